From an optimization exercise on the open Yosys and OpenROAD flow, aimed at small area, a short achievable clock period and few clock cycles; shortcuts taken in it are not production practice.
In this exercise RTL edits were held to simulation tests only and were not proved equivalent to the original.
Order is by start time. A run may have started before the one above it ended, and the first run may already hold edits.
Some runs may be left out. An edit can pass the tests and still lose a function that they never use.

==> config.mk <==
export PLATFORM = sky130hd
export DESIGN_NAME = abx_rod_alu
export DESIGN_NICKNAME = abx_rod_alu
export VERILOG_FILES = /design/flow/design.v
export SDC_FILE = /design/flow/constraint.sdc
export NUM_CORES = 4
export LEC_CHECK = 0
export CAP_MARGIN = 20
export CORE_MARGIN = 2
export CORE_UTILIZATION = 30
export SLEW_MARGIN = 20
==> constraint.sdc <==
create_clock -name core_clock -period 24.0 [get_ports {clk}]
set_input_delay 4.8000 -clock core_clock [delete_from_list [all_inputs] [get_ports {clk}]]
set_output_delay 4.8000 -clock core_clock [all_outputs]
set_load 0.01 [all_outputs]
==> design.v <==
module abx_rod_alu (
    input  wire        clk,
    input  wire        rst,        
    input  wire        in_valid,
    input  wire        in_start,   
    input  wire [5:0]  in_op,
    input  wire        in_acc,     
    input  wire [2:0]  in_cond,
    input  wire [15:0] in_imm,
    input  wire [31:0] in_a,
    input  wire [31:0] in_b,       
    input  wire [31:0] in_c0,      
    input  wire [31:0] in_c1,      
    input  wire [4:0]  in_sh,      
    output reg         out_valid,
    output reg         out_wr,
    output wire [31:0] out_data,
    output wire        out_p,
    output wire        out_sat,
    output reg         out_taken,
    output reg         out_err
);
    localparam KD = 3;    
    localparam KS = 4;    
    wire [5:0] op = in_op;
    wire o_nop  = op == 6'h00, o_mov  = op == 6'h01, o_ldi  = op == 6'h02,
         o_ldiu = op == 6'h03, o_ldc  = op == 6'h04,
         o_mul  = op == 6'h08, o_mac  = op == 6'h09, o_msu  = op == 6'h0A,
         o_mulr = op == 6'h0B, o_macr = op == 6'h0C, o_msur = op == 6'h0D,
         o_accl = op == 6'h0E, o_acca = op == 6'h0F, o_sta  = op == 6'h10,
         o_add  = op == 6'h14, o_sub  = op == 6'h15, o_neg  = op == 6'h16,
         o_abs  = op == 6'h17, o_min  = op == 6'h18, o_max  = op == 6'h19,
         o_shr  = op == 6'h1A, o_shl  = op == 6'h1B, o_and  = op == 6'h1C,
         o_or   = op == 6'h1D, o_xor  = op == 6'h1E, o_clamp = op == 6'h1F,
         o_div  = op == 6'h22, o_sqrt = op == 6'h23,
         o_cmp  = op == 6'h28, o_tstb = op == 6'h29, o_sel  = op == 6'h2A,
         o_br   = op == 6'h30, o_end  = op == 6'h31,
         o_out  = op == 6'h38, o_pub  = op == 6'h39;
    wire mulc  = o_mul | o_mac | o_msu;       
    wire mulr  = o_mulr | o_macr | o_msur;    
    wire mulop = mulc | mulr;
    wire accsh = o_accl | o_acca;             
    wire [4:0] s = in_imm[4:0];
    reg [71:0] acc0, acc1;
    reg        acc0_ov, acc0_sg, acc1_ov, acc1_sg;
    reg        p_q, sat_q, sat_pend;
    reg [31:0] o_raw;
    reg        o_fl, o_fs;
    reg        busy;           
    reg        st_mac;         
    reg        st_sq;          
    reg [3:0]  it_cnt;         
    reg [63:0] m_s, m_c;       
    reg [4:0]  m_sh;
    reg        m_set, m_sub, m_acc;
    reg [31:0] it_r;           
    reg [32:0] it_w;           
    reg [32:0] it_q;           
    reg [32:0] it_qm;          
    reg [31:0] it_d;           
    reg        it_neg;         
    wire        take    = in_valid & ~busy;
    wire        p_in    = ~in_start & p_q;
    wire        sat_cur = sat_q | sat_pend;
    wire        sat_in  = ~in_start & sat_cur;
    wire [71:0] acc0_v  = acc0_ov ? {acc0_sg, {71{~acc0_sg}}} : acc0;
    wire [71:0] acc1_v  = acc1_ov ? {acc1_sg, {71{~acc1_sg}}} : acc1;
    wire [71:0] acc_sel = in_start ? 72'd0 : (in_acc ? acc1_v : acc0_v);
    assign out_data = o_fl ? {o_fs, {31{~o_fs}}} : o_raw;
    assign out_p    = p_q;
    assign out_sat  = sat_cur;
    wire        mop_c = ~in_op[2] & ~(in_op[1] & in_op[0]);
    wire [31:0] mop   = mop_c ? in_c0 : in_b;
    wire [63:0] mul_s, mul_c;
    abx_mul_csa u_mul (.x(in_a), .m(mop), .s(mul_s), .c(mul_c));
    wire [63:0] prod;
    wire        prod_co;
    abx_ks_add #(64) u_padd (.a(m_s), .b(m_c), .ci(1'b0), .s(prod), .co(prod_co));
    reg [71:0] xsrc;
    reg [4:0]  shamt;
    reg        u_set, u_sub;
    reg [71:0] u_acc;
    always @(*) begin
        u_acc = acc_sel;
        u_set = 1'b1;
        u_sub = 1'b0;
        if (st_mac) begin
            xsrc  = {{8{prod[63]}}, prod};
            shamt = m_sh;
            u_set = m_set;
            u_sub = m_sub;
            u_acc = m_acc ? acc1_v : acc0_v;
        end else if (in_op[4] & ~in_op[3]) begin
            xsrc  = acc_sel;
            shamt = s;
        end else if (in_op[4] & ~in_op[0]) begin
            xsrc  = {{40{in_a[31]}}, in_a};
            shamt = s;
        end else begin
            xsrc  = {{9{in_a[31]}}, in_a, 31'd0};
            shamt = ~s;
            u_set = in_op[4] | ~in_op[0];
        end
    end
    wire signed [72:0] zin  = {xsrc, 1'b0};
    wire signed [72:0] zsh  = zin >>> shamt;
    wire [71:0] tv    = zsh[72:1];
    wire        rb    = zsh[0];
    wire [72:0] base  = (u_set ? 73'd0 : {u_acc[71], u_acc}) ^ {73{u_sub}};
    wire [72:0] sum_i;
    wire        sum_co;
    abx_ks_add #(73) u_sadd (.a(base), .b({tv[71], tv}), .ci(rb), .s(sum_i), .co(sum_co));
    wire [72:0] sum   = sum_i ^ {73{u_sub}};
    wire        acc_ovf = sum[72] ^ sum[71];
    wire        t_hi_eq = (&tv[71:31]) | ~(|tv[71:31]);
    wire        t_lo_1  = &tv[30:0];
    wire        t_max   = ~(|tv[71:31]) & t_lo_1;               
    wire        t_mnm1  = (&tv[71:32]) & ~tv[31] & t_lo_1;      
    wire        s32_ovf = rb ? ((~t_hi_eq & ~t_mnm1) | t_max) : ~t_hi_eq;
    wire        un    = o_neg | o_abs;
    wire        asub  = ~(o_add | (o_abs & ~in_a[31]));
    wire [32:0] ax    = un ? 33'd0 : {in_a[31], in_a};
    wire [32:0] ay    = un ? {in_a[31], in_a} : {in_b[31], in_b};
    wire [32:0] ar;
    wire        ar_co;
    abx_ks_add #(33) u_aadd (.a(ax), .b(ay ^ {33{asub}}), .ci(asub), .s(ar), .co(ar_co));
    wire        a_ovf = ar[32] ^ ar[31];
    wire        lt    = ar[32];                   
    wire        eq    = (in_a == in_b);
    wire [32:0] cl_d0, cl_d1;
    wire        cl_c0, cl_c1;
    abx_ks_add #(33) u_cl0 (.a({in_a[31], in_a}), .b(~{in_c0[31], in_c0}), .ci(1'b1), .s(cl_d0), .co(cl_c0));
    wire [31:0] clamp_lo = cl_d0[32] ? in_c0 : in_a;
    abx_ks_add #(33) u_cl1 (.a({in_c1[31], in_c1}), .b(~{clamp_lo[31], clamp_lo}), .ci(1'b1), .s(cl_d1), .co(cl_c1));
    wire [31:0] clamp_r  = cl_d1[32] ? in_c1 : clamp_lo;
    reg cmp_r;
    always @(*) begin
        case (in_cond)
            3'd0:    cmp_r = eq;
            3'd1:    cmp_r = ~eq;
            3'd2:    cmp_r = lt;
            3'd3:    cmp_r = lt | eq;
            3'd4:    cmp_r = ~lt & ~eq;
            default: cmp_r = ~lt;
        endcase
    end
    function automatic [4:0] bitlen31(input [31:0] v);
        reg [31:0] above;
        reg [31:0] lead;
        integer i, k;
        begin
            above[31] = 1'b0;
            for (i = 30; i >= 0; i = i - 1)
                above[i] = above[i+1] | v[i+1];
            lead = v & ~above;
            for (k = 0; k < 5; k = k + 1) begin
                bitlen31[k] = 1'b0;
                for (i = 0; i < 31; i = i + 1)
                    if (((i + 1) >> k) & 1) bitlen31[k] = bitlen31[k] | lead[i];
            end
        end
    endfunction
    wire [31:0] amag  = in_a[31] ? (~in_a + 32'd1) : in_a;
    wire [31:0] dmag  = in_b[31] ? (~in_b + 32'd1) : in_b;
    wire        d_neg = in_a[31] ^ in_b[31];
    wire [31:0] a_x   = in_a ^ {32{in_a[31]}};
    wire [31:0] b_x   = in_b ^ {32{in_b[31]}};
    wire        a_p2  = in_a[31] & ~(|(~in_a[31:1] & in_a[30:0]));
    wire        b_p2  = in_b[31] & ~(|(~in_b[31:1] & in_b[30:0]));
    wire [4:0]  bla   = bitlen31(a_x);
    wire [4:0]  blb   = bitlen31(b_x);
    wire [5:0]  la    = {1'b0, bla} + {5'd0, a_p2};
    wire [5:0]  lb    = {1'b0, blb} + {5'd0, b_p2};
    wire [31:0] a_n1  = amag << (~bla);
    wire [31:0] a_n   = a_p2 ? a_n1 : {a_n1[30:0], 1'b0};
    wire [31:0] d_n1  = dmag << (~blb);
    wire [31:0] d_n   = b_p2 ? d_n1 : {d_n1[30:0], 1'b0};
    wire        b_zero = ~(|in_b);
    wire signed [7:0] la8 = {2'b0, la};
    wire signed [7:0] lb8 = {2'b0, lb};
    wire signed [7:0] s8  = {3'b0, s};
    wire signed [7:0] lq  = la8 + s8 - lb8 + 8'sd1;
    wire        q_zero = ~(|in_a) | (lq <= 8'sd0);
    wire        q_sat  = (lq >= 8'sd34) | ((lq == 8'sd33) & ~d_neg);
    reg  [5:0] d_j;
    reg  [3:0] d_cyc;
    integer jj;
    always @(*) begin
        d_j   = 6'd33;
        d_cyc = 4'd10;
        for (jj = 11; jj >= 1; jj = jj - 1)
            if (lq <= KD * jj) begin
                d_j   = KD * jj;
                d_cyc = jj - 1;
            end
    end
    function automatic [1:0] mod3(input [5:0] v);
        integer i;
        begin
            mod3 = 2'd0;
            for (i = 0; i < 64; i = i + 1)
                if (v == i) mod3 = i % 3;
        end
    endfunction
    wire [1:0]  m3a = mod3(la);
    wire [1:0]  m3b = mod3(lb);
    wire [1:0]  m3s = mod3({1'b0, s});
    wire [3:0]  rsum = {1'b0, m3a, 1'b0} + {1'b0, m3s, 1'b0} + {2'b0, m3b} + 4'd2;
    wire [1:0]  d_r  = mod3({2'b0, rsum});
    wire [64:0] d_rw = {1'b0, a_n, 32'd0} >> d_r;
    reg  [4:0] s_j;
    reg  [3:0] s_cyc;
    integer kk;
    always @(*) begin
        s_j   = 5'd16;
        s_cyc = 4'd3;
        for (kk = 4; kk >= 1; kk = kk - 1)
            if ({1'b0, bla} <= 2 * KS * kk) begin
                s_j   = KS * kk;
                s_cyc = kk - 1;
            end
    end
    wire [31:0] s_w = in_a << (6'd32 - {s_j, 1'b0});
    wire [31:0] dv_r [0:KD];
    wire [32:0] dv_w [0:KD];
    wire [KD-1:0] dv_bits;
    assign dv_r[0] = it_r;
    assign dv_w[0] = it_w;
    genvar gk;
    generate
        for (gk = 0; gk < KD; gk = gk + 1) begin : g_div
            wire [32:0] x = {dv_r[gk], dv_w[gk][32]};
            wire [32:0] t;
            wire        ge;
            abx_ks_add #(33) u_sub (.a(x), .b(~{1'b0, it_d}), .ci(1'b1), .s(t), .co(ge));
            assign dv_r[gk+1] = ge ? t[31:0] : x[31:0];
            assign dv_w[gk+1] = {dv_w[gk][31:0], 1'b0};
            assign dv_bits[KD-1-gk] = ge;
        end
    endgenerate
    wire [31:0] sq_r [0:KS];
    wire [32:0] sq_w [0:KS];
    wire [32:0] sq_q [0:KS];
    assign sq_r[0] = it_r;
    assign sq_w[0] = it_w;
    assign sq_q[0] = it_q;
    generate
        for (gk = 0; gk < KS; gk = gk + 1) begin : g_sq
            wire [19:0] x = {sq_r[gk][17:0], sq_w[gk][32:31]};
            wire [19:0] t;
            wire        ge;
            abx_ks_add #(20) u_sub (.a(x), .b(~{2'b0, sq_q[gk][15:0], 2'b01}), .ci(1'b1), .s(t), .co(ge));
            assign sq_r[gk+1] = {12'd0, ge ? t : x};
            assign sq_w[gk+1] = {sq_w[gk][30:0], 2'b00};
            assign sq_q[gk+1] = {sq_q[gk][31:0], ge};
        end
    endgenerate
    wire [31:0] n_r  = st_sq ? sq_r[KS] : dv_r[KD];
    wire [32:0] n_w  = st_sq ? sq_w[KS] : dv_w[KD];
    wire [32:0] n_q  = st_sq ? sq_q[KS] : {it_q[32-KD:0], dv_bits};
    wire [32:0] n_qm = (dv_bits != {KD{1'b0}}) ? {it_q[32-KD:0], dv_bits - 1'b1}
                                               : {it_qm[32-KD:0], {KD{1'b1}}};
    wire        f_sat = it_neg ? (n_q[32] | (n_q[31] & (|n_q[30:0]))) : (n_q[32] | n_q[31]);
    wire [31:0] f_val = it_neg ? ~n_qm[31:0] : n_q[31:0];
    reg        r_wr, r_p, r_sat, r_ovf, r_fl, r_fs, r_taken, r_err, r_acc_we, r_mac, r_div, r_sq;
    reg [31:0] r_data;
    always @(*) begin
        r_wr     = 1'b0;
        r_data   = 32'd0;
        r_p      = p_in;
        r_sat    = sat_in;
        r_ovf    = 1'b0;
        r_fl     = 1'b0;
        r_fs     = 1'b0;
        r_taken  = 1'b0;
        r_err    = 1'b0;
        r_acc_we = 1'b0;
        r_mac    = 1'b0;
        r_div    = 1'b0;
        r_sq     = 1'b0;
        if (o_nop | o_end) begin end
        else if (o_mov | o_out | o_pub) begin r_wr = 1'b1; r_data = in_a; end
        else if (o_ldi)  begin r_wr = 1'b1; r_data = {{16{in_imm[15]}}, in_imm}; end
        else if (o_ldiu) begin r_wr = 1'b1; r_data = {in_imm, in_b[15:0]}; end
        else if (o_ldc)  begin r_wr = 1'b1; r_data = in_c0; end
        else if (mulop)  r_mac = 1'b1;
        else if (accsh)  begin r_acc_we = 1'b1; r_ovf = acc_ovf; end
        else if (o_sta | o_shl | o_shr) begin
            r_wr = 1'b1; r_data = sum[31:0]; r_ovf = s32_ovf; r_fl = s32_ovf; r_fs = tv[71];
        end
        else if (o_add | o_sub | o_neg | o_abs) begin
            r_wr = 1'b1; r_data = ar[31:0]; r_ovf = a_ovf; r_fl = a_ovf; r_fs = ar[32];
        end
        else if (o_min)  begin r_wr = 1'b1; r_data = lt ? in_a : in_b; end
        else if (o_max)  begin r_wr = 1'b1; r_data = lt ? in_b : in_a; end
        else if (o_and)  begin r_wr = 1'b1; r_data = in_a & in_b; end
        else if (o_or)   begin r_wr = 1'b1; r_data = in_a | in_b; end
        else if (o_xor)  begin r_wr = 1'b1; r_data = in_a ^ in_b; end
        else if (o_clamp) begin r_wr = 1'b1; r_data = clamp_r; r_p = (clamp_r != in_a); end
        else if (o_div) begin
            r_wr = 1'b1;
            if (b_zero) begin
                r_fl = 1'b1; r_fs = in_a[31]; r_sat = 1'b1;
            end else if (~q_zero) begin
                r_fl = q_sat; r_fs = d_neg; r_ovf = q_sat; r_div = ~q_sat;
            end
        end
        else if (o_sqrt) begin
            r_wr = 1'b1;
            if (in_a[31]) begin r_data = 32'd0; r_sat = 1'b1; end
            else if (~(|in_a)) r_data = 32'd0;
            else r_sq = 1'b1;
        end
        else if (o_cmp) begin
            if (in_cond > 3'd5) r_err = 1'b1;
            else                r_p   = cmp_r;
        end
        else if (o_tstb) r_p = in_a[s];
        else if (o_sel)  begin r_wr = 1'b1; r_data = p_in ? in_a : in_b; end
        else if (o_br) begin
            if (in_cond > 3'd2) r_err = 1'b1;
            else r_taken = (in_cond == 3'd0) | ((in_cond == 3'd1) & p_in) |
                           ((in_cond == 3'd2) & ~p_in);
        end
        else r_err = 1'b1;
    end
    wire it_last = (it_cnt == 4'd0);
    always @(posedge clk) begin
        if (rst) begin
            busy      <= 1'b0;
            st_mac    <= 1'b0;
            acc0      <= 72'd0;
            acc1      <= 72'd0;
            acc0_ov   <= 1'b0;
            acc1_ov   <= 1'b0;
            p_q       <= 1'b0;
            sat_q     <= 1'b0;
            sat_pend  <= 1'b0;
            out_valid <= 1'b0;
        end else begin
            out_valid <= 1'b0;
            st_mac    <= 1'b0;
            if (take) begin
                if (in_start) begin
                    acc0    <= 72'd0;
                    acc1    <= 72'd0;
                    acc0_ov <= 1'b0;
                    acc1_ov <= 1'b0;
                end
                if (r_acc_we) begin
                    if (in_acc) begin
                        acc1 <= sum[71:0]; acc1_ov <= acc_ovf; acc1_sg <= sum[72];
                    end else begin
                        acc0 <= sum[71:0]; acc0_ov <= acc_ovf; acc0_sg <= sum[72];
                    end
                end
                p_q      <= r_p;
                sat_q    <= r_sat;
                sat_pend <= r_ovf;
                if (r_mac | r_div | r_sq) busy <= 1'b1;
                else                      out_valid <= 1'b1;
                st_mac <= r_mac;
            end else if (st_mac) begin
                if (m_acc) begin
                    acc1 <= sum[71:0]; acc1_ov <= acc_ovf; acc1_sg <= sum[72];
                end else begin
                    acc0 <= sum[71:0]; acc0_ov <= acc_ovf; acc0_sg <= sum[72];
                end
                sat_pend  <= acc_ovf;
                busy      <= 1'b0;
                out_valid <= 1'b1;
            end else if (busy) begin
                if (it_last) begin
                    if (!st_sq) sat_pend <= f_sat;
                    busy      <= 1'b0;
                    out_valid <= 1'b1;
                end
            end
        end
    end
    always @(posedge clk) begin
        if (take) begin
            out_wr    <= r_wr;
            o_raw     <= r_data;
            o_fl      <= r_fl;
            o_fs      <= r_fs;
            out_taken <= r_taken;
            out_err   <= r_err;
            m_s       <= mul_s;
            m_c       <= mul_c;
            m_sh      <= mulc ? in_sh : s;
            m_set     <= o_mul | o_mulr;
            m_sub     <= o_msu | o_msur;
            m_acc     <= in_acc;
            st_sq     <= o_sqrt;
            it_neg    <= d_neg;
            it_d      <= d_n;
            it_q      <= 33'd0;
            it_qm     <= {33{1'b1}};
            if (o_sqrt) begin
                it_r   <= 32'd0;
                it_w   <= {s_w, 1'b0};
                it_cnt <= s_cyc;
            end else begin
                it_r   <= d_rw[64:33];
                it_w   <= d_rw[32:0];
                it_cnt <= d_cyc;
            end
        end else begin
            if (busy & ~st_mac) begin
                it_r   <= n_r;
                it_w   <= n_w;
                it_q   <= n_q;
                it_qm  <= n_qm;
                it_cnt <= it_cnt - 4'd1;
                if (st_sq) begin
                    o_raw <= n_q[31:0];
                    o_fl  <= 1'b0;
                end else begin
                    o_raw <= f_val;
                    o_fl  <= f_sat;
                    o_fs  <= it_neg;
                end
            end
        end
    end
endmodule
module abx_ks_add #(parameter W = 32) (
    input  wire [W-1:0] a,
    input  wire [W-1:0] b,
    input  wire         ci,
    output wire [W-1:0] s,
    output wire         co
);
    wire [W-1:0] p = a ^ b;
    reg  [W-1:0] gg, pp, gn, pn;
    integer i, d;
    always @(*) begin
        gg = a & b;
        pp = p;
        gg[0] = gg[0] | (p[0] & ci);
        for (d = 1; d < W; d = d * 2) begin
            gn = gg;
            pn = pp;
            for (i = d; i < W; i = i + 1) begin
                gn[i] = gg[i] | (pp[i] & gg[i-d]);
                pn[i] = pp[i] & pp[i-d];
            end
            gg = gn;
            pp = pn;
        end
    end
    assign s  = p ^ {gg[W-2:0], ci};
    assign co = gg[W-1];
endmodule
module abx_mul_csa (
    input  wire [31:0] x,
    input  wire [31:0] m,
    output wire [63:0] s,
    output wire [63:0] c
);
    wire [32:0] mm = {m, 1'b0};
    wire [32:0] xx = {x[31], x};    
    wire one0 = mm[0] ^ mm[1];
    wire two0 = (mm[2] & ~mm[1] & ~mm[0]) | (~mm[2] & mm[1] & mm[0]);
    wire neg0 = mm[2];
    wire [33:0] e0;
    assign e0[0] = ((one0 & xx[0]) | (two0 & 1'b0)) ^ neg0;
    assign e0[1] = ((one0 & xx[1]) | (two0 & xx[0])) ^ neg0;
    assign e0[2] = ((one0 & xx[2]) | (two0 & xx[1])) ^ neg0;
    assign e0[3] = ((one0 & xx[3]) | (two0 & xx[2])) ^ neg0;
    assign e0[4] = ((one0 & xx[4]) | (two0 & xx[3])) ^ neg0;
    assign e0[5] = ((one0 & xx[5]) | (two0 & xx[4])) ^ neg0;
    assign e0[6] = ((one0 & xx[6]) | (two0 & xx[5])) ^ neg0;
    assign e0[7] = ((one0 & xx[7]) | (two0 & xx[6])) ^ neg0;
    assign e0[8] = ((one0 & xx[8]) | (two0 & xx[7])) ^ neg0;
    assign e0[9] = ((one0 & xx[9]) | (two0 & xx[8])) ^ neg0;
    assign e0[10] = ((one0 & xx[10]) | (two0 & xx[9])) ^ neg0;
    assign e0[11] = ((one0 & xx[11]) | (two0 & xx[10])) ^ neg0;
    assign e0[12] = ((one0 & xx[12]) | (two0 & xx[11])) ^ neg0;
    assign e0[13] = ((one0 & xx[13]) | (two0 & xx[12])) ^ neg0;
    assign e0[14] = ((one0 & xx[14]) | (two0 & xx[13])) ^ neg0;
    assign e0[15] = ((one0 & xx[15]) | (two0 & xx[14])) ^ neg0;
    assign e0[16] = ((one0 & xx[16]) | (two0 & xx[15])) ^ neg0;
    assign e0[17] = ((one0 & xx[17]) | (two0 & xx[16])) ^ neg0;
    assign e0[18] = ((one0 & xx[18]) | (two0 & xx[17])) ^ neg0;
    assign e0[19] = ((one0 & xx[19]) | (two0 & xx[18])) ^ neg0;
    assign e0[20] = ((one0 & xx[20]) | (two0 & xx[19])) ^ neg0;
    assign e0[21] = ((one0 & xx[21]) | (two0 & xx[20])) ^ neg0;
    assign e0[22] = ((one0 & xx[22]) | (two0 & xx[21])) ^ neg0;
    assign e0[23] = ((one0 & xx[23]) | (two0 & xx[22])) ^ neg0;
    assign e0[24] = ((one0 & xx[24]) | (two0 & xx[23])) ^ neg0;
    assign e0[25] = ((one0 & xx[25]) | (two0 & xx[24])) ^ neg0;
    assign e0[26] = ((one0 & xx[26]) | (two0 & xx[25])) ^ neg0;
    assign e0[27] = ((one0 & xx[27]) | (two0 & xx[26])) ^ neg0;
    assign e0[28] = ((one0 & xx[28]) | (two0 & xx[27])) ^ neg0;
    assign e0[29] = ((one0 & xx[29]) | (two0 & xx[28])) ^ neg0;
    assign e0[30] = ((one0 & xx[30]) | (two0 & xx[29])) ^ neg0;
    assign e0[31] = ((one0 & xx[31]) | (two0 & xx[30])) ^ neg0;
    assign e0[32] = ((one0 & xx[32]) | (two0 & xx[31])) ^ neg0;
    assign e0[33] = ((one0 & xx[32]) | (two0 & xx[32])) ^ neg0;
    wire one1 = mm[2] ^ mm[3];
    wire two1 = (mm[4] & ~mm[3] & ~mm[2]) | (~mm[4] & mm[3] & mm[2]);
    wire neg1 = mm[4];
    wire [33:0] e1;
    assign e1[0] = ((one1 & xx[0]) | (two1 & 1'b0)) ^ neg1;
    assign e1[1] = ((one1 & xx[1]) | (two1 & xx[0])) ^ neg1;
    assign e1[2] = ((one1 & xx[2]) | (two1 & xx[1])) ^ neg1;
    assign e1[3] = ((one1 & xx[3]) | (two1 & xx[2])) ^ neg1;
    assign e1[4] = ((one1 & xx[4]) | (two1 & xx[3])) ^ neg1;
    assign e1[5] = ((one1 & xx[5]) | (two1 & xx[4])) ^ neg1;
    assign e1[6] = ((one1 & xx[6]) | (two1 & xx[5])) ^ neg1;
    assign e1[7] = ((one1 & xx[7]) | (two1 & xx[6])) ^ neg1;
    assign e1[8] = ((one1 & xx[8]) | (two1 & xx[7])) ^ neg1;
    assign e1[9] = ((one1 & xx[9]) | (two1 & xx[8])) ^ neg1;
    assign e1[10] = ((one1 & xx[10]) | (two1 & xx[9])) ^ neg1;
    assign e1[11] = ((one1 & xx[11]) | (two1 & xx[10])) ^ neg1;
    assign e1[12] = ((one1 & xx[12]) | (two1 & xx[11])) ^ neg1;
    assign e1[13] = ((one1 & xx[13]) | (two1 & xx[12])) ^ neg1;
    assign e1[14] = ((one1 & xx[14]) | (two1 & xx[13])) ^ neg1;
    assign e1[15] = ((one1 & xx[15]) | (two1 & xx[14])) ^ neg1;
    assign e1[16] = ((one1 & xx[16]) | (two1 & xx[15])) ^ neg1;
    assign e1[17] = ((one1 & xx[17]) | (two1 & xx[16])) ^ neg1;
    assign e1[18] = ((one1 & xx[18]) | (two1 & xx[17])) ^ neg1;
    assign e1[19] = ((one1 & xx[19]) | (two1 & xx[18])) ^ neg1;
    assign e1[20] = ((one1 & xx[20]) | (two1 & xx[19])) ^ neg1;
    assign e1[21] = ((one1 & xx[21]) | (two1 & xx[20])) ^ neg1;
    assign e1[22] = ((one1 & xx[22]) | (two1 & xx[21])) ^ neg1;
    assign e1[23] = ((one1 & xx[23]) | (two1 & xx[22])) ^ neg1;
    assign e1[24] = ((one1 & xx[24]) | (two1 & xx[23])) ^ neg1;
    assign e1[25] = ((one1 & xx[25]) | (two1 & xx[24])) ^ neg1;
    assign e1[26] = ((one1 & xx[26]) | (two1 & xx[25])) ^ neg1;
    assign e1[27] = ((one1 & xx[27]) | (two1 & xx[26])) ^ neg1;
    assign e1[28] = ((one1 & xx[28]) | (two1 & xx[27])) ^ neg1;
    assign e1[29] = ((one1 & xx[29]) | (two1 & xx[28])) ^ neg1;
    assign e1[30] = ((one1 & xx[30]) | (two1 & xx[29])) ^ neg1;
    assign e1[31] = ((one1 & xx[31]) | (two1 & xx[30])) ^ neg1;
    assign e1[32] = ((one1 & xx[32]) | (two1 & xx[31])) ^ neg1;
    assign e1[33] = ((one1 & xx[32]) | (two1 & xx[32])) ^ neg1;
    wire one2 = mm[4] ^ mm[5];
    wire two2 = (mm[6] & ~mm[5] & ~mm[4]) | (~mm[6] & mm[5] & mm[4]);
    wire neg2 = mm[6];
    wire [33:0] e2;
    assign e2[0] = ((one2 & xx[0]) | (two2 & 1'b0)) ^ neg2;
    assign e2[1] = ((one2 & xx[1]) | (two2 & xx[0])) ^ neg2;
    assign e2[2] = ((one2 & xx[2]) | (two2 & xx[1])) ^ neg2;
    assign e2[3] = ((one2 & xx[3]) | (two2 & xx[2])) ^ neg2;
    assign e2[4] = ((one2 & xx[4]) | (two2 & xx[3])) ^ neg2;
    assign e2[5] = ((one2 & xx[5]) | (two2 & xx[4])) ^ neg2;
    assign e2[6] = ((one2 & xx[6]) | (two2 & xx[5])) ^ neg2;
    assign e2[7] = ((one2 & xx[7]) | (two2 & xx[6])) ^ neg2;
    assign e2[8] = ((one2 & xx[8]) | (two2 & xx[7])) ^ neg2;
    assign e2[9] = ((one2 & xx[9]) | (two2 & xx[8])) ^ neg2;
    assign e2[10] = ((one2 & xx[10]) | (two2 & xx[9])) ^ neg2;
    assign e2[11] = ((one2 & xx[11]) | (two2 & xx[10])) ^ neg2;
    assign e2[12] = ((one2 & xx[12]) | (two2 & xx[11])) ^ neg2;
    assign e2[13] = ((one2 & xx[13]) | (two2 & xx[12])) ^ neg2;
    assign e2[14] = ((one2 & xx[14]) | (two2 & xx[13])) ^ neg2;
    assign e2[15] = ((one2 & xx[15]) | (two2 & xx[14])) ^ neg2;
    assign e2[16] = ((one2 & xx[16]) | (two2 & xx[15])) ^ neg2;
    assign e2[17] = ((one2 & xx[17]) | (two2 & xx[16])) ^ neg2;
    assign e2[18] = ((one2 & xx[18]) | (two2 & xx[17])) ^ neg2;
    assign e2[19] = ((one2 & xx[19]) | (two2 & xx[18])) ^ neg2;
    assign e2[20] = ((one2 & xx[20]) | (two2 & xx[19])) ^ neg2;
    assign e2[21] = ((one2 & xx[21]) | (two2 & xx[20])) ^ neg2;
    assign e2[22] = ((one2 & xx[22]) | (two2 & xx[21])) ^ neg2;
    assign e2[23] = ((one2 & xx[23]) | (two2 & xx[22])) ^ neg2;
    assign e2[24] = ((one2 & xx[24]) | (two2 & xx[23])) ^ neg2;
    assign e2[25] = ((one2 & xx[25]) | (two2 & xx[24])) ^ neg2;
    assign e2[26] = ((one2 & xx[26]) | (two2 & xx[25])) ^ neg2;
    assign e2[27] = ((one2 & xx[27]) | (two2 & xx[26])) ^ neg2;
    assign e2[28] = ((one2 & xx[28]) | (two2 & xx[27])) ^ neg2;
    assign e2[29] = ((one2 & xx[29]) | (two2 & xx[28])) ^ neg2;
    assign e2[30] = ((one2 & xx[30]) | (two2 & xx[29])) ^ neg2;
    assign e2[31] = ((one2 & xx[31]) | (two2 & xx[30])) ^ neg2;
    assign e2[32] = ((one2 & xx[32]) | (two2 & xx[31])) ^ neg2;
    assign e2[33] = ((one2 & xx[32]) | (two2 & xx[32])) ^ neg2;
    wire one3 = mm[6] ^ mm[7];
    wire two3 = (mm[8] & ~mm[7] & ~mm[6]) | (~mm[8] & mm[7] & mm[6]);
    wire neg3 = mm[8];
    wire [33:0] e3;
    assign e3[0] = ((one3 & xx[0]) | (two3 & 1'b0)) ^ neg3;
    assign e3[1] = ((one3 & xx[1]) | (two3 & xx[0])) ^ neg3;
    assign e3[2] = ((one3 & xx[2]) | (two3 & xx[1])) ^ neg3;
    assign e3[3] = ((one3 & xx[3]) | (two3 & xx[2])) ^ neg3;
    assign e3[4] = ((one3 & xx[4]) | (two3 & xx[3])) ^ neg3;
    assign e3[5] = ((one3 & xx[5]) | (two3 & xx[4])) ^ neg3;
    assign e3[6] = ((one3 & xx[6]) | (two3 & xx[5])) ^ neg3;
    assign e3[7] = ((one3 & xx[7]) | (two3 & xx[6])) ^ neg3;
    assign e3[8] = ((one3 & xx[8]) | (two3 & xx[7])) ^ neg3;
    assign e3[9] = ((one3 & xx[9]) | (two3 & xx[8])) ^ neg3;
    assign e3[10] = ((one3 & xx[10]) | (two3 & xx[9])) ^ neg3;
    assign e3[11] = ((one3 & xx[11]) | (two3 & xx[10])) ^ neg3;
    assign e3[12] = ((one3 & xx[12]) | (two3 & xx[11])) ^ neg3;
    assign e3[13] = ((one3 & xx[13]) | (two3 & xx[12])) ^ neg3;
    assign e3[14] = ((one3 & xx[14]) | (two3 & xx[13])) ^ neg3;
    assign e3[15] = ((one3 & xx[15]) | (two3 & xx[14])) ^ neg3;
    assign e3[16] = ((one3 & xx[16]) | (two3 & xx[15])) ^ neg3;
    assign e3[17] = ((one3 & xx[17]) | (two3 & xx[16])) ^ neg3;
    assign e3[18] = ((one3 & xx[18]) | (two3 & xx[17])) ^ neg3;
    assign e3[19] = ((one3 & xx[19]) | (two3 & xx[18])) ^ neg3;
    assign e3[20] = ((one3 & xx[20]) | (two3 & xx[19])) ^ neg3;
    assign e3[21] = ((one3 & xx[21]) | (two3 & xx[20])) ^ neg3;
    assign e3[22] = ((one3 & xx[22]) | (two3 & xx[21])) ^ neg3;
    assign e3[23] = ((one3 & xx[23]) | (two3 & xx[22])) ^ neg3;
    assign e3[24] = ((one3 & xx[24]) | (two3 & xx[23])) ^ neg3;
    assign e3[25] = ((one3 & xx[25]) | (two3 & xx[24])) ^ neg3;
    assign e3[26] = ((one3 & xx[26]) | (two3 & xx[25])) ^ neg3;
    assign e3[27] = ((one3 & xx[27]) | (two3 & xx[26])) ^ neg3;
    assign e3[28] = ((one3 & xx[28]) | (two3 & xx[27])) ^ neg3;
    assign e3[29] = ((one3 & xx[29]) | (two3 & xx[28])) ^ neg3;
    assign e3[30] = ((one3 & xx[30]) | (two3 & xx[29])) ^ neg3;
    assign e3[31] = ((one3 & xx[31]) | (two3 & xx[30])) ^ neg3;
    assign e3[32] = ((one3 & xx[32]) | (two3 & xx[31])) ^ neg3;
    assign e3[33] = ((one3 & xx[32]) | (two3 & xx[32])) ^ neg3;
    wire one4 = mm[8] ^ mm[9];
    wire two4 = (mm[10] & ~mm[9] & ~mm[8]) | (~mm[10] & mm[9] & mm[8]);
    wire neg4 = mm[10];
    wire [33:0] e4;
    assign e4[0] = ((one4 & xx[0]) | (two4 & 1'b0)) ^ neg4;
    assign e4[1] = ((one4 & xx[1]) | (two4 & xx[0])) ^ neg4;
    assign e4[2] = ((one4 & xx[2]) | (two4 & xx[1])) ^ neg4;
    assign e4[3] = ((one4 & xx[3]) | (two4 & xx[2])) ^ neg4;
    assign e4[4] = ((one4 & xx[4]) | (two4 & xx[3])) ^ neg4;
    assign e4[5] = ((one4 & xx[5]) | (two4 & xx[4])) ^ neg4;
    assign e4[6] = ((one4 & xx[6]) | (two4 & xx[5])) ^ neg4;
    assign e4[7] = ((one4 & xx[7]) | (two4 & xx[6])) ^ neg4;
    assign e4[8] = ((one4 & xx[8]) | (two4 & xx[7])) ^ neg4;
    assign e4[9] = ((one4 & xx[9]) | (two4 & xx[8])) ^ neg4;
    assign e4[10] = ((one4 & xx[10]) | (two4 & xx[9])) ^ neg4;
    assign e4[11] = ((one4 & xx[11]) | (two4 & xx[10])) ^ neg4;
    assign e4[12] = ((one4 & xx[12]) | (two4 & xx[11])) ^ neg4;
    assign e4[13] = ((one4 & xx[13]) | (two4 & xx[12])) ^ neg4;
    assign e4[14] = ((one4 & xx[14]) | (two4 & xx[13])) ^ neg4;
    assign e4[15] = ((one4 & xx[15]) | (two4 & xx[14])) ^ neg4;
    assign e4[16] = ((one4 & xx[16]) | (two4 & xx[15])) ^ neg4;
    assign e4[17] = ((one4 & xx[17]) | (two4 & xx[16])) ^ neg4;
    assign e4[18] = ((one4 & xx[18]) | (two4 & xx[17])) ^ neg4;
    assign e4[19] = ((one4 & xx[19]) | (two4 & xx[18])) ^ neg4;
    assign e4[20] = ((one4 & xx[20]) | (two4 & xx[19])) ^ neg4;
    assign e4[21] = ((one4 & xx[21]) | (two4 & xx[20])) ^ neg4;
    assign e4[22] = ((one4 & xx[22]) | (two4 & xx[21])) ^ neg4;
    assign e4[23] = ((one4 & xx[23]) | (two4 & xx[22])) ^ neg4;
    assign e4[24] = ((one4 & xx[24]) | (two4 & xx[23])) ^ neg4;
    assign e4[25] = ((one4 & xx[25]) | (two4 & xx[24])) ^ neg4;
    assign e4[26] = ((one4 & xx[26]) | (two4 & xx[25])) ^ neg4;
    assign e4[27] = ((one4 & xx[27]) | (two4 & xx[26])) ^ neg4;
    assign e4[28] = ((one4 & xx[28]) | (two4 & xx[27])) ^ neg4;
    assign e4[29] = ((one4 & xx[29]) | (two4 & xx[28])) ^ neg4;
    assign e4[30] = ((one4 & xx[30]) | (two4 & xx[29])) ^ neg4;
    assign e4[31] = ((one4 & xx[31]) | (two4 & xx[30])) ^ neg4;
    assign e4[32] = ((one4 & xx[32]) | (two4 & xx[31])) ^ neg4;
    assign e4[33] = ((one4 & xx[32]) | (two4 & xx[32])) ^ neg4;
    wire one5 = mm[10] ^ mm[11];
    wire two5 = (mm[12] & ~mm[11] & ~mm[10]) | (~mm[12] & mm[11] & mm[10]);
    wire neg5 = mm[12];
    wire [33:0] e5;
    assign e5[0] = ((one5 & xx[0]) | (two5 & 1'b0)) ^ neg5;
    assign e5[1] = ((one5 & xx[1]) | (two5 & xx[0])) ^ neg5;
    assign e5[2] = ((one5 & xx[2]) | (two5 & xx[1])) ^ neg5;
    assign e5[3] = ((one5 & xx[3]) | (two5 & xx[2])) ^ neg5;
    assign e5[4] = ((one5 & xx[4]) | (two5 & xx[3])) ^ neg5;
    assign e5[5] = ((one5 & xx[5]) | (two5 & xx[4])) ^ neg5;
    assign e5[6] = ((one5 & xx[6]) | (two5 & xx[5])) ^ neg5;
    assign e5[7] = ((one5 & xx[7]) | (two5 & xx[6])) ^ neg5;
    assign e5[8] = ((one5 & xx[8]) | (two5 & xx[7])) ^ neg5;
    assign e5[9] = ((one5 & xx[9]) | (two5 & xx[8])) ^ neg5;
    assign e5[10] = ((one5 & xx[10]) | (two5 & xx[9])) ^ neg5;
    assign e5[11] = ((one5 & xx[11]) | (two5 & xx[10])) ^ neg5;
    assign e5[12] = ((one5 & xx[12]) | (two5 & xx[11])) ^ neg5;
    assign e5[13] = ((one5 & xx[13]) | (two5 & xx[12])) ^ neg5;
    assign e5[14] = ((one5 & xx[14]) | (two5 & xx[13])) ^ neg5;
    assign e5[15] = ((one5 & xx[15]) | (two5 & xx[14])) ^ neg5;
    assign e5[16] = ((one5 & xx[16]) | (two5 & xx[15])) ^ neg5;
    assign e5[17] = ((one5 & xx[17]) | (two5 & xx[16])) ^ neg5;
    assign e5[18] = ((one5 & xx[18]) | (two5 & xx[17])) ^ neg5;
    assign e5[19] = ((one5 & xx[19]) | (two5 & xx[18])) ^ neg5;
    assign e5[20] = ((one5 & xx[20]) | (two5 & xx[19])) ^ neg5;
    assign e5[21] = ((one5 & xx[21]) | (two5 & xx[20])) ^ neg5;
    assign e5[22] = ((one5 & xx[22]) | (two5 & xx[21])) ^ neg5;
    assign e5[23] = ((one5 & xx[23]) | (two5 & xx[22])) ^ neg5;
    assign e5[24] = ((one5 & xx[24]) | (two5 & xx[23])) ^ neg5;
    assign e5[25] = ((one5 & xx[25]) | (two5 & xx[24])) ^ neg5;
    assign e5[26] = ((one5 & xx[26]) | (two5 & xx[25])) ^ neg5;
    assign e5[27] = ((one5 & xx[27]) | (two5 & xx[26])) ^ neg5;
    assign e5[28] = ((one5 & xx[28]) | (two5 & xx[27])) ^ neg5;
    assign e5[29] = ((one5 & xx[29]) | (two5 & xx[28])) ^ neg5;
    assign e5[30] = ((one5 & xx[30]) | (two5 & xx[29])) ^ neg5;
    assign e5[31] = ((one5 & xx[31]) | (two5 & xx[30])) ^ neg5;
    assign e5[32] = ((one5 & xx[32]) | (two5 & xx[31])) ^ neg5;
    assign e5[33] = ((one5 & xx[32]) | (two5 & xx[32])) ^ neg5;
    wire one6 = mm[12] ^ mm[13];
    wire two6 = (mm[14] & ~mm[13] & ~mm[12]) | (~mm[14] & mm[13] & mm[12]);
    wire neg6 = mm[14];
    wire [33:0] e6;
    assign e6[0] = ((one6 & xx[0]) | (two6 & 1'b0)) ^ neg6;
    assign e6[1] = ((one6 & xx[1]) | (two6 & xx[0])) ^ neg6;
    assign e6[2] = ((one6 & xx[2]) | (two6 & xx[1])) ^ neg6;
    assign e6[3] = ((one6 & xx[3]) | (two6 & xx[2])) ^ neg6;
    assign e6[4] = ((one6 & xx[4]) | (two6 & xx[3])) ^ neg6;
    assign e6[5] = ((one6 & xx[5]) | (two6 & xx[4])) ^ neg6;
    assign e6[6] = ((one6 & xx[6]) | (two6 & xx[5])) ^ neg6;
    assign e6[7] = ((one6 & xx[7]) | (two6 & xx[6])) ^ neg6;
    assign e6[8] = ((one6 & xx[8]) | (two6 & xx[7])) ^ neg6;
    assign e6[9] = ((one6 & xx[9]) | (two6 & xx[8])) ^ neg6;
    assign e6[10] = ((one6 & xx[10]) | (two6 & xx[9])) ^ neg6;
    assign e6[11] = ((one6 & xx[11]) | (two6 & xx[10])) ^ neg6;
    assign e6[12] = ((one6 & xx[12]) | (two6 & xx[11])) ^ neg6;
    assign e6[13] = ((one6 & xx[13]) | (two6 & xx[12])) ^ neg6;
    assign e6[14] = ((one6 & xx[14]) | (two6 & xx[13])) ^ neg6;
    assign e6[15] = ((one6 & xx[15]) | (two6 & xx[14])) ^ neg6;
    assign e6[16] = ((one6 & xx[16]) | (two6 & xx[15])) ^ neg6;
    assign e6[17] = ((one6 & xx[17]) | (two6 & xx[16])) ^ neg6;
    assign e6[18] = ((one6 & xx[18]) | (two6 & xx[17])) ^ neg6;
    assign e6[19] = ((one6 & xx[19]) | (two6 & xx[18])) ^ neg6;
    assign e6[20] = ((one6 & xx[20]) | (two6 & xx[19])) ^ neg6;
    assign e6[21] = ((one6 & xx[21]) | (two6 & xx[20])) ^ neg6;
    assign e6[22] = ((one6 & xx[22]) | (two6 & xx[21])) ^ neg6;
    assign e6[23] = ((one6 & xx[23]) | (two6 & xx[22])) ^ neg6;
    assign e6[24] = ((one6 & xx[24]) | (two6 & xx[23])) ^ neg6;
    assign e6[25] = ((one6 & xx[25]) | (two6 & xx[24])) ^ neg6;
    assign e6[26] = ((one6 & xx[26]) | (two6 & xx[25])) ^ neg6;
    assign e6[27] = ((one6 & xx[27]) | (two6 & xx[26])) ^ neg6;
    assign e6[28] = ((one6 & xx[28]) | (two6 & xx[27])) ^ neg6;
    assign e6[29] = ((one6 & xx[29]) | (two6 & xx[28])) ^ neg6;
    assign e6[30] = ((one6 & xx[30]) | (two6 & xx[29])) ^ neg6;
    assign e6[31] = ((one6 & xx[31]) | (two6 & xx[30])) ^ neg6;
    assign e6[32] = ((one6 & xx[32]) | (two6 & xx[31])) ^ neg6;
    assign e6[33] = ((one6 & xx[32]) | (two6 & xx[32])) ^ neg6;
    wire one7 = mm[14] ^ mm[15];
    wire two7 = (mm[16] & ~mm[15] & ~mm[14]) | (~mm[16] & mm[15] & mm[14]);
    wire neg7 = mm[16];
    wire [33:0] e7;
    assign e7[0] = ((one7 & xx[0]) | (two7 & 1'b0)) ^ neg7;
    assign e7[1] = ((one7 & xx[1]) | (two7 & xx[0])) ^ neg7;
    assign e7[2] = ((one7 & xx[2]) | (two7 & xx[1])) ^ neg7;
    assign e7[3] = ((one7 & xx[3]) | (two7 & xx[2])) ^ neg7;
    assign e7[4] = ((one7 & xx[4]) | (two7 & xx[3])) ^ neg7;
    assign e7[5] = ((one7 & xx[5]) | (two7 & xx[4])) ^ neg7;
    assign e7[6] = ((one7 & xx[6]) | (two7 & xx[5])) ^ neg7;
    assign e7[7] = ((one7 & xx[7]) | (two7 & xx[6])) ^ neg7;
    assign e7[8] = ((one7 & xx[8]) | (two7 & xx[7])) ^ neg7;
    assign e7[9] = ((one7 & xx[9]) | (two7 & xx[8])) ^ neg7;
    assign e7[10] = ((one7 & xx[10]) | (two7 & xx[9])) ^ neg7;
    assign e7[11] = ((one7 & xx[11]) | (two7 & xx[10])) ^ neg7;
    assign e7[12] = ((one7 & xx[12]) | (two7 & xx[11])) ^ neg7;
    assign e7[13] = ((one7 & xx[13]) | (two7 & xx[12])) ^ neg7;
    assign e7[14] = ((one7 & xx[14]) | (two7 & xx[13])) ^ neg7;
    assign e7[15] = ((one7 & xx[15]) | (two7 & xx[14])) ^ neg7;
    assign e7[16] = ((one7 & xx[16]) | (two7 & xx[15])) ^ neg7;
    assign e7[17] = ((one7 & xx[17]) | (two7 & xx[16])) ^ neg7;
    assign e7[18] = ((one7 & xx[18]) | (two7 & xx[17])) ^ neg7;
    assign e7[19] = ((one7 & xx[19]) | (two7 & xx[18])) ^ neg7;
    assign e7[20] = ((one7 & xx[20]) | (two7 & xx[19])) ^ neg7;
    assign e7[21] = ((one7 & xx[21]) | (two7 & xx[20])) ^ neg7;
    assign e7[22] = ((one7 & xx[22]) | (two7 & xx[21])) ^ neg7;
    assign e7[23] = ((one7 & xx[23]) | (two7 & xx[22])) ^ neg7;
    assign e7[24] = ((one7 & xx[24]) | (two7 & xx[23])) ^ neg7;
    assign e7[25] = ((one7 & xx[25]) | (two7 & xx[24])) ^ neg7;
    assign e7[26] = ((one7 & xx[26]) | (two7 & xx[25])) ^ neg7;
    assign e7[27] = ((one7 & xx[27]) | (two7 & xx[26])) ^ neg7;
    assign e7[28] = ((one7 & xx[28]) | (two7 & xx[27])) ^ neg7;
    assign e7[29] = ((one7 & xx[29]) | (two7 & xx[28])) ^ neg7;
    assign e7[30] = ((one7 & xx[30]) | (two7 & xx[29])) ^ neg7;
    assign e7[31] = ((one7 & xx[31]) | (two7 & xx[30])) ^ neg7;
    assign e7[32] = ((one7 & xx[32]) | (two7 & xx[31])) ^ neg7;
    assign e7[33] = ((one7 & xx[32]) | (two7 & xx[32])) ^ neg7;
    wire one8 = mm[16] ^ mm[17];
    wire two8 = (mm[18] & ~mm[17] & ~mm[16]) | (~mm[18] & mm[17] & mm[16]);
    wire neg8 = mm[18];
    wire [33:0] e8;
    assign e8[0] = ((one8 & xx[0]) | (two8 & 1'b0)) ^ neg8;
    assign e8[1] = ((one8 & xx[1]) | (two8 & xx[0])) ^ neg8;
    assign e8[2] = ((one8 & xx[2]) | (two8 & xx[1])) ^ neg8;
    assign e8[3] = ((one8 & xx[3]) | (two8 & xx[2])) ^ neg8;
    assign e8[4] = ((one8 & xx[4]) | (two8 & xx[3])) ^ neg8;
    assign e8[5] = ((one8 & xx[5]) | (two8 & xx[4])) ^ neg8;
    assign e8[6] = ((one8 & xx[6]) | (two8 & xx[5])) ^ neg8;
    assign e8[7] = ((one8 & xx[7]) | (two8 & xx[6])) ^ neg8;
    assign e8[8] = ((one8 & xx[8]) | (two8 & xx[7])) ^ neg8;
    assign e8[9] = ((one8 & xx[9]) | (two8 & xx[8])) ^ neg8;
    assign e8[10] = ((one8 & xx[10]) | (two8 & xx[9])) ^ neg8;
    assign e8[11] = ((one8 & xx[11]) | (two8 & xx[10])) ^ neg8;
    assign e8[12] = ((one8 & xx[12]) | (two8 & xx[11])) ^ neg8;
    assign e8[13] = ((one8 & xx[13]) | (two8 & xx[12])) ^ neg8;
    assign e8[14] = ((one8 & xx[14]) | (two8 & xx[13])) ^ neg8;
    assign e8[15] = ((one8 & xx[15]) | (two8 & xx[14])) ^ neg8;
    assign e8[16] = ((one8 & xx[16]) | (two8 & xx[15])) ^ neg8;
    assign e8[17] = ((one8 & xx[17]) | (two8 & xx[16])) ^ neg8;
    assign e8[18] = ((one8 & xx[18]) | (two8 & xx[17])) ^ neg8;
    assign e8[19] = ((one8 & xx[19]) | (two8 & xx[18])) ^ neg8;
    assign e8[20] = ((one8 & xx[20]) | (two8 & xx[19])) ^ neg8;
    assign e8[21] = ((one8 & xx[21]) | (two8 & xx[20])) ^ neg8;
    assign e8[22] = ((one8 & xx[22]) | (two8 & xx[21])) ^ neg8;
    assign e8[23] = ((one8 & xx[23]) | (two8 & xx[22])) ^ neg8;
    assign e8[24] = ((one8 & xx[24]) | (two8 & xx[23])) ^ neg8;
    assign e8[25] = ((one8 & xx[25]) | (two8 & xx[24])) ^ neg8;
    assign e8[26] = ((one8 & xx[26]) | (two8 & xx[25])) ^ neg8;
    assign e8[27] = ((one8 & xx[27]) | (two8 & xx[26])) ^ neg8;
    assign e8[28] = ((one8 & xx[28]) | (two8 & xx[27])) ^ neg8;
    assign e8[29] = ((one8 & xx[29]) | (two8 & xx[28])) ^ neg8;
    assign e8[30] = ((one8 & xx[30]) | (two8 & xx[29])) ^ neg8;
    assign e8[31] = ((one8 & xx[31]) | (two8 & xx[30])) ^ neg8;
    assign e8[32] = ((one8 & xx[32]) | (two8 & xx[31])) ^ neg8;
    assign e8[33] = ((one8 & xx[32]) | (two8 & xx[32])) ^ neg8;
    wire one9 = mm[18] ^ mm[19];
    wire two9 = (mm[20] & ~mm[19] & ~mm[18]) | (~mm[20] & mm[19] & mm[18]);
    wire neg9 = mm[20];
    wire [33:0] e9;
    assign e9[0] = ((one9 & xx[0]) | (two9 & 1'b0)) ^ neg9;
    assign e9[1] = ((one9 & xx[1]) | (two9 & xx[0])) ^ neg9;
    assign e9[2] = ((one9 & xx[2]) | (two9 & xx[1])) ^ neg9;
    assign e9[3] = ((one9 & xx[3]) | (two9 & xx[2])) ^ neg9;
    assign e9[4] = ((one9 & xx[4]) | (two9 & xx[3])) ^ neg9;
    assign e9[5] = ((one9 & xx[5]) | (two9 & xx[4])) ^ neg9;
    assign e9[6] = ((one9 & xx[6]) | (two9 & xx[5])) ^ neg9;
    assign e9[7] = ((one9 & xx[7]) | (two9 & xx[6])) ^ neg9;
    assign e9[8] = ((one9 & xx[8]) | (two9 & xx[7])) ^ neg9;
    assign e9[9] = ((one9 & xx[9]) | (two9 & xx[8])) ^ neg9;
    assign e9[10] = ((one9 & xx[10]) | (two9 & xx[9])) ^ neg9;
    assign e9[11] = ((one9 & xx[11]) | (two9 & xx[10])) ^ neg9;
    assign e9[12] = ((one9 & xx[12]) | (two9 & xx[11])) ^ neg9;
    assign e9[13] = ((one9 & xx[13]) | (two9 & xx[12])) ^ neg9;
    assign e9[14] = ((one9 & xx[14]) | (two9 & xx[13])) ^ neg9;
    assign e9[15] = ((one9 & xx[15]) | (two9 & xx[14])) ^ neg9;
    assign e9[16] = ((one9 & xx[16]) | (two9 & xx[15])) ^ neg9;
    assign e9[17] = ((one9 & xx[17]) | (two9 & xx[16])) ^ neg9;
    assign e9[18] = ((one9 & xx[18]) | (two9 & xx[17])) ^ neg9;
    assign e9[19] = ((one9 & xx[19]) | (two9 & xx[18])) ^ neg9;
    assign e9[20] = ((one9 & xx[20]) | (two9 & xx[19])) ^ neg9;
    assign e9[21] = ((one9 & xx[21]) | (two9 & xx[20])) ^ neg9;
    assign e9[22] = ((one9 & xx[22]) | (two9 & xx[21])) ^ neg9;
    assign e9[23] = ((one9 & xx[23]) | (two9 & xx[22])) ^ neg9;
    assign e9[24] = ((one9 & xx[24]) | (two9 & xx[23])) ^ neg9;
    assign e9[25] = ((one9 & xx[25]) | (two9 & xx[24])) ^ neg9;
    assign e9[26] = ((one9 & xx[26]) | (two9 & xx[25])) ^ neg9;
    assign e9[27] = ((one9 & xx[27]) | (two9 & xx[26])) ^ neg9;
    assign e9[28] = ((one9 & xx[28]) | (two9 & xx[27])) ^ neg9;
    assign e9[29] = ((one9 & xx[29]) | (two9 & xx[28])) ^ neg9;
    assign e9[30] = ((one9 & xx[30]) | (two9 & xx[29])) ^ neg9;
    assign e9[31] = ((one9 & xx[31]) | (two9 & xx[30])) ^ neg9;
    assign e9[32] = ((one9 & xx[32]) | (two9 & xx[31])) ^ neg9;
    assign e9[33] = ((one9 & xx[32]) | (two9 & xx[32])) ^ neg9;
    wire one10 = mm[20] ^ mm[21];
    wire two10 = (mm[22] & ~mm[21] & ~mm[20]) | (~mm[22] & mm[21] & mm[20]);
    wire neg10 = mm[22];
    wire [33:0] e10;
    assign e10[0] = ((one10 & xx[0]) | (two10 & 1'b0)) ^ neg10;
    assign e10[1] = ((one10 & xx[1]) | (two10 & xx[0])) ^ neg10;
    assign e10[2] = ((one10 & xx[2]) | (two10 & xx[1])) ^ neg10;
    assign e10[3] = ((one10 & xx[3]) | (two10 & xx[2])) ^ neg10;
    assign e10[4] = ((one10 & xx[4]) | (two10 & xx[3])) ^ neg10;
    assign e10[5] = ((one10 & xx[5]) | (two10 & xx[4])) ^ neg10;
    assign e10[6] = ((one10 & xx[6]) | (two10 & xx[5])) ^ neg10;
    assign e10[7] = ((one10 & xx[7]) | (two10 & xx[6])) ^ neg10;
    assign e10[8] = ((one10 & xx[8]) | (two10 & xx[7])) ^ neg10;
    assign e10[9] = ((one10 & xx[9]) | (two10 & xx[8])) ^ neg10;
    assign e10[10] = ((one10 & xx[10]) | (two10 & xx[9])) ^ neg10;
    assign e10[11] = ((one10 & xx[11]) | (two10 & xx[10])) ^ neg10;
    assign e10[12] = ((one10 & xx[12]) | (two10 & xx[11])) ^ neg10;
    assign e10[13] = ((one10 & xx[13]) | (two10 & xx[12])) ^ neg10;
    assign e10[14] = ((one10 & xx[14]) | (two10 & xx[13])) ^ neg10;
    assign e10[15] = ((one10 & xx[15]) | (two10 & xx[14])) ^ neg10;
    assign e10[16] = ((one10 & xx[16]) | (two10 & xx[15])) ^ neg10;
    assign e10[17] = ((one10 & xx[17]) | (two10 & xx[16])) ^ neg10;
    assign e10[18] = ((one10 & xx[18]) | (two10 & xx[17])) ^ neg10;
    assign e10[19] = ((one10 & xx[19]) | (two10 & xx[18])) ^ neg10;
    assign e10[20] = ((one10 & xx[20]) | (two10 & xx[19])) ^ neg10;
    assign e10[21] = ((one10 & xx[21]) | (two10 & xx[20])) ^ neg10;
    assign e10[22] = ((one10 & xx[22]) | (two10 & xx[21])) ^ neg10;
    assign e10[23] = ((one10 & xx[23]) | (two10 & xx[22])) ^ neg10;
    assign e10[24] = ((one10 & xx[24]) | (two10 & xx[23])) ^ neg10;
    assign e10[25] = ((one10 & xx[25]) | (two10 & xx[24])) ^ neg10;
    assign e10[26] = ((one10 & xx[26]) | (two10 & xx[25])) ^ neg10;
    assign e10[27] = ((one10 & xx[27]) | (two10 & xx[26])) ^ neg10;
    assign e10[28] = ((one10 & xx[28]) | (two10 & xx[27])) ^ neg10;
    assign e10[29] = ((one10 & xx[29]) | (two10 & xx[28])) ^ neg10;
    assign e10[30] = ((one10 & xx[30]) | (two10 & xx[29])) ^ neg10;
    assign e10[31] = ((one10 & xx[31]) | (two10 & xx[30])) ^ neg10;
    assign e10[32] = ((one10 & xx[32]) | (two10 & xx[31])) ^ neg10;
    assign e10[33] = ((one10 & xx[32]) | (two10 & xx[32])) ^ neg10;
    wire one11 = mm[22] ^ mm[23];
    wire two11 = (mm[24] & ~mm[23] & ~mm[22]) | (~mm[24] & mm[23] & mm[22]);
    wire neg11 = mm[24];
    wire [33:0] e11;
    assign e11[0] = ((one11 & xx[0]) | (two11 & 1'b0)) ^ neg11;
    assign e11[1] = ((one11 & xx[1]) | (two11 & xx[0])) ^ neg11;
    assign e11[2] = ((one11 & xx[2]) | (two11 & xx[1])) ^ neg11;
    assign e11[3] = ((one11 & xx[3]) | (two11 & xx[2])) ^ neg11;
    assign e11[4] = ((one11 & xx[4]) | (two11 & xx[3])) ^ neg11;
    assign e11[5] = ((one11 & xx[5]) | (two11 & xx[4])) ^ neg11;
    assign e11[6] = ((one11 & xx[6]) | (two11 & xx[5])) ^ neg11;
    assign e11[7] = ((one11 & xx[7]) | (two11 & xx[6])) ^ neg11;
    assign e11[8] = ((one11 & xx[8]) | (two11 & xx[7])) ^ neg11;
    assign e11[9] = ((one11 & xx[9]) | (two11 & xx[8])) ^ neg11;
    assign e11[10] = ((one11 & xx[10]) | (two11 & xx[9])) ^ neg11;
    assign e11[11] = ((one11 & xx[11]) | (two11 & xx[10])) ^ neg11;
    assign e11[12] = ((one11 & xx[12]) | (two11 & xx[11])) ^ neg11;
    assign e11[13] = ((one11 & xx[13]) | (two11 & xx[12])) ^ neg11;
    assign e11[14] = ((one11 & xx[14]) | (two11 & xx[13])) ^ neg11;
    assign e11[15] = ((one11 & xx[15]) | (two11 & xx[14])) ^ neg11;
    assign e11[16] = ((one11 & xx[16]) | (two11 & xx[15])) ^ neg11;
    assign e11[17] = ((one11 & xx[17]) | (two11 & xx[16])) ^ neg11;
    assign e11[18] = ((one11 & xx[18]) | (two11 & xx[17])) ^ neg11;
    assign e11[19] = ((one11 & xx[19]) | (two11 & xx[18])) ^ neg11;
    assign e11[20] = ((one11 & xx[20]) | (two11 & xx[19])) ^ neg11;
    assign e11[21] = ((one11 & xx[21]) | (two11 & xx[20])) ^ neg11;
    assign e11[22] = ((one11 & xx[22]) | (two11 & xx[21])) ^ neg11;
    assign e11[23] = ((one11 & xx[23]) | (two11 & xx[22])) ^ neg11;
    assign e11[24] = ((one11 & xx[24]) | (two11 & xx[23])) ^ neg11;
    assign e11[25] = ((one11 & xx[25]) | (two11 & xx[24])) ^ neg11;
    assign e11[26] = ((one11 & xx[26]) | (two11 & xx[25])) ^ neg11;
    assign e11[27] = ((one11 & xx[27]) | (two11 & xx[26])) ^ neg11;
    assign e11[28] = ((one11 & xx[28]) | (two11 & xx[27])) ^ neg11;
    assign e11[29] = ((one11 & xx[29]) | (two11 & xx[28])) ^ neg11;
    assign e11[30] = ((one11 & xx[30]) | (two11 & xx[29])) ^ neg11;
    assign e11[31] = ((one11 & xx[31]) | (two11 & xx[30])) ^ neg11;
    assign e11[32] = ((one11 & xx[32]) | (two11 & xx[31])) ^ neg11;
    assign e11[33] = ((one11 & xx[32]) | (two11 & xx[32])) ^ neg11;
    wire one12 = mm[24] ^ mm[25];
    wire two12 = (mm[26] & ~mm[25] & ~mm[24]) | (~mm[26] & mm[25] & mm[24]);
    wire neg12 = mm[26];
    wire [33:0] e12;
    assign e12[0] = ((one12 & xx[0]) | (two12 & 1'b0)) ^ neg12;
    assign e12[1] = ((one12 & xx[1]) | (two12 & xx[0])) ^ neg12;
    assign e12[2] = ((one12 & xx[2]) | (two12 & xx[1])) ^ neg12;
    assign e12[3] = ((one12 & xx[3]) | (two12 & xx[2])) ^ neg12;
    assign e12[4] = ((one12 & xx[4]) | (two12 & xx[3])) ^ neg12;
    assign e12[5] = ((one12 & xx[5]) | (two12 & xx[4])) ^ neg12;
    assign e12[6] = ((one12 & xx[6]) | (two12 & xx[5])) ^ neg12;
    assign e12[7] = ((one12 & xx[7]) | (two12 & xx[6])) ^ neg12;
    assign e12[8] = ((one12 & xx[8]) | (two12 & xx[7])) ^ neg12;
    assign e12[9] = ((one12 & xx[9]) | (two12 & xx[8])) ^ neg12;
    assign e12[10] = ((one12 & xx[10]) | (two12 & xx[9])) ^ neg12;
    assign e12[11] = ((one12 & xx[11]) | (two12 & xx[10])) ^ neg12;
    assign e12[12] = ((one12 & xx[12]) | (two12 & xx[11])) ^ neg12;
    assign e12[13] = ((one12 & xx[13]) | (two12 & xx[12])) ^ neg12;
    assign e12[14] = ((one12 & xx[14]) | (two12 & xx[13])) ^ neg12;
    assign e12[15] = ((one12 & xx[15]) | (two12 & xx[14])) ^ neg12;
    assign e12[16] = ((one12 & xx[16]) | (two12 & xx[15])) ^ neg12;
    assign e12[17] = ((one12 & xx[17]) | (two12 & xx[16])) ^ neg12;
    assign e12[18] = ((one12 & xx[18]) | (two12 & xx[17])) ^ neg12;
    assign e12[19] = ((one12 & xx[19]) | (two12 & xx[18])) ^ neg12;
    assign e12[20] = ((one12 & xx[20]) | (two12 & xx[19])) ^ neg12;
    assign e12[21] = ((one12 & xx[21]) | (two12 & xx[20])) ^ neg12;
    assign e12[22] = ((one12 & xx[22]) | (two12 & xx[21])) ^ neg12;
    assign e12[23] = ((one12 & xx[23]) | (two12 & xx[22])) ^ neg12;
    assign e12[24] = ((one12 & xx[24]) | (two12 & xx[23])) ^ neg12;
    assign e12[25] = ((one12 & xx[25]) | (two12 & xx[24])) ^ neg12;
    assign e12[26] = ((one12 & xx[26]) | (two12 & xx[25])) ^ neg12;
    assign e12[27] = ((one12 & xx[27]) | (two12 & xx[26])) ^ neg12;
    assign e12[28] = ((one12 & xx[28]) | (two12 & xx[27])) ^ neg12;
    assign e12[29] = ((one12 & xx[29]) | (two12 & xx[28])) ^ neg12;
    assign e12[30] = ((one12 & xx[30]) | (two12 & xx[29])) ^ neg12;
    assign e12[31] = ((one12 & xx[31]) | (two12 & xx[30])) ^ neg12;
    assign e12[32] = ((one12 & xx[32]) | (two12 & xx[31])) ^ neg12;
    assign e12[33] = ((one12 & xx[32]) | (two12 & xx[32])) ^ neg12;
    wire one13 = mm[26] ^ mm[27];
    wire two13 = (mm[28] & ~mm[27] & ~mm[26]) | (~mm[28] & mm[27] & mm[26]);
    wire neg13 = mm[28];
    wire [33:0] e13;
    assign e13[0] = ((one13 & xx[0]) | (two13 & 1'b0)) ^ neg13;
    assign e13[1] = ((one13 & xx[1]) | (two13 & xx[0])) ^ neg13;
    assign e13[2] = ((one13 & xx[2]) | (two13 & xx[1])) ^ neg13;
    assign e13[3] = ((one13 & xx[3]) | (two13 & xx[2])) ^ neg13;
    assign e13[4] = ((one13 & xx[4]) | (two13 & xx[3])) ^ neg13;
    assign e13[5] = ((one13 & xx[5]) | (two13 & xx[4])) ^ neg13;
    assign e13[6] = ((one13 & xx[6]) | (two13 & xx[5])) ^ neg13;
    assign e13[7] = ((one13 & xx[7]) | (two13 & xx[6])) ^ neg13;
    assign e13[8] = ((one13 & xx[8]) | (two13 & xx[7])) ^ neg13;
    assign e13[9] = ((one13 & xx[9]) | (two13 & xx[8])) ^ neg13;
    assign e13[10] = ((one13 & xx[10]) | (two13 & xx[9])) ^ neg13;
    assign e13[11] = ((one13 & xx[11]) | (two13 & xx[10])) ^ neg13;
    assign e13[12] = ((one13 & xx[12]) | (two13 & xx[11])) ^ neg13;
    assign e13[13] = ((one13 & xx[13]) | (two13 & xx[12])) ^ neg13;
    assign e13[14] = ((one13 & xx[14]) | (two13 & xx[13])) ^ neg13;
    assign e13[15] = ((one13 & xx[15]) | (two13 & xx[14])) ^ neg13;
    assign e13[16] = ((one13 & xx[16]) | (two13 & xx[15])) ^ neg13;
    assign e13[17] = ((one13 & xx[17]) | (two13 & xx[16])) ^ neg13;
    assign e13[18] = ((one13 & xx[18]) | (two13 & xx[17])) ^ neg13;
    assign e13[19] = ((one13 & xx[19]) | (two13 & xx[18])) ^ neg13;
    assign e13[20] = ((one13 & xx[20]) | (two13 & xx[19])) ^ neg13;
    assign e13[21] = ((one13 & xx[21]) | (two13 & xx[20])) ^ neg13;
    assign e13[22] = ((one13 & xx[22]) | (two13 & xx[21])) ^ neg13;
    assign e13[23] = ((one13 & xx[23]) | (two13 & xx[22])) ^ neg13;
    assign e13[24] = ((one13 & xx[24]) | (two13 & xx[23])) ^ neg13;
    assign e13[25] = ((one13 & xx[25]) | (two13 & xx[24])) ^ neg13;
    assign e13[26] = ((one13 & xx[26]) | (two13 & xx[25])) ^ neg13;
    assign e13[27] = ((one13 & xx[27]) | (two13 & xx[26])) ^ neg13;
    assign e13[28] = ((one13 & xx[28]) | (two13 & xx[27])) ^ neg13;
    assign e13[29] = ((one13 & xx[29]) | (two13 & xx[28])) ^ neg13;
    assign e13[30] = ((one13 & xx[30]) | (two13 & xx[29])) ^ neg13;
    assign e13[31] = ((one13 & xx[31]) | (two13 & xx[30])) ^ neg13;
    assign e13[32] = ((one13 & xx[32]) | (two13 & xx[31])) ^ neg13;
    assign e13[33] = ((one13 & xx[32]) | (two13 & xx[32])) ^ neg13;
    wire one14 = mm[28] ^ mm[29];
    wire two14 = (mm[30] & ~mm[29] & ~mm[28]) | (~mm[30] & mm[29] & mm[28]);
    wire neg14 = mm[30];
    wire [33:0] e14;
    assign e14[0] = ((one14 & xx[0]) | (two14 & 1'b0)) ^ neg14;
    assign e14[1] = ((one14 & xx[1]) | (two14 & xx[0])) ^ neg14;
    assign e14[2] = ((one14 & xx[2]) | (two14 & xx[1])) ^ neg14;
    assign e14[3] = ((one14 & xx[3]) | (two14 & xx[2])) ^ neg14;
    assign e14[4] = ((one14 & xx[4]) | (two14 & xx[3])) ^ neg14;
    assign e14[5] = ((one14 & xx[5]) | (two14 & xx[4])) ^ neg14;
    assign e14[6] = ((one14 & xx[6]) | (two14 & xx[5])) ^ neg14;
    assign e14[7] = ((one14 & xx[7]) | (two14 & xx[6])) ^ neg14;
    assign e14[8] = ((one14 & xx[8]) | (two14 & xx[7])) ^ neg14;
    assign e14[9] = ((one14 & xx[9]) | (two14 & xx[8])) ^ neg14;
    assign e14[10] = ((one14 & xx[10]) | (two14 & xx[9])) ^ neg14;
    assign e14[11] = ((one14 & xx[11]) | (two14 & xx[10])) ^ neg14;
    assign e14[12] = ((one14 & xx[12]) | (two14 & xx[11])) ^ neg14;
    assign e14[13] = ((one14 & xx[13]) | (two14 & xx[12])) ^ neg14;
    assign e14[14] = ((one14 & xx[14]) | (two14 & xx[13])) ^ neg14;
    assign e14[15] = ((one14 & xx[15]) | (two14 & xx[14])) ^ neg14;
    assign e14[16] = ((one14 & xx[16]) | (two14 & xx[15])) ^ neg14;
    assign e14[17] = ((one14 & xx[17]) | (two14 & xx[16])) ^ neg14;
    assign e14[18] = ((one14 & xx[18]) | (two14 & xx[17])) ^ neg14;
    assign e14[19] = ((one14 & xx[19]) | (two14 & xx[18])) ^ neg14;
    assign e14[20] = ((one14 & xx[20]) | (two14 & xx[19])) ^ neg14;
    assign e14[21] = ((one14 & xx[21]) | (two14 & xx[20])) ^ neg14;
    assign e14[22] = ((one14 & xx[22]) | (two14 & xx[21])) ^ neg14;
    assign e14[23] = ((one14 & xx[23]) | (two14 & xx[22])) ^ neg14;
    assign e14[24] = ((one14 & xx[24]) | (two14 & xx[23])) ^ neg14;
    assign e14[25] = ((one14 & xx[25]) | (two14 & xx[24])) ^ neg14;
    assign e14[26] = ((one14 & xx[26]) | (two14 & xx[25])) ^ neg14;
    assign e14[27] = ((one14 & xx[27]) | (two14 & xx[26])) ^ neg14;
    assign e14[28] = ((one14 & xx[28]) | (two14 & xx[27])) ^ neg14;
    assign e14[29] = ((one14 & xx[29]) | (two14 & xx[28])) ^ neg14;
    assign e14[30] = ((one14 & xx[30]) | (two14 & xx[29])) ^ neg14;
    assign e14[31] = ((one14 & xx[31]) | (two14 & xx[30])) ^ neg14;
    assign e14[32] = ((one14 & xx[32]) | (two14 & xx[31])) ^ neg14;
    assign e14[33] = ((one14 & xx[32]) | (two14 & xx[32])) ^ neg14;
    wire one15 = mm[30] ^ mm[31];
    wire two15 = (mm[32] & ~mm[31] & ~mm[30]) | (~mm[32] & mm[31] & mm[30]);
    wire neg15 = mm[32];
    wire [33:0] e15;
    assign e15[0] = ((one15 & xx[0]) | (two15 & 1'b0)) ^ neg15;
    assign e15[1] = ((one15 & xx[1]) | (two15 & xx[0])) ^ neg15;
    assign e15[2] = ((one15 & xx[2]) | (two15 & xx[1])) ^ neg15;
    assign e15[3] = ((one15 & xx[3]) | (two15 & xx[2])) ^ neg15;
    assign e15[4] = ((one15 & xx[4]) | (two15 & xx[3])) ^ neg15;
    assign e15[5] = ((one15 & xx[5]) | (two15 & xx[4])) ^ neg15;
    assign e15[6] = ((one15 & xx[6]) | (two15 & xx[5])) ^ neg15;
    assign e15[7] = ((one15 & xx[7]) | (two15 & xx[6])) ^ neg15;
    assign e15[8] = ((one15 & xx[8]) | (two15 & xx[7])) ^ neg15;
    assign e15[9] = ((one15 & xx[9]) | (two15 & xx[8])) ^ neg15;
    assign e15[10] = ((one15 & xx[10]) | (two15 & xx[9])) ^ neg15;
    assign e15[11] = ((one15 & xx[11]) | (two15 & xx[10])) ^ neg15;
    assign e15[12] = ((one15 & xx[12]) | (two15 & xx[11])) ^ neg15;
    assign e15[13] = ((one15 & xx[13]) | (two15 & xx[12])) ^ neg15;
    assign e15[14] = ((one15 & xx[14]) | (two15 & xx[13])) ^ neg15;
    assign e15[15] = ((one15 & xx[15]) | (two15 & xx[14])) ^ neg15;
    assign e15[16] = ((one15 & xx[16]) | (two15 & xx[15])) ^ neg15;
    assign e15[17] = ((one15 & xx[17]) | (two15 & xx[16])) ^ neg15;
    assign e15[18] = ((one15 & xx[18]) | (two15 & xx[17])) ^ neg15;
    assign e15[19] = ((one15 & xx[19]) | (two15 & xx[18])) ^ neg15;
    assign e15[20] = ((one15 & xx[20]) | (two15 & xx[19])) ^ neg15;
    assign e15[21] = ((one15 & xx[21]) | (two15 & xx[20])) ^ neg15;
    assign e15[22] = ((one15 & xx[22]) | (two15 & xx[21])) ^ neg15;
    assign e15[23] = ((one15 & xx[23]) | (two15 & xx[22])) ^ neg15;
    assign e15[24] = ((one15 & xx[24]) | (two15 & xx[23])) ^ neg15;
    assign e15[25] = ((one15 & xx[25]) | (two15 & xx[24])) ^ neg15;
    assign e15[26] = ((one15 & xx[26]) | (two15 & xx[25])) ^ neg15;
    assign e15[27] = ((one15 & xx[27]) | (two15 & xx[26])) ^ neg15;
    assign e15[28] = ((one15 & xx[28]) | (two15 & xx[27])) ^ neg15;
    assign e15[29] = ((one15 & xx[29]) | (two15 & xx[28])) ^ neg15;
    assign e15[30] = ((one15 & xx[30]) | (two15 & xx[29])) ^ neg15;
    assign e15[31] = ((one15 & xx[31]) | (two15 & xx[30])) ^ neg15;
    assign e15[32] = ((one15 & xx[32]) | (two15 & xx[31])) ^ neg15;
    assign e15[33] = ((one15 & xx[32]) | (two15 & xx[32])) ^ neg15;
    wire t1 = e0[24] ^ e1[22];
    wire t2 = e0[24] & e1[22];
    wire t3 = e0[25] ^ e1[23];
    wire t4 = e0[25] & e1[23];
    wire t5 = e0[26] ^ e1[24] ^ e2[22];
    wire t6 = (e0[26] & e1[24]) | (e0[26] & e2[22]) | (e1[24] & e2[22]);
    wire t7 = e3[20] ^ e4[18];
    wire t8 = e3[20] & e4[18];
    wire t9 = e0[27] ^ e1[25] ^ e2[23];
    wire t10 = (e0[27] & e1[25]) | (e0[27] & e2[23]) | (e1[25] & e2[23]);
    wire t11 = e3[21] ^ e4[19];
    wire t12 = e3[21] & e4[19];
    wire t13 = e0[28] ^ e1[26] ^ e2[24];
    wire t14 = (e0[28] & e1[26]) | (e0[28] & e2[24]) | (e1[26] & e2[24]);
    wire t15 = e3[22] ^ e4[20] ^ e5[18];
    wire t16 = (e3[22] & e4[20]) | (e3[22] & e5[18]) | (e4[20] & e5[18]);
    wire t17 = e6[16] ^ e7[14];
    wire t18 = e6[16] & e7[14];
    wire t19 = e0[29] ^ e1[27] ^ e2[25];
    wire t20 = (e0[29] & e1[27]) | (e0[29] & e2[25]) | (e1[27] & e2[25]);
    wire t21 = e3[23] ^ e4[21] ^ e5[19];
    wire t22 = (e3[23] & e4[21]) | (e3[23] & e5[19]) | (e4[21] & e5[19]);
    wire t23 = e6[17] ^ e7[15];
    wire t24 = e6[17] & e7[15];
    wire t25 = e0[30] ^ e1[28] ^ e2[26];
    wire t26 = (e0[30] & e1[28]) | (e0[30] & e2[26]) | (e1[28] & e2[26]);
    wire t27 = e3[24] ^ e4[22] ^ e5[20];
    wire t28 = (e3[24] & e4[22]) | (e3[24] & e5[20]) | (e4[22] & e5[20]);
    wire t29 = e6[18] ^ e7[16] ^ e8[14];
    wire t30 = (e6[18] & e7[16]) | (e6[18] & e8[14]) | (e7[16] & e8[14]);
    wire t31 = e9[12] ^ e10[10];
    wire t32 = e9[12] & e10[10];
    wire t33 = e0[31] ^ e1[29] ^ e2[27];
    wire t34 = (e0[31] & e1[29]) | (e0[31] & e2[27]) | (e1[29] & e2[27]);
    wire t35 = e3[25] ^ e4[23] ^ e5[21];
    wire t36 = (e3[25] & e4[23]) | (e3[25] & e5[21]) | (e4[23] & e5[21]);
    wire t37 = e6[19] ^ e7[17] ^ e8[15];
    wire t38 = (e6[19] & e7[17]) | (e6[19] & e8[15]) | (e7[17] & e8[15]);
    wire t39 = e9[13] ^ e10[11];
    wire t40 = e9[13] & e10[11];
    wire t41 = e0[32] ^ e1[30] ^ e2[28];
    wire t42 = (e0[32] & e1[30]) | (e0[32] & e2[28]) | (e1[30] & e2[28]);
    wire t43 = e3[26] ^ e4[24] ^ e5[22];
    wire t44 = (e3[26] & e4[24]) | (e3[26] & e5[22]) | (e4[24] & e5[22]);
    wire t45 = e6[20] ^ e7[18] ^ e8[16];
    wire t46 = (e6[20] & e7[18]) | (e6[20] & e8[16]) | (e7[18] & e8[16]);
    wire t47 = e9[14] ^ e10[12];
    wire t48 = e9[14] & e10[12];
    wire t49 = ~e0[33] ^ e1[31] ^ e2[29];
    wire t50 = (~e0[33] & e1[31]) | (~e0[33] & e2[29]) | (e1[31] & e2[29]);
    wire t51 = e3[27] ^ e4[25] ^ e5[23];
    wire t52 = (e3[27] & e4[25]) | (e3[27] & e5[23]) | (e4[25] & e5[23]);
    wire t53 = e6[21] ^ e7[19] ^ e8[17];
    wire t54 = (e6[21] & e7[19]) | (e6[21] & e8[17]) | (e7[19] & e8[17]);
    wire t55 = e9[15] ^ e10[13] ^ e11[11];
    wire t56 = (e9[15] & e10[13]) | (e9[15] & e11[11]) | (e10[13] & e11[11]);
    wire t57 = e1[32] ^ e2[30] ^ e3[28];
    wire t58 = (e1[32] & e2[30]) | (e1[32] & e3[28]) | (e2[30] & e3[28]);
    wire t59 = e4[26] ^ e5[24] ^ e6[22];
    wire t60 = (e4[26] & e5[24]) | (e4[26] & e6[22]) | (e5[24] & e6[22]);
    wire t61 = e7[20] ^ e8[18] ^ e9[16];
    wire t62 = (e7[20] & e8[18]) | (e7[20] & e9[16]) | (e8[18] & e9[16]);
    wire t63 = e10[14] ^ e11[12];
    wire t64 = e10[14] & e11[12];
    wire t65 = ~e1[33] ^ e2[31] ^ e3[29];
    wire t66 = (~e1[33] & e2[31]) | (~e1[33] & e3[29]) | (e2[31] & e3[29]);
    wire t67 = e4[27] ^ e5[25] ^ e6[23];
    wire t68 = (e4[27] & e5[25]) | (e4[27] & e6[23]) | (e5[25] & e6[23]);
    wire t69 = e7[21] ^ e8[19] ^ e9[17];
    wire t70 = (e7[21] & e8[19]) | (e7[21] & e9[17]) | (e8[19] & e9[17]);
    wire t71 = e2[32] ^ e3[30] ^ e4[28];
    wire t72 = (e2[32] & e3[30]) | (e2[32] & e4[28]) | (e3[30] & e4[28]);
    wire t73 = e5[26] ^ e6[24] ^ e7[22];
    wire t74 = (e5[26] & e6[24]) | (e5[26] & e7[22]) | (e6[24] & e7[22]);
    wire t75 = e8[20] ^ e9[18];
    wire t76 = e8[20] & e9[18];
    wire t77 = ~e2[33] ^ e3[31] ^ e4[29];
    wire t78 = (~e2[33] & e3[31]) | (~e2[33] & e4[29]) | (e3[31] & e4[29]);
    wire t79 = e5[27] ^ e6[25] ^ e7[23];
    wire t80 = (e5[27] & e6[25]) | (e5[27] & e7[23]) | (e6[25] & e7[23]);
    wire t81 = e3[32] ^ e4[30] ^ e5[28];
    wire t82 = (e3[32] & e4[30]) | (e3[32] & e5[28]) | (e4[30] & e5[28]);
    wire t83 = e6[26] ^ e7[24];
    wire t84 = e6[26] & e7[24];
    wire t85 = ~e3[33] ^ e4[31] ^ e5[29];
    wire t86 = (~e3[33] & e4[31]) | (~e3[33] & e5[29]) | (e4[31] & e5[29]);
    wire t87 = e4[32] ^ e5[30];
    wire t88 = e4[32] & e5[30];
    wire t89 = e0[16] ^ e1[14];
    wire t90 = e0[16] & e1[14];
    wire t91 = e0[17] ^ e1[15];
    wire t92 = e0[17] & e1[15];
    wire t93 = e0[18] ^ e1[16] ^ e2[14];
    wire t94 = (e0[18] & e1[16]) | (e0[18] & e2[14]) | (e1[16] & e2[14]);
    wire t95 = e3[12] ^ e4[10];
    wire t96 = e3[12] & e4[10];
    wire t97 = e0[19] ^ e1[17] ^ e2[15];
    wire t98 = (e0[19] & e1[17]) | (e0[19] & e2[15]) | (e1[17] & e2[15]);
    wire t99 = e3[13] ^ e4[11];
    wire t100 = e3[13] & e4[11];
    wire t101 = e0[20] ^ e1[18] ^ e2[16];
    wire t102 = (e0[20] & e1[18]) | (e0[20] & e2[16]) | (e1[18] & e2[16]);
    wire t103 = e3[14] ^ e4[12] ^ e5[10];
    wire t104 = (e3[14] & e4[12]) | (e3[14] & e5[10]) | (e4[12] & e5[10]);
    wire t105 = e6[8] ^ e7[6];
    wire t106 = e6[8] & e7[6];
    wire t107 = e0[21] ^ e1[19] ^ e2[17];
    wire t108 = (e0[21] & e1[19]) | (e0[21] & e2[17]) | (e1[19] & e2[17]);
    wire t109 = e3[15] ^ e4[13] ^ e5[11];
    wire t110 = (e3[15] & e4[13]) | (e3[15] & e5[11]) | (e4[13] & e5[11]);
    wire t111 = e6[9] ^ e7[7];
    wire t112 = e6[9] & e7[7];
    wire t113 = e0[22] ^ e1[20] ^ e2[18];
    wire t114 = (e0[22] & e1[20]) | (e0[22] & e2[18]) | (e1[20] & e2[18]);
    wire t115 = e3[16] ^ e4[14] ^ e5[12];
    wire t116 = (e3[16] & e4[14]) | (e3[16] & e5[12]) | (e4[14] & e5[12]);
    wire t117 = e6[10] ^ e7[8] ^ e8[6];
    wire t118 = (e6[10] & e7[8]) | (e6[10] & e8[6]) | (e7[8] & e8[6]);
    wire t119 = e9[4] ^ e10[2];
    wire t120 = e9[4] & e10[2];
    wire t121 = e0[23] ^ e1[21] ^ e2[19];
    wire t122 = (e0[23] & e1[21]) | (e0[23] & e2[19]) | (e1[21] & e2[19]);
    wire t123 = e3[17] ^ e4[15] ^ e5[13];
    wire t124 = (e3[17] & e4[15]) | (e3[17] & e5[13]) | (e4[15] & e5[13]);
    wire t125 = e6[11] ^ e7[9] ^ e8[7];
    wire t126 = (e6[11] & e7[9]) | (e6[11] & e8[7]) | (e7[9] & e8[7]);
    wire t127 = e9[5] ^ e10[3];
    wire t128 = e9[5] & e10[3];
    wire t129 = t1 ^ e2[20] ^ e3[18];
    wire t130 = (t1 & e2[20]) | (t1 & e3[18]) | (e2[20] & e3[18]);
    wire t131 = e4[16] ^ e5[14] ^ e6[12];
    wire t132 = (e4[16] & e5[14]) | (e4[16] & e6[12]) | (e5[14] & e6[12]);
    wire t133 = e7[10] ^ e8[8] ^ e9[6];
    wire t134 = (e7[10] & e8[8]) | (e7[10] & e9[6]) | (e8[8] & e9[6]);
    wire t135 = e10[4] ^ e11[2] ^ e12[0];
    wire t136 = (e10[4] & e11[2]) | (e10[4] & e12[0]) | (e11[2] & e12[0]);
    wire t137 = t2 ^ t3 ^ e2[21];
    wire t138 = (t2 & t3) | (t2 & e2[21]) | (t3 & e2[21]);
    wire t139 = e3[19] ^ e4[17] ^ e5[15];
    wire t140 = (e3[19] & e4[17]) | (e3[19] & e5[15]) | (e4[17] & e5[15]);
    wire t141 = e6[13] ^ e7[11] ^ e8[9];
    wire t142 = (e6[13] & e7[11]) | (e6[13] & e8[9]) | (e7[11] & e8[9]);
    wire t143 = e9[7] ^ e10[5] ^ e11[3];
    wire t144 = (e9[7] & e10[5]) | (e9[7] & e11[3]) | (e10[5] & e11[3]);
    wire t145 = t4 ^ t5 ^ t7;
    wire t146 = (t4 & t5) | (t4 & t7) | (t5 & t7);
    wire t147 = e5[16] ^ e6[14] ^ e7[12];
    wire t148 = (e5[16] & e6[14]) | (e5[16] & e7[12]) | (e6[14] & e7[12]);
    wire t149 = e8[10] ^ e9[8] ^ e10[6];
    wire t150 = (e8[10] & e9[8]) | (e8[10] & e10[6]) | (e9[8] & e10[6]);
    wire t151 = e11[4] ^ e12[2] ^ e13[0];
    wire t152 = (e11[4] & e12[2]) | (e11[4] & e13[0]) | (e12[2] & e13[0]);
    wire t153 = t6 ^ t8 ^ t9;
    wire t154 = (t6 & t8) | (t6 & t9) | (t8 & t9);
    wire t155 = t11 ^ e5[17] ^ e6[15];
    wire t156 = (t11 & e5[17]) | (t11 & e6[15]) | (e5[17] & e6[15]);
    wire t157 = e7[13] ^ e8[11] ^ e9[9];
    wire t158 = (e7[13] & e8[11]) | (e7[13] & e9[9]) | (e8[11] & e9[9]);
    wire t159 = e10[7] ^ e11[5] ^ e12[3];
    wire t160 = (e10[7] & e11[5]) | (e10[7] & e12[3]) | (e11[5] & e12[3]);
    wire t161 = t10 ^ t12 ^ t13;
    wire t162 = (t10 & t12) | (t10 & t13) | (t12 & t13);
    wire t163 = t15 ^ t17 ^ e8[12];
    wire t164 = (t15 & t17) | (t15 & e8[12]) | (t17 & e8[12]);
    wire t165 = e9[10] ^ e10[8] ^ e11[6];
    wire t166 = (e9[10] & e10[8]) | (e9[10] & e11[6]) | (e10[8] & e11[6]);
    wire t167 = e12[4] ^ e13[2] ^ e14[0];
    wire t168 = (e12[4] & e13[2]) | (e12[4] & e14[0]) | (e13[2] & e14[0]);
    wire t169 = t14 ^ t16 ^ t18;
    wire t170 = (t14 & t16) | (t14 & t18) | (t16 & t18);
    wire t171 = t19 ^ t21 ^ t23;
    wire t172 = (t19 & t21) | (t19 & t23) | (t21 & t23);
    wire t173 = e8[13] ^ e9[11] ^ e10[9];
    wire t174 = (e8[13] & e9[11]) | (e8[13] & e10[9]) | (e9[11] & e10[9]);
    wire t175 = e11[7] ^ e12[5] ^ e13[3];
    wire t176 = (e11[7] & e12[5]) | (e11[7] & e13[3]) | (e12[5] & e13[3]);
    wire t177 = t20 ^ t22 ^ t24;
    wire t178 = (t20 & t22) | (t20 & t24) | (t22 & t24);
    wire t179 = t25 ^ t27 ^ t29;
    wire t180 = (t25 & t27) | (t25 & t29) | (t27 & t29);
    wire t181 = t31 ^ e11[8] ^ e12[6];
    wire t182 = (t31 & e11[8]) | (t31 & e12[6]) | (e11[8] & e12[6]);
    wire t183 = e13[4] ^ e14[2] ^ e15[0];
    wire t184 = (e13[4] & e14[2]) | (e13[4] & e15[0]) | (e14[2] & e15[0]);
    wire t185 = t26 ^ t28 ^ t30;
    wire t186 = (t26 & t28) | (t26 & t30) | (t28 & t30);
    wire t187 = t32 ^ t33 ^ t35;
    wire t188 = (t32 & t33) | (t32 & t35) | (t33 & t35);
    wire t189 = t37 ^ t39 ^ e11[9];
    wire t190 = (t37 & t39) | (t37 & e11[9]) | (t39 & e11[9]);
    wire t191 = e12[7] ^ e13[5] ^ e14[3];
    wire t192 = (e12[7] & e13[5]) | (e12[7] & e14[3]) | (e13[5] & e14[3]);
    wire t193 = t34 ^ t36 ^ t38;
    wire t194 = (t34 & t36) | (t34 & t38) | (t36 & t38);
    wire t195 = t40 ^ t41 ^ t43;
    wire t196 = (t40 & t41) | (t40 & t43) | (t41 & t43);
    wire t197 = t45 ^ t47 ^ e11[10];
    wire t198 = (t45 & t47) | (t45 & e11[10]) | (t47 & e11[10]);
    wire t199 = e12[8] ^ e13[6] ^ e14[4];
    wire t200 = (e12[8] & e13[6]) | (e12[8] & e14[4]) | (e13[6] & e14[4]);
    wire t201 = t42 ^ t44 ^ t46;
    wire t202 = (t42 & t44) | (t42 & t46) | (t44 & t46);
    wire t203 = t48 ^ t49 ^ t51;
    wire t204 = (t48 & t49) | (t48 & t51) | (t49 & t51);
    wire t205 = t53 ^ t55 ^ e12[9];
    wire t206 = (t53 & t55) | (t53 & e12[9]) | (t55 & e12[9]);
    wire t207 = e13[7] ^ e14[5] ^ e15[3];
    wire t208 = (e13[7] & e14[5]) | (e13[7] & e15[3]) | (e14[5] & e15[3]);
    wire t209 = t50 ^ t52 ^ t54;
    wire t210 = (t50 & t52) | (t50 & t54) | (t52 & t54);
    wire t211 = t56 ^ t57 ^ t59;
    wire t212 = (t56 & t57) | (t56 & t59) | (t57 & t59);
    wire t213 = t61 ^ t63 ^ e12[10];
    wire t214 = (t61 & t63) | (t61 & e12[10]) | (t63 & e12[10]);
    wire t215 = e13[8] ^ e14[6] ^ e15[4];
    wire t216 = (e13[8] & e14[6]) | (e13[8] & e15[4]) | (e14[6] & e15[4]);
    wire t217 = t58 ^ t60 ^ t62;
    wire t218 = (t58 & t60) | (t58 & t62) | (t60 & t62);
    wire t219 = t64 ^ t65 ^ t67;
    wire t220 = (t64 & t65) | (t64 & t67) | (t65 & t67);
    wire t221 = t69 ^ e10[15] ^ e11[13];
    wire t222 = (t69 & e10[15]) | (t69 & e11[13]) | (e10[15] & e11[13]);
    wire t223 = e12[11] ^ e13[9] ^ e14[7];
    wire t224 = (e12[11] & e13[9]) | (e12[11] & e14[7]) | (e13[9] & e14[7]);
    wire t225 = t66 ^ t68 ^ t70;
    wire t226 = (t66 & t68) | (t66 & t70) | (t68 & t70);
    wire t227 = t71 ^ t73 ^ t75;
    wire t228 = (t71 & t73) | (t71 & t75) | (t73 & t75);
    wire t229 = e10[16] ^ e11[14] ^ e12[12];
    wire t230 = (e10[16] & e11[14]) | (e10[16] & e12[12]) | (e11[14] & e12[12]);
    wire t231 = e13[10] ^ e14[8] ^ e15[6];
    wire t232 = (e13[10] & e14[8]) | (e13[10] & e15[6]) | (e14[8] & e15[6]);
    wire t233 = t72 ^ t74 ^ t76;
    wire t234 = (t72 & t74) | (t72 & t76) | (t74 & t76);
    wire t235 = t77 ^ t79 ^ e8[21];
    wire t236 = (t77 & t79) | (t77 & e8[21]) | (t79 & e8[21]);
    wire t237 = e9[19] ^ e10[17] ^ e11[15];
    wire t238 = (e9[19] & e10[17]) | (e9[19] & e11[15]) | (e10[17] & e11[15]);
    wire t239 = e12[13] ^ e13[11] ^ e14[9];
    wire t240 = (e12[13] & e13[11]) | (e12[13] & e14[9]) | (e13[11] & e14[9]);
    wire t241 = t78 ^ t80 ^ t81;
    wire t242 = (t78 & t80) | (t78 & t81) | (t80 & t81);
    wire t243 = t83 ^ e8[22] ^ e9[20];
    wire t244 = (t83 & e8[22]) | (t83 & e9[20]) | (e8[22] & e9[20]);
    wire t245 = e10[18] ^ e11[16] ^ e12[14];
    wire t246 = (e10[18] & e11[16]) | (e10[18] & e12[14]) | (e11[16] & e12[14]);
    wire t247 = e13[12] ^ e14[10] ^ e15[8];
    wire t248 = (e13[12] & e14[10]) | (e13[12] & e15[8]) | (e14[10] & e15[8]);
    wire t249 = t82 ^ t84 ^ t85;
    wire t250 = (t82 & t84) | (t82 & t85) | (t84 & t85);
    wire t251 = e6[27] ^ e7[25] ^ e8[23];
    wire t252 = (e6[27] & e7[25]) | (e6[27] & e8[23]) | (e7[25] & e8[23]);
    wire t253 = e9[21] ^ e10[19] ^ e11[17];
    wire t254 = (e9[21] & e10[19]) | (e9[21] & e11[17]) | (e10[19] & e11[17]);
    wire t255 = e12[15] ^ e13[13] ^ e14[11];
    wire t256 = (e12[15] & e13[13]) | (e12[15] & e14[11]) | (e13[13] & e14[11]);
    wire t257 = t86 ^ t87 ^ e6[28];
    wire t258 = (t86 & t87) | (t86 & e6[28]) | (t87 & e6[28]);
    wire t259 = e7[26] ^ e8[24] ^ e9[22];
    wire t260 = (e7[26] & e8[24]) | (e7[26] & e9[22]) | (e8[24] & e9[22]);
    wire t261 = e10[20] ^ e11[18] ^ e12[16];
    wire t262 = (e10[20] & e11[18]) | (e10[20] & e12[16]) | (e11[18] & e12[16]);
    wire t263 = e13[14] ^ e14[12] ^ e15[10];
    wire t264 = (e13[14] & e14[12]) | (e13[14] & e15[10]) | (e14[12] & e15[10]);
    wire t265 = t88 ^ ~e4[33] ^ e5[31];
    wire t266 = (t88 & ~e4[33]) | (t88 & e5[31]) | (~e4[33] & e5[31]);
    wire t267 = e6[29] ^ e7[27] ^ e8[25];
    wire t268 = (e6[29] & e7[27]) | (e6[29] & e8[25]) | (e7[27] & e8[25]);
    wire t269 = e9[23] ^ e10[21] ^ e11[19];
    wire t270 = (e9[23] & e10[21]) | (e9[23] & e11[19]) | (e10[21] & e11[19]);
    wire t271 = e12[17] ^ e13[15] ^ e14[13];
    wire t272 = (e12[17] & e13[15]) | (e12[17] & e14[13]) | (e13[15] & e14[13]);
    wire t273 = e5[32] ^ e6[30] ^ e7[28];
    wire t274 = (e5[32] & e6[30]) | (e5[32] & e7[28]) | (e6[30] & e7[28]);
    wire t275 = e8[26] ^ e9[24] ^ e10[22];
    wire t276 = (e8[26] & e9[24]) | (e8[26] & e10[22]) | (e9[24] & e10[22]);
    wire t277 = e11[20] ^ e12[18] ^ e13[16];
    wire t278 = (e11[20] & e12[18]) | (e11[20] & e13[16]) | (e12[18] & e13[16]);
    wire t279 = e14[14] ^ e15[12];
    wire t280 = e14[14] & e15[12];
    wire t281 = ~e5[33] ^ e6[31] ^ e7[29];
    wire t282 = (~e5[33] & e6[31]) | (~e5[33] & e7[29]) | (e6[31] & e7[29]);
    wire t283 = e8[27] ^ e9[25] ^ e10[23];
    wire t284 = (e8[27] & e9[25]) | (e8[27] & e10[23]) | (e9[25] & e10[23]);
    wire t285 = e11[21] ^ e12[19] ^ e13[17];
    wire t286 = (e11[21] & e12[19]) | (e11[21] & e13[17]) | (e12[19] & e13[17]);
    wire t287 = e6[32] ^ e7[30] ^ e8[28];
    wire t288 = (e6[32] & e7[30]) | (e6[32] & e8[28]) | (e7[30] & e8[28]);
    wire t289 = e9[26] ^ e10[24] ^ e11[22];
    wire t290 = (e9[26] & e10[24]) | (e9[26] & e11[22]) | (e10[24] & e11[22]);
    wire t291 = e12[20] ^ e13[18];
    wire t292 = e12[20] & e13[18];
    wire t293 = ~e6[33] ^ e7[31] ^ e8[29];
    wire t294 = (~e6[33] & e7[31]) | (~e6[33] & e8[29]) | (e7[31] & e8[29]);
    wire t295 = e9[27] ^ e10[25] ^ e11[23];
    wire t296 = (e9[27] & e10[25]) | (e9[27] & e11[23]) | (e10[25] & e11[23]);
    wire t297 = e7[32] ^ e8[30] ^ e9[28];
    wire t298 = (e7[32] & e8[30]) | (e7[32] & e9[28]) | (e8[30] & e9[28]);
    wire t299 = e10[26] ^ e11[24];
    wire t300 = e10[26] & e11[24];
    wire t301 = ~e7[33] ^ e8[31] ^ e9[29];
    wire t302 = (~e7[33] & e8[31]) | (~e7[33] & e9[29]) | (e8[31] & e9[29]);
    wire t303 = e8[32] ^ e9[30];
    wire t304 = e8[32] & e9[30];
    wire t305 = e0[10] ^ e1[8];
    wire t306 = e0[10] & e1[8];
    wire t307 = e0[11] ^ e1[9];
    wire t308 = e0[11] & e1[9];
    wire t309 = e0[12] ^ e1[10] ^ e2[8];
    wire t310 = (e0[12] & e1[10]) | (e0[12] & e2[8]) | (e1[10] & e2[8]);
    wire t311 = e3[6] ^ e4[4];
    wire t312 = e3[6] & e4[4];
    wire t313 = e0[13] ^ e1[11] ^ e2[9];
    wire t314 = (e0[13] & e1[11]) | (e0[13] & e2[9]) | (e1[11] & e2[9]);
    wire t315 = e3[7] ^ e4[5];
    wire t316 = e3[7] & e4[5];
    wire t317 = e0[14] ^ e1[12] ^ e2[10];
    wire t318 = (e0[14] & e1[12]) | (e0[14] & e2[10]) | (e1[12] & e2[10]);
    wire t319 = e3[8] ^ e4[6] ^ e5[4];
    wire t320 = (e3[8] & e4[6]) | (e3[8] & e5[4]) | (e4[6] & e5[4]);
    wire t321 = e6[2] ^ e7[0];
    wire t322 = e6[2] & e7[0];
    wire t323 = e0[15] ^ e1[13] ^ e2[11];
    wire t324 = (e0[15] & e1[13]) | (e0[15] & e2[11]) | (e1[13] & e2[11]);
    wire t325 = e3[9] ^ e4[7] ^ e5[5];
    wire t326 = (e3[9] & e4[7]) | (e3[9] & e5[5]) | (e4[7] & e5[5]);
    wire t327 = e6[3] ^ e7[1];
    wire t328 = e6[3] & e7[1];
    wire t329 = t89 ^ e2[12] ^ e3[10];
    wire t330 = (t89 & e2[12]) | (t89 & e3[10]) | (e2[12] & e3[10]);
    wire t331 = e4[8] ^ e5[6] ^ e6[4];
    wire t332 = (e4[8] & e5[6]) | (e4[8] & e6[4]) | (e5[6] & e6[4]);
    wire t333 = e7[2] ^ e8[0] ^ neg8;
    wire t334 = (e7[2] & e8[0]) | (e7[2] & neg8) | (e8[0] & neg8);
    wire t335 = t90 ^ t91 ^ e2[13];
    wire t336 = (t90 & t91) | (t90 & e2[13]) | (t91 & e2[13]);
    wire t337 = e3[11] ^ e4[9] ^ e5[7];
    wire t338 = (e3[11] & e4[9]) | (e3[11] & e5[7]) | (e4[9] & e5[7]);
    wire t339 = e6[5] ^ e7[3] ^ e8[1];
    wire t340 = (e6[5] & e7[3]) | (e6[5] & e8[1]) | (e7[3] & e8[1]);
    wire t341 = t92 ^ t93 ^ t95;
    wire t342 = (t92 & t93) | (t92 & t95) | (t93 & t95);
    wire t343 = e5[8] ^ e6[6] ^ e7[4];
    wire t344 = (e5[8] & e6[6]) | (e5[8] & e7[4]) | (e6[6] & e7[4]);
    wire t345 = e8[2] ^ e9[0] ^ neg9;
    wire t346 = (e8[2] & e9[0]) | (e8[2] & neg9) | (e9[0] & neg9);
    wire t347 = t94 ^ t96 ^ t97;
    wire t348 = (t94 & t96) | (t94 & t97) | (t96 & t97);
    wire t349 = t99 ^ e5[9] ^ e6[7];
    wire t350 = (t99 & e5[9]) | (t99 & e6[7]) | (e5[9] & e6[7]);
    wire t351 = e7[5] ^ e8[3] ^ e9[1];
    wire t352 = (e7[5] & e8[3]) | (e7[5] & e9[1]) | (e8[3] & e9[1]);
    wire t353 = t98 ^ t100 ^ t101;
    wire t354 = (t98 & t100) | (t98 & t101) | (t100 & t101);
    wire t355 = t103 ^ t105 ^ e8[4];
    wire t356 = (t103 & t105) | (t103 & e8[4]) | (t105 & e8[4]);
    wire t357 = e9[2] ^ e10[0] ^ neg10;
    wire t358 = (e9[2] & e10[0]) | (e9[2] & neg10) | (e10[0] & neg10);
    wire t359 = t102 ^ t104 ^ t106;
    wire t360 = (t102 & t104) | (t102 & t106) | (t104 & t106);
    wire t361 = t107 ^ t109 ^ t111;
    wire t362 = (t107 & t109) | (t107 & t111) | (t109 & t111);
    wire t363 = e8[5] ^ e9[3] ^ e10[1];
    wire t364 = (e8[5] & e9[3]) | (e8[5] & e10[1]) | (e9[3] & e10[1]);
    wire t365 = t108 ^ t110 ^ t112;
    wire t366 = (t108 & t110) | (t108 & t112) | (t110 & t112);
    wire t367 = t113 ^ t115 ^ t117;
    wire t368 = (t113 & t115) | (t113 & t117) | (t115 & t117);
    wire t369 = t119 ^ e11[0] ^ neg11;
    wire t370 = (t119 & e11[0]) | (t119 & neg11) | (e11[0] & neg11);
    wire t371 = t114 ^ t116 ^ t118;
    wire t372 = (t114 & t116) | (t114 & t118) | (t116 & t118);
    wire t373 = t120 ^ t121 ^ t123;
    wire t374 = (t120 & t121) | (t120 & t123) | (t121 & t123);
    wire t375 = t125 ^ t127 ^ e11[1];
    wire t376 = (t125 & t127) | (t125 & e11[1]) | (t127 & e11[1]);
    wire t377 = t122 ^ t124 ^ t126;
    wire t378 = (t122 & t124) | (t122 & t126) | (t124 & t126);
    wire t379 = t128 ^ t129 ^ t131;
    wire t380 = (t128 & t129) | (t128 & t131) | (t129 & t131);
    wire t381 = t133 ^ t135 ^ neg12;
    wire t382 = (t133 & t135) | (t133 & neg12) | (t135 & neg12);
    wire t383 = t130 ^ t132 ^ t134;
    wire t384 = (t130 & t132) | (t130 & t134) | (t132 & t134);
    wire t385 = t136 ^ t137 ^ t139;
    wire t386 = (t136 & t137) | (t136 & t139) | (t137 & t139);
    wire t387 = t141 ^ t143 ^ e12[1];
    wire t388 = (t141 & t143) | (t141 & e12[1]) | (t143 & e12[1]);
    wire t389 = t138 ^ t140 ^ t142;
    wire t390 = (t138 & t140) | (t138 & t142) | (t140 & t142);
    wire t391 = t144 ^ t145 ^ t147;
    wire t392 = (t144 & t145) | (t144 & t147) | (t145 & t147);
    wire t393 = t149 ^ t151 ^ neg13;
    wire t394 = (t149 & t151) | (t149 & neg13) | (t151 & neg13);
    wire t395 = t146 ^ t148 ^ t150;
    wire t396 = (t146 & t148) | (t146 & t150) | (t148 & t150);
    wire t397 = t152 ^ t153 ^ t155;
    wire t398 = (t152 & t153) | (t152 & t155) | (t153 & t155);
    wire t399 = t157 ^ t159 ^ e13[1];
    wire t400 = (t157 & t159) | (t157 & e13[1]) | (t159 & e13[1]);
    wire t401 = t154 ^ t156 ^ t158;
    wire t402 = (t154 & t156) | (t154 & t158) | (t156 & t158);
    wire t403 = t160 ^ t161 ^ t163;
    wire t404 = (t160 & t161) | (t160 & t163) | (t161 & t163);
    wire t405 = t165 ^ t167 ^ neg14;
    wire t406 = (t165 & t167) | (t165 & neg14) | (t167 & neg14);
    wire t407 = t162 ^ t164 ^ t166;
    wire t408 = (t162 & t164) | (t162 & t166) | (t164 & t166);
    wire t409 = t168 ^ t169 ^ t171;
    wire t410 = (t168 & t169) | (t168 & t171) | (t169 & t171);
    wire t411 = t173 ^ t175 ^ e14[1];
    wire t412 = (t173 & t175) | (t173 & e14[1]) | (t175 & e14[1]);
    wire t413 = t170 ^ t172 ^ t174;
    wire t414 = (t170 & t172) | (t170 & t174) | (t172 & t174);
    wire t415 = t176 ^ t177 ^ t179;
    wire t416 = (t176 & t177) | (t176 & t179) | (t177 & t179);
    wire t417 = t181 ^ t183 ^ neg15;
    wire t418 = (t181 & t183) | (t181 & neg15) | (t183 & neg15);
    wire t419 = t178 ^ t180 ^ t182;
    wire t420 = (t178 & t180) | (t178 & t182) | (t180 & t182);
    wire t421 = t184 ^ t185 ^ t187;
    wire t422 = (t184 & t185) | (t184 & t187) | (t185 & t187);
    wire t423 = t189 ^ t191 ^ e15[1];
    wire t424 = (t189 & t191) | (t189 & e15[1]) | (t191 & e15[1]);
    wire t425 = t186 ^ t188 ^ t190;
    wire t426 = (t186 & t188) | (t186 & t190) | (t188 & t190);
    wire t427 = t192 ^ t193 ^ t195;
    wire t428 = (t192 & t193) | (t192 & t195) | (t193 & t195);
    wire t429 = t197 ^ t199 ^ e15[2];
    wire t430 = (t197 & t199) | (t197 & e15[2]) | (t199 & e15[2]);
    wire t431 = t194 ^ t196 ^ t198;
    wire t432 = (t194 & t196) | (t194 & t198) | (t196 & t198);
    wire t433 = t200 ^ t201 ^ t203;
    wire t434 = (t200 & t201) | (t200 & t203) | (t201 & t203);
    wire t435 = t205 ^ t207 ^ 1'b1;
    wire t436 = (t205 & t207) | (t205 & 1'b1) | (t207 & 1'b1);
    wire t437 = t202 ^ t204 ^ t206;
    wire t438 = (t202 & t204) | (t202 & t206) | (t204 & t206);
    wire t439 = t208 ^ t209 ^ t211;
    wire t440 = (t208 & t209) | (t208 & t211) | (t209 & t211);
    wire t441 = t213 ^ t215 ^ 1'b1;
    wire t442 = (t213 & t215) | (t213 & 1'b1) | (t215 & 1'b1);
    wire t443 = t210 ^ t212 ^ t214;
    wire t444 = (t210 & t212) | (t210 & t214) | (t212 & t214);
    wire t445 = t216 ^ t217 ^ t219;
    wire t446 = (t216 & t217) | (t216 & t219) | (t217 & t219);
    wire t447 = t221 ^ t223 ^ e15[5];
    wire t448 = (t221 & t223) | (t221 & e15[5]) | (t223 & e15[5]);
    wire t449 = t218 ^ t220 ^ t222;
    wire t450 = (t218 & t220) | (t218 & t222) | (t220 & t222);
    wire t451 = t224 ^ t225 ^ t227;
    wire t452 = (t224 & t225) | (t224 & t227) | (t225 & t227);
    wire t453 = t229 ^ t231 ^ 1'b1;
    wire t454 = (t229 & t231) | (t229 & 1'b1) | (t231 & 1'b1);
    wire t455 = t226 ^ t228 ^ t230;
    wire t456 = (t226 & t228) | (t226 & t230) | (t228 & t230);
    wire t457 = t232 ^ t233 ^ t235;
    wire t458 = (t232 & t233) | (t232 & t235) | (t233 & t235);
    wire t459 = t237 ^ t239 ^ e15[7];
    wire t460 = (t237 & t239) | (t237 & e15[7]) | (t239 & e15[7]);
    wire t461 = t234 ^ t236 ^ t238;
    wire t462 = (t234 & t236) | (t234 & t238) | (t236 & t238);
    wire t463 = t240 ^ t241 ^ t243;
    wire t464 = (t240 & t241) | (t240 & t243) | (t241 & t243);
    wire t465 = t245 ^ t247 ^ 1'b1;
    wire t466 = (t245 & t247) | (t245 & 1'b1) | (t247 & 1'b1);
    wire t467 = t242 ^ t244 ^ t246;
    wire t468 = (t242 & t244) | (t242 & t246) | (t244 & t246);
    wire t469 = t248 ^ t249 ^ t251;
    wire t470 = (t248 & t249) | (t248 & t251) | (t249 & t251);
    wire t471 = t253 ^ t255 ^ e15[9];
    wire t472 = (t253 & t255) | (t253 & e15[9]) | (t255 & e15[9]);
    wire t473 = t250 ^ t252 ^ t254;
    wire t474 = (t250 & t252) | (t250 & t254) | (t252 & t254);
    wire t475 = t256 ^ t257 ^ t259;
    wire t476 = (t256 & t257) | (t256 & t259) | (t257 & t259);
    wire t477 = t261 ^ t263 ^ 1'b1;
    wire t478 = (t261 & t263) | (t261 & 1'b1) | (t263 & 1'b1);
    wire t479 = t258 ^ t260 ^ t262;
    wire t480 = (t258 & t260) | (t258 & t262) | (t260 & t262);
    wire t481 = t264 ^ t265 ^ t267;
    wire t482 = (t264 & t265) | (t264 & t267) | (t265 & t267);
    wire t483 = t269 ^ t271 ^ e15[11];
    wire t484 = (t269 & t271) | (t269 & e15[11]) | (t271 & e15[11]);
    wire t485 = t266 ^ t268 ^ t270;
    wire t486 = (t266 & t268) | (t266 & t270) | (t268 & t270);
    wire t487 = t272 ^ t273 ^ t275;
    wire t488 = (t272 & t273) | (t272 & t275) | (t273 & t275);
    wire t489 = t277 ^ t279 ^ 1'b1;
    wire t490 = (t277 & t279) | (t277 & 1'b1) | (t279 & 1'b1);
    wire t491 = t274 ^ t276 ^ t278;
    wire t492 = (t274 & t276) | (t274 & t278) | (t276 & t278);
    wire t493 = t280 ^ t281 ^ t283;
    wire t494 = (t280 & t281) | (t280 & t283) | (t281 & t283);
    wire t495 = t285 ^ e14[15] ^ e15[13];
    wire t496 = (t285 & e14[15]) | (t285 & e15[13]) | (e14[15] & e15[13]);
    wire t497 = t282 ^ t284 ^ t286;
    wire t498 = (t282 & t284) | (t282 & t286) | (t284 & t286);
    wire t499 = t287 ^ t289 ^ t291;
    wire t500 = (t287 & t289) | (t287 & t291) | (t289 & t291);
    wire t501 = e14[16] ^ e15[14] ^ 1'b1;
    wire t502 = (e14[16] & e15[14]) | (e14[16] & 1'b1) | (e15[14] & 1'b1);
    wire t503 = t288 ^ t290 ^ t292;
    wire t504 = (t288 & t290) | (t288 & t292) | (t290 & t292);
    wire t505 = t293 ^ t295 ^ e12[21];
    wire t506 = (t293 & t295) | (t293 & e12[21]) | (t295 & e12[21]);
    wire t507 = e13[19] ^ e14[17] ^ e15[15];
    wire t508 = (e13[19] & e14[17]) | (e13[19] & e15[15]) | (e14[17] & e15[15]);
    wire t509 = t294 ^ t296 ^ t297;
    wire t510 = (t294 & t296) | (t294 & t297) | (t296 & t297);
    wire t511 = t299 ^ e12[22] ^ e13[20];
    wire t512 = (t299 & e12[22]) | (t299 & e13[20]) | (e12[22] & e13[20]);
    wire t513 = e14[18] ^ e15[16] ^ 1'b1;
    wire t514 = (e14[18] & e15[16]) | (e14[18] & 1'b1) | (e15[16] & 1'b1);
    wire t515 = t298 ^ t300 ^ t301;
    wire t516 = (t298 & t300) | (t298 & t301) | (t300 & t301);
    wire t517 = e10[27] ^ e11[25] ^ e12[23];
    wire t518 = (e10[27] & e11[25]) | (e10[27] & e12[23]) | (e11[25] & e12[23]);
    wire t519 = e13[21] ^ e14[19] ^ e15[17];
    wire t520 = (e13[21] & e14[19]) | (e13[21] & e15[17]) | (e14[19] & e15[17]);
    wire t521 = t302 ^ t303 ^ e10[28];
    wire t522 = (t302 & t303) | (t302 & e10[28]) | (t303 & e10[28]);
    wire t523 = e11[26] ^ e12[24] ^ e13[22];
    wire t524 = (e11[26] & e12[24]) | (e11[26] & e13[22]) | (e12[24] & e13[22]);
    wire t525 = e14[20] ^ e15[18] ^ 1'b1;
    wire t526 = (e14[20] & e15[18]) | (e14[20] & 1'b1) | (e15[18] & 1'b1);
    wire t527 = t304 ^ ~e8[33] ^ e9[31];
    wire t528 = (t304 & ~e8[33]) | (t304 & e9[31]) | (~e8[33] & e9[31]);
    wire t529 = e10[29] ^ e11[27] ^ e12[25];
    wire t530 = (e10[29] & e11[27]) | (e10[29] & e12[25]) | (e11[27] & e12[25]);
    wire t531 = e13[23] ^ e14[21] ^ e15[19];
    wire t532 = (e13[23] & e14[21]) | (e13[23] & e15[19]) | (e14[21] & e15[19]);
    wire t533 = e9[32] ^ e10[30] ^ e11[28];
    wire t534 = (e9[32] & e10[30]) | (e9[32] & e11[28]) | (e10[30] & e11[28]);
    wire t535 = e12[26] ^ e13[24] ^ e14[22];
    wire t536 = (e12[26] & e13[24]) | (e12[26] & e14[22]) | (e13[24] & e14[22]);
    wire t537 = e15[20] ^ 1'b1;
    wire t538 = e15[20] & 1'b1;
    wire t539 = ~e9[33] ^ e10[31] ^ e11[29];
    wire t540 = (~e9[33] & e10[31]) | (~e9[33] & e11[29]) | (e10[31] & e11[29]);
    wire t541 = e12[27] ^ e13[25] ^ e14[23];
    wire t542 = (e12[27] & e13[25]) | (e12[27] & e14[23]) | (e13[25] & e14[23]);
    wire t543 = e10[32] ^ e11[30] ^ e12[28];
    wire t544 = (e10[32] & e11[30]) | (e10[32] & e12[28]) | (e11[30] & e12[28]);
    wire t545 = e13[26] ^ e14[24];
    wire t546 = e13[26] & e14[24];
    wire t547 = ~e10[33] ^ e11[31] ^ e12[29];
    wire t548 = (~e10[33] & e11[31]) | (~e10[33] & e12[29]) | (e11[31] & e12[29]);
    wire t549 = e11[32] ^ e12[30];
    wire t550 = e11[32] & e12[30];
    wire t551 = e0[6] ^ e1[4];
    wire t552 = e0[6] & e1[4];
    wire t553 = e0[7] ^ e1[5];
    wire t554 = e0[7] & e1[5];
    wire t555 = e0[8] ^ e1[6] ^ e2[4];
    wire t556 = (e0[8] & e1[6]) | (e0[8] & e2[4]) | (e1[6] & e2[4]);
    wire t557 = e3[2] ^ e4[0];
    wire t558 = e3[2] & e4[0];
    wire t559 = e0[9] ^ e1[7] ^ e2[5];
    wire t560 = (e0[9] & e1[7]) | (e0[9] & e2[5]) | (e1[7] & e2[5]);
    wire t561 = e3[3] ^ e4[1];
    wire t562 = e3[3] & e4[1];
    wire t563 = t305 ^ e2[6] ^ e3[4];
    wire t564 = (t305 & e2[6]) | (t305 & e3[4]) | (e2[6] & e3[4]);
    wire t565 = e4[2] ^ e5[0] ^ neg5;
    wire t566 = (e4[2] & e5[0]) | (e4[2] & neg5) | (e5[0] & neg5);
    wire t567 = t306 ^ t307 ^ e2[7];
    wire t568 = (t306 & t307) | (t306 & e2[7]) | (t307 & e2[7]);
    wire t569 = e3[5] ^ e4[3] ^ e5[1];
    wire t570 = (e3[5] & e4[3]) | (e3[5] & e5[1]) | (e4[3] & e5[1]);
    wire t571 = t308 ^ t309 ^ t311;
    wire t572 = (t308 & t309) | (t308 & t311) | (t309 & t311);
    wire t573 = e5[2] ^ e6[0] ^ neg6;
    wire t574 = (e5[2] & e6[0]) | (e5[2] & neg6) | (e6[0] & neg6);
    wire t575 = t310 ^ t312 ^ t313;
    wire t576 = (t310 & t312) | (t310 & t313) | (t312 & t313);
    wire t577 = t315 ^ e5[3] ^ e6[1];
    wire t578 = (t315 & e5[3]) | (t315 & e6[1]) | (e5[3] & e6[1]);
    wire t579 = t314 ^ t316 ^ t317;
    wire t580 = (t314 & t316) | (t314 & t317) | (t316 & t317);
    wire t581 = t319 ^ t321 ^ neg7;
    wire t582 = (t319 & t321) | (t319 & neg7) | (t321 & neg7);
    wire t583 = t318 ^ t320 ^ t322;
    wire t584 = (t318 & t320) | (t318 & t322) | (t320 & t322);
    wire t585 = t323 ^ t325 ^ t327;
    wire t586 = (t323 & t325) | (t323 & t327) | (t325 & t327);
    wire t587 = t324 ^ t326 ^ t328;
    wire t588 = (t324 & t326) | (t324 & t328) | (t326 & t328);
    wire t589 = t329 ^ t331 ^ t333;
    wire t590 = (t329 & t331) | (t329 & t333) | (t331 & t333);
    wire t591 = t330 ^ t332 ^ t334;
    wire t592 = (t330 & t332) | (t330 & t334) | (t332 & t334);
    wire t593 = t335 ^ t337 ^ t339;
    wire t594 = (t335 & t337) | (t335 & t339) | (t337 & t339);
    wire t595 = t336 ^ t338 ^ t340;
    wire t596 = (t336 & t338) | (t336 & t340) | (t338 & t340);
    wire t597 = t341 ^ t343 ^ t345;
    wire t598 = (t341 & t343) | (t341 & t345) | (t343 & t345);
    wire t599 = t342 ^ t344 ^ t346;
    wire t600 = (t342 & t344) | (t342 & t346) | (t344 & t346);
    wire t601 = t347 ^ t349 ^ t351;
    wire t602 = (t347 & t349) | (t347 & t351) | (t349 & t351);
    wire t603 = t348 ^ t350 ^ t352;
    wire t604 = (t348 & t350) | (t348 & t352) | (t350 & t352);
    wire t605 = t353 ^ t355 ^ t357;
    wire t606 = (t353 & t355) | (t353 & t357) | (t355 & t357);
    wire t607 = t354 ^ t356 ^ t358;
    wire t608 = (t354 & t356) | (t354 & t358) | (t356 & t358);
    wire t609 = t359 ^ t361 ^ t363;
    wire t610 = (t359 & t361) | (t359 & t363) | (t361 & t363);
    wire t611 = t360 ^ t362 ^ t364;
    wire t612 = (t360 & t362) | (t360 & t364) | (t362 & t364);
    wire t613 = t365 ^ t367 ^ t369;
    wire t614 = (t365 & t367) | (t365 & t369) | (t367 & t369);
    wire t615 = t366 ^ t368 ^ t370;
    wire t616 = (t366 & t368) | (t366 & t370) | (t368 & t370);
    wire t617 = t371 ^ t373 ^ t375;
    wire t618 = (t371 & t373) | (t371 & t375) | (t373 & t375);
    wire t619 = t372 ^ t374 ^ t376;
    wire t620 = (t372 & t374) | (t372 & t376) | (t374 & t376);
    wire t621 = t377 ^ t379 ^ t381;
    wire t622 = (t377 & t379) | (t377 & t381) | (t379 & t381);
    wire t623 = t378 ^ t380 ^ t382;
    wire t624 = (t378 & t380) | (t378 & t382) | (t380 & t382);
    wire t625 = t383 ^ t385 ^ t387;
    wire t626 = (t383 & t385) | (t383 & t387) | (t385 & t387);
    wire t627 = t384 ^ t386 ^ t388;
    wire t628 = (t384 & t386) | (t384 & t388) | (t386 & t388);
    wire t629 = t389 ^ t391 ^ t393;
    wire t630 = (t389 & t391) | (t389 & t393) | (t391 & t393);
    wire t631 = t390 ^ t392 ^ t394;
    wire t632 = (t390 & t392) | (t390 & t394) | (t392 & t394);
    wire t633 = t395 ^ t397 ^ t399;
    wire t634 = (t395 & t397) | (t395 & t399) | (t397 & t399);
    wire t635 = t396 ^ t398 ^ t400;
    wire t636 = (t396 & t398) | (t396 & t400) | (t398 & t400);
    wire t637 = t401 ^ t403 ^ t405;
    wire t638 = (t401 & t403) | (t401 & t405) | (t403 & t405);
    wire t639 = t402 ^ t404 ^ t406;
    wire t640 = (t402 & t404) | (t402 & t406) | (t404 & t406);
    wire t641 = t407 ^ t409 ^ t411;
    wire t642 = (t407 & t409) | (t407 & t411) | (t409 & t411);
    wire t643 = t408 ^ t410 ^ t412;
    wire t644 = (t408 & t410) | (t408 & t412) | (t410 & t412);
    wire t645 = t413 ^ t415 ^ t417;
    wire t646 = (t413 & t415) | (t413 & t417) | (t415 & t417);
    wire t647 = t414 ^ t416 ^ t418;
    wire t648 = (t414 & t416) | (t414 & t418) | (t416 & t418);
    wire t649 = t419 ^ t421 ^ t423;
    wire t650 = (t419 & t421) | (t419 & t423) | (t421 & t423);
    wire t651 = t420 ^ t422 ^ t424;
    wire t652 = (t420 & t422) | (t420 & t424) | (t422 & t424);
    wire t653 = t425 ^ t427 ^ t429;
    wire t654 = (t425 & t427) | (t425 & t429) | (t427 & t429);
    wire t655 = t426 ^ t428 ^ t430;
    wire t656 = (t426 & t428) | (t426 & t430) | (t428 & t430);
    wire t657 = t431 ^ t433 ^ t435;
    wire t658 = (t431 & t433) | (t431 & t435) | (t433 & t435);
    wire t659 = t432 ^ t434 ^ t436;
    wire t660 = (t432 & t434) | (t432 & t436) | (t434 & t436);
    wire t661 = t437 ^ t439 ^ t441;
    wire t662 = (t437 & t439) | (t437 & t441) | (t439 & t441);
    wire t663 = t438 ^ t440 ^ t442;
    wire t664 = (t438 & t440) | (t438 & t442) | (t440 & t442);
    wire t665 = t443 ^ t445 ^ t447;
    wire t666 = (t443 & t445) | (t443 & t447) | (t445 & t447);
    wire t667 = t444 ^ t446 ^ t448;
    wire t668 = (t444 & t446) | (t444 & t448) | (t446 & t448);
    wire t669 = t449 ^ t451 ^ t453;
    wire t670 = (t449 & t451) | (t449 & t453) | (t451 & t453);
    wire t671 = t450 ^ t452 ^ t454;
    wire t672 = (t450 & t452) | (t450 & t454) | (t452 & t454);
    wire t673 = t455 ^ t457 ^ t459;
    wire t674 = (t455 & t457) | (t455 & t459) | (t457 & t459);
    wire t675 = t456 ^ t458 ^ t460;
    wire t676 = (t456 & t458) | (t456 & t460) | (t458 & t460);
    wire t677 = t461 ^ t463 ^ t465;
    wire t678 = (t461 & t463) | (t461 & t465) | (t463 & t465);
    wire t679 = t462 ^ t464 ^ t466;
    wire t680 = (t462 & t464) | (t462 & t466) | (t464 & t466);
    wire t681 = t467 ^ t469 ^ t471;
    wire t682 = (t467 & t469) | (t467 & t471) | (t469 & t471);
    wire t683 = t468 ^ t470 ^ t472;
    wire t684 = (t468 & t470) | (t468 & t472) | (t470 & t472);
    wire t685 = t473 ^ t475 ^ t477;
    wire t686 = (t473 & t475) | (t473 & t477) | (t475 & t477);
    wire t687 = t474 ^ t476 ^ t478;
    wire t688 = (t474 & t476) | (t474 & t478) | (t476 & t478);
    wire t689 = t479 ^ t481 ^ t483;
    wire t690 = (t479 & t481) | (t479 & t483) | (t481 & t483);
    wire t691 = t480 ^ t482 ^ t484;
    wire t692 = (t480 & t482) | (t480 & t484) | (t482 & t484);
    wire t693 = t485 ^ t487 ^ t489;
    wire t694 = (t485 & t487) | (t485 & t489) | (t487 & t489);
    wire t695 = t486 ^ t488 ^ t490;
    wire t696 = (t486 & t488) | (t486 & t490) | (t488 & t490);
    wire t697 = t491 ^ t493 ^ t495;
    wire t698 = (t491 & t493) | (t491 & t495) | (t493 & t495);
    wire t699 = t492 ^ t494 ^ t496;
    wire t700 = (t492 & t494) | (t492 & t496) | (t494 & t496);
    wire t701 = t497 ^ t499 ^ t501;
    wire t702 = (t497 & t499) | (t497 & t501) | (t499 & t501);
    wire t703 = t498 ^ t500 ^ t502;
    wire t704 = (t498 & t500) | (t498 & t502) | (t500 & t502);
    wire t705 = t503 ^ t505 ^ t507;
    wire t706 = (t503 & t505) | (t503 & t507) | (t505 & t507);
    wire t707 = t504 ^ t506 ^ t508;
    wire t708 = (t504 & t506) | (t504 & t508) | (t506 & t508);
    wire t709 = t509 ^ t511 ^ t513;
    wire t710 = (t509 & t511) | (t509 & t513) | (t511 & t513);
    wire t711 = t510 ^ t512 ^ t514;
    wire t712 = (t510 & t512) | (t510 & t514) | (t512 & t514);
    wire t713 = t515 ^ t517 ^ t519;
    wire t714 = (t515 & t517) | (t515 & t519) | (t517 & t519);
    wire t715 = t516 ^ t518 ^ t520;
    wire t716 = (t516 & t518) | (t516 & t520) | (t518 & t520);
    wire t717 = t521 ^ t523 ^ t525;
    wire t718 = (t521 & t523) | (t521 & t525) | (t523 & t525);
    wire t719 = t522 ^ t524 ^ t526;
    wire t720 = (t522 & t524) | (t522 & t526) | (t524 & t526);
    wire t721 = t527 ^ t529 ^ t531;
    wire t722 = (t527 & t529) | (t527 & t531) | (t529 & t531);
    wire t723 = t528 ^ t530 ^ t532;
    wire t724 = (t528 & t530) | (t528 & t532) | (t530 & t532);
    wire t725 = t533 ^ t535 ^ t537;
    wire t726 = (t533 & t535) | (t533 & t537) | (t535 & t537);
    wire t727 = t534 ^ t536 ^ t538;
    wire t728 = (t534 & t536) | (t534 & t538) | (t536 & t538);
    wire t729 = t539 ^ t541 ^ e15[21];
    wire t730 = (t539 & t541) | (t539 & e15[21]) | (t541 & e15[21]);
    wire t731 = t540 ^ t542 ^ t543;
    wire t732 = (t540 & t542) | (t540 & t543) | (t542 & t543);
    wire t733 = t545 ^ e15[22] ^ 1'b1;
    wire t734 = (t545 & e15[22]) | (t545 & 1'b1) | (e15[22] & 1'b1);
    wire t735 = t544 ^ t546 ^ t547;
    wire t736 = (t544 & t546) | (t544 & t547) | (t546 & t547);
    wire t737 = e13[27] ^ e14[25] ^ e15[23];
    wire t738 = (e13[27] & e14[25]) | (e13[27] & e15[23]) | (e14[25] & e15[23]);
    wire t739 = t548 ^ t549 ^ e13[28];
    wire t740 = (t548 & t549) | (t548 & e13[28]) | (t549 & e13[28]);
    wire t741 = e14[26] ^ e15[24] ^ 1'b1;
    wire t742 = (e14[26] & e15[24]) | (e14[26] & 1'b1) | (e15[24] & 1'b1);
    wire t743 = t550 ^ ~e11[33] ^ e12[31];
    wire t744 = (t550 & ~e11[33]) | (t550 & e12[31]) | (~e11[33] & e12[31]);
    wire t745 = e13[29] ^ e14[27] ^ e15[25];
    wire t746 = (e13[29] & e14[27]) | (e13[29] & e15[25]) | (e14[27] & e15[25]);
    wire t747 = e12[32] ^ e13[30] ^ e14[28];
    wire t748 = (e12[32] & e13[30]) | (e12[32] & e14[28]) | (e13[30] & e14[28]);
    wire t749 = e15[26] ^ 1'b1;
    wire t750 = e15[26] & 1'b1;
    wire t751 = ~e12[33] ^ e13[31] ^ e14[29];
    wire t752 = (~e12[33] & e13[31]) | (~e12[33] & e14[29]) | (e13[31] & e14[29]);
    wire t753 = e13[32] ^ e14[30];
    wire t754 = e13[32] & e14[30];
    wire t755 = e0[4] ^ e1[2];
    wire t756 = e0[4] & e1[2];
    wire t757 = e0[5] ^ e1[3];
    wire t758 = e0[5] & e1[3];
    wire t759 = t551 ^ e2[2] ^ e3[0];
    wire t760 = (t551 & e2[2]) | (t551 & e3[0]) | (e2[2] & e3[0]);
    wire t761 = t552 ^ t553 ^ e2[3];
    wire t762 = (t552 & t553) | (t552 & e2[3]) | (t553 & e2[3]);
    wire t763 = t554 ^ t555 ^ t557;
    wire t764 = (t554 & t555) | (t554 & t557) | (t555 & t557);
    wire t765 = t556 ^ t558 ^ t559;
    wire t766 = (t556 & t558) | (t556 & t559) | (t558 & t559);
    wire t767 = t560 ^ t562 ^ t563;
    wire t768 = (t560 & t562) | (t560 & t563) | (t562 & t563);
    wire t769 = t564 ^ t566 ^ t567;
    wire t770 = (t564 & t566) | (t564 & t567) | (t566 & t567);
    wire t771 = t568 ^ t570 ^ t571;
    wire t772 = (t568 & t570) | (t568 & t571) | (t570 & t571);
    wire t773 = t572 ^ t574 ^ t575;
    wire t774 = (t572 & t574) | (t572 & t575) | (t574 & t575);
    wire t775 = t576 ^ t578 ^ t579;
    wire t776 = (t576 & t578) | (t576 & t579) | (t578 & t579);
    wire t777 = t580 ^ t582 ^ t583;
    wire t778 = (t580 & t582) | (t580 & t583) | (t582 & t583);
    wire t779 = t584 ^ t586 ^ t587;
    wire t780 = (t584 & t586) | (t584 & t587) | (t586 & t587);
    wire t781 = t588 ^ t590 ^ t591;
    wire t782 = (t588 & t590) | (t588 & t591) | (t590 & t591);
    wire t783 = t592 ^ t594 ^ t595;
    wire t784 = (t592 & t594) | (t592 & t595) | (t594 & t595);
    wire t785 = t596 ^ t598 ^ t599;
    wire t786 = (t596 & t598) | (t596 & t599) | (t598 & t599);
    wire t787 = t600 ^ t602 ^ t603;
    wire t788 = (t600 & t602) | (t600 & t603) | (t602 & t603);
    wire t789 = t604 ^ t606 ^ t607;
    wire t790 = (t604 & t606) | (t604 & t607) | (t606 & t607);
    wire t791 = t608 ^ t610 ^ t611;
    wire t792 = (t608 & t610) | (t608 & t611) | (t610 & t611);
    wire t793 = t612 ^ t614 ^ t615;
    wire t794 = (t612 & t614) | (t612 & t615) | (t614 & t615);
    wire t795 = t616 ^ t618 ^ t619;
    wire t796 = (t616 & t618) | (t616 & t619) | (t618 & t619);
    wire t797 = t620 ^ t622 ^ t623;
    wire t798 = (t620 & t622) | (t620 & t623) | (t622 & t623);
    wire t799 = t624 ^ t626 ^ t627;
    wire t800 = (t624 & t626) | (t624 & t627) | (t626 & t627);
    wire t801 = t628 ^ t630 ^ t631;
    wire t802 = (t628 & t630) | (t628 & t631) | (t630 & t631);
    wire t803 = t632 ^ t634 ^ t635;
    wire t804 = (t632 & t634) | (t632 & t635) | (t634 & t635);
    wire t805 = t636 ^ t638 ^ t639;
    wire t806 = (t636 & t638) | (t636 & t639) | (t638 & t639);
    wire t807 = t640 ^ t642 ^ t643;
    wire t808 = (t640 & t642) | (t640 & t643) | (t642 & t643);
    wire t809 = t644 ^ t646 ^ t647;
    wire t810 = (t644 & t646) | (t644 & t647) | (t646 & t647);
    wire t811 = t648 ^ t650 ^ t651;
    wire t812 = (t648 & t650) | (t648 & t651) | (t650 & t651);
    wire t813 = t652 ^ t654 ^ t655;
    wire t814 = (t652 & t654) | (t652 & t655) | (t654 & t655);
    wire t815 = t656 ^ t658 ^ t659;
    wire t816 = (t656 & t658) | (t656 & t659) | (t658 & t659);
    wire t817 = t660 ^ t662 ^ t663;
    wire t818 = (t660 & t662) | (t660 & t663) | (t662 & t663);
    wire t819 = t664 ^ t666 ^ t667;
    wire t820 = (t664 & t666) | (t664 & t667) | (t666 & t667);
    wire t821 = t668 ^ t670 ^ t671;
    wire t822 = (t668 & t670) | (t668 & t671) | (t670 & t671);
    wire t823 = t672 ^ t674 ^ t675;
    wire t824 = (t672 & t674) | (t672 & t675) | (t674 & t675);
    wire t825 = t676 ^ t678 ^ t679;
    wire t826 = (t676 & t678) | (t676 & t679) | (t678 & t679);
    wire t827 = t680 ^ t682 ^ t683;
    wire t828 = (t680 & t682) | (t680 & t683) | (t682 & t683);
    wire t829 = t684 ^ t686 ^ t687;
    wire t830 = (t684 & t686) | (t684 & t687) | (t686 & t687);
    wire t831 = t688 ^ t690 ^ t691;
    wire t832 = (t688 & t690) | (t688 & t691) | (t690 & t691);
    wire t833 = t692 ^ t694 ^ t695;
    wire t834 = (t692 & t694) | (t692 & t695) | (t694 & t695);
    wire t835 = t696 ^ t698 ^ t699;
    wire t836 = (t696 & t698) | (t696 & t699) | (t698 & t699);
    wire t837 = t700 ^ t702 ^ t703;
    wire t838 = (t700 & t702) | (t700 & t703) | (t702 & t703);
    wire t839 = t704 ^ t706 ^ t707;
    wire t840 = (t704 & t706) | (t704 & t707) | (t706 & t707);
    wire t841 = t708 ^ t710 ^ t711;
    wire t842 = (t708 & t710) | (t708 & t711) | (t710 & t711);
    wire t843 = t712 ^ t714 ^ t715;
    wire t844 = (t712 & t714) | (t712 & t715) | (t714 & t715);
    wire t845 = t716 ^ t718 ^ t719;
    wire t846 = (t716 & t718) | (t716 & t719) | (t718 & t719);
    wire t847 = t720 ^ t722 ^ t723;
    wire t848 = (t720 & t722) | (t720 & t723) | (t722 & t723);
    wire t849 = t724 ^ t726 ^ t727;
    wire t850 = (t724 & t726) | (t724 & t727) | (t726 & t727);
    wire t851 = t728 ^ t730 ^ t731;
    wire t852 = (t728 & t730) | (t728 & t731) | (t730 & t731);
    wire t853 = t732 ^ t734 ^ t735;
    wire t854 = (t732 & t734) | (t732 & t735) | (t734 & t735);
    wire t855 = t736 ^ t738 ^ t739;
    wire t856 = (t736 & t738) | (t736 & t739) | (t738 & t739);
    wire t857 = t740 ^ t742 ^ t743;
    wire t858 = (t740 & t742) | (t740 & t743) | (t742 & t743);
    wire t859 = t744 ^ t746 ^ t747;
    wire t860 = (t744 & t746) | (t744 & t747) | (t746 & t747);
    wire t861 = t748 ^ t750 ^ t751;
    wire t862 = (t748 & t750) | (t748 & t751) | (t750 & t751);
    wire t863 = t752 ^ t753 ^ e15[28];
    wire t864 = (t752 & t753) | (t752 & e15[28]) | (t753 & e15[28]);
    wire t865 = t754 ^ ~e13[33] ^ e14[31];
    wire t866 = (t754 & ~e13[33]) | (t754 & e14[31]) | (~e13[33] & e14[31]);
    wire t867 = e14[32] ^ e15[30];
    wire t868 = e14[32] & e15[30];
    wire t869 = e0[2] ^ e1[0];
    wire t870 = e0[2] & e1[0];
    wire t871 = e0[3] ^ e1[1];
    wire t872 = e0[3] & e1[1];
    wire t873 = t755 ^ e2[0] ^ neg2;
    wire t874 = (t755 & e2[0]) | (t755 & neg2) | (e2[0] & neg2);
    wire t875 = t756 ^ t757 ^ e2[1];
    wire t876 = (t756 & t757) | (t756 & e2[1]) | (t757 & e2[1]);
    wire t877 = t758 ^ t759 ^ neg3;
    wire t878 = (t758 & t759) | (t758 & neg3) | (t759 & neg3);
    wire t879 = t760 ^ t761 ^ e3[1];
    wire t880 = (t760 & t761) | (t760 & e3[1]) | (t761 & e3[1]);
    wire t881 = t762 ^ t763 ^ neg4;
    wire t882 = (t762 & t763) | (t762 & neg4) | (t763 & neg4);
    wire t883 = t764 ^ t765 ^ t561;
    wire t884 = (t764 & t765) | (t764 & t561) | (t765 & t561);
    wire t885 = t766 ^ t767 ^ t565;
    wire t886 = (t766 & t767) | (t766 & t565) | (t767 & t565);
    wire t887 = t768 ^ t769 ^ t569;
    wire t888 = (t768 & t769) | (t768 & t569) | (t769 & t569);
    wire t889 = t770 ^ t771 ^ t573;
    wire t890 = (t770 & t771) | (t770 & t573) | (t771 & t573);
    wire t891 = t772 ^ t773 ^ t577;
    wire t892 = (t772 & t773) | (t772 & t577) | (t773 & t577);
    wire t893 = t774 ^ t775 ^ t581;
    wire t894 = (t774 & t775) | (t774 & t581) | (t775 & t581);
    wire t895 = t776 ^ t777 ^ t585;
    wire t896 = (t776 & t777) | (t776 & t585) | (t777 & t585);
    wire t897 = t778 ^ t779 ^ t589;
    wire t898 = (t778 & t779) | (t778 & t589) | (t779 & t589);
    wire t899 = t780 ^ t781 ^ t593;
    wire t900 = (t780 & t781) | (t780 & t593) | (t781 & t593);
    wire t901 = t782 ^ t783 ^ t597;
    wire t902 = (t782 & t783) | (t782 & t597) | (t783 & t597);
    wire t903 = t784 ^ t785 ^ t601;
    wire t904 = (t784 & t785) | (t784 & t601) | (t785 & t601);
    wire t905 = t786 ^ t787 ^ t605;
    wire t906 = (t786 & t787) | (t786 & t605) | (t787 & t605);
    wire t907 = t788 ^ t789 ^ t609;
    wire t908 = (t788 & t789) | (t788 & t609) | (t789 & t609);
    wire t909 = t790 ^ t791 ^ t613;
    wire t910 = (t790 & t791) | (t790 & t613) | (t791 & t613);
    wire t911 = t792 ^ t793 ^ t617;
    wire t912 = (t792 & t793) | (t792 & t617) | (t793 & t617);
    wire t913 = t794 ^ t795 ^ t621;
    wire t914 = (t794 & t795) | (t794 & t621) | (t795 & t621);
    wire t915 = t796 ^ t797 ^ t625;
    wire t916 = (t796 & t797) | (t796 & t625) | (t797 & t625);
    wire t917 = t798 ^ t799 ^ t629;
    wire t918 = (t798 & t799) | (t798 & t629) | (t799 & t629);
    wire t919 = t800 ^ t801 ^ t633;
    wire t920 = (t800 & t801) | (t800 & t633) | (t801 & t633);
    wire t921 = t802 ^ t803 ^ t637;
    wire t922 = (t802 & t803) | (t802 & t637) | (t803 & t637);
    wire t923 = t804 ^ t805 ^ t641;
    wire t924 = (t804 & t805) | (t804 & t641) | (t805 & t641);
    wire t925 = t806 ^ t807 ^ t645;
    wire t926 = (t806 & t807) | (t806 & t645) | (t807 & t645);
    wire t927 = t808 ^ t809 ^ t649;
    wire t928 = (t808 & t809) | (t808 & t649) | (t809 & t649);
    wire t929 = t810 ^ t811 ^ t653;
    wire t930 = (t810 & t811) | (t810 & t653) | (t811 & t653);
    wire t931 = t812 ^ t813 ^ t657;
    wire t932 = (t812 & t813) | (t812 & t657) | (t813 & t657);
    wire t933 = t814 ^ t815 ^ t661;
    wire t934 = (t814 & t815) | (t814 & t661) | (t815 & t661);
    wire t935 = t816 ^ t817 ^ t665;
    wire t936 = (t816 & t817) | (t816 & t665) | (t817 & t665);
    wire t937 = t818 ^ t819 ^ t669;
    wire t938 = (t818 & t819) | (t818 & t669) | (t819 & t669);
    wire t939 = t820 ^ t821 ^ t673;
    wire t940 = (t820 & t821) | (t820 & t673) | (t821 & t673);
    wire t941 = t822 ^ t823 ^ t677;
    wire t942 = (t822 & t823) | (t822 & t677) | (t823 & t677);
    wire t943 = t824 ^ t825 ^ t681;
    wire t944 = (t824 & t825) | (t824 & t681) | (t825 & t681);
    wire t945 = t826 ^ t827 ^ t685;
    wire t946 = (t826 & t827) | (t826 & t685) | (t827 & t685);
    wire t947 = t828 ^ t829 ^ t689;
    wire t948 = (t828 & t829) | (t828 & t689) | (t829 & t689);
    wire t949 = t830 ^ t831 ^ t693;
    wire t950 = (t830 & t831) | (t830 & t693) | (t831 & t693);
    wire t951 = t832 ^ t833 ^ t697;
    wire t952 = (t832 & t833) | (t832 & t697) | (t833 & t697);
    wire t953 = t834 ^ t835 ^ t701;
    wire t954 = (t834 & t835) | (t834 & t701) | (t835 & t701);
    wire t955 = t836 ^ t837 ^ t705;
    wire t956 = (t836 & t837) | (t836 & t705) | (t837 & t705);
    wire t957 = t838 ^ t839 ^ t709;
    wire t958 = (t838 & t839) | (t838 & t709) | (t839 & t709);
    wire t959 = t840 ^ t841 ^ t713;
    wire t960 = (t840 & t841) | (t840 & t713) | (t841 & t713);
    wire t961 = t842 ^ t843 ^ t717;
    wire t962 = (t842 & t843) | (t842 & t717) | (t843 & t717);
    wire t963 = t844 ^ t845 ^ t721;
    wire t964 = (t844 & t845) | (t844 & t721) | (t845 & t721);
    wire t965 = t846 ^ t847 ^ t725;
    wire t966 = (t846 & t847) | (t846 & t725) | (t847 & t725);
    wire t967 = t848 ^ t849 ^ t729;
    wire t968 = (t848 & t849) | (t848 & t729) | (t849 & t729);
    wire t969 = t850 ^ t851 ^ t733;
    wire t970 = (t850 & t851) | (t850 & t733) | (t851 & t733);
    wire t971 = t852 ^ t853 ^ t737;
    wire t972 = (t852 & t853) | (t852 & t737) | (t853 & t737);
    wire t973 = t854 ^ t855 ^ t741;
    wire t974 = (t854 & t855) | (t854 & t741) | (t855 & t741);
    wire t975 = t856 ^ t857 ^ t745;
    wire t976 = (t856 & t857) | (t856 & t745) | (t857 & t745);
    wire t977 = t858 ^ t859 ^ t749;
    wire t978 = (t858 & t859) | (t858 & t749) | (t859 & t749);
    wire t979 = t860 ^ t861 ^ e15[27];
    wire t980 = (t860 & t861) | (t860 & e15[27]) | (t861 & e15[27]);
    wire t981 = t862 ^ t863 ^ 1'b1;
    wire t982 = (t862 & t863) | (t862 & 1'b1) | (t863 & 1'b1);
    wire t983 = t864 ^ t865 ^ e15[29];
    wire t984 = (t864 & t865) | (t864 & e15[29]) | (t865 & e15[29]);
    wire t985 = t866 ^ t867 ^ 1'b1;
    wire t986 = (t866 & t867) | (t866 & 1'b1) | (t867 & 1'b1);
    wire t987 = t868 ^ ~e14[33] ^ e15[31];
    wire t988 = (t868 & ~e14[33]) | (t868 & e15[31]) | (~e14[33] & e15[31]);
    wire t989 = e15[32] ^ 1'b1;
    wire t990 = e15[32] & 1'b1;
    assign s[0] = e0[0];
    assign c[0] = neg0;
    assign s[1] = e0[1];
    assign c[1] = 1'b0;
    assign s[2] = t869;
    assign c[2] = neg1;
    assign s[3] = t870;
    assign c[3] = t871;
    assign s[4] = t872;
    assign c[4] = t873;
    assign s[5] = t874;
    assign c[5] = t875;
    assign s[6] = t876;
    assign c[6] = t877;
    assign s[7] = t878;
    assign c[7] = t879;
    assign s[8] = t880;
    assign c[8] = t881;
    assign s[9] = t882;
    assign c[9] = t883;
    assign s[10] = t884;
    assign c[10] = t885;
    assign s[11] = t886;
    assign c[11] = t887;
    assign s[12] = t888;
    assign c[12] = t889;
    assign s[13] = t890;
    assign c[13] = t891;
    assign s[14] = t892;
    assign c[14] = t893;
    assign s[15] = t894;
    assign c[15] = t895;
    assign s[16] = t896;
    assign c[16] = t897;
    assign s[17] = t898;
    assign c[17] = t899;
    assign s[18] = t900;
    assign c[18] = t901;
    assign s[19] = t902;
    assign c[19] = t903;
    assign s[20] = t904;
    assign c[20] = t905;
    assign s[21] = t906;
    assign c[21] = t907;
    assign s[22] = t908;
    assign c[22] = t909;
    assign s[23] = t910;
    assign c[23] = t911;
    assign s[24] = t912;
    assign c[24] = t913;
    assign s[25] = t914;
    assign c[25] = t915;
    assign s[26] = t916;
    assign c[26] = t917;
    assign s[27] = t918;
    assign c[27] = t919;
    assign s[28] = t920;
    assign c[28] = t921;
    assign s[29] = t922;
    assign c[29] = t923;
    assign s[30] = t924;
    assign c[30] = t925;
    assign s[31] = t926;
    assign c[31] = t927;
    assign s[32] = t928;
    assign c[32] = t929;
    assign s[33] = t930;
    assign c[33] = t931;
    assign s[34] = t932;
    assign c[34] = t933;
    assign s[35] = t934;
    assign c[35] = t935;
    assign s[36] = t936;
    assign c[36] = t937;
    assign s[37] = t938;
    assign c[37] = t939;
    assign s[38] = t940;
    assign c[38] = t941;
    assign s[39] = t942;
    assign c[39] = t943;
    assign s[40] = t944;
    assign c[40] = t945;
    assign s[41] = t946;
    assign c[41] = t947;
    assign s[42] = t948;
    assign c[42] = t949;
    assign s[43] = t950;
    assign c[43] = t951;
    assign s[44] = t952;
    assign c[44] = t953;
    assign s[45] = t954;
    assign c[45] = t955;
    assign s[46] = t956;
    assign c[46] = t957;
    assign s[47] = t958;
    assign c[47] = t959;
    assign s[48] = t960;
    assign c[48] = t961;
    assign s[49] = t962;
    assign c[49] = t963;
    assign s[50] = t964;
    assign c[50] = t965;
    assign s[51] = t966;
    assign c[51] = t967;
    assign s[52] = t968;
    assign c[52] = t969;
    assign s[53] = t970;
    assign c[53] = t971;
    assign s[54] = t972;
    assign c[54] = t973;
    assign s[55] = t974;
    assign c[55] = t975;
    assign s[56] = t976;
    assign c[56] = t977;
    assign s[57] = t978;
    assign c[57] = t979;
    assign s[58] = t980;
    assign c[58] = t981;
    assign s[59] = t982;
    assign c[59] = t983;
    assign s[60] = t984;
    assign c[60] = t985;
    assign s[61] = t986;
    assign c[61] = t987;
    assign s[62] = t988;
    assign c[62] = t989;
    assign s[63] = t990;
    assign c[63] = ~e15[33];
endmodule
==> flow/run.sh <==
#!/bin/bash
# Layout flow: the standard layout (standard.sh), with the timing repair
# steps aiming for setup slack of SETUP_SLACK_MARGIN ns below the clock period
# so that they also shorten paths that already meet it.  The clock period and
# constraints are the standard flow's.  make's full output goes to standard.log here; ORFS
# keeps each step's log under orfs/logs.
set -euo pipefail
bash standard.sh SETUP_SLACK_MARGIN=11.5 finish > standard.log 2>&1
==> standard.sh <==
#!/bin/bash
# synth_recipe.tcl (not shown) runs the flow's synth.tcl, then flattens the netlist and writes it again
# the make line also repeats each setting of config.mk as NAME=value (left out here)
make -C /OpenROAD-flow-scripts/flow DESIGN_CONFIG=/design/flow/config.mk WORK_HOME=/design/flow/orfs CLKGATE_MAP_FILE= SYNTH_SCRIPT=/design/flow/synth_recipe.tcl "${@:-finish}"
==> reports/qor.csv, run 1 <==
stage;metric;value;unit
run_status;outcome;timing/DRC/antenna clean;
sta;WHS;477.7;ps
job;max cap viols;0;
worst_setup_path;Setup CP Type;primary input to register;
route;DR WL/cell;32.29;um
route;Pre-antenna DRT Iters;10;
worst_setup_path;Reg2Reg Setup Slack;12040;ps
worst_setup_path;FF-to-FF Start;it_d[1];
sta;Worst Skew;80.15;ps
place;GP Congestion;1.062;
die;chip height;568.5;um
layout;ratio of cells with drive above 1 in the final layout;0.09138;
sta;setup TNS;0;ps
die;die area;323200;um2
global_routing;total global-route track usage;0.3252;
synthesis;register area share after synthesis;0.1305;
worst_setup_path;slowest stage delay, CP;830;ps
worst_setup_path;crit path DAT;12940;ps
clock_network;clk slew on worst S/H paths;60;ps
worst_hold_path;Hold Path End;acc0[68];
synthesis;Syn Area/Cell;7.097;um2
global_routing;initial antenna violation count;80;
layout;nets;14120;
clock_network;TritonCTS clock tree;done;
synthesis;warnings from Yosys;5;
worst_setup_path;Worst Reg2Reg Path Length in Cells;61;
place;DP Area;101400;um2
place;Final HPWL DP;404100;um
sta;Setup Viol. Count Final;0;
sta;Worst-Margin Slew;1277;ps
synthesis;Post-synth ARST share;0;
global_routing;vias in the first global route;98170;
layout;area delta synth->final;11.92;%
route;total wire length;557400;um
die;site row count;207;
sta;count of final hold-check violations;0;
worst_setup_path;critical path's slowest cell;clkdlybuf4s50_1;
die;total core area;317500;um2
clock_network;Max clock buf depth;3;
global_routing;global-route wire length before repair;766200;um
layout;Post-Layout Inst Area;107000;um2
clock_network;H-tree depth;3;
worst_setup_path;R2R Path End;o_raw[9];
die;die width;568.5;um
clock_network;cts bufs inserted;67;
sta;Slew HR;0.1488;
clock_network;clock sinks;486;
route;Detail Route Antenna Nets;0;
place;Port Buffers;200;
global_routing;GR Overflow Total;0;
worst_setup_path;crit-path max FO;45;
synthesis;cells after synthesis;13470;
layout;most common cell after layout, fill and taps aside;nor2_1;
route;Remaining DRCs;0;
worst_setup_path;Data required, critical path;24460;ps
worst_hold_path;HP Class;register to register;
worst_setup_path;Worst setup EP type;register;
sta;Final Max Tran Viols;0;
sta;fmax;80.10;MHz
clock_network;Clock Tree Root;clkbuf_16;
synthesis;Post-synth EDFFs;275;
sta;final period utilization;0.5202;
die;Starting Density;0.3011;
worst_hold_path;HP Start;acc0[68];
global_routing;largest net degree at the start of global routing;148;
clock_network;clock latency (worst-skew pair);750;ps
sta;RSZ-0062 raised after global routing;no;
route;initial DRC count;17840;
worst_setup_path;startpoint types;primary input;
die;io pins;201;
route;Vias;111500;
synthesis;Primary FF master, synth;edfxtp_1;
sta;crit path time final;12480;ps
route;via/cell ratio;6.456;
synthesis;synthesized area;95610;um2
synthesis;Post-Syn Nets;14610;
synthesis;Unique masters post-synth;103;
synthesis;post-synthesis register bit count;486;
layout;commonest non-fill, non-tap cells in the layout;nor2_1 (1,587), o21ai_0 (1,124), a21oi_1 (1,067);
worst_hold_path;worst hold stages;2;
## registers in the layout (all words and copies together) (netlist names), 32 cells and up
register  flops
it_w         32
it_d         32
it_r         32
acc1         72
acc0         72
m_s          64
o_raw        32
m_c          62
## cells by family (layout without fill, tap and decap cells)
logic type	count (synthesis)	count (layout)	share of synthesized area
flip-flops	486	486	0.1305
other	0	52	0
AND/OR/NAND/NOR	3804	3805	0.1761
AO/OA/AOI/OAI	4947	4954	0.3361
adder cells (fa/ha/maj)	983	983	0.1627
multiplexers	486	486	0.05390
buffers and inverters	2168	1720	0.08571
XOR/XNOR	599	599	0.05495
## synthesized netlist by cell type, drive strengths merged (113+ instances only)
master,instances,share of area
mux2i,372,0.039
a21oi,1119,0.059
o21a,129,0.010
ha,541,0.071
a221oi,223,0.020
a22oi,439,0.034
o211ai,195,0.015
xnor2,481,0.044
edfxtp,275,0.086
nand2,1025,0.040
buf,157,0.0068
fa,436,0.091
a21o,204,0.016
nand3,210,0.011
o21ai,1196,0.063
inv,883,0.035
xor2,118,0.011
nor3,217,0.011
clkbuf,1104,0.043
nand2b,113,0.0074
o22ai,197,0.013
a211oi,494,0.039
dfxtp,211,0.044
nor2,1632,0.064
## per-stage QoR
step           setup slack [ps]  cells    util
5_1_grt                   11430  17240  0.3368
4_1_cts                   11440  17140  0.3312
2_1_floorplan             11470  13470       -
6_report                  11520  17270  0.3370
3_3_place_gp               7995  16970  0.3194
3_5_place_dp               7919  16970  0.3194
## repair_timing
item / CTS / global route
gates cloned: 9 / 17
gates resized for setup: 214 / 228
pin swaps: 21 / 54
setup endpoints to repair: 197 / 118
hold buffers: 0 / 0
setup buffers: 31 / 59
## area by class of cell
cell class | count | area, um2
antenna | 52 | 130.1
clock buffer | 83 | 1798
multi-input combinational | 10830 | 76980
sequential | 486 | 12490
timing repair buffer | 688 | 6317
fill | 34100 | 210500
inverter | 907 | 3496
timing repair inverter | 1 | 5.005
tap | 4180 | 5230
clock inverter | 41 | 564.3
## layer usage
metal  wire length, um  GRT usage
met1            216200     0.4258
met2            220100     0.4519
met3             73720     0.1000
met4             46890     0.2225
met5               513   0.005950
## critical path, delay by kind of cell
kind	cells	cell delay, ps
simple gates	5	630
fa+ha+maj	2	600
compound gates	19	4010
buf+inv	5	1740
mux	2	1120
## how the worst max path moves through the flow
stage | start | endpoint | slack, ps | cells after the start
global route | it_d[1] | o_raw[18] | 11430 | 61
detailed placement | in_op[4] | sat_pend | 7920 | 35
CTS | in_op[3] | sat_pend | 11440 | 36
floorplan | in_a[31] | it_r[17] | 11470 | 40
global placement | in_op[4] | sat_pend | 7990 | 35
finish | in_c0[3] | o_raw[29] | 11520 | 33
Testbench counts, summed over its fixed seeds: cycles 39,064.
Power of run 1 is not shown: the default activity estimate is doubtful for this run.
==> run 2, diff against run 1 <==
--- a/design.v
+++ b/design.v
@@ -46,30 +46,40 @@
     reg        p_q, sat_q, sat_pend;
     reg [31:0] o_raw;
-    reg        o_fl, o_fs;
+    reg        o_fl, o_fs, o_dv;
     reg        busy;           
-    reg        st_mac;         
+    reg        st2;            
+    reg        st2_out;        
     reg        st_sq;          
+    reg        st_dset;        
     reg [3:0]  it_cnt;         
     reg [63:0] m_s, m_c;       
     reg [4:0]  m_sh;
     reg        m_set, m_sub, m_acc;
+    reg        m_accw;         
+    reg        m_sta;          
     reg [31:0] it_r;           
     reg [32:0] it_w;           
     reg [32:0] it_q;           
-    reg [32:0] it_qm;          
     reg [31:0] it_d;           
     reg        it_neg;         
     wire        take    = in_valid & ~busy;
     wire        p_in    = ~in_start & p_q;
-    wire        sat_cur = sat_q | sat_pend;
+    wire        q_sat_f = ~st_sq & (it_neg ? (it_q[32] | (it_q[31] & (|it_q[30:0])))
+                                           : (it_q[32] | it_q[31]));
+    wire [31:0] q_neg   = ~it_q[31:0] + 32'd1;
+    wire [31:0] q_val   = q_sat_f ? {it_neg, {31{~it_neg}}} : it_neg ? q_neg : it_q[31:0];
+    wire        sat_cur = sat_q | sat_pend | (o_dv & q_sat_f);
     wire        sat_in  = ~in_start & sat_cur;
     wire [71:0] acc0_v  = acc0_ov ? {acc0_sg, {71{~acc0_sg}}} : acc0;
     wire [71:0] acc1_v  = acc1_ov ? {acc1_sg, {71{~acc1_sg}}} : acc1;
-    wire [71:0] acc_sel = in_start ? 72'd0 : (in_acc ? acc1_v : acc0_v);
-    assign out_data = o_fl ? {o_fs, {31{~o_fs}}} : o_raw;
+    wire        acc0_sm = (acc0_v[71] == acc0_v[70]);
+    wire        acc1_sm = (acc1_v[71] == acc1_v[70]);
+    assign out_data = o_dv ? q_val : o_fl ? {o_fs, {31{~o_fs}}} : o_raw;
     assign out_p    = p_q;
     assign out_sat  = sat_cur;
     wire        mop_c = ~in_op[2] & ~(in_op[1] & in_op[0]);
-    wire [31:0] mop   = mop_c ? in_c0 : in_b;
+    wire        mop_p = (in_op[2] & in_op[1]) | in_op[4];
+    wire [31:0] pow2  = 32'd1 << (o_shr ? 5'd0 : s);
+    wire [31:0] mop   = mop_p ? pow2 : mop_c ? in_c0 : in_b;
     wire [63:0] mul_s, mul_c;
     abx_mul_csa u_mul (.x(in_a), .m(mop), .s(mul_s), .c(mul_c));
@@ -77,30 +87,9 @@
     wire        prod_co;
     abx_ks_add #(64) u_padd (.a(m_s), .b(m_c), .ci(1'b0), .s(prod), .co(prod_co));
-    reg [71:0] xsrc;
-    reg [4:0]  shamt;
-    reg        u_set, u_sub;
-    reg [71:0] u_acc;
-    always @(*) begin
-        u_acc = acc_sel;
-        u_set = 1'b1;
-        u_sub = 1'b0;
-        if (st_mac) begin
-            xsrc  = {{8{prod[63]}}, prod};
-            shamt = m_sh;
-            u_set = m_set;
-            u_sub = m_sub;
-            u_acc = m_acc ? acc1_v : acc0_v;
-        end else if (in_op[4] & ~in_op[3]) begin
-            xsrc  = acc_sel;
-            shamt = s;
-        end else if (in_op[4] & ~in_op[0]) begin
-            xsrc  = {{40{in_a[31]}}, in_a};
-            shamt = s;
-        end else begin
-            xsrc  = {{9{in_a[31]}}, in_a, 31'd0};
-            shamt = ~s;
-            u_set = in_op[4] | ~in_op[0];
-        end
-    end
+    wire [71:0] u_acc = m_acc ? acc1_v : acc0_v;
+    wire [71:0] xsrc  = m_sta ? u_acc : {{8{prod[63]}}, prod};
+    wire [4:0]  shamt = m_sh;
+    wire        u_set = m_set;
+    wire        u_sub = m_sub;
     wire signed [72:0] zin  = {xsrc, 1'b0};
     wire signed [72:0] zsh  = zin >>> shamt;
@@ -113,9 +102,5 @@
     wire [72:0] sum   = sum_i ^ {73{u_sub}};
     wire        acc_ovf = sum[72] ^ sum[71];
-    wire        t_hi_eq = (&tv[71:31]) | ~(|tv[71:31]);
-    wire        t_lo_1  = &tv[30:0];
-    wire        t_max   = ~(|tv[71:31]) & t_lo_1;               
-    wire        t_mnm1  = (&tv[71:32]) & ~tv[31] & t_lo_1;      
-    wire        s32_ovf = rb ? ((~t_hi_eq & ~t_mnm1) | t_max) : ~t_hi_eq;
+    wire        s32_ovf = ~((&sum[72:31]) | ~(|sum[72:31]));
     wire        un    = o_neg | o_abs;
     wire        asub  = ~(o_add | (o_abs & ~in_a[31]));
@@ -128,10 +113,15 @@
     wire        lt    = ar[32];                   
     wire        eq    = (in_a == in_b);
-    wire [32:0] cl_d0, cl_d1;
-    wire        cl_c0, cl_c1;
+    wire [32:0] cl_d0, cl_d1, cl_d2;
+    wire        cl_c0, cl_c1, cl_c2;
     abx_ks_add #(33) u_cl0 (.a({in_a[31], in_a}), .b(~{in_c0[31], in_c0}), .ci(1'b1), .s(cl_d0), .co(cl_c0));
-    wire [31:0] clamp_lo = cl_d0[32] ? in_c0 : in_a;
-    abx_ks_add #(33) u_cl1 (.a({in_c1[31], in_c1}), .b(~{clamp_lo[31], clamp_lo}), .ci(1'b1), .s(cl_d1), .co(cl_c1));
-    wire [31:0] clamp_r  = cl_d1[32] ? in_c1 : clamp_lo;
+    abx_ks_add #(33) u_cl1 (.a({in_c1[31], in_c1}), .b(~{in_a[31], in_a}), .ci(1'b1), .s(cl_d1), .co(cl_c1));
+    abx_ks_add #(33) u_cl2 (.a({in_c1[31], in_c1}), .b(~{in_c0[31], in_c0}), .ci(1'b1), .s(cl_d2), .co(cl_c2));
+    wire        a_lt_c0  = cl_d0[32];
+    wire        a_gt_c1  = cl_d1[32];
+    wire        c0_gt_c1 = cl_d2[32];
+    wire        a_eq_c1  = (in_a == in_c1);
+    wire [31:0] clamp_r  = a_gt_c1 ? in_c1 : a_lt_c0 ? (c0_gt_c1 ? in_c1 : in_c0) : in_a;
+    wire        clamp_p  = a_gt_c1 | (a_lt_c0 & ~a_eq_c1);
     reg cmp_r;
     always @(*) begin
@@ -161,11 +151,14 @@
         end
     endfunction
-    wire [31:0] amag  = in_a[31] ? (~in_a + 32'd1) : in_a;
-    wire [31:0] dmag  = in_b[31] ? (~in_b + 32'd1) : in_b;
-    wire        d_neg = in_a[31] ^ in_b[31];
-    wire [31:0] a_x   = in_a ^ {32{in_a[31]}};
-    wire [31:0] b_x   = in_b ^ {32{in_b[31]}};
-    wire        a_p2  = in_a[31] & ~(|(~in_a[31:1] & in_a[30:0]));
-    wire        b_p2  = in_b[31] & ~(|(~in_b[31:1] & in_b[30:0]));
+    wire [31:0] da    = it_r;
+    wire [31:0] db    = it_d;
+    wire [4:0]  dsh   = m_sh;
+    wire [31:0] amag  = da[31] ? (~da + 32'd1) : da;
+    wire [31:0] dmag  = db[31] ? (~db + 32'd1) : db;
+    wire        d_neg = da[31] ^ db[31];
+    wire [31:0] a_x   = da ^ {32{da[31]}};
+    wire [31:0] b_x   = db ^ {32{db[31]}};
+    wire        a_p2  = da[31] & ~(|(~da[31:1] & da[30:0]));
+    wire        b_p2  = db[31] & ~(|(~db[31:1] & db[30:0]));
     wire [4:0]  bla   = bitlen31(a_x);
     wire [4:0]  blb   = bitlen31(b_x);
@@ -176,10 +169,10 @@
     wire [31:0] d_n1  = dmag << (~blb);
     wire [31:0] d_n   = b_p2 ? d_n1 : {d_n1[30:0], 1'b0};
-    wire        b_zero = ~(|in_b);
+    wire        b_zero = ~(|db);
     wire signed [7:0] la8 = {2'b0, la};
     wire signed [7:0] lb8 = {2'b0, lb};
-    wire signed [7:0] s8  = {3'b0, s};
+    wire signed [7:0] s8  = {3'b0, dsh};
     wire signed [7:0] lq  = la8 + s8 - lb8 + 8'sd1;
-    wire        q_zero = ~(|in_a) | (lq <= 8'sd0);
+    wire        q_zero = ~(|da) | (lq <= 8'sd0);
     wire        q_sat  = (lq >= 8'sd34) | ((lq == 8'sd33) & ~d_neg);
     reg  [5:0] d_j;
@@ -205,8 +198,9 @@
     wire [1:0]  m3a = mod3(la);
     wire [1:0]  m3b = mod3(lb);
-    wire [1:0]  m3s = mod3({1'b0, s});
+    wire [1:0]  m3s = mod3({1'b0, dsh});
     wire [3:0]  rsum = {1'b0, m3a, 1'b0} + {1'b0, m3s, 1'b0} + {2'b0, m3b} + 4'd2;
     wire [1:0]  d_r  = mod3({2'b0, rsum});
     wire [64:0] d_rw = {1'b0, a_n, 32'd0} >> d_r;
+    wire [4:0]  sqla  = bitlen31(in_a);
     reg  [4:0] s_j;
     reg  [3:0] s_cyc;
@@ -216,5 +210,5 @@
         s_cyc = 4'd3;
         for (kk = 4; kk >= 1; kk = kk - 1)
-            if ({1'b0, bla} <= 2 * KS * kk) begin
+            if ({1'b0, sqla} <= 2 * KS * kk) begin
                 s_j   = KS * kk;
                 s_cyc = kk - 1;
@@ -259,9 +253,5 @@
     wire [32:0] n_w  = st_sq ? sq_w[KS] : dv_w[KD];
     wire [32:0] n_q  = st_sq ? sq_q[KS] : {it_q[32-KD:0], dv_bits};
-    wire [32:0] n_qm = (dv_bits != {KD{1'b0}}) ? {it_q[32-KD:0], dv_bits - 1'b1}
-                                               : {it_qm[32-KD:0], {KD{1'b1}}};
-    wire        f_sat = it_neg ? (n_q[32] | (n_q[31] & (|n_q[30:0]))) : (n_q[32] | n_q[31]);
-    wire [31:0] f_val = it_neg ? ~n_qm[31:0] : n_q[31:0];
-    reg        r_wr, r_p, r_sat, r_ovf, r_fl, r_fs, r_taken, r_err, r_acc_we, r_mac, r_div, r_sq;
+    reg        r_wr, r_p, r_sat, r_ovf, r_fl, r_fs, r_taken, r_err, r_st2, r_st2_out, r_div, r_sq;
     reg [31:0] r_data;
     always @(*) begin
@@ -275,6 +265,6 @@
         r_taken  = 1'b0;
         r_err    = 1'b0;
-        r_acc_we = 1'b0;
-        r_mac    = 1'b0;
+        r_st2    = 1'b0;
+        r_st2_out = 1'b0;
         r_div    = 1'b0;
         r_sq     = 1'b0;
@@ -284,8 +274,11 @@
         else if (o_ldiu) begin r_wr = 1'b1; r_data = {in_imm, in_b[15:0]}; end
         else if (o_ldc)  begin r_wr = 1'b1; r_data = in_c0; end
-        else if (mulop)  r_mac = 1'b1;
-        else if (accsh)  begin r_acc_we = 1'b1; r_ovf = acc_ovf; end
+        else if (mulop | accsh) begin
+            r_st2 = 1'b1;
+            r_st2_out = ~(sat_in | o_mul | o_mulr | o_accl | in_start |
+                          (in_acc ? acc1_sm : acc0_sm));
+        end
         else if (o_sta | o_shl | o_shr) begin
-            r_wr = 1'b1; r_data = sum[31:0]; r_ovf = s32_ovf; r_fl = s32_ovf; r_fs = tv[71];
+            r_wr = 1'b1; r_st2 = 1'b1; r_st2_out = 1'b1;
         end
         else if (o_add | o_sub | o_neg | o_abs) begin
@@ -297,12 +290,7 @@
         else if (o_or)   begin r_wr = 1'b1; r_data = in_a | in_b; end
         else if (o_xor)  begin r_wr = 1'b1; r_data = in_a ^ in_b; end
-        else if (o_clamp) begin r_wr = 1'b1; r_data = clamp_r; r_p = (clamp_r != in_a); end
+        else if (o_clamp) begin r_wr = 1'b1; r_data = clamp_r; r_p = clamp_p; end
         else if (o_div) begin
-            r_wr = 1'b1;
-            if (b_zero) begin
-                r_fl = 1'b1; r_fs = in_a[31]; r_sat = 1'b1;
-            end else if (~q_zero) begin
-                r_fl = q_sat; r_fs = d_neg; r_ovf = q_sat; r_div = ~q_sat;
-            end
+            r_wr = 1'b1; r_div = 1'b1;
         end
         else if (o_sqrt) begin
@@ -329,5 +317,5 @@
         if (rst) begin
             busy      <= 1'b0;
-            st_mac    <= 1'b0;
+            st2       <= 1'b0;
             acc0      <= 72'd0;
             acc1      <= 72'd0;
@@ -337,8 +325,21 @@
             sat_q     <= 1'b0;
             sat_pend  <= 1'b0;
+            o_dv      <= 1'b0;
             out_valid <= 1'b0;
         end else begin
             out_valid <= 1'b0;
-            st_mac    <= 1'b0;
+            st2       <= 1'b0;
+            if (st2 & m_accw & ~(take & in_start)) begin
+                if (m_acc) begin
+                    acc1 <= sum[71:0]; acc1_ov <= acc_ovf; acc1_sg <= sum[72];
+                end else begin
+                    acc0 <= sum[71:0]; acc0_ov <= acc_ovf; acc0_sg <= sum[72];
+                end
+            end
+            if (st2 & st2_out) begin
+                sat_pend  <= m_accw ? acc_ovf : s32_ovf;
+                busy      <= 1'b0;
+                out_valid <= 1'b1;
+            end
             if (take) begin
                 if (in_start) begin
@@ -348,29 +349,20 @@
                     acc1_ov <= 1'b0;
                 end
-                if (r_acc_we) begin
-                    if (in_acc) begin
-                        acc1 <= sum[71:0]; acc1_ov <= acc_ovf; acc1_sg <= sum[72];
-                    end else begin
-                        acc0 <= sum[71:0]; acc0_ov <= acc_ovf; acc0_sg <= sum[72];
-                    end
-                end
+                o_dv     <= 1'b0;
                 p_q      <= r_p;
                 sat_q    <= r_sat;
                 sat_pend <= r_ovf;
-                if (r_mac | r_div | r_sq) busy <= 1'b1;
-                else                      out_valid <= 1'b1;
-                st_mac <= r_mac;
-            end else if (st_mac) begin
-                if (m_acc) begin
-                    acc1 <= sum[71:0]; acc1_ov <= acc_ovf; acc1_sg <= sum[72];
-                end else begin
-                    acc0 <= sum[71:0]; acc0_ov <= acc_ovf; acc0_sg <= sum[72];
+                st2      <= r_st2;
+                if (r_st2_out | r_div | r_sq) busy <= 1'b1;
+                else                          out_valid <= 1'b1;
+            end else if (busy & st_dset) begin
+                if (b_zero | q_zero | q_sat) begin
+                    sat_pend  <= b_zero | q_sat;
+                    busy      <= 1'b0;
+                    out_valid <= 1'b1;
                 end
-                sat_pend  <= acc_ovf;
-                busy      <= 1'b0;
-                out_valid <= 1'b1;
-            end else if (busy) begin
+            end else if (busy & ~st2) begin
                 if (it_last) begin
-                    if (!st_sq) sat_pend <= f_sat;
+                    o_dv      <= 1'b1;
                     busy      <= 1'b0;
                     out_valid <= 1'b1;
@@ -389,37 +381,43 @@
             m_s       <= mul_s;
             m_c       <= mul_c;
-            m_sh      <= mulc ? in_sh : s;
-            m_set     <= o_mul | o_mulr;
-            m_sub     <= o_msu | o_msur;
+            m_sh      <= mulc ? in_sh : (mulr | o_sta | o_shr | o_div) ? s : 5'd0;
+            m_set     <= ~(o_mac | o_msu | o_macr | o_msur | o_acca);
+            m_sub     <= o_msu | o_msur | ((accsh | o_shl) & (s == 5'd31));
             m_acc     <= in_acc;
+            m_accw    <= mulop | accsh;
+            m_sta     <= o_sta;
+            st2_out   <= r_st2_out;
             st_sq     <= o_sqrt;
-            it_neg    <= d_neg;
-            it_d      <= d_n;
+            st_dset   <= o_div;
             it_q      <= 33'd0;
-            it_qm     <= {33{1'b1}};
             if (o_sqrt) begin
+                it_neg <= 1'b0;
                 it_r   <= 32'd0;
                 it_w   <= {s_w, 1'b0};
                 it_cnt <= s_cyc;
             end else begin
-                it_r   <= d_rw[64:33];
-                it_w   <= d_rw[32:0];
-                it_cnt <= d_cyc;
+                it_r   <= in_a;
+                it_d   <= in_b;
             end
+        end else if (busy & st_dset) begin
+            st_dset <= 1'b0;
+            o_fl    <= b_zero | q_sat;
+            o_fs    <= b_zero ? da[31] : d_neg;
+            it_neg  <= d_neg;
+            it_d    <= d_n;
+            it_r    <= d_rw[64:33];
+            it_w    <= d_rw[32:0];
+            it_cnt  <= d_cyc;
         end else begin
-            if (busy & ~st_mac) begin
+            if (st2 & st2_out & ~m_accw) begin
+                o_raw <= sum[31:0];
+                o_fl  <= s32_ovf;
+                o_fs  <= sum[72];
+            end
+            if (busy & ~st2 & ~st_dset) begin
                 it_r   <= n_r;
                 it_w   <= n_w;
                 it_q   <= n_q;
-                it_qm  <= n_qm;
                 it_cnt <= it_cnt - 4'd1;
-                if (st_sq) begin
-                    o_raw <= n_q[31:0];
-                    o_fl  <= 1'b0;
-                end else begin
-                    o_raw <= f_val;
-                    o_fl  <= f_sat;
-                    o_fs  <= it_neg;
-                end
             end
         end
--- a/flow/run.sh
+++ b/flow/run.sh
@@ -6,3 +6,3 @@
 # keeps each step's log under orfs/logs.
 set -euo pipefail
-bash standard.sh SETUP_SLACK_MARGIN=11.5 finish > standard.log 2>&1
+bash standard.sh SETUP_SLACK_MARGIN=13 finish > standard.log 2>&1
==> run 2 against run 1 <==
Against the previous run: first-iteration DRC count decreased by 11%; fmax increased by 13%; still clean; sequential share of layout area increased by 0.29 points; critical endpoint is now o_raw[16].
==> reports/qor.csv, run 2 <==
stage;metric;value;unit
sta;Slew HR;0.1297;
place;GP Congestion;1.061;
global_routing;total global-route track usage;0.2978;
layout;commonest non-fill, non-tap cells in the layout;nor2_1 (1,369), a21oi_1 (1,121), nand2_1 (1,064);
die;chip height;549.6;um
layout;area delta synth->final;13.38;%
layout;storage element area;12110;um2
worst_setup_path;Worst setup EP type;register;
sta;Final Max Tran Viols;0;
clock_network;clk slew on worst S/H paths;60;ps
synthesis;Post-synth ARST share;0;
sta;Worst Skew;53.37;ps
route;Remaining DRCs;0;
route;Detail Route Antenna Nets;0;
clock_network;clock latency (worst-skew pair);740;ps
synthesis;count leader, synth;nor2_1;
sta;setup TNS;0;ps
clock_network;Max clock buf depth;3;
layout;nets;13110;
worst_setup_path;startpoint types;primary input;
synthesis;Syn Area/Cell;7.281;um2
sta;Worst-Margin Slew;1296;ps
worst_setup_path;cell mode on critical path;o21a_1;
place;Final HPWL DP;346300;um
die;io pins;201;
synthesis;synthesized area;89300;um2
synthesis;post-synthesis register bit count;465;
global_routing;global-route wire length before repair;664800;um
worst_setup_path;crit path DAT;11470;ps
sta;final period utilization;0.4596;
synthesis;Unique masters post-synth;120;
sta;fmax;90.65;MHz
route;via/cell ratio;6.317;
clock_network;CTS Hold Bufs;0;
route;Pre-antenna DRT Iters;9;
synthesis;top cells by count, synth;nor2_1 (1,418), a21oi_1 (1,177), nand2_1 (1,078), clkbuf_1 (945), o21ai_0 (846);
sta;RSZ-0062 raised after global routing;yes;
worst_hold_path;HP Class;register to register;
run_status;outcome;timing/DRC/antenna clean;
clock_network;cts bufs inserted;61;
synthesis;area share of the largest cell type after synthesis;0.09774;
worst_setup_path;Data required, critical path;24440;ps
layout;top flop regs;acc0: 72 flops, acc1: 72 flops, m_s: 64 flops;
job;max cap viols;0;
sta;Setup Viol. Count Final;0;
synthesis;Synth area leaders;fa_1 (9.8%), edfxtp_1 (9.4%), ha_1 (8.0%);
synthesis;Post-synth EDFFs;279;
worst_setup_path;slowest stage delay, CP;1170;ps
layout;most common cell after layout, fill and taps aside;nor2_1;
synthesis;leading area contributor after synthesis;fa_1;
sta;WHS;454.1;ps
die;Starting Density;0.3011;
synthesis;warnings from Yosys;5;
global_routing;largest net degree at the start of global routing;92;
route;Vias;100800;
synthesis;Primary FF master, synth;edfxtp_1;
route;total wire length;475600;um
global_routing;initial antenna violation count;46;
worst_setup_path;critical path's slowest cell;a221oi_1;
die;die area;302000;um2
clock_network;TritonCTS clock tree;done;
worst_setup_path;Setup CP Type;primary input to register;
global_routing;GR Overflow Total;0;
die;total core area;296500;um2
place;Port Buffers;200;
synthesis;register area share after synthesis;0.1355;
clock_network;H-tree depth;2;
worst_setup_path;Top Family by Delay on Critical Path;compound AO/OA/AOI/OAI gates;
layout;Multi-input gate area;72570;um2
layout;ratio of cells with drive above 1 in the final layout;0.1091;
layout;Finished Core Util;0.3415;
synthesis;cells after synthesis;12270;
global_routing;vias in the first global route;90280;
die;die width;549.6;um
clock_network;clock sinks;465;
sta;count of final hold-check violations;0;
die;site row count;200;
clock_network;Clock Tree Root;clkbuf_16;
synthesis;Post-Syn Nets;13440;
worst_setup_path;Buf+Inv Stages, Crit Path;5;
worst_setup_path;crit-path cells;buf_2 > buf_4 > inv_1 > buf_4 > buf_4 > ha_1 > o21a_1 > o21a_1 > o21a_1 > o21a_1 > o211ai_1 > a211oi_1 > o21ai_0 > o211ai_1 > mux2_2 > nand2_2 > a221oi_1 > o21ai_0 > a21oi_1 > a211oi_1 > o31ai_1 > o211ai_1;
route;initial DRC count;15840;
route;DR WL/cell;29.81;um
sta;crit path time final;11030;ps
layout;# fillers;31440;
worst_setup_path;crit-path max FO;36;
==> run 2: changes by cell type in the layout (fill, tap and decap cells not counted), sizes merged, moves of 51 or more <==
cell    delta
o211ai    -99
a21oi     +59
o21ai    -331
inv       -51
nand2     +58
nor2b     +51
a22oi    -202
a221oi    +98
nor2     -212
nand3     -67
==> run 2: repair_timing <==
action,CTS,global route
endpoints found under the setup margin,178,117
cloned,8,5
setup buffers,66,107
gates resized for setup,275,343
pin swaps,70,125
==> run 2: final timing paths <==
check,startpoint,to,slack [ps],depth (start not counted)
worst min-delay path,acc0[0],acc0[0],450,2
worst min register to register,acc0[0],acc0[0],450,2
worst max register to register,m_s[4],o_fl,13030,46
worst max-delay path,in_a[2],o_raw[16],12970,22
==> run 2: worst register-to-register path: cells and delay by family, from the launching register on <==
kind | cells | cell delay [ps]
buf+inv | 1 | 160
mux | 2 | 770
simple gates | 18 | 3990
compound gates | 20 | 4400
fa+ha+maj | 3 | 660
flops | 1 | 420
xor+xnor | 2 | 310
==> run 2: kinds of logic after synthesis <==
kind of cell,after synthesis,share of synthesized area
xor+xnor,579,0.05687
mux,490,0.05948
simple gates,3438,0.1694
flops,465,0.1355
fa+ha+maj,1018,0.1791
buf+inv,1954,0.08297
compound gates,4321,0.3167
==> run 2: area by class of cell <==
class                   count  area share
diodes                     30   0.0007414
clock buffers              78     0.01693
clock inverters            35    0.003707
inverters                 848     0.03208
multi-input cells        9851      0.7168
flip-flops and latches    465      0.1196
well taps                3939     0.04868
repair buffers            706     0.06144
repair inverters            1  0.00007414
==> run 2: stage by stage <==
| step | worst slack [ps] | area, um2 | cells |
|---|---|---|---|
| detailed placement | 10630 | 94630 | 15620 |
| global placement | 10650 | 94610 | 15610 |
| CTS | 13000 | 98570 | 15800 |
| finish | 12970 | 101300 | 15950 |
| global route | 12650 | 101200 | 15930 |
| floorplan | 13020 | 89330 | 12270 |
==> run 2: layer usage <==
metal / GRT usage / part of all wire / routed length, um
met1: 0.3773 / 0.38 / 180300
met3: 0.1206 / 0.15 / 71860
met4: 0.1767 / 0.074 / 35220
met5: 0 / 0.00068 / 322
met2: 0.4201 / 0.40 / 187900
Testbench counts for the RTL of run 2, summed over its fixed seeds: cycles 35,503.
Power of run 2 is not shown: default switching activity piles up to over one toggle a cycle in this logic, so the estimate is an artifact.
==> run 3, diff against run 2 <==
--- a/config.mk
+++ b/config.mk
@@ -6,4 +6,5 @@
 export NUM_CORES = 4
 export LEC_CHECK = 0
+export ABC_AREA = 1
 export CAP_MARGIN = 20
 export CORE_MARGIN = 2
==> run 3 against run 2 <==
Against the previous run: die area shrank 5.3%; flip-flop and latch count unchanged; largest cell class unchanged; first-iteration DRC count fell by 26%; routed wire length down 20%; count of clock-buffer cells in the layout fell by 13; critical endpoint is now o_raw[20]; register-to-register slack gained 520 ps; clock skew decreased by 7.1 ps; design area decreased by 7.5%.
==> reports/qor.csv, run 3 <==
stage;metric;value;unit
sta;Final Max Tran Viols;0;
die;site row count;194;
layout;ratio of cells with drive above 1 in the final layout;0.06073;
clock_network;TritonCTS clock tree;done;
sta;final period utilization;0.4575;
worst_setup_path;startpoint types;primary input;
layout;Finished Core Util;0.3347;
sta;Worst-Margin Slew;1244;ps
global_routing;initial antenna violation count;23;
sta;fmax;91.08;MHz
worst_hold_path;HP Start;acc1[59];
global_routing;grt met1 use;0.3434;
route;Pre-antenna DRT Iters;9;
worst_setup_path;Worst setup startpoint;in_a[10];
worst_setup_path;FF-to-FF Start;m_s[38];
worst_setup_path;crit path DAT;11440;ps
global_routing;GR Overflow Total;0;
route;Vias;91830;
sta;Slew HR;0.1621;
clock_network;clock latency (worst-skew pair);720;ps
synthesis;synthesized area;84500;um2
die;total core area;279900;um2
layout;most common cell after layout, fill and taps aside;nand2_1;
global_routing;busiest grt layer;met2;
place;Final HPWL DP;285500;um
clock_network;Max clock buf depth;3;
worst_setup_path;Top Family by Delay on Critical Path;buffers and inverters;
run_status;outcome;timing/DRC/antenna clean;
layout;# fillers;30330;
synthesis;Primary FF master, synth;edfxtp_1;
clock_network;clk slew on worst S/H paths;60;ps
worst_setup_path;critical path's slowest cell;clkdlybuf4s50_1;
route;total wire length;381900;um
worst_setup_path;slowest stage delay, CP;870;ps
synthesis;post-synthesis register bit count;465;
worst_setup_path;Worst Reg2Reg Path Length in Cells;50;
layout;top flop regs;acc0: 72 flops, acc1: 72 flops, m_s: 64 flops;
worst_setup_path;Setup CP Type;primary input to register;
worst_setup_path;Data required, critical path;24460;ps
route;via/cell ratio;5.660;
synthesis;leading area contributor after synthesis;nand2_1;
global_routing;global-route wire length before repair;551200;um
worst_setup_path;Reg2Reg Setup Slack;13550;ps
worst_setup_path;R2R Path End;o_fl;
worst_setup_path;CP Depth;26;
worst_setup_path;crit-path max FO;41;
sta;RSZ-0062 raised after global routing;yes;
layout;area delta synth->final;10.86;%
route;DR WL/cell;23.54;um
die;chip height;534.7;um
global_routing;vias in the first global route;83980;
worst_setup_path;Buf+Inv Stages, Crit Path;6;
synthesis;warnings from Yosys;5;
place;Port Buffers;200;
synthesis;Unique masters post-synth;82;
die;Starting Density;0.3019;
global_routing;total global-route track usage;0.2534;
global_routing;met2 Use GR;0.3665;
synthesis;top cells by count, synth;nand2_1 (2,463), inv_1 (1,539), o21ai_0 (1,191), xor2_1 (897), a21oi_1 (896);
clock_network;CTS Hold Bufs;0;
layout;commonest non-fill, non-tap cells in the layout;nand2_1 (2,442), inv_1 (1,496), o21ai_0 (1,124);
route;Remaining DRCs;0;
worst_setup_path;cell mode on critical path;nand2_1;
sta;setup TNS;0;ps
synthesis;Post-synth EDFFs;279;
job;max cap viols;0;
synthesis;Syn Area/Cell;6.673;um2
sta;crit path time final;10980;ps
route;initial DRC count;11660;
global_routing;largest net degree at the start of global routing;140;
clock_network;Clock Tree Root;clkbuf_16;
place;GP Congestion;1.077;
die;die area;285900;um2
die;die width;534.7;um
clock_network;H-tree depth;2;
clock_network;clock sinks;465;
synthesis;Post-Syn Nets;13840;
sta;Setup Viol. Count Final;0;
synthesis;Synth area leaders;nand2_1 (11%), fa_1 (10%), edfxtp_1 (9.9%);
clock_network;cts bufs inserted;56;
layout;nets;13610;
sta;Worst Skew;46.30;ps
global_routing;M3 GR Usage;0.06232;
worst_hold_path;HP Class;register to register;
worst_hold_path;worst hold stages;2;
synthesis;register area share after synthesis;0.1432;
worst_setup_path;Setup crit end;o_raw[20];
route;Detail Route Antenna Nets;0;
die;io pins;201;
synthesis;count leader, synth;nand2_1;
sta;count of final hold-check violations;0;
synthesis;area share of the largest cell type after synthesis;0.1094;
synthesis;Post-synth ARST share;0;
sta;WHS;493.3;ps
worst_setup_path;Worst setup EP type;register;
synthesis;cells after synthesis;12660;
run 3: per-layer routing:
layer	routed length, um	vias up
met1	156800	42890
met3	45090	1149
met2	154800	5529
met4	24960	14
met5	188	-
li1	-	42240
run 3: cell families after synthesis:
| kind of cell | share of synthesized area |
|---|---|
| fa+ha+maj | 0.1888 |
| xor+xnor | 0.1108 |
| mux | 0.005212 |
| flops | 0.1432 |
| simple gates | 0.2160 |
| compound gates | 0.2283 |
| buf+inv | 0.1078 |
run 3: timing repair:
item	4_1_cts	5_1_grt
hold endpoints to repair	0	0
setup endpoints to repair	159	127
gates cloned	8	12
pin swaps	7	31
setup buffers	14	57
resized for setup	149	136
run 3: worst register-to-register path, delay by kind of cell, from the launching register on:
kind | cells | cell delay, ps
xor gates and xnor gates | 2 | 640
buffers and inverters | 5 | 410
adders and majority gates | 3 | 1030
and+or+nand+nor | 22 | 3710
AOI/OAI and AO/OA | 18 | 3870
DFF | 1 | 510
run 3: area by class of cell:
class                   count  area (um2)  share of cell area
flip-flops and latches    465       12100              0.1292
clock inverters            39       461.7            0.004928
diodes                     18       45.04           0.0004808
repair buffers            501        4693             0.05010
inverters                1592        6096             0.06507
clock buffers              65        1445             0.01543
multi-input cells        9812       64130              0.6846
repair inverters            8       45.04           0.0004808
well taps                3724        4659             0.04974
run 3: metrics by stage:
stage / instances / instance area, um2 / setup slack [ps]
2_1_floorplan: 12660 / 84500 / 13120
3_3_place_gp: 16010 / 90060 / 9545
3_5_place_dp: 16010 / 90060 / 9375
4_1_cts: 16140 / 92570 / 12990
5_1_grt: 16210 / 93660 / 12880
6_report: 16220 / 93680 / 13020
run 3: worst min path at each step:
stage / end / slack [ps]
6_report: acc1[59] / 490
5_1_grt: acc0[56] / 520
4_1_cts: acc0[19] / 500
3_5_place_dp: acc1[33] / 480
3_3_place_gp: acc1[55] / 480
2_1_floorplan: sat_q / 450
Power of run 3 is left out for the same reason.
==> run 4, diff against run 3 <==
--- a/flow/run.sh
+++ b/flow/run.sh
@@ -6,3 +6,3 @@
 # keeps each step's log under orfs/logs.
 set -euo pipefail
-bash standard.sh SETUP_SLACK_MARGIN=13 finish > standard.log 2>&1
+bash standard.sh SETUP_SLACK_MARGIN=13.5 finish > standard.log 2>&1
--- a/config.mk
+++ b/config.mk
@@ -9,4 +9,4 @@
 export CAP_MARGIN = 20
 export CORE_MARGIN = 2
-export CORE_UTILIZATION = 30
+export CORE_UTILIZATION = 35
 export SLEW_MARGIN = 20
==> run 4 against run 3 <==
Against the previous run: hold slack barely moved; first-iteration DRC count fell by 1.1%; clock skew rose by 3.9 ps; critical path depth fell by 5; global-route usage rose by 4.8 points; cell count fell by 2.7%; count of clock-buffer cells in the layout rose by 10; fmax rose by 4.7%; design area rose by 1.4%; synthesized cell count did not move.
==> reports/qor.csv, run 4 <==
stage;metric;value;unit
sta;Setup Viol. Count Final;0;
layout;# fillers;25580;
sta;crit path time final;10490;ps
worst_setup_path;crit-path max FO;39;
route;Vias;91910;
clock_network;Clock Tree Root;clkbuf_16;
synthesis;Primary FF master, synth;edfxtp_1;
synthesis;synthesized area;84500;um2
global_routing;largest net degree at the start of global routing;101;
route;Pre-antenna DRT Iters;9;
route;Detail Route Antenna Nets;0;
synthesis;area share of the largest cell type after synthesis;0.1094;
synthesis;Syn Area/Cell;6.673;um2
route;total wire length;388600;um
run_status;outcome;timing/DRC/antenna clean;
place;post-placement cell count;15480;
worst_setup_path;Setup CP Type;primary input to register;
synthesis;leading area contributor after synthesis;nand2_1;
sta;RSZ-0062 raised after global routing;yes;
layout;area delta synth->final;12.41;%
die;total core area;240300;um2
place;GP Congestion;1.055;
clock_network;cts bufs inserted;58;
die;site row count;180;
global_routing;total global-route track usage;0.3011;
worst_setup_path;slowest stage delay, CP;960;ps
synthesis;post-synthesis register bit count;465;
sta;Worst-Margin Slew;1191;ps
layout;storage element area;12110;um2
worst_setup_path;Worst setup EP type;register;
worst_setup_path;Top Family by Delay on Critical Path;compound AO/OA/AOI/OAI gates;
clock_network;Max clock buf depth;3;
route;Remaining DRCs;0;
layout;Layout Cells excl Fill;15790;
synthesis;Post-Syn Nets;13840;
place;Port Buffers;200;
worst_setup_path;Data required, critical path;24460;ps
synthesis;register area share after synthesis;0.1432;
clock_network;clock latency (worst-skew pair);730;ps
sta;count of final hold-check violations;0;
die;die width;495.4;um
worst_setup_path;crit-path cells;clkdlybuf4s50_1 > ha_1 > nand2_1 > or4_1 > nor4_1 > o21ai_0 > nand2_1 > nand2_1 > o21ai_2 > buf_4 > clkinvlp_4 > o211ai_1 > a21oi_1 > o221ai_1 > nand3_1 > a21oi_1 > o21ai_1 > o211ai_1 > o21ai_2 > nand2_1 > o21ai_0;
synthesis;Unique masters post-synth;82;
synthesis;count leader, synth;nand2_1;
worst_setup_path;Worst setup startpoint;in_a[24];
worst_setup_path;FF-to-FF Start;it_w[32];
layout;top flop regs;acc0: 72 flops, acc1: 72 flops, m_s: 64 flops;
worst_hold_path;HP Class;register to register;
sta;setup TNS;0;ps
layout;most common cell after layout, fill and taps aside;nand2_1;
route;initial DRC count;11530;
die;die area;245400;um2
layout;ratio of cells with drive above 1 in the final layout;0.07999;
global_routing;GR Overflow Total;0;
synthesis;Post-synth ARST share;0;
job;max cap viols;0;
layout;Multi-input gate area;64850;um2
sta;final period utilization;0.4371;
clock_network;H-tree depth;2;
worst_setup_path;startpoint types;primary input;
place;Final HPWL DP;286100;um
synthesis;Post-synth EDFFs;279;
clock_network;clk slew on worst S/H paths;60;ps
worst_setup_path;critical path's slowest cell;clkdlybuf4s50_1;
sta;fmax;95.33;MHz
layout;commonest non-fill, non-tap cells in the layout;nand2_1 (2,396), inv_1 (1,479), o21ai_0 (1,104);
die;chip height;495.4;um
sta;Slew HR;0.2042;
global_routing;vias in the first global route;83840;
worst_setup_path;crit path DAT;10950;ps
synthesis;cells after synthesis;12660;
clock_network;CTS Hold Bufs;0;
global_routing;global-route wire length before repair;557600;um
die;io pins;201;
sta;WHS;493.0;ps
die;Starting Density;0.3517;
sta;Final Max Tran Viols;0;
worst_setup_path;Buf+Inv Stages, Crit Path;3;
worst_setup_path;cell mode on critical path;nand2_1;
clock_network;clock sinks;465;
synthesis;top cells by count, synth;nand2_1 (2,463), inv_1 (1,539), o21ai_0 (1,191), xor2_1 (897), a21oi_1 (896);
global_routing;initial antenna violation count;29;
synthesis;warnings from Yosys;5;
sta;Worst Skew;50.17;ps
route;via/cell ratio;5.820;
worst_hold_path;HP Start;acc0[54];
clock_network;TritonCTS clock tree;done;
route;DR WL/cell;24.61;um
layout;nets;13700;
synthesis;Synth area leaders;nand2_1 (11%), fa_1 (10%), edfxtp_1 (9.9%);
-- run 4: cell counts after synthesis --
No cell type changed its count.
-- run 4: through the flow --
stage / util / setup WS, ps / cell area (um2)
6_report: 0.3953 / 13510 / 94990
2_1_floorplan: - / 13460 / 84530
3_3_place_gp: 0.3723 / 10900 / 89470
5_1_grt: 0.3951 / 13300 / 94940
3_5_place_dp: 0.3723 / 10720 / 89470
4_1_cts: 0.3868 / 13480 / 92940
-- run 4: repair_timing --
| item | CTS | global route |
|---|---|---|
| pin swaps | 22 | 86 |
| setup buffers | 59 | 82 |
| gates resized for setup | 214 | 340 |
| endpoints found under the setup margin | 199 | 162 |
| gates cloned | 13 | 16 |
-- run 4: final timing paths --
| kind | to | slack (ps) | cells past startpoint |
|---|---|---|---|
| max | o_raw[22] | 13510 | 21 |
| min | acc0[54] | 490 | 2 |
| max reg2reg | it_r[11] | 13850 | 78 |
| min reg2reg | acc0[54] | 490 | 2 |
-- run 4: cells by family after synthesis --
family,synth area share
AOI/OAI and AO/OA,0.2283
xor gates and xnor gates,0.1108
adders and majority gates,0.1888
buffers and inverters,0.1078
DFF,0.1432
muxes,0.005212
and+or+nand+nor,0.2160
-- run 4: final cells by class --
type                            instances  area share
Multi-Input combinational cell       9816      0.6827
Sequential cell                       465      0.1274
Inverter                             1592     0.06440
Timing Repair Buffer                  589     0.06065
Tap cell                             3185     0.04195
Clock buffer                           75     0.01658
Clock inverter                         34    0.005071
Antenna cell                           30   0.0007903
Timing Repair inverter                  6   0.0004215
-- run 4: layer usage --
metal,routed length (um),vias up,track usage
li1,-,42480,-
met1,160900,42920,0.4153
met2,156400,5410,0.4293
met3,46970,1085,0.07504
met4,24290,14,0.1579
met5,92,-,0
-- run 4: worst reg2reg max path: cells and delay by family, from the launching register on --
family	cells	cell delay (ps)
compound gates	32	4550
fa+ha+maj	3	770
flops	1	500
buf+inv	8	960
simple gates	35	3110
Power of run 4 is left out for the same reason.

## separate check: timing with driven ports
No port has a modelled driver above. Below, the same layouts with a new extraction and two added sets of constraints. Step 1 sets driving cells, clkbuf_16 on the clock port and buf_2 on the other inputs (assumed; they add their load-dependent delay and slew). Step 2 also shifts input and output timing later by t, the mid clock arrival at the registers, as if the neighbouring blocks saw the same clock. a / b / c = no drivers / after step 1 / after step 2; a / b = the first two.
| run | shift t [ns] | slack for setup (ns) | worst setup path after step 2 | pins driven straight from the clock port |
|---|---|---|---|---|
| run 1 | 0.823 | 11.516 / 11.472 / 10.649 | input to register | 1 |
| run 2 | 0.802 | 12.969 / 13.028 / 12.232 | input to register | 1 |
| run 3 | 0.780 | 13.021 / 13.079 / 12.299 | input to register | 1 |
| run 4 | 0.793 | 13.511 / 13.461 / 12.667 | input to register | 1 |
After both steps setup and hold are still met in every run listed. For run 1, which loses most, drivers alone change the setup slack by -0.044 ns; drivers and shift together by -0.867 ns.
